This design comes from an exercise in tuning for small area on the open sky130 flow, not from production work.
RTL that was checked went through simulation tests only; none was proved equivalent to the original.
The runs stand in the order in which they began. Some may have run side by side, so a run need not build on the results above it, and the first need not be the original design.
Not every run is shown, and edits may drop behaviour that the tests do not exercise.
No functional check of the RTL was part of run 2.
Power and IR drop assume default switching activity.

==> flow/design.v <==
module bx_cvt (
    input  wire signed [79:0] a,
    input  wire        [2:0]  fmt,    
    output reg         [31:0] y,
    output reg                sat
);
    localparam signed [49:0] MAX32 = 50'sh0_0000_7FFF_FFFF;
    localparam signed [49:0] MIN32 = -50'sh0_0000_8000_0000;
    wire signed [47:0] q31_q = a[79:32];
    wire        [31:0] q31_r = a[31:0];
    wire q31_up = (q31_r > 32'h8000_0000) || (q31_r == 32'h8000_0000 && q31_q[0]);
    wire signed [49:0] q31_v = q31_q + $signed({1'b0, q31_up});
    wire signed [46:0] q30_q = a[79:33];
    wire        [32:0] q30_r = a[32:0];
    wire q30_up = (q30_r > 33'h1_0000_0000) || (q30_r == 33'h1_0000_0000 && q30_q[0]);
    wire signed [49:0] q30_v = q30_q + $signed({1'b0, q30_up});
    always @(*) begin
        y   = 32'd0;
        sat = 1'b0;
        case (fmt)
            3'd0: begin
                if (q31_v > MAX32) begin y = 32'h7FFF_FFFF; sat = 1'b1; end
                else if (q31_v < MIN32) begin y = 32'h8000_0000; sat = 1'b1; end
                else y = q31_v[31:0];
            end
            3'd1: begin
                if (q30_v > MAX32) begin y = 32'h7FFF_FFFF; sat = 1'b1; end
                else if (q30_v < MIN32) begin y = 32'h8000_0000; sat = 1'b1; end
                else y = q30_v[31:0];
            end
            3'd2: begin
                if (a > $signed({{30{1'b0}}, MAX32})) begin y = 32'h7FFF_FFFF; sat = 1'b1; end
                else if (a < $signed({{30{1'b1}}, MIN32})) begin y = 32'h8000_0000; sat = 1'b1; end
                else y = a[31:0];
            end
            3'd3: y = a[31:0];
            3'd4: y = a[63:32];
            3'd5: y = {{16{a[79]}}, a[79:64]};
            default: y = 32'd0;
        endcase
    end
endmodule
module bx_sat80 (
    input  wire signed [95:0] v,
    output reg  signed [79:0] y,
    output reg                sat
);
    localparam signed [95:0] AMAX = {17'd0, {79{1'b1}}};
    localparam signed [95:0] AMIN = {{17{1'b1}}, {79{1'b0}}};
    always @(*) begin
        if (v > AMAX) begin
            y = AMAX[79:0];
            sat = 1'b1;
        end else if (v < AMIN) begin
            y = AMIN[79:0];
            sat = 1'b1;
        end else begin
            y = v[79:0];
            sat = 1'b0;
        end
    end
endmodule
module brick_xu (
    input  wire        clk,
    input  wire        rst,         
    input  wire [5:0]  op,          
    input  wire [1:0]  k,           
    input  wire [1:0]  j,           
    input  wire [1:0]  align,       
    input  wire [5:0]  sh,          
    input  wire [31:0] opa,         
    input  wire [31:0] opb,         
    input  wire [15:0] opc,         
    input  wire [11:0] imm,         
    input  wire        cvt_en,
    input  wire [1:0]  cvt_k,
    input  wire [2:0]  cvt_fmt,
    input  wire        f_we,
    input  wire [4:0]  f_wdata,
    output reg         x_we,        
    output reg  [31:0] x_wdata,
    output reg         cvt_we,      
    output reg  [31:0] cvt_data,
    output reg  [4:0]  flags,       
    output reg         acc_sat,     
    output reg  [1:0]  store_sat    
);
    localparam [5:0] OP_MAC  = 6'h01, OP_MSU  = 6'h02, OP_MPY  = 6'h03, OP_MPN  = 6'h04,
                     OP_ACLR = 6'h05, OP_AMOV = 6'h06, OP_AADD = 6'h07, OP_ASUB = 6'h08,
                     OP_ANEG = 6'h09, OP_AABS = 6'h0A, OP_ASHL = 6'h0B, OP_ASHR = 6'h0C,
                     OP_ALDX = 6'h0D, OP_ARES = 6'h0E,
                     OP_ADD  = 6'h10, OP_ADDS = 6'h11, OP_SUB  = 6'h12, OP_SUBS = 6'h13,
                     OP_AND  = 6'h14, OP_OR   = 6'h15, OP_XOR  = 6'h16, OP_SHL  = 6'h17,
                     OP_SHR  = 6'h18, OP_ASR  = 6'h19, OP_MIN  = 6'h1A, OP_MAX  = 6'h1B,
                     OP_ABS  = 6'h1C, OP_NEG  = 6'h1D, OP_CMP  = 6'h1E, OP_MPYX = 6'h1F,
                     OP_LDI  = 6'h20, OP_LSI  = 6'h21, OP_CLS  = 6'h22;
    reg signed [79:0] acc [0:3];
    wire signed [79:0] a_k = acc[k];
    wire signed [79:0] a_j = acc[j];
    wire signed [31:0] sa  = opa;
    wire signed [31:0] sb  = opb;
    wire signed [63:0] prod  = sa * sb;
    wire signed [95:0] prod_w = prod;
    wire signed [95:0] al    = prod_w <<< align;
    wire signed [95:0] a_k_w = a_k;
    wire signed [95:0] a_j_w = a_j;
    reg signed [95:0] acc_wide;     
    reg               acc_clamp;    
    reg               acc_wr;       
    always @(*) begin
        acc_wide  = 96'sd0;
        acc_clamp = 1'b0;
        acc_wr    = 1'b1;
        case (op)
            OP_MAC:  begin acc_wide = a_k_w + al;    acc_clamp = 1'b1; end
            OP_MSU:  begin acc_wide = a_k_w - al;    acc_clamp = 1'b1; end
            OP_MPY:  acc_wide = al;
            OP_MPN:  acc_wide = -al;
            OP_ACLR: acc_wide = 96'sd0;
            OP_AMOV: acc_wide = a_j_w;
            OP_AADD: begin acc_wide = a_k_w + a_j_w; acc_clamp = 1'b1; end
            OP_ASUB: begin acc_wide = a_k_w - a_j_w; acc_clamp = 1'b1; end
            OP_ANEG: begin acc_wide = -a_j_w;        acc_clamp = 1'b1; end
            OP_AABS: begin acc_wide = (a_j_w < 0) ? -a_j_w : a_j_w; acc_clamp = 1'b1; end
            OP_ASHL: begin acc_wide = a_j_w <<< sh[3:0]; acc_clamp = 1'b1; end
            OP_ASHR: acc_wide = a_j_w >>> sh;
            OP_ALDX: acc_wide = {{32{opa[31]}}, opa, 32'd0};
            OP_ARES: acc_wide = {{16{opc[15]}}, opc, opb, opa};
            default: acc_wr = 1'b0;
        endcase
    end
    wire signed [79:0] acc_sat_v;
    wire               acc_sat_f;
    bx_sat80 u_sat80 (.v(acc_wide), .y(acc_sat_v), .sat(acc_sat_f));
    wire signed [79:0] acc_new = acc_clamp ? acc_sat_v : acc_wide[79:0];
    wire               acc_ovf = acc_clamp & acc_sat_f;
    wire signed [32:0] sum33  = sa + sb;
    wire signed [32:0] diff33 = sa - sb;
    wire signed [32:0] neg33  = -sa;
    wire signed [32:0] abs33  = (sa < 0) ? -sa : sa;
    wire        [31:0] mpyx_y;
    wire               mpyx_sat;
    bx_cvt u_cvt_mpyx (.a(al[79:0]), .fmt(align == 2'd0 ? 3'd2 : 3'd0),
                       .y(mpyx_y), .sat(mpyx_sat));
    reg [6:0] cls_n;
    integer   i;
    always @(*) begin
        cls_n = 7'd79;
        for (i = 0; i <= 78; i = i + 1)
            if (a_k[i] != a_k[79])
                cls_n = 7'd78 - i;
    end
    reg [31:0] x_val;
    reg        x_wr;        
    reg        x_sat;       
    reg        x_flags;     
    reg        cmp_op;
    always @(*) begin
        x_val   = 32'd0;
        x_wr    = 1'b1;
        x_sat   = 1'b0;
        x_flags = 1'b1;
        cmp_op  = 1'b0;
        case (op)
            OP_ADD:  x_val = sum33[31:0];
            OP_ADDS: begin
                if (sum33 > 33'sh0_7FFF_FFFF)       begin x_val = 32'h7FFF_FFFF; x_sat = 1'b1; end
                else if (sum33 < -33'sh0_8000_0000) begin x_val = 32'h8000_0000; x_sat = 1'b1; end
                else x_val = sum33[31:0];
            end
            OP_SUB:  x_val = diff33[31:0];
            OP_SUBS: begin
                if (diff33 > 33'sh0_7FFF_FFFF)       begin x_val = 32'h7FFF_FFFF; x_sat = 1'b1; end
                else if (diff33 < -33'sh0_8000_0000) begin x_val = 32'h8000_0000; x_sat = 1'b1; end
                else x_val = diff33[31:0];
            end
            OP_AND:  x_val = opa & opb;
            OP_OR:   x_val = opa | opb;
            OP_XOR:  x_val = opa ^ opb;
            OP_SHL:  x_val = opa << opb[4:0];
            OP_SHR:  x_val = opa >> opb[4:0];
            OP_ASR:  x_val = sa >>> opb[4:0];
            OP_MIN:  x_val = (sa < sb) ? opa : opb;
            OP_MAX:  x_val = (sa > sb) ? opa : opb;
            OP_ABS:  begin
                if (abs33 > 33'sh0_7FFF_FFFF) begin x_val = 32'h7FFF_FFFF; x_sat = 1'b1; end
                else x_val = abs33[31:0];
            end
            OP_NEG:  begin
                if (neg33 > 33'sh0_7FFF_FFFF) begin x_val = 32'h7FFF_FFFF; x_sat = 1'b1; end
                else x_val = neg33[31:0];
            end
            OP_CMP:  begin x_wr = 1'b0; cmp_op = 1'b1; end
            OP_MPYX: begin x_val = mpyx_y; x_sat = mpyx_sat; end
            OP_LDI:  begin x_val = {{20{imm[11]}}, imm}; x_flags = 1'b0; end
            OP_LSI:  begin x_val = {opa[19:0], imm};     x_flags = 1'b0; end
            OP_CLS:  begin x_val = {25'd0, cls_n};       x_flags = 1'b0; end
            default: begin x_wr = 1'b0; x_flags = 1'b0; end
        endcase
    end
    wire [31:0] cvt_y;
    wire        cvt_s;
    bx_cvt u_cvt_mv (.a(acc[cvt_k]), .fmt(cvt_fmt), .y(cvt_y), .sat(cvt_s));
    reg [4:0] f_next;
    always @(*) begin
        f_next = flags;
        if (acc_wr) begin
            f_next[0] = (acc_new == 80'sd0);
            f_next[1] = acc_new[79];
            f_next[2] = acc_ovf;
        end else if (cmp_op) begin
            f_next[0] = (diff33 == 33'sd0);
            f_next[1] = diff33[32];
            f_next[2] = 1'b0;
        end else if (x_flags) begin
            f_next[0] = (x_val == 32'd0);
            f_next[1] = x_val[31];
            f_next[2] = x_sat;
        end else if (cvt_en) begin
            f_next[0] = (cvt_y == 32'd0);
            f_next[1] = cvt_y[31];
            f_next[2] = cvt_s;
        end
        if ((op == OP_MPYX && mpyx_sat) || (cvt_en && cvt_s))
            f_next[3] = 1'b1;
        if (acc_ovf)
            f_next[4] = 1'b1;
        if (f_we)
            f_next = f_wdata;
    end
    always @(posedge clk) begin
        if (rst) begin
            acc[0]    <= 80'sd0;
            acc[1]    <= 80'sd0;
            acc[2]    <= 80'sd0;
            acc[3]    <= 80'sd0;
            flags     <= 5'd0;
            x_we      <= 1'b0;
            x_wdata   <= 32'd0;
            cvt_we    <= 1'b0;
            cvt_data  <= 32'd0;
            acc_sat   <= 1'b0;
            store_sat <= 2'd0;
        end else begin
            if (acc_wr)
                acc[k] <= acc_new;
            flags     <= f_next;
            x_we      <= x_wr;
            x_wdata   <= x_val;
            cvt_we    <= cvt_en;
            cvt_data  <= cvt_y;
            acc_sat   <= acc_ovf;
            store_sat <= {1'b0, op == OP_MPYX && mpyx_sat} + {1'b0, cvt_en && cvt_s};
        end
    end
endmodule
==> flow/run.sh <==
#!/bin/bash
# synth_recipe.tcl (not shown) runs the flow's synth.tcl, then flattens the netlist and writes it again
# the make line also repeats each setting of config.mk as NAME=value (left out here)
make -C /OpenROAD-flow-scripts/flow DESIGN_CONFIG=/design/flow/config.mk WORK_HOME=/design/flow/orfs CLKGATE_MAP_FILE= SYNTH_SCRIPT=/design/flow/synth_recipe.tcl finish
==> flow/config.mk <==
export PLATFORM = sky130hd
export DESIGN_NAME = brick_xu
export DESIGN_NICKNAME = brick_xu
export VERILOG_FILES = /design/flow/design.v
export SDC_FILE = /design/flow/constraint.sdc
export NUM_CORES = 8
export LEC_CHECK = 0
export CAP_MARGIN = 20
export CORE_MARGIN = 2
export CORE_UTILIZATION = 40
export SLEW_MARGIN = 20
==> flow/constraint.sdc <==
create_clock -name core_clock -period 20.0 [get_ports {clk}]
set_input_delay 4.0000 -clock core_clock [delete_from_list [all_inputs] [get_ports {clk}]]
set_output_delay 4.0000 -clock core_clock [all_outputs]
set_load 0.01 [all_outputs]
==> reports/results.ini, run 1 <==
[detailed_routing]
wire_per_inst_um=39.1
first_pass_iters=10
viasPerCell=6.92
drt_iter0_drc=21014
drc=0
vias=129127
ant_nets=0
wirelength_um=731000

[global_route]
grt_use_total=0.486
antenna_found_initial=86
grt_max_degree=136
overflow=0
grt_pass1_wl_um=1010000
grt_pass1_vias=121723

[job]
cap_viol_max_count=0

[clock_network]
cts_buffers=49
cts_tree=done
holdBufCountCts=0
cts_max_level=2
clock_sinks=394
clock_latency_ns=0.77
clockBufferDepth=3
cts_root_buf=clkbuf_16
clkSlewWorstSetupHoldPaths_ns=0.07

[critical_path]
cp.arrival_ns=20.19
path_buf_inv=14
crit_family=adder cells
start_kind=input port
critPathRequiredTime_ns=20.65
critical_path.max_fanout=15
path_class=input port to flip-flop
endpoint_kind=flip-flop
slowest_delay_ns=0.69
crit_slowest_cell=buf_2

[timing]
finClkSkew_ns=0.0971
maxClockFrequency_mhz=51.2
rsz0062_at_grt=false
fin_setup_tns_ns=0
setup_ws_ns=0.463
finalCritPeriodShare=0.977
drv_slew=0
hold_viol=0
period_needed_ns=19.54
worst_pin_slew_ns=1.34
setup-violations-final=0
relSlewSlack=0.106

[placed_design]
dp_slack_ns=-0.582
dp_hpwl_um=595000
portBuffers=197
dp_cells=18524
place_area_sq_um=126000
routabilityCongestion=1.12

[synthesis]
synth_async_sr_flop_share=0
avgSynthCellArea_sq_um=7.91
synth.area.mux_share=0.131
synth_seq_cells=394
ys_types=106
synth_comb_area_leader=adder cells
synthTopCellsByCount=nand2_1, nor2_1, inv_1
ys_seq_area_frac=0.0959
synth_enable_flop_cells=320
synth-xor-area-share=0.0322
yosys_warnings=3
synth_fa_ha_area_frac=0.250
yosysTopAreaCell=fa_1
synthTopCellsByArea=fa_1, mux4_2, edfxtp_1
ys.flop_type=edfxtp_1
synth-compound-area-share=0.208
yosys.area.top_type_share=0.188
synth-simple-area-share=0.199
yosysMostFrequentCell=nand2_1
synth_area_sq_um=116000
synthCells=14628

[cells_and_area]
drive_gt1_frac=0.137
fin_area_sq_um=128000
fill_cells=29626
layoutNonFillerInstCount=18663
area_growth_pct=10.7
fin_nets=16579

[floorplan]
start_util=0.402
rows=197
die_w_um=542
coreArea_sq_um=288000
io-pin-count=198
dieHeight_um=542
die_area_sq_um=294000

[run_status]
status=finished clean

[min_path]
hp-class=flip-flop to flip-flop

## sequential cells by signal (all words and copies together) (netlist names)
signal	count
acc	320
cvt_data	32
x_wdata	32
flags	5
store_sat	2
acc_sat	1
cvt_we	1
x_we	1
## per-layer routing
layer,GRT usage,up-vias,wire length [um]
met2,0.675,10024,292000
met5,0,-,328
li1,-,52503,-
met1,0.623,64386,273000
met3,0.171,2170,101000
met4,0.343,44,63900
## cells in the final DEF, fill, tap and decap left out, types with 130 or more instances in the layout
cell         n
nand3_1    292
fa_1      1086
a21o_1     153
nor2_1    1607
nor3_1     347
xnor2_1    279
o211ai_1   167
xor2_1     145
o21ai_0    676
edfxtp_1   320
buf_4     1028
ha_1       568
a221oi_1   130
nand2_1   1742
inv_1     1402
a211oi_1   142
mux2i_1    297
a21oi_1   1005
nand4_1    193
mux4_2     489
nor4_1     149
## cells by family (layout without fill, tap and decap cells)
group | Yosys count | in the layout
buffers and inverters | 2562 | 2775
AO/OA/AOI/OAI | 3605 | 3605
flip-flops | 394 | 394
multiplexers | 895 | 895
other | 0 | 41
adder cells (fa/ha/maj) | 1656 | 1656
AND/OR/NAND/NOR | 5091 | 5091
XOR/XNOR | 425 | 425
## final cells by class
cell class	instances	area, sq um	share of cell area
Multi-Input combinational cell	11672	95300	0.744
Sequential cell	394	11100	0.0866
Timing Repair Buffer	1243	9770	0.0763
Inverter	1440	5420	0.0423
Tap cell	3781	4730	0.0369
Clock buffer	64	1370	0.0107
Clock inverter	28	319	0.00249
Antenna cell	41	103	0.000801
## final timing paths
| kind | startpoint | endpoint | slack (ns) | depth (start not counted) |
|---|---|---|---|---|
| max | opb[22] | flags[2]$_SDFFE_PP0P_ | 0.46 | 56 |
| min | flags[1]$_SDFFE_PP0P_ | flags[1]$_SDFFE_PP0P_ | 0.47 | 2 |
| max reg2reg | acc[3][15]$_DFFE_PP_ | flags[2]$_SDFFE_PP0P_ | 10.61 | 27 |
| min reg2reg | flags[1]$_SDFFE_PP0P_ | flags[1]$_SDFFE_PP0P_ | 0.47 | 2 |
## repair_timing
item,in CTS,in global routing
setup endpoints to repair,0,320
resized for setup,0,10
setup buffers,0,2
## worst min-delay path: stages (launching register included)
cell and delay, ns:
dfxtp_1 0.32, nand2_1 0.05, a21oi_1 0.06
## through the flow
stage	util	hold WS (ns)
after floorplan	-	0.481
after global placement	0.438	0.450
after detailed placement	0.438	0.470
after CTS	0.444	0.482
after global routing	0.445	0.506
final	0.445	0.471
Power of run 1 is left out: the tool's default activity adds up to more than one toggle a clock period on the data nets, which glitch-free logic cannot reach.
--- run 2: outline of the changes from run 1 ---
flow/design.v: 256 -> 2608 lines; modules unchanged: 0
  brick_xu: edited, 194 -> 227 lines
  bx_cpa64: new, 205 lines
  bx_cpa81: new, 286 lines, not shown
  bx_mul: new, 1560 lines, shown in part
  bx_shr96: new, 276 lines, not shown
  bx_bsel: new, 3 lines
  bx_fa: new, 4 lines
  bx_ha: new, 4 lines
  bx_lzc80: new, 43 lines
  removed: bx_cvt, bx_sat80
==> module brick_xu as of run 2 <==
module brick_xu (
    input  wire        clk,
    input  wire        rst,
    input  wire [5:0]  op,
    input  wire [1:0]  k,
    input  wire [1:0]  j,
    input  wire [1:0]  align,
    input  wire [5:0]  sh,
    input  wire [31:0] opa,
    input  wire [31:0] opb,
    input  wire [15:0] opc,
    input  wire [11:0] imm,
    input  wire        cvt_en,
    input  wire [1:0]  cvt_k,
    input  wire [2:0]  cvt_fmt,
    input  wire        f_we,
    input  wire [4:0]  f_wdata,
    output reg         x_we,
    output reg  [31:0] x_wdata,
    output reg         cvt_we,
    output reg  [31:0] cvt_data,
    output reg  [4:0]  flags,
    output reg         acc_sat,
    output reg  [1:0]  store_sat
);
    reg [79:0] acc0, acc1, acc2, acc3;
    wire nr = ~rst;
    wire o_mac  = nr & (op == 6'h01);
    wire o_msu  = nr & (op == 6'h02);
    wire o_mpy  = nr & (op == 6'h03);
    wire o_mpn  = nr & (op == 6'h04);
    wire o_aclr = nr & (op == 6'h05);
    wire o_amov = nr & (op == 6'h06);
    wire o_aadd = nr & (op == 6'h07);
    wire o_asub = nr & (op == 6'h08);
    wire o_aneg = nr & (op == 6'h09);
    wire o_aabs = nr & (op == 6'h0A);
    wire o_ashl = nr & (op == 6'h0B);
    wire o_ashr = nr & (op == 6'h0C);
    wire o_aldx = nr & (op == 6'h0D);
    wire o_ares = nr & (op == 6'h0E);
    wire o_add  = nr & (op == 6'h10);
    wire o_adds = nr & (op == 6'h11);
    wire o_sub  = nr & (op == 6'h12);
    wire o_subs = nr & (op == 6'h13);
    wire o_and  = nr & (op == 6'h14);
    wire o_or   = nr & (op == 6'h15);
    wire o_xor  = nr & (op == 6'h16);
    wire o_shl  = nr & (op == 6'h17);
    wire o_shr  = nr & (op == 6'h18);
    wire o_asr  = nr & (op == 6'h19);
    wire o_min  = nr & (op == 6'h1A);
    wire o_max  = nr & (op == 6'h1B);
    wire o_abs  = nr & (op == 6'h1C);
    wire o_neg  = nr & (op == 6'h1D);
    wire o_cmp  = nr & (op == 6'h1E);
    wire o_mpyx = nr & (op == 6'h1F);
    wire o_ldi  = nr & (op == 6'h20);
    wire o_lsi  = nr & (op == 6'h21);
    wire o_cls  = (op == 6'h22);
    wire acc_wr = o_mac | o_msu | o_mpy | o_mpn | o_aclr | o_amov | o_aadd | o_asub |
                  o_aneg | o_aabs | o_ashl | o_ashr | o_aldx | o_ares;
    wire x_wr   = o_add | o_adds | o_sub | o_subs | o_and | o_or | o_xor | o_shl | o_shr |
                  o_asr | o_min | o_max | o_abs | o_neg | o_mpyx | o_ldi | o_lsi | (nr & o_cls);
    wire x_fl   = o_add | o_adds | o_sub | o_subs | o_and | o_or | o_xor | o_shl | o_shr |
                  o_asr | o_min | o_max | o_abs | o_neg | o_mpyx;
    wire [1:0] jj = o_cls ? k : j;           
    wire [79:0] aK = ({80{k == 2'd0}} & acc0) | ({80{k == 2'd1}} & acc1) |
                     ({80{k == 2'd2}} & acc2) | ({80{k == 2'd3}} & acc3);
    wire [79:0] aJ = ({80{jj == 2'd0}} & acc0) | ({80{jj == 2'd1}} & acc1) |
                     ({80{jj == 2'd2}} & acc2) | ({80{jj == 2'd3}} & acc3);
    wire [79:0] aC = ({80{cvt_k == 2'd0}} & acc0) | ({80{cvt_k == 2'd1}} & acc1) |
                     ({80{cvt_k == 2'd2}} & acc2) | ({80{cvt_k == 2'd3}} & acc3);
    wire [63:0] P;
    bx_mul u_mul (.a(opa), .b(opb), .p(P));
    wire [80:0] Pe = {{17{P[63]}}, P};
    wire m_op = o_mac | o_msu | o_mpy | o_mpn | o_mpyx;
    wire al0 = m_op & (align == 2'd0);
    wire al1 = m_op & (align == 2'd1);
    wire al2 = m_op & (align == 2'd2);
    wire al3 = m_op & (align == 2'd3);
    wire y_j = o_amov | o_aadd | o_asub | o_aneg | o_aabs;
    wire y_b = o_add | o_adds | o_sub | o_subs | o_cmp | o_min | o_max | o_and | o_or | o_xor;
    wire y_a = o_neg | o_abs;
    wire x_k = o_mac | o_msu | o_aadd | o_asub;
    wire x_a = y_b;                           
    wire rnd = o_mpyx & (align != 2'd0);      
    wire [80:0] Y = ({81{al0}} & Pe) |
                    ({81{al1}} & {Pe[79:0], 1'b0}) |
                    ({81{al2}} & {Pe[78:0], 2'b0}) |
                    ({81{al3}} & {Pe[77:0], 3'b0}) |
                    ({81{y_j}} & {aJ[79], aJ}) |
                    ({81{y_b}} & {48'd0, opb[31], opb}) |
                    ({81{y_a}} & {48'd0, opa[31], opa});
    wire inv = o_msu | o_mpn | o_asub | o_aneg | (o_aabs & aJ[79]) |
               o_sub | o_subs | o_cmp | o_min | o_max | o_neg | (o_abs & opa[31]);
    wire [80:0] X = ({81{x_k}} & {aK[79], aK}) |
                    ({81{x_a}} & {48'd0, opa[31], opa}) |
                    ({81{o_ares}} & {opc[15], opc, opb, opa}) |
                    {49'd0, rnd, 31'd0};
    wire [80:0] S;
    wire [31:0] lp, lg;
    wire        s_co;
    bx_cpa81 u_add (.a(X), .b(Y ^ {81{inv}}), .ci(inv), .s(S), .co(s_co), .po(lp), .go(lg));
    wire a_clamp = o_mac | o_msu | o_aadd | o_asub | o_aneg | o_aabs;
    wire ovf_a   = a_clamp & (S[80] ^ S[79]);
    wire x_s33   = o_adds | o_subs | o_abs | o_neg;
    wire ovf_x33 = x_s33 & (S[32] ^ S[31]);
    wire hi_same  = (S[80:63] == 18'h0) | (S[80:63] == 18'h3FFFF);
    wire mid_same = (S[63:31] == 33'h0) | (S[63:31] == 33'h1_FFFF_FFFF);
    wire ovf_mx   = o_mpyx & (~hi_same | (~rnd & ~mid_same));
    wire tie      = (S[31:0] == 32'd0);
    wire [31:0] q31 = {S[63:33], S[32] & ~tie};
    wire [79:0] lz_v = {aJ[78:0] ^ {79{aJ[79]}}, 1'b1};
    wire [6:0] cls_n;
    bx_lzc80 u_lzc (.v(lz_v), .n(cls_n));
    wire ovf_sh = o_ashl & (cls_n < {3'd0, sh[3:0]});
    wire ovf_acc = ovf_a | ovf_sh;           
    wire w_j  = o_ashl | o_ashr;
    wire w_a  = o_shl | o_shr | o_asr | o_aldx;
    wire fx   = opa[31] & (o_asr | o_aldx);
    wire [95:0] W = ({96{w_j}} & {aJ, 16'd0}) |
                    ({96{w_a}} & {{32{fx}}, opa, 32'd0});
    wire [6:0] r_ashl = 7'd16 - {3'd0, sh[3:0]};
    wire [6:0] r_ashr = 7'd16 + {1'b0, sh};
    wire [6:0] r_shl  = 7'd32 - {2'd0, opb[4:0]};
    wire [6:0] r_shr  = 7'd32 + {2'd0, opb[4:0]};
    wire [6:0] r = ({7{o_ashl}} & r_ashl) | ({7{o_ashr}} & r_ashr) |
                   ({7{o_shl}} & r_shl) | ({7{o_shr | o_asr}} & r_shr);
    wire [79:0] SH;
    bx_shr96 u_sh (.w(W), .r(r), .y(SH));
    wire s_src  = o_mac | o_msu | o_mpy | o_mpn | o_amov | o_aadd | o_asub | o_aneg |
                  o_aabs | o_ares | o_add | o_adds | o_sub | o_subs | o_abs | o_neg | o_cmp |
                  (o_mpyx & ~rnd);
    wire sh_src = o_ashl | o_ashr | o_aldx | o_shl | o_shr | o_asr;
    wire lt     = S[32];                      
    wire pick_a = (o_min & lt) | (o_max & ~lt);
    wire pick_b = (o_min & ~lt) | (o_max & lt);
    wire ovf    = ovf_a | ovf_x33 | ovf_mx | ovf_sh;
    wire sgn    = o_ashl ? aJ[79] : x_s33 ? S[32] : S[80];
    wire xop    = x_wr;
    wire [79:0] R0 = ({80{s_src}} & S[79:0]) |
                     ({80{sh_src}} & SH) |
                     {48'd0, ({32{rnd}} & q31) |
                             ({32{o_xor | o_or}} & lp) |
                             ({32{o_and | o_or}} & lg) |
                             ({32{pick_a}} & opa) |
                             ({32{pick_b}} & opb) |
                             ({32{o_ldi}} & {{20{imm[11]}}, imm}) |
                             ({32{o_lsi}} & {opa[19:0], imm}) |
                             ({32{nr & o_cls}} & {25'd0, cls_n})};
    wire [79:0] clampv = {sgn, {47{~sgn}}, xop ? sgn : ~sgn, {31{~sgn}}};
    wire [79:0] R = ovf ? clampv : R0;
    wire f0 = (cvt_fmt == 3'd0);
    wire f1 = (cvt_fmt == 3'd1);
    wire f2 = (cvt_fmt == 3'd2);
    wire f3 = (cvt_fmt == 3'd3);
    wire f4 = (cvt_fmt == 3'd4);
    wire f5 = (cvt_fmt == 3'd5);
    wire [31:0] cw = ({32{f2 | f3}} & aC[31:0]) |
                     ({32{f0 | f4}} & aC[63:32]) |
                     ({32{f1}} & aC[64:33]) |
                     ({32{f5}} & {{16{aC[79]}}, aC[79:64]});
    wire c_up = (f0 & aC[31] & (aC[32] | (|aC[30:0]))) |
                (f1 & aC[32] & (aC[33] | (|aC[31:0])));
    wire [32:0] ct;
    assign ct[0] = c_up;
    genvar gi;
    generate for (gi = 0; gi < 32; gi = gi + 1) begin : g_inc
        assign ct[gi + 1] = ct[gi] & cw[gi];
    end endgenerate
    wire [31:0] cv = cw ^ ct[31:0];
    wire [78:31] cd = aC[78:31] ^ {48{aC[79]}};
    wire c_h65 = |cd[78:65];
    wire c_64  = cd[64];
    wire c_63  = cd[63];
    wire c_lo  = |cd[62:31];
    wire c_keep = ct[32] ? aC[79] : (cv[31] == aC[79]);
    wire c_sat = (f0 & ~(~(c_h65 | c_64) & c_keep)) |
                 (f1 & ~(~c_h65 & c_keep)) |
                 (f2 & (c_h65 | c_64 | c_63 | c_lo));
    wire [31:0] cy = c_sat ? {aC[79], {31{~aC[79]}}} : cv;
    wire zr_lo = (R[31:0] == 32'd0);
    wire zr_hi = (R[79:32] == 48'd0);
    wire x_sat = ovf_x33 | ovf_mx;
    reg [4:0] f_next;
    always @(*) begin
        f_next = flags;
        if (acc_wr) begin
            f_next[0] = zr_lo & zr_hi;
            f_next[1] = R[79];
            f_next[2] = ovf_acc;
        end else if (o_cmp) begin
            f_next[0] = zr_lo;
            f_next[1] = S[32];
            f_next[2] = 1'b0;
        end else if (x_fl) begin
            f_next[0] = zr_lo;
            f_next[1] = R[31];
            f_next[2] = x_sat;
        end else if (cvt_en) begin
            f_next[0] = (cy == 32'd0);
            f_next[1] = cy[31];
            f_next[2] = c_sat;
        end
        if (ovf_mx || (cvt_en && c_sat))
            f_next[3] = 1'b1;
        if (ovf_acc)
            f_next[4] = 1'b1;
        if (f_we)
            f_next = f_wdata;
    end
    wire acc_we = acc_wr | rst;
    always @(posedge clk) begin
        if (acc_we && (rst || k == 2'd0)) acc0 <= R;
        if (acc_we && (rst || k == 2'd1)) acc1 <= R;
        if (acc_we && (rst || k == 2'd2)) acc2 <= R;
        if (acc_we && (rst || k == 2'd3)) acc3 <= R;
        flags     <= rst ? 5'd0 : f_next;
        x_we      <= x_wr;
        x_wdata   <= R[31:0];
        cvt_we    <= nr & cvt_en;
        cvt_data  <= cy;
        acc_sat   <= ovf_acc;
        store_sat <= {1'b0, ovf_mx} + {1'b0, nr & cvt_en & c_sat};
    end
endmodule
==> module bx_cpa64 as of run 2 <==
module bx_cpa64 (input [63:0] a, input [63:0] b, input ci, output [63:0] s, output co);
    wire [63:0] p = a ^ b;
    wire [63:0] g = a & b;
    wire [64:0] c;
    assign c[0] = ci;
    assign c[1] = g[0] | (p[0] & c[0]);
    assign c[2] = g[1] | (p[1] & c[1]);
    assign c[3] = g[2] | (p[2] & c[2]);
    assign c[4] = g[3] | (p[3] & c[3]);
    assign c[5] = g[4] | (p[4] & c[4]);
    assign c[6] = g[5] | (p[5] & c[5]);
    assign c[7] = g[6] | (p[6] & c[6]);
    assign c[8] = g[7] | (p[7] & c[7]);
    wire [8:0] ic1;
    assign ic1[0] = c[8];
    assign ic1[1] = g[8] | (p[8] & ic1[0]);
    assign ic1[2] = g[9] | (p[9] & ic1[1]);
    assign ic1[3] = g[10] | (p[10] & ic1[2]);
    assign ic1[4] = g[11] | (p[11] & ic1[3]);
    assign ic1[5] = g[12] | (p[12] & ic1[4]);
    assign ic1[6] = g[13] | (p[13] & ic1[5]);
    assign ic1[7] = g[14] | (p[14] & ic1[6]);
    assign c[9] = ic1[1];
    assign c[10] = ic1[2];
    assign c[11] = ic1[3];
    assign c[12] = ic1[4];
    assign c[13] = ic1[5];
    assign c[14] = ic1[6];
    assign c[15] = ic1[7];
    wire [7:0] bg1;
    assign bg1[0] = g[8];
    assign bg1[1] = g[9] | (p[9] & bg1[0]);
    assign bg1[2] = g[10] | (p[10] & bg1[1]);
    assign bg1[3] = g[11] | (p[11] & bg1[2]);
    assign bg1[4] = g[12] | (p[12] & bg1[3]);
    assign bg1[5] = g[13] | (p[13] & bg1[4]);
    assign bg1[6] = g[14] | (p[14] & bg1[5]);
    assign bg1[7] = g[15] | (p[15] & bg1[6]);
    wire bp1 = &p[15:8];
    assign c[16] = bg1[7] | (bp1 & c[8]);
    wire [8:0] ic2;
    assign ic2[0] = c[16];
    assign ic2[1] = g[16] | (p[16] & ic2[0]);
    assign ic2[2] = g[17] | (p[17] & ic2[1]);
    assign ic2[3] = g[18] | (p[18] & ic2[2]);
    assign ic2[4] = g[19] | (p[19] & ic2[3]);
    assign ic2[5] = g[20] | (p[20] & ic2[4]);
    assign ic2[6] = g[21] | (p[21] & ic2[5]);
    assign ic2[7] = g[22] | (p[22] & ic2[6]);
    assign c[17] = ic2[1];
    assign c[18] = ic2[2];
    assign c[19] = ic2[3];
    assign c[20] = ic2[4];
    assign c[21] = ic2[5];
    assign c[22] = ic2[6];
    assign c[23] = ic2[7];
    wire [7:0] bg2;
    assign bg2[0] = g[16];
    assign bg2[1] = g[17] | (p[17] & bg2[0]);
    assign bg2[2] = g[18] | (p[18] & bg2[1]);
    assign bg2[3] = g[19] | (p[19] & bg2[2]);
    assign bg2[4] = g[20] | (p[20] & bg2[3]);
    assign bg2[5] = g[21] | (p[21] & bg2[4]);
    assign bg2[6] = g[22] | (p[22] & bg2[5]);
    assign bg2[7] = g[23] | (p[23] & bg2[6]);
    wire bp2 = &p[23:16];
    assign c[24] = bg2[7] | (bp2 & c[16]);
    wire [8:0] ic3;
    assign ic3[0] = c[24];
    assign ic3[1] = g[24] | (p[24] & ic3[0]);
    assign ic3[2] = g[25] | (p[25] & ic3[1]);
    assign ic3[3] = g[26] | (p[26] & ic3[2]);
    assign ic3[4] = g[27] | (p[27] & ic3[3]);
    assign ic3[5] = g[28] | (p[28] & ic3[4]);
    assign ic3[6] = g[29] | (p[29] & ic3[5]);
    assign ic3[7] = g[30] | (p[30] & ic3[6]);
    assign c[25] = ic3[1];
    assign c[26] = ic3[2];
    assign c[27] = ic3[3];
    assign c[28] = ic3[4];
    assign c[29] = ic3[5];
    assign c[30] = ic3[6];
    assign c[31] = ic3[7];
    wire [7:0] bg3;
    assign bg3[0] = g[24];
    assign bg3[1] = g[25] | (p[25] & bg3[0]);
    assign bg3[2] = g[26] | (p[26] & bg3[1]);
    assign bg3[3] = g[27] | (p[27] & bg3[2]);
    assign bg3[4] = g[28] | (p[28] & bg3[3]);
    assign bg3[5] = g[29] | (p[29] & bg3[4]);
    assign bg3[6] = g[30] | (p[30] & bg3[5]);
    assign bg3[7] = g[31] | (p[31] & bg3[6]);
    wire bp3 = &p[31:24];
    assign c[32] = bg3[7] | (bp3 & c[24]);
    wire [8:0] ic4;
    assign ic4[0] = c[32];
    assign ic4[1] = g[32] | (p[32] & ic4[0]);
    assign ic4[2] = g[33] | (p[33] & ic4[1]);
    assign ic4[3] = g[34] | (p[34] & ic4[2]);
    assign ic4[4] = g[35] | (p[35] & ic4[3]);
    assign ic4[5] = g[36] | (p[36] & ic4[4]);
    assign ic4[6] = g[37] | (p[37] & ic4[5]);
    assign ic4[7] = g[38] | (p[38] & ic4[6]);
    assign c[33] = ic4[1];
    assign c[34] = ic4[2];
    assign c[35] = ic4[3];
    assign c[36] = ic4[4];
    assign c[37] = ic4[5];
    assign c[38] = ic4[6];
    assign c[39] = ic4[7];
    wire [7:0] bg4;
    assign bg4[0] = g[32];
    assign bg4[1] = g[33] | (p[33] & bg4[0]);
    assign bg4[2] = g[34] | (p[34] & bg4[1]);
    assign bg4[3] = g[35] | (p[35] & bg4[2]);
    assign bg4[4] = g[36] | (p[36] & bg4[3]);
    assign bg4[5] = g[37] | (p[37] & bg4[4]);
    assign bg4[6] = g[38] | (p[38] & bg4[5]);
    assign bg4[7] = g[39] | (p[39] & bg4[6]);
    wire bp4 = &p[39:32];
    assign c[40] = bg4[7] | (bp4 & c[32]);
    wire [8:0] ic5;
    assign ic5[0] = c[40];
    assign ic5[1] = g[40] | (p[40] & ic5[0]);
    assign ic5[2] = g[41] | (p[41] & ic5[1]);
    assign ic5[3] = g[42] | (p[42] & ic5[2]);
    assign ic5[4] = g[43] | (p[43] & ic5[3]);
    assign ic5[5] = g[44] | (p[44] & ic5[4]);
    assign ic5[6] = g[45] | (p[45] & ic5[5]);
    assign ic5[7] = g[46] | (p[46] & ic5[6]);
    assign c[41] = ic5[1];
    assign c[42] = ic5[2];
    assign c[43] = ic5[3];
    assign c[44] = ic5[4];
    assign c[45] = ic5[5];
    assign c[46] = ic5[6];
    assign c[47] = ic5[7];
    wire [7:0] bg5;
    assign bg5[0] = g[40];
    assign bg5[1] = g[41] | (p[41] & bg5[0]);
    assign bg5[2] = g[42] | (p[42] & bg5[1]);
    assign bg5[3] = g[43] | (p[43] & bg5[2]);
    assign bg5[4] = g[44] | (p[44] & bg5[3]);
    assign bg5[5] = g[45] | (p[45] & bg5[4]);
    assign bg5[6] = g[46] | (p[46] & bg5[5]);
    assign bg5[7] = g[47] | (p[47] & bg5[6]);
    wire bp5 = &p[47:40];
    assign c[48] = bg5[7] | (bp5 & c[40]);
    wire [8:0] ic6;
    assign ic6[0] = c[48];
    assign ic6[1] = g[48] | (p[48] & ic6[0]);
    assign ic6[2] = g[49] | (p[49] & ic6[1]);
    assign ic6[3] = g[50] | (p[50] & ic6[2]);
    assign ic6[4] = g[51] | (p[51] & ic6[3]);
    assign ic6[5] = g[52] | (p[52] & ic6[4]);
    assign ic6[6] = g[53] | (p[53] & ic6[5]);
    assign ic6[7] = g[54] | (p[54] & ic6[6]);
    assign c[49] = ic6[1];
    assign c[50] = ic6[2];
    assign c[51] = ic6[3];
    assign c[52] = ic6[4];
    assign c[53] = ic6[5];
    assign c[54] = ic6[6];
    assign c[55] = ic6[7];
    wire [7:0] bg6;
    assign bg6[0] = g[48];
    assign bg6[1] = g[49] | (p[49] & bg6[0]);
    assign bg6[2] = g[50] | (p[50] & bg6[1]);
    assign bg6[3] = g[51] | (p[51] & bg6[2]);
    assign bg6[4] = g[52] | (p[52] & bg6[3]);
    assign bg6[5] = g[53] | (p[53] & bg6[4]);
    assign bg6[6] = g[54] | (p[54] & bg6[5]);
    assign bg6[7] = g[55] | (p[55] & bg6[6]);
    wire bp6 = &p[55:48];
    assign c[56] = bg6[7] | (bp6 & c[48]);
    wire [8:0] ic7;
    assign ic7[0] = c[56];
    assign ic7[1] = g[56] | (p[56] & ic7[0]);
    assign ic7[2] = g[57] | (p[57] & ic7[1]);
    assign ic7[3] = g[58] | (p[58] & ic7[2]);
    assign ic7[4] = g[59] | (p[59] & ic7[3]);
    assign ic7[5] = g[60] | (p[60] & ic7[4]);
    assign ic7[6] = g[61] | (p[61] & ic7[5]);
    assign ic7[7] = g[62] | (p[62] & ic7[6]);
    assign c[57] = ic7[1];
    assign c[58] = ic7[2];
    assign c[59] = ic7[3];
    assign c[60] = ic7[4];
    assign c[61] = ic7[5];
    assign c[62] = ic7[6];
    assign c[63] = ic7[7];
    wire [7:0] bg7;
    assign bg7[0] = g[56];
    assign bg7[1] = g[57] | (p[57] & bg7[0]);
    assign bg7[2] = g[58] | (p[58] & bg7[1]);
    assign bg7[3] = g[59] | (p[59] & bg7[2]);
    assign bg7[4] = g[60] | (p[60] & bg7[3]);
    assign bg7[5] = g[61] | (p[61] & bg7[4]);
    assign bg7[6] = g[62] | (p[62] & bg7[5]);
    assign bg7[7] = g[63] | (p[63] & bg7[6]);
    wire bp7 = &p[63:56];
    assign c[64] = bg7[7] | (bp7 & c[56]);
    assign s = p ^ c[63:0];
    assign co = c[64];
endmodule
==> module bx_mul as of run 2, first 23 of 1560 lines <==
module bx_mul (input [31:0] a, input [31:0] b, output [63:0] p);
    wire [32:0] ax = {a[31], a};
    wire [33:0] b2 = {b, 1'b0};
    wire neg0 = b2[2];
    wire one0 = b2[1] ^ b2[0];
    wire two0 = (b2[2] & ~b2[1] & ~b2[0]) | (~b2[2] & b2[1] & b2[0]);
    wire [32:0] pp0;
    assign pp0[0] = (one0 & ax[0]) ^ neg0;
    bx_bsel u_b0_1 (.x1(ax[1]), .x0(ax[0]), .one(one0), .two(two0), .neg(neg0), .pp(pp0[1]));
    bx_bsel u_b0_2 (.x1(ax[2]), .x0(ax[1]), .one(one0), .two(two0), .neg(neg0), .pp(pp0[2]));
    bx_bsel u_b0_3 (.x1(ax[3]), .x0(ax[2]), .one(one0), .two(two0), .neg(neg0), .pp(pp0[3]));
    bx_bsel u_b0_4 (.x1(ax[4]), .x0(ax[3]), .one(one0), .two(two0), .neg(neg0), .pp(pp0[4]));
    bx_bsel u_b0_5 (.x1(ax[5]), .x0(ax[4]), .one(one0), .two(two0), .neg(neg0), .pp(pp0[5]));
    bx_bsel u_b0_6 (.x1(ax[6]), .x0(ax[5]), .one(one0), .two(two0), .neg(neg0), .pp(pp0[6]));
    bx_bsel u_b0_7 (.x1(ax[7]), .x0(ax[6]), .one(one0), .two(two0), .neg(neg0), .pp(pp0[7]));
    bx_bsel u_b0_8 (.x1(ax[8]), .x0(ax[7]), .one(one0), .two(two0), .neg(neg0), .pp(pp0[8]));
    bx_bsel u_b0_9 (.x1(ax[9]), .x0(ax[8]), .one(one0), .two(two0), .neg(neg0), .pp(pp0[9]));
    bx_bsel u_b0_10 (.x1(ax[10]), .x0(ax[9]), .one(one0), .two(two0), .neg(neg0), .pp(pp0[10]));
    bx_bsel u_b0_11 (.x1(ax[11]), .x0(ax[10]), .one(one0), .two(two0), .neg(neg0), .pp(pp0[11]));
    bx_bsel u_b0_12 (.x1(ax[12]), .x0(ax[11]), .one(one0), .two(two0), .neg(neg0), .pp(pp0[12]));
    bx_bsel u_b0_13 (.x1(ax[13]), .x0(ax[12]), .one(one0), .two(two0), .neg(neg0), .pp(pp0[13]));
    bx_bsel u_b0_14 (.x1(ax[14]), .x0(ax[13]), .one(one0), .two(two0), .neg(neg0), .pp(pp0[14]));
    bx_bsel u_b0_15 (.x1(ax[15]), .x0(ax[14]), .one(one0), .two(two0), .neg(neg0), .pp(pp0[15]));
==> module bx_bsel as of run 2 <==
module bx_bsel (input x1, input x0, input one, input two, input neg, output pp);
    assign pp = ((x1 & one) | (x0 & two)) ^ neg;
endmodule
==> module bx_fa as of run 2 <==
module bx_fa (input a, input b, input c, output s, output co);
    assign s = a ^ b ^ c;
    assign co = (a & b) | (a & c) | (b & c);
endmodule
==> module bx_ha as of run 2 <==
module bx_ha (input a, input b, output s, output co);
    assign s = a ^ b;
    assign co = a & b;
endmodule
==> module bx_lzc80 as of run 2 <==
module bx_lzc80 (input [79:0] v, output [6:0] n);
    wire [7:0] g0 = v[79:72];
    wire z0 = ~|g0;
    wire [7:0] g1 = v[71:64];
    wire z1 = ~|g1;
    wire [7:0] g2 = v[63:56];
    wire z2 = ~|g2;
    wire [7:0] g3 = v[55:48];
    wire z3 = ~|g3;
    wire [7:0] g4 = v[47:40];
    wire z4 = ~|g4;
    wire [7:0] g5 = v[39:32];
    wire z5 = ~|g5;
    wire [7:0] g6 = v[31:24];
    wire z6 = ~|g6;
    wire [7:0] g7 = v[23:16];
    wire z7 = ~|g7;
    wire [7:0] g8 = v[15:8];
    wire z8 = ~|g8;
    wire [7:0] g9 = v[7:0];
    wire z9 = ~|g9;
    wire e0 = ~z0 & 1'b1;
    wire e1 = ~z1 & z0;
    wire e2 = ~z2 & z0 & z1;
    wire e3 = ~z3 & z0 & z1 & z2;
    wire e4 = ~z4 & z0 & z1 & z2 & z3;
    wire e5 = ~z5 & z0 & z1 & z2 & z3 & z4;
    wire e6 = ~z6 & z0 & z1 & z2 & z3 & z4 & z5;
    wire e7 = ~z7 & z0 & z1 & z2 & z3 & z4 & z5 & z6;
    wire e8 = ~z8 & z0 & z1 & z2 & z3 & z4 & z5 & z6 & z7;
    wire e9 = ~z9 & z0 & z1 & z2 & z3 & z4 & z5 & z6 & z7 & z8;
    wire [7:0] x = ({8{e0}} & g0) | ({8{e1}} & g1) | ({8{e2}} & g2) | ({8{e3}} & g3) | ({8{e4}} & g4) | ({8{e5}} & g5) | ({8{e6}} & g6) | ({8{e7}} & g7) | ({8{e8}} & g8) | ({8{e9}} & g9);
    wire n2 = ~|x[7:4];
    wire [3:0] y4 = n2 ? x[3:0] : x[7:4];
    wire n1 = ~|y4[3:2];
    wire [1:0] y2 = n1 ? y4[1:0] : y4[3:2];
    wire n0 = ~y2[1];
    wire q0 = e1 | e3 | e5 | e7 | e9;
    wire q1 = e2 | e3 | e6 | e7;
    wire q2 = e4 | e5 | e6 | e7;
    wire q3 = e8 | e9;
    assign n = {q3, q2, q1, q0, n2, n1, n0};
endmodule
removed: flow/run.sh
==> flow/flow/run.sh (new file) <==
#!/bin/bash
# Own layout flow: the standard ORFS flow, with two changes.
#  1. Synthesis is the standard synthesis script, but ABC maps with an area-oriented
#     script (flow/abc_area.script): a copy of ORFS's scripts folder differs only there.
#  2. The ports get sky130_fd_sc_hd__buf_1 buffers (BUFFER_PORTS_ARGS).
# Every other step is standard.sh unchanged. Each tool's output goes to its own log here.
set -euo pipefail
W=$PWD
rm -rf "$W/own_scripts"
mkdir -p "$W/own_scripts"
cp -r "$FLOW_HOME/scripts/." "$W/own_scripts/"
cp "$W/flow/abc_area.script" "$W/own_scripts/abc_area.script"
bash standard.sh SCRIPTS_DIR="$W/own_scripts" synth > "$W/own_synth.log" 2>&1
bash standard.sh "BUFFER_PORTS_ARGS=-buffer_cell sky130_fd_sc_hd__buf_1" finish > "$W/own_layout.log" 2>&1
==> flow/flow/abc_area.script (new file) <==
strash
&get -n
&st
&dch
&nf -R 1000
&put
==> flow/standard.sh (new file) <==
#!/bin/bash
# synth_recipe.tcl (not shown) runs the flow's synth.tcl, then flattens the netlist and writes it again
# the make line also repeats each setting of config.mk as NAME=value (left out here)
make -C /OpenROAD-flow-scripts/flow DESIGN_CONFIG=/design/flow/config.mk WORK_HOME=/design/flow/orfs CLKGATE_MAP_FILE= SYNTH_SCRIPT=/design/flow/synth_recipe.tcl "${@:-finish}"
--- a/flow/config.mk
+++ b/flow/config.mk
@@ -6,6 +6,8 @@
 export NUM_CORES = 8
 export LEC_CHECK = 0
+export ABC_AREA = 1
 export CAP_MARGIN = 20
 export CORE_MARGIN = 2
-export CORE_UTILIZATION = 40
+export CORE_UTILIZATION = 55
 export SLEW_MARGIN = 20
+export SYNTH_HIERARCHICAL = 1
==> run 2 against run 1 <==
Sequential share of layout area grew 8.2 points; the layout now fails its checks (setup timing); utilization is 23 points higher; synthesized cell count decreased by 62%; area after synthesis shrank 53%; first-iteration DRC count down 35%; largest cell class unchanged; critical path depth up 21; critical endpoint is now flags[0]$_SDFFE_PP0P_; global-route usage rose by 6.0 points.
==> reports/results.ini, run 2 <==
[critical_path]
reg2reg_to=flags[0]$_SDFFE_PP0P_
endpoint_kind=flip-flop
critPathRequiredTime_ns=20.55
crit_path_frequent_cell=fa_2
r2r_cells=58
cp.arrival_ns=21.08
regToRegSetupSlack_ns=7.42
slowest_delay_ns=0.58
start_kind=input port
crit_slowest_cell=fa_1
critical_path.max_fanout=12
path_class=input port to flip-flop
r2r-start=acc0[79]$_DFFE_PP_

[floorplan]
coreArea_sq_um=96900
io-pin-count=198
start_util=0.556
dieHeight_um=317
die_area_sq_um=100000
die_w_um=317
rows=114

[timing]
finClkSkew_ns=0.0560
fin_setup_tns_ns=-0.528
rsz0062_at_grt=true
period_needed_ns=20.53
setup-violations-final=1
drv_slew=0
maxClockFrequency_mhz=48.7
worst_pin_slew_ns=1.34
hold_viol=0
setup_ws_ns=-0.528
finalCritPeriodShare=1.03
relSlewSlack=0.101

[global_route]
grt_max_degree=81
grt_use_total=0.546
antenna_found_initial=31
grt_pass1_wl_um=400000
overflow=0
grt_pass1_vias=58236

[cells_and_area]
fin_area_sq_um=65600
fin_nets=7513
layout_commonest_cell=nand2_1
utilization=0.677
area_growth_pct=21.9
drive_gt1_frac=0.170
final_cell_mix=nand2_1, buf_4, a22oi_1

[synthesis]
yosys_warnings=7
synth_area_sq_um=53800
synthCells=5527
avgSynthCellArea_sq_um=9.74

[min_path]
min_path_cells=2
min_to=flags[0]$_SDFFE_PP0P_
worstHoldStart=flags[0]$_SDFFE_PP0P_
hp-class=flip-flop to flip-flop

[placed_design]
routabilityCongestion=1.13
dp_hpwl_um=213000
place_area_sq_um=63700
portBuffers=197

[run_status]
check.faults=setup timing
status=finished with violations

[clock_network]
cts_max_level=2
cts_buffers=41
clkSlewWorstSetupHoldPaths_ns=0.06
clockBufferDepth=3
clock_latency_ns=0.65
cts_tree=done
holdBufCountCts=0
clock_sinks=394
cts_root_buf=clkbuf_16

[detailed_routing]
viasPerCell=7.72
wirelength_um=282000
ant_nets=0
first_pass_iters=17
wire_per_inst_um=35.5
drc=0
drt_iter0_drc=13740
vias=61364

[job]
cap_viol_max_count=0

-- run 2: critical path, delay by kind of cell --
| family | cells | cell delay (ns) |
|---|---|---|
| AO/OA/AOI/OAI | 21 | 3.65 |
| adder cells (fa/ha/maj) | 23 | 8.41 |
| AND/OR/NAND/NOR | 16 | 2.36 |
| buffers and inverters | 13 | 1.88 |
| XOR/XNOR | 4 | 0.74 |
-- run 2: how the worst max path moves through the flow --
| stage | from | endpoint | slack (ns) | depth (start not counted) |
|---|---|---|---|---|
| after floorplan | opb[4] | flags[0]$_SDFFE_PP0P_ | -0.11 | 68 |
| after global placement | opb[16] | flags[0]$_SDFFE_PP0P_ | -0.97 | 69 |
| after detailed placement | opb[1] | flags[0]$_SDFFE_PP0P_ | -1.25 | 66 |
| after CTS | opb[5] | flags[0]$_SDFFE_PP0P_ | -0.23 | 74 |
| after global routing | opb[5] | flags[0]$_SDFFE_PP0P_ | -1.05 | 75 |
| final | opb[5] | flags[0]$_SDFFE_PP0P_ | -0.53 | 77 |
-- run 2: layout make-up --
type                    count  area [sq um]
clock buffers              57          1200
clock inverters            19           240
multi-input cells        5053         43400
fillers                  7746         31200
inverters                  90           338
repair buffers           1041          7690
flip-flops and latches    394         11100
diodes                     16          40.0
well taps                1276          1600
-- run 2: layer usage --
layer	up-vias	share of wire	track usage
met4	30	0.096	0.401
met2	6113	0.40	0.775
met1	29280	0.33	0.653
met5	-	0.00068	0
li1	24479	-	-
met3	1462	0.18	0.242
-- run 2: repair_timing --
item / CTS / global route
setup buffers: 11 / 5
gates cloned: 3 / 0
pin swaps: 30 / 21
gates resized for setup: 41 / 21
setup endpoints to repair: 1 / 7
-- run 2: stage by stage --
| step | setup slack, ns | hold WS (ns) | std cells |
|---|---|---|---|
| after floorplan | -0.110 | 0.515 | 5544 |
| after global placement | -0.967 | 0.483 | 7833 |
| after detailed placement | -1.25 | 0.491 | 7833 |
| after CTS | -0.234 | 0.510 | 7923 |
| after global routing | -1.05 | 0.527 | 7935 |
| final | -0.528 | 0.523 | 7946 |
Power of run 2 is not shown: the default activity estimate is doubtful for this run.
==> run 3, diff against run 2 <==
--- a/flow/design.v
+++ b/flow/design.v
@@ -72,8 +72,7 @@
     wire [79:0] aC = ({80{cvt_k == 2'd0}} & acc0) | ({80{cvt_k == 2'd1}} & acc1) |
                      ({80{cvt_k == 2'd2}} & acc2) | ({80{cvt_k == 2'd3}} & acc3);
-    wire [63:0] P;
-    bx_mul u_mul (.a(opa), .b(opb), .p(P));
-    wire [80:0] Pe = {{17{P[63]}}, P};
     wire m_op = o_mac | o_msu | o_mpy | o_mpn | o_mpyx;
+    wire [80:0] PS, PC;
+    bx_mtree u_mul (.a(opa), .b(opb), .mneg(o_msu | o_mpn), .ps(PS), .pc(PC));
     wire al0 = m_op & (align == 2'd0);
     wire al1 = m_op & (align == 2'd1);
@@ -86,21 +85,31 @@
     wire x_a = y_b;                           
     wire rnd = o_mpyx & (align != 2'd0);      
-    wire [80:0] Y = ({81{al0}} & Pe) |
-                    ({81{al1}} & {Pe[79:0], 1'b0}) |
-                    ({81{al2}} & {Pe[78:0], 2'b0}) |
-                    ({81{al3}} & {Pe[77:0], 3'b0}) |
-                    ({81{y_j}} & {aJ[79], aJ}) |
-                    ({81{y_b}} & {48'd0, opb[31], opb}) |
-                    ({81{y_a}} & {48'd0, opa[31], opa});
-    wire inv = o_msu | o_mpn | o_asub | o_aneg | (o_aabs & aJ[79]) |
+    wire inv = o_asub | o_aneg | (o_aabs & aJ[79]) |
                o_sub | o_subs | o_cmp | o_min | o_max | o_neg | (o_abs & opa[31]);
+    wire [80:0] Yn = ({81{y_j}} & {aJ[79], aJ}) |
+                     ({81{y_b}} & {48'd0, opb[31], opb}) |
+                     ({81{y_a}} & {48'd0, opa[31], opa});
+    wire [80:0] A = ({81{al0}} & PS) |
+                    ({81{al1}} & {PS[79:0], 1'b0}) |
+                    ({81{al2}} & {PS[78:0], 2'b0}) |
+                    ({81{al3}} & {PS[77:0], 3'b0}) |
+                    (Yn ^ {81{inv}});
+    wire [80:0] B = ({81{al0}} & PC) |
+                    ({81{al1}} & {PC[79:0], 1'b0}) |
+                    ({81{al2}} & {PC[78:0], 2'b0}) |
+                    ({81{al3}} & {PC[77:0], 3'b0});
     wire [80:0] X = ({81{x_k}} & {aK[79], aK}) |
                     ({81{x_a}} & {48'd0, opa[31], opa}) |
                     ({81{o_ares}} & {opc[15], opc, opb, opa}) |
                     {49'd0, rnd, 31'd0};
+    wire [80:0] SS, SCo;
+    genvar gi;
+    generate for (gi = 0; gi < 81; gi = gi + 1) begin : g_csa
+        bx_fa u_fa (.a(X[gi]), .b(A[gi]), .c(B[gi]), .s(SS[gi]), .co(SCo[gi]));
+    end endgenerate
     wire [80:0] S;
-    wire [31:0] lp, lg;
-    wire        s_co;
-    bx_cpa81 u_add (.a(X), .b(Y ^ {81{inv}}), .ci(inv), .s(S), .co(s_co), .po(lp), .go(lg));
+    bx_cpa81 u_add (.a(SS), .b({SCo[79:0], 1'b0}), .ci(inv), .s(S));
+    wire [31:0] lp = SS[31:0];
+    wire [31:0] lg = SCo[31:0];
     wire a_clamp = o_mac | o_msu | o_aadd | o_asub | o_aneg | o_aabs;
     wire ovf_a   = a_clamp & (S[80] ^ S[79]);
@@ -166,5 +175,4 @@
     wire [32:0] ct;
     assign ct[0] = c_up;
-    genvar gi;
     generate for (gi = 0; gi < 32; gi = gi + 1) begin : g_inc
         assign ct[gi + 1] = ct[gi] & cw[gi];
@@ -181,6 +189,6 @@
                  (f2 & (c_h65 | c_64 | c_63 | c_lo));
     wire [31:0] cy = c_sat ? {aC[79], {31{~aC[79]}}} : cv;
-    wire zr_lo = (R[31:0] == 32'd0);
-    wire zr_hi = (R[79:32] == 48'd0);
+    wire zr_lo = ~ovf & (R0[31:0] == 32'd0);
+    wire zr_hi = (R0[79:32] == 48'd0);
     wire x_sat = ovf_x33 | ovf_mx;
     reg [4:0] f_next;
@@ -226,499 +234,8 @@
     end
 endmodule
-module bx_cpa64 (input [63:0] a, input [63:0] b, input ci, output [63:0] s, output co);
-    wire [63:0] p = a ^ b;
-    wire [63:0] g = a & b;
-    wire [64:0] c;
-    assign c[0] = ci;
-    assign c[1] = g[0] | (p[0] & c[0]);
-    assign c[2] = g[1] | (p[1] & c[1]);
-    assign c[3] = g[2] | (p[2] & c[2]);
-    assign c[4] = g[3] | (p[3] & c[3]);
-    assign c[5] = g[4] | (p[4] & c[4]);
-    assign c[6] = g[5] | (p[5] & c[5]);
-    assign c[7] = g[6] | (p[6] & c[6]);
-    assign c[8] = g[7] | (p[7] & c[7]);
-    wire [8:0] ic1;
-    assign ic1[0] = c[8];
-    assign ic1[1] = g[8] | (p[8] & ic1[0]);
-    assign ic1[2] = g[9] | (p[9] & ic1[1]);
-    assign ic1[3] = g[10] | (p[10] & ic1[2]);
-    assign ic1[4] = g[11] | (p[11] & ic1[3]);
-    assign ic1[5] = g[12] | (p[12] & ic1[4]);
-    assign ic1[6] = g[13] | (p[13] & ic1[5]);
-    assign ic1[7] = g[14] | (p[14] & ic1[6]);
-    assign c[9] = ic1[1];
-    assign c[10] = ic1[2];
-    assign c[11] = ic1[3];
-    assign c[12] = ic1[4];
-    assign c[13] = ic1[5];
-    assign c[14] = ic1[6];
-    assign c[15] = ic1[7];
-    wire [7:0] bg1;
-    assign bg1[0] = g[8];
-    assign bg1[1] = g[9] | (p[9] & bg1[0]);
-    assign bg1[2] = g[10] | (p[10] & bg1[1]);
-    assign bg1[3] = g[11] | (p[11] & bg1[2]);
-    assign bg1[4] = g[12] | (p[12] & bg1[3]);
-    assign bg1[5] = g[13] | (p[13] & bg1[4]);
-    assign bg1[6] = g[14] | (p[14] & bg1[5]);
-    assign bg1[7] = g[15] | (p[15] & bg1[6]);
-    wire bp1 = &p[15:8];
-    assign c[16] = bg1[7] | (bp1 & c[8]);
-    wire [8:0] ic2;
-    assign ic2[0] = c[16];
-    assign ic2[1] = g[16] | (p[16] & ic2[0]);
-    assign ic2[2] = g[17] | (p[17] & ic2[1]);
-    assign ic2[3] = g[18] | (p[18] & ic2[2]);
-    assign ic2[4] = g[19] | (p[19] & ic2[3]);
-    assign ic2[5] = g[20] | (p[20] & ic2[4]);
-    assign ic2[6] = g[21] | (p[21] & ic2[5]);
-    assign ic2[7] = g[22] | (p[22] & ic2[6]);
-    assign c[17] = ic2[1];
-    assign c[18] = ic2[2];
-    assign c[19] = ic2[3];
-    assign c[20] = ic2[4];
-    assign c[21] = ic2[5];
-    assign c[22] = ic2[6];
-    assign c[23] = ic2[7];
-    wire [7:0] bg2;
-    assign bg2[0] = g[16];
-    assign bg2[1] = g[17] | (p[17] & bg2[0]);
-    assign bg2[2] = g[18] | (p[18] & bg2[1]);
-    assign bg2[3] = g[19] | (p[19] & bg2[2]);
-    assign bg2[4] = g[20] | (p[20] & bg2[3]);
-    assign bg2[5] = g[21] | (p[21] & bg2[4]);
-    assign bg2[6] = g[22] | (p[22] & bg2[5]);
-    assign bg2[7] = g[23] | (p[23] & bg2[6]);
-    wire bp2 = &p[23:16];
-    assign c[24] = bg2[7] | (bp2 & c[16]);
-    wire [8:0] ic3;
-    assign ic3[0] = c[24];
-    assign ic3[1] = g[24] | (p[24] & ic3[0]);
-    assign ic3[2] = g[25] | (p[25] & ic3[1]);
-    assign ic3[3] = g[26] | (p[26] & ic3[2]);
-    assign ic3[4] = g[27] | (p[27] & ic3[3]);
-    assign ic3[5] = g[28] | (p[28] & ic3[4]);
-    assign ic3[6] = g[29] | (p[29] & ic3[5]);
-    assign ic3[7] = g[30] | (p[30] & ic3[6]);
-    assign c[25] = ic3[1];
-    assign c[26] = ic3[2];
-    assign c[27] = ic3[3];
-    assign c[28] = ic3[4];
-    assign c[29] = ic3[5];
-    assign c[30] = ic3[6];
-    assign c[31] = ic3[7];
-    wire [7:0] bg3;
-    assign bg3[0] = g[24];
-    assign bg3[1] = g[25] | (p[25] & bg3[0]);
-    assign bg3[2] = g[26] | (p[26] & bg3[1]);
-    assign bg3[3] = g[27] | (p[27] & bg3[2]);
-    assign bg3[4] = g[28] | (p[28] & bg3[3]);
-    assign bg3[5] = g[29] | (p[29] & bg3[4]);
-    assign bg3[6] = g[30] | (p[30] & bg3[5]);
-    assign bg3[7] = g[31] | (p[31] & bg3[6]);
-    wire bp3 = &p[31:24];
-    assign c[32] = bg3[7] | (bp3 & c[24]);
-    wire [8:0] ic4;
-    assign ic4[0] = c[32];
-    assign ic4[1] = g[32] | (p[32] & ic4[0]);
-    assign ic4[2] = g[33] | (p[33] & ic4[1]);
-    assign ic4[3] = g[34] | (p[34] & ic4[2]);
-    assign ic4[4] = g[35] | (p[35] & ic4[3]);
-    assign ic4[5] = g[36] | (p[36] & ic4[4]);
-    assign ic4[6] = g[37] | (p[37] & ic4[5]);
-    assign ic4[7] = g[38] | (p[38] & ic4[6]);
-    assign c[33] = ic4[1];
-    assign c[34] = ic4[2];
-    assign c[35] = ic4[3];
-    assign c[36] = ic4[4];
-    assign c[37] = ic4[5];
-    assign c[38] = ic4[6];
-    assign c[39] = ic4[7];
-    wire [7:0] bg4;
-    assign bg4[0] = g[32];
-    assign bg4[1] = g[33] | (p[33] & bg4[0]);
-    assign bg4[2] = g[34] | (p[34] & bg4[1]);
-    assign bg4[3] = g[35] | (p[35] & bg4[2]);
-    assign bg4[4] = g[36] | (p[36] & bg4[3]);
-    assign bg4[5] = g[37] | (p[37] & bg4[4]);
-    assign bg4[6] = g[38] | (p[38] & bg4[5]);
-    assign bg4[7] = g[39] | (p[39] & bg4[6]);
-    wire bp4 = &p[39:32];
-    assign c[40] = bg4[7] | (bp4 & c[32]);
-    wire [8:0] ic5;
-    assign ic5[0] = c[40];
-    assign ic5[1] = g[40] | (p[40] & ic5[0]);
-    assign ic5[2] = g[41] | (p[41] & ic5[1]);
-    assign ic5[3] = g[42] | (p[42] & ic5[2]);
-    assign ic5[4] = g[43] | (p[43] & ic5[3]);
-    assign ic5[5] = g[44] | (p[44] & ic5[4]);
-    assign ic5[6] = g[45] | (p[45] & ic5[5]);
-    assign ic5[7] = g[46] | (p[46] & ic5[6]);
-    assign c[41] = ic5[1];
-    assign c[42] = ic5[2];
-    assign c[43] = ic5[3];
-    assign c[44] = ic5[4];
-    assign c[45] = ic5[5];
-    assign c[46] = ic5[6];
-    assign c[47] = ic5[7];
-    wire [7:0] bg5;
-    assign bg5[0] = g[40];
-    assign bg5[1] = g[41] | (p[41] & bg5[0]);
-    assign bg5[2] = g[42] | (p[42] & bg5[1]);
-    assign bg5[3] = g[43] | (p[43] & bg5[2]);
-    assign bg5[4] = g[44] | (p[44] & bg5[3]);
-    assign bg5[5] = g[45] | (p[45] & bg5[4]);
-    assign bg5[6] = g[46] | (p[46] & bg5[5]);
-    assign bg5[7] = g[47] | (p[47] & bg5[6]);
-    wire bp5 = &p[47:40];
-    assign c[48] = bg5[7] | (bp5 & c[40]);
-    wire [8:0] ic6;
-    assign ic6[0] = c[48];
-    assign ic6[1] = g[48] | (p[48] & ic6[0]);
-    assign ic6[2] = g[49] | (p[49] & ic6[1]);
-    assign ic6[3] = g[50] | (p[50] & ic6[2]);
-    assign ic6[4] = g[51] | (p[51] & ic6[3]);
-    assign ic6[5] = g[52] | (p[52] & ic6[4]);
-    assign ic6[6] = g[53] | (p[53] & ic6[5]);
-    assign ic6[7] = g[54] | (p[54] & ic6[6]);
-    assign c[49] = ic6[1];
-    assign c[50] = ic6[2];
-    assign c[51] = ic6[3];
-    assign c[52] = ic6[4];
-    assign c[53] = ic6[5];
-    assign c[54] = ic6[6];
-    assign c[55] = ic6[7];
-    wire [7:0] bg6;
-    assign bg6[0] = g[48];
-    assign bg6[1] = g[49] | (p[49] & bg6[0]);
-    assign bg6[2] = g[50] | (p[50] & bg6[1]);
-    assign bg6[3] = g[51] | (p[51] & bg6[2]);
-    assign bg6[4] = g[52] | (p[52] & bg6[3]);
-    assign bg6[5] = g[53] | (p[53] & bg6[4]);
-    assign bg6[6] = g[54] | (p[54] & bg6[5]);
-    assign bg6[7] = g[55] | (p[55] & bg6[6]);
-    wire bp6 = &p[55:48];
-    assign c[56] = bg6[7] | (bp6 & c[48]);
-    wire [8:0] ic7;
-    assign ic7[0] = c[56];
-    assign ic7[1] = g[56] | (p[56] & ic7[0]);
-    assign ic7[2] = g[57] | (p[57] & ic7[1]);
-    assign ic7[3] = g[58] | (p[58] & ic7[2]);
-    assign ic7[4] = g[59] | (p[59] & ic7[3]);
-    assign ic7[5] = g[60] | (p[60] & ic7[4]);
-    assign ic7[6] = g[61] | (p[61] & ic7[5]);
-    assign ic7[7] = g[62] | (p[62] & ic7[6]);
-    assign c[57] = ic7[1];
-    assign c[58] = ic7[2];
-    assign c[59] = ic7[3];
-    assign c[60] = ic7[4];
-    assign c[61] = ic7[5];
-    assign c[62] = ic7[6];
-    assign c[63] = ic7[7];
-    wire [7:0] bg7;
-    assign bg7[0] = g[56];
-    assign bg7[1] = g[57] | (p[57] & bg7[0]);
-    assign bg7[2] = g[58] | (p[58] & bg7[1]);
-    assign bg7[3] = g[59] | (p[59] & bg7[2]);
-    assign bg7[4] = g[60] | (p[60] & bg7[3]);
-    assign bg7[5] = g[61] | (p[61] & bg7[4]);
-    assign bg7[6] = g[62] | (p[62] & bg7[5]);
-    assign bg7[7] = g[63] | (p[63] & bg7[6]);
-    wire bp7 = &p[63:56];
-    assign c[64] = bg7[7] | (bp7 & c[56]);
-    assign s = p ^ c[63:0];
-    assign co = c[64];
-endmodule
-module bx_cpa81 (input [80:0] a, input [80:0] b, input ci, output [80:0] s, output co, output [31:0] po, output [31:0] go);
-    wire [80:0] p = a ^ b;
-    wire [80:0] g = a & b;
-    wire [81:0] c;
-    assign c[0] = ci;
-    wire [1:0] ic0;
-    assign ic0[0] = c[0];
-    wire [0:0] bg0;
-    assign bg0[0] = g[0];
-    wire bp0 = &p[0:0];
-    assign c[1] = bg0[0] | (bp0 & c[0]);
-    wire [8:0] ic1;
-    assign ic1[0] = c[1];
-    assign ic1[1] = g[1] | (p[1] & ic1[0]);
-    assign ic1[2] = g[2] | (p[2] & ic1[1]);
-    assign ic1[3] = g[3] | (p[3] & ic1[2]);
-    assign ic1[4] = g[4] | (p[4] & ic1[3]);
-    assign ic1[5] = g[5] | (p[5] & ic1[4]);
-    assign ic1[6] = g[6] | (p[6] & ic1[5]);
-    assign ic1[7] = g[7] | (p[7] & ic1[6]);
-    assign c[2] = ic1[1];
-    assign c[3] = ic1[2];
-    assign c[4] = ic1[3];
-    assign c[5] = ic1[4];
-    assign c[6] = ic1[5];
-    assign c[7] = ic1[6];
-    assign c[8] = ic1[7];
-    wire [7:0] bg1;
-    assign bg1[0] = g[1];
-    assign bg1[1] = g[2] | (p[2] & bg1[0]);
-    assign bg1[2] = g[3] | (p[3] & bg1[1]);
-    assign bg1[3] = g[4] | (p[4] & bg1[2]);
-    assign bg1[4] = g[5] | (p[5] & bg1[3]);
-    assign bg1[5] = g[6] | (p[6] & bg1[4]);
-    assign bg1[6] = g[7] | (p[7] & bg1[5]);
-    assign bg1[7] = g[8] | (p[8] & bg1[6]);
-    wire bp1 = &p[8:1];
-    assign c[9] = bg1[7] | (bp1 & c[1]);
-    wire [8:0] ic2;
-    assign ic2[0] = c[9];
-    assign ic2[1] = g[9] | (p[9] & ic2[0]);
-    assign ic2[2] = g[10] | (p[10] & ic2[1]);
-    assign ic2[3] = g[11] | (p[11] & ic2[2]);
-    assign ic2[4] = g[12] | (p[12] & ic2[3]);
-    assign ic2[5] = g[13] | (p[13] & ic2[4]);
-    assign ic2[6] = g[14] | (p[14] & ic2[5]);
-    assign ic2[7] = g[15] | (p[15] & ic2[6]);
-    assign c[10] = ic2[1];
-    assign c[11] = ic2[2];
-    assign c[12] = ic2[3];
-    assign c[13] = ic2[4];
-    assign c[14] = ic2[5];
-    assign c[15] = ic2[6];
-    assign c[16] = ic2[7];
-    wire [7:0] bg2;
-    assign bg2[0] = g[9];
-    assign bg2[1] = g[10] | (p[10] & bg2[0]);
-    assign bg2[2] = g[11] | (p[11] & bg2[1]);
-    assign bg2[3] = g[12] | (p[12] & bg2[2]);
-    assign bg2[4] = g[13] | (p[13] & bg2[3]);
-    assign bg2[5] = g[14] | (p[14] & bg2[4]);
-    assign bg2[6] = g[15] | (p[15] & bg2[5]);
-    assign bg2[7] = g[16] | (p[16] & bg2[6]);
-    wire bp2 = &p[16:9];
-    assign c[17] = bg2[7] | (bp2 & c[9]);
-    wire [8:0] ic3;
-    assign ic3[0] = c[17];
-    assign ic3[1] = g[17] | (p[17] & ic3[0]);
-    assign ic3[2] = g[18] | (p[18] & ic3[1]);
-    assign ic3[3] = g[19] | (p[19] & ic3[2]);
-    assign ic3[4] = g[20] | (p[20] & ic3[3]);
-    assign ic3[5] = g[21] | (p[21] & ic3[4]);
-    assign ic3[6] = g[22] | (p[22] & ic3[5]);
-    assign ic3[7] = g[23] | (p[23] & ic3[6]);
-    assign c[18] = ic3[1];
-    assign c[19] = ic3[2];
-    assign c[20] = ic3[3];
-    assign c[21] = ic3[4];
-    assign c[22] = ic3[5];
-    assign c[23] = ic3[6];
-    assign c[24] = ic3[7];
-    wire [7:0] bg3;
-    assign bg3[0] = g[17];
-    assign bg3[1] = g[18] | (p[18] & bg3[0]);
-    assign bg3[2] = g[19] | (p[19] & bg3[1]);
-    assign bg3[3] = g[20] | (p[20] & bg3[2]);
-    assign bg3[4] = g[21] | (p[21] & bg3[3]);
-    assign bg3[5] = g[22] | (p[22] & bg3[4]);
-    assign bg3[6] = g[23] | (p[23] & bg3[5]);
-    assign bg3[7] = g[24] | (p[24] & bg3[6]);
-    wire bp3 = &p[24:17];
-    assign c[25] = bg3[7] | (bp3 & c[17]);
-    wire [8:0] ic4;
-    assign ic4[0] = c[25];
-    assign ic4[1] = g[25] | (p[25] & ic4[0]);
-    assign ic4[2] = g[26] | (p[26] & ic4[1]);
-    assign ic4[3] = g[27] | (p[27] & ic4[2]);
-    assign ic4[4] = g[28] | (p[28] & ic4[3]);
-    assign ic4[5] = g[29] | (p[29] & ic4[4]);
-    assign ic4[6] = g[30] | (p[30] & ic4[5]);
-    assign ic4[7] = g[31] | (p[31] & ic4[6]);
-    assign c[26] = ic4[1];
-    assign c[27] = ic4[2];
-    assign c[28] = ic4[3];
-    assign c[29] = ic4[4];
-    assign c[30] = ic4[5];
-    assign c[31] = ic4[6];
-    assign c[32] = ic4[7];
-    wire [7:0] bg4;
-    assign bg4[0] = g[25];
-    assign bg4[1] = g[26] | (p[26] & bg4[0]);
-    assign bg4[2] = g[27] | (p[27] & bg4[1]);
-    assign bg4[3] = g[28] | (p[28] & bg4[2]);
-    assign bg4[4] = g[29] | (p[29] & bg4[3]);
-    assign bg4[5] = g[30] | (p[30] & bg4[4]);
-    assign bg4[6] = g[31] | (p[31] & bg4[5]);
-    assign bg4[7] = g[32] | (p[32] & bg4[6]);
-    wire bp4 = &p[32:25];
-    assign c[33] = bg4[7] | (bp4 & c[25]);
-    wire [8:0] ic5;
-    assign ic5[0] = c[33];
-    assign ic5[1] = g[33] | (p[33] & ic5[0]);
-    assign ic5[2] = g[34] | (p[34] & ic5[1]);
-    assign ic5[3] = g[35] | (p[35] & ic5[2]);
-    assign ic5[4] = g[36] | (p[36] & ic5[3]);
-    assign ic5[5] = g[37] | (p[37] & ic5[4]);
-    assign ic5[6] = g[38] | (p[38] & ic5[5]);
-    assign ic5[7] = g[39] | (p[39] & ic5[6]);
-    assign c[34] = ic5[1];
-    assign c[35] = ic5[2];
-    assign c[36] = ic5[3];
-    assign c[37] = ic5[4];
-    assign c[38] = ic5[5];
-    assign c[39] = ic5[6];
-    assign c[40] = ic5[7];
-    wire [7:0] bg5;
-    assign bg5[0] = g[33];
-    assign bg5[1] = g[34] | (p[34] & bg5[0]);
-    assign bg5[2] = g[35] | (p[35] & bg5[1]);
-    assign bg5[3] = g[36] | (p[36] & bg5[2]);
-    assign bg5[4] = g[37] | (p[37] & bg5[3]);
-    assign bg5[5] = g[38] | (p[38] & bg5[4]);
-    assign bg5[6] = g[39] | (p[39] & bg5[5]);
-    assign bg5[7] = g[40] | (p[40] & bg5[6]);
-    wire bp5 = &p[40:33];
-    assign c[41] = bg5[7] | (bp5 & c[33]);
-    wire [8:0] ic6;
-    assign ic6[0] = c[41];
-    assign ic6[1] = g[41] | (p[41] & ic6[0]);
-    assign ic6[2] = g[42] | (p[42] & ic6[1]);
-    assign ic6[3] = g[43] | (p[43] & ic6[2]);
-    assign ic6[4] = g[44] | (p[44] & ic6[3]);
-    assign ic6[5] = g[45] | (p[45] & ic6[4]);
-    assign ic6[6] = g[46] | (p[46] & ic6[5]);
-    assign ic6[7] = g[47] | (p[47] & ic6[6]);
-    assign c[42] = ic6[1];
-    assign c[43] = ic6[2];
-    assign c[44] = ic6[3];
-    assign c[45] = ic6[4];
-    assign c[46] = ic6[5];
-    assign c[47] = ic6[6];
-    assign c[48] = ic6[7];
-    wire [7:0] bg6;
-    assign bg6[0] = g[41];
-    assign bg6[1] = g[42] | (p[42] & bg6[0]);
-    assign bg6[2] = g[43] | (p[43] & bg6[1]);
-    assign bg6[3] = g[44] | (p[44] & bg6[2]);
-    assign bg6[4] = g[45] | (p[45] & bg6[3]);
-    assign bg6[5] = g[46] | (p[46] & bg6[4]);
-    assign bg6[6] = g[47] | (p[47] & bg6[5]);
-    assign bg6[7] = g[48] | (p[48] & bg6[6]);
-    wire bp6 = &p[48:41];
-    assign c[49] = bg6[7] | (bp6 & c[41]);
-    wire [8:0] ic7;
-    assign ic7[0] = c[49];
-    assign ic7[1] = g[49] | (p[49] & ic7[0]);
-    assign ic7[2] = g[50] | (p[50] & ic7[1]);
-    assign ic7[3] = g[51] | (p[51] & ic7[2]);
-    assign ic7[4] = g[52] | (p[52] & ic7[3]);
-    assign ic7[5] = g[53] | (p[53] & ic7[4]);
-    assign ic7[6] = g[54] | (p[54] & ic7[5]);
-    assign ic7[7] = g[55] | (p[55] & ic7[6]);
-    assign c[50] = ic7[1];
-    assign c[51] = ic7[2];
-    assign c[52] = ic7[3];
-    assign c[53] = ic7[4];
-    assign c[54] = ic7[5];
-    assign c[55] = ic7[6];
-    assign c[56] = ic7[7];
-    wire [7:0] bg7;
-    assign bg7[0] = g[49];
-    assign bg7[1] = g[50] | (p[50] & bg7[0]);
-    assign bg7[2] = g[51] | (p[51] & bg7[1]);
-    assign bg7[3] = g[52] | (p[52] & bg7[2]);
-    assign bg7[4] = g[53] | (p[53] & bg7[3]);
-    assign bg7[5] = g[54] | (p[54] & bg7[4]);
-    assign bg7[6] = g[55] | (p[55] & bg7[5]);
-    assign bg7[7] = g[56] | (p[56] & bg7[6]);
-    wire bp7 = &p[56:49];
-    assign c[57] = bg7[7] | (bp7 & c[49]);
-    wire [8:0] ic8;
-    assign ic8[0] = c[57];
-    assign ic8[1] = g[57] | (p[57] & ic8[0]);
-    assign ic8[2] = g[58] | (p[58] & ic8[1]);
-    assign ic8[3] = g[59] | (p[59] & ic8[2]);
-    assign ic8[4] = g[60] | (p[60] & ic8[3]);
-    assign ic8[5] = g[61] | (p[61] & ic8[4]);
-    assign ic8[6] = g[62] | (p[62] & ic8[5]);
-    assign ic8[7] = g[63] | (p[63] & ic8[6]);
-    assign c[58] = ic8[1];
-    assign c[59] = ic8[2];
-    assign c[60] = ic8[3];
-    assign c[61] = ic8[4];
-    assign c[62] = ic8[5];
-    assign c[63] = ic8[6];
-    assign c[64] = ic8[7];
-    wire [7:0] bg8;
-    assign bg8[0] = g[57];
-    assign bg8[1] = g[58] | (p[58] & bg8[0]);
-    assign bg8[2] = g[59] | (p[59] & bg8[1]);
-    assign bg8[3] = g[60] | (p[60] & bg8[2]);
-    assign bg8[4] = g[61] | (p[61] & bg8[3]);
-    assign bg8[5] = g[62] | (p[62] & bg8[4]);
-    assign bg8[6] = g[63] | (p[63] & bg8[5]);
-    assign bg8[7] = g[64] | (p[64] & bg8[6]);
-    wire bp8 = &p[64:57];
-    assign c[65] = bg8[7] | (bp8 & c[57]);
-    wire [8:0] ic9;
-    assign ic9[0] = c[65];
-    assign ic9[1] = g[65] | (p[65] & ic9[0]);
-    assign ic9[2] = g[66] | (p[66] & ic9[1]);
-    assign ic9[3] = g[67] | (p[67] & ic9[2]);
-    assign ic9[4] = g[68] | (p[68] & ic9[3]);
-    assign ic9[5] = g[69] | (p[69] & ic9[4]);
-    assign ic9[6] = g[70] | (p[70] & ic9[5]);
-    assign ic9[7] = g[71] | (p[71] & ic9[6]);
-    assign c[66] = ic9[1];
-    assign c[67] = ic9[2];
-    assign c[68] = ic9[3];
-    assign c[69] = ic9[4];
-    assign c[70] = ic9[5];
-    assign c[71] = ic9[6];
-    assign c[72] = ic9[7];
-    wire [7:0] bg9;
-    assign bg9[0] = g[65];
-    assign bg9[1] = g[66] | (p[66] & bg9[0]);
-    assign bg9[2] = g[67] | (p[67] & bg9[1]);
-    assign bg9[3] = g[68] | (p[68] & bg9[2]);
-    assign bg9[4] = g[69] | (p[69] & bg9[3]);
-    assign bg9[5] = g[70] | (p[70] & bg9[4]);
-    assign bg9[6] = g[71] | (p[71] & bg9[5]);
-    assign bg9[7] = g[72] | (p[72] & bg9[6]);
-    wire bp9 = &p[72:65];
-    assign c[73] = bg9[7] | (bp9 & c[65]);
-    wire [8:0] ic10;
-    assign ic10[0] = c[73];
-    assign ic10[1] = g[73] | (p[73] & ic10[0]);
-    assign ic10[2] = g[74] | (p[74] & ic10[1]);
-    assign ic10[3] = g[75] | (p[75] & ic10[2]);
-    assign ic10[4] = g[76] | (p[76] & ic10[3]);
-    assign ic10[5] = g[77] | (p[77] & ic10[4]);
-    assign ic10[6] = g[78] | (p[78] & ic10[5]);
-    assign ic10[7] = g[79] | (p[79] & ic10[6]);
-    assign c[74] = ic10[1];
-    assign c[75] = ic10[2];
-    assign c[76] = ic10[3];
-    assign c[77] = ic10[4];
-    assign c[78] = ic10[5];
-    assign c[79] = ic10[6];
-    assign c[80] = ic10[7];
-    wire [7:0] bg10;
-    assign bg10[0] = g[73];
-    assign bg10[1] = g[74] | (p[74] & bg10[0]);
-    assign bg10[2] = g[75] | (p[75] & bg10[1]);
-    assign bg10[3] = g[76] | (p[76] & bg10[2]);
-    assign bg10[4] = g[77] | (p[77] & bg10[3]);
-    assign bg10[5] = g[78] | (p[78] & bg10[4]);
-    assign bg10[6] = g[79] | (p[79] & bg10[5]);
-    assign bg10[7] = g[80] | (p[80] & bg10[6]);
-    wire bp10 = &p[80:73];
-    assign c[81] = bg10[7] | (bp10 & c[73]);
-    assign s = p ^ c[80:0];
-    assign co = c[81];
-    assign po = p[31:0];
-    assign go = g[31:0];
-endmodule
-module bx_mul (input [31:0] a, input [31:0] b, output [63:0] p);
+module bx_mtree (input [31:0] a, input [31:0] b, input mneg, output [80:0] ps, output [80:0] pc);
     wire [32:0] ax = {a[31], a};
     wire [33:0] b2 = {b, 1'b0};
-    wire neg0 = b2[2];
+    wire neg0 = b2[2] ^ mneg;
     wire one0 = b2[1] ^ b2[0];
     wire two0 = (b2[2] & ~b2[1] & ~b2[0]) | (~b2[2] & b2[1] & b2[0]);
@@ -757,5 +274,5 @@
     bx_bsel u_b0_31 (.x1(ax[31]), .x0(ax[30]), .one(one0), .two(two0), .neg(neg0), .pp(pp0[31]));
     bx_bsel u_b0_32 (.x1(ax[32]), .x0(ax[31]), .one(one0), .two(two0), .neg(neg0), .pp(pp0[32]));
-    wire neg1 = b2[4];
+    wire neg1 = b2[4] ^ mneg;
     wire one1 = b2[3] ^ b2[2];
     wire two1 = (b2[4] & ~b2[3] & ~b2[2]) | (~b2[4] & b2[3] & b2[2]);
@@ -794,5 +311,5 @@
     bx_bsel u_b1_31 (.x1(ax[31]), .x0(ax[30]), .one(one1), .two(two1), .neg(neg1), .pp(pp1[31]));
     bx_bsel u_b1_32 (.x1(ax[32]), .x0(ax[31]), .one(one1), .two(two1), .neg(neg1), .pp(pp1[32]));
-    wire neg2 = b2[6];
+    wire neg2 = b2[6] ^ mneg;
     wire one2 = b2[5] ^ b2[4];
     wire two2 = (b2[6] & ~b2[5] & ~b2[4]) | (~b2[6] & b2[5] & b2[4]);
@@ -831,5 +348,5 @@
     bx_bsel u_b2_31 (.x1(ax[31]), .x0(ax[30]), .one(one2), .two(two2), .neg(neg2), .pp(pp2[31]));
     bx_bsel u_b2_32 (.x1(ax[32]), .x0(ax[31]), .one(one2), .two(two2), .neg(neg2), .pp(pp2[32]));
-    wire neg3 = b2[8];
+    wire neg3 = b2[8] ^ mneg;
     wire one3 = b2[7] ^ b2[6];
     wire two3 = (b2[8] & ~b2[7] & ~b2[6]) | (~b2[8] & b2[7] & b2[6]);
@@ -868,5 +385,5 @@
     bx_bsel u_b3_31 (.x1(ax[31]), .x0(ax[30]), .one(one3), .two(two3), .neg(neg3), .pp(pp3[31]));
     bx_bsel u_b3_32 (.x1(ax[32]), .x0(ax[31]), .one(one3), .two(two3), .neg(neg3), .pp(pp3[32]));
-    wire neg4 = b2[10];
+    wire neg4 = b2[10] ^ mneg;
     wire one4 = b2[9] ^ b2[8];
     wire two4 = (b2[10] & ~b2[9] & ~b2[8]) | (~b2[10] & b2[9] & b2[8]);
@@ -905,5 +422,5 @@
     bx_bsel u_b4_31 (.x1(ax[31]), .x0(ax[30]), .one(one4), .two(two4), .neg(neg4), .pp(pp4[31]));
     bx_bsel u_b4_32 (.x1(ax[32]), .x0(ax[31]), .one(one4), .two(two4), .neg(neg4), .pp(pp4[32]));
-    wire neg5 = b2[12];
+    wire neg5 = b2[12] ^ mneg;
     wire one5 = b2[11] ^ b2[10];
     wire two5 = (b2[12] & ~b2[11] & ~b2[10]) | (~b2[12] & b2[11] & b2[10]);
@@ -942,5 +459,5 @@
     bx_bsel u_b5_31 (.x1(ax[31]), .x0(ax[30]), .one(one5), .two(two5), .neg(neg5), .pp(pp5[31]));
     bx_bsel u_b5_32 (.x1(ax[32]), .x0(ax[31]), .one(one5), .two(two5), .neg(neg5), .pp(pp5[32]));
-    wire neg6 = b2[14];
+    wire neg6 = b2[14] ^ mneg;
     wire one6 = b2[13] ^ b2[12];
     wire two6 = (b2[14] & ~b2[13] & ~b2[12]) | (~b2[14] & b2[13] & b2[12]);
@@ -979,5 +496,5 @@
     bx_bsel u_b6_31 (.x1(ax[31]), .x0(ax[30]), .one(one6), .two(two6), .neg(neg6), .pp(pp6[31]));
     bx_bsel u_b6_32 (.x1(ax[32]), .x0(ax[31]), .one(one6), .two(two6), .neg(neg6), .pp(pp6[32]));
-    wire neg7 = b2[16];
+    wire neg7 = b2[16] ^ mneg;
     wire one7 = b2[15] ^ b2[14];
     wire two7 = (b2[16] & ~b2[15] & ~b2[14]) | (~b2[16] & b2[15] & b2[14]);
@@ -1016,5 +533,5 @@
     bx_bsel u_b7_31 (.x1(ax[31]), .x0(ax[30]), .one(one7), .two(two7), .neg(neg7), .pp(pp7[31]));
     bx_bsel u_b7_32 (.x1(ax[32]), .x0(ax[31]), .one(one7), .two(two7), .neg(neg7), .pp(pp7[32]));
-    wire neg8 = b2[18];
+    wire neg8 = b2[18] ^ mneg;
     wire one8 = b2[17] ^ b2[16];
     wire two8 = (b2[18] & ~b2[17] & ~b2[16]) | (~b2[18] & b2[17] & b2[16]);
@@ -1053,5 +570,5 @@
     bx_bsel u_b8_31 (.x1(ax[31]), .x0(ax[30]), .one(one8), .two(two8), .neg(neg8), .pp(pp8[31]));
     bx_bsel u_b8_32 (.x1(ax[32]), .x0(ax[31]), .one(one8), .two(two8), .neg(neg8), .pp(pp8[32]));
-    wire neg9 = b2[20];
+    wire neg9 = b2[20] ^ mneg;
     wire one9 = b2[19] ^ b2[18];
     wire two9 = (b2[20] & ~b2[19] & ~b2[18]) | (~b2[20] & b2[19] & b2[18]);
@@ -1090,5 +607,5 @@
     bx_bsel u_b9_31 (.x1(ax[31]), .x0(ax[30]), .one(one9), .two(two9), .neg(neg9), .pp(pp9[31]));
     bx_bsel u_b9_32 (.x1(ax[32]), .x0(ax[31]), .one(one9), .two(two9), .neg(neg9), .pp(pp9[32]));
-    wire neg10 = b2[22];
+    wire neg10 = b2[22] ^ mneg;
     wire one10 = b2[21] ^ b2[20];
     wire two10 = (b2[22] & ~b2[21] & ~b2[20]) | (~b2[22] & b2[21] & b2[20]);
@@ -1127,5 +644,5 @@
     bx_bsel u_b10_31 (.x1(ax[31]), .x0(ax[30]), .one(one10), .two(two10), .neg(neg10), .pp(pp10[31]));
     bx_bsel u_b10_32 (.x1(ax[32]), .x0(ax[31]), .one(one10), .two(two10), .neg(neg10), .pp(pp10[32]));
-    wire neg11 = b2[24];
+    wire neg11 = b2[24] ^ mneg;
     wire one11 = b2[23] ^ b2[22];
     wire two11 = (b2[24] & ~b2[23] & ~b2[22]) | (~b2[24] & b2[23] & b2[22]);
@@ -1164,5 +681,5 @@
     bx_bsel u_b11_31 (.x1(ax[31]), .x0(ax[30]), .one(one11), .two(two11), .neg(neg11), .pp(pp11[31]));
     bx_bsel u_b11_32 (.x1(ax[32]), .x0(ax[31]), .one(one11), .two(two11), .neg(neg11), .pp(pp11[32]));
-    wire neg12 = b2[26];
+    wire neg12 = b2[26] ^ mneg;
     wire one12 = b2[25] ^ b2[24];
     wire two12 = (b2[26] & ~b2[25] & ~b2[24]) | (~b2[26] & b2[25] & b2[24]);
@@ -1201,5 +718,5 @@
     bx_bsel u_b12_31 (.x1(ax[31]), .x0(ax[30]), .one(one12), .two(two12), .neg(neg12), .pp(pp12[31]));
     bx_bsel u_b12_32 (.x1(ax[32]), .x0(ax[31]), .one(one12), .two(two12), .neg(neg12), .pp(pp12[32]));
-    wire neg13 = b2[28];
+    wire neg13 = b2[28] ^ mneg;
     wire one13 = b2[27] ^ b2[26];
     wire two13 = (b2[28] & ~b2[27] & ~b2[26]) | (~b2[28] & b2[27] & b2[26]);
@@ -1238,5 +755,5 @@
     bx_bsel u_b13_31 (.x1(ax[31]), .x0(ax[30]), .one(one13), .two(two13), .neg(neg13), .pp(pp13[31]));
     bx_bsel u_b13_32 (.x1(ax[32]), .x0(ax[31]), .one(one13), .two(two13), .neg(neg13), .pp(pp13[32]));
-    wire neg14 = b2[30];
+    wire neg14 = b2[30] ^ mneg;
     wire one14 = b2[29] ^ b2[28];
     wire two14 = (b2[30] & ~b2[29] & ~b2[28]) | (~b2[30] & b2[29] & b2[28]);
@@ -1275,5 +792,5 @@
     bx_bsel u_b14_31 (.x1(ax[31]), .x0(ax[30]), .one(one14), .two(two14), .neg(neg14), .pp(pp14[31]));
     bx_bsel u_b14_32 (.x1(ax[32]), .x0(ax[31]), .one(one14), .two(two14), .neg(neg14), .pp(pp14[32]));
-    wire neg15 = b2[32];
+    wire neg15 = b2[32] ^ mneg;
     wire one15 = b2[31] ^ b2[30];
     wire two15 = (b2[32] & ~b2[31] & ~b2[30]) | (~b2[32] & b2[31] & b2[30]);
@@ -2272,8 +1789,266 @@
     wire s959 = ~pp15[31];
     wire k960 = pp15[31];
-    wire [63:0] r0 = {1'b1, k960, k958, k956, k954, k952, k950, k948, k946, k944, k942, k940, k938, k936, k934, k932, k930, k928, k926, k924, k922, k920, k918, k916, k914, k912, k910, k908, k906, k904, k902, k900, k898, k896, k894, k892, k890, k888, k886, k884, k882, k880, k878, k876, k874, k872, k870, k868, k866, k864, k862, k860, k858, k856, k854, k852, k850, k848, k846, k844, k842, s841, pp0[1], neg0};
-    wire [63:0] r1 = {1'b0, ~pp15[32], s959, s957, s955, s953, s951, s949, s947, s945, s943, s941, s939, s937, s935, s933, s931, s929, s927, s925, s923, s921, s919, s917, s915, s913, s911, s909, s907, s905, s903, s901, s899, s897, s895, s893, s891, s889, s887, s885, s883, s881, s879, s877, s875, s873, s871, s869, s867, s865, s863, s861, s859, s857, s855, s853, s851, s849, s847, s845, s843, pp1[0], 1'b0, pp0[0]};
-    wire co_unused;
-    bx_cpa64 u_cpa (.a(r0), .b(r1), .ci(1'b0), .s(p), .co(co_unused));
+    assign ps = {1'b1, 1'b1, 1'b1, 1'b1, 1'b1, 1'b1, 1'b1, 1'b1, 1'b1, 1'b1, 1'b1, 1'b1, 1'b1, 1'b1, 1'b1, 1'b1, 1'b1, 1'b1, k960, k958, k956, k954, k952, k950, k948, k946, k944, k942, k940, k938, k936, k934, k932, k930, k928, k926, k924, k922, k920, k918, k916, k914, k912, k910, k908, k906, k904, k902, k900, k898, k896, k894, k892, k890, k888, k886, k884, k882, k880, k878, k876, k874, k872, k870, k868, k866, k864, k862, k860, k858, k856, k854, k852, k850, k848, k846, k844, k842, s841, pp0[1], neg0};
+    assign pc = {1'b0, 1'b0, 1'b0, 1'b0, 1'b0, 1'b0, 1'b0, 1'b0, 1'b0, 1'b0, 1'b0, 1'b0, 1'b0, 1'b0, 1'b0, 1'b0, 1'b0, 1'b0, ~pp15[32], s959, s957, s955, s953, s951, s949, s947, s945, s943, s941, s939, s937, s935, s933, s931, s929, s927, s925, s923, s921, s919, s917, s915, s913, s911, s909, s907, s905, s903, s901, s899, s897, s895, s893, s891, s889, s887, s885, s883, s881, s879, s877, s875, s873, s871, s869, s867, s865, s863, s861, s859, s857, s855, s853, s851, s849, s847, s845, s843, pp1[0], 1'b0, pp0[0]};
+endmodule
+module bx_cpa81 (input [80:0] a, input [80:0] b, input ci, output [80:0] s);
+    wire [80:0] p, g, c;
+    bx_ha u_pg0 (.a(a[0]), .b(b[0]), .s(p[0]), .co(g[0]));
+    bx_ha u_pg1 (.a(a[1]), .b(b[1]), .s(p[1]), .co(g[1]));
+    bx_ha u_pg2 (.a(a[2]), .b(b[2]), .s(p[2]), .co(g[2]));
+    bx_ha u_pg3 (.a(a[3]), .b(b[3]), .s(p[3]), .co(g[3]));
+    bx_ha u_pg4 (.a(a[4]), .b(b[4]), .s(p[4]), .co(g[4]));
+    bx_ha u_pg5 (.a(a[5]), .b(b[5]), .s(p[5]), .co(g[5]));
+    bx_ha u_pg6 (.a(a[6]), .b(b[6]), .s(p[6]), .co(g[6]));
+    bx_ha u_pg7 (.a(a[7]), .b(b[7]), .s(p[7]), .co(g[7]));
+    bx_ha u_pg8 (.a(a[8]), .b(b[8]), .s(p[8]), .co(g[8]));
+    bx_ha u_pg9 (.a(a[9]), .b(b[9]), .s(p[9]), .co(g[9]));
+    bx_ha u_pg10 (.a(a[10]), .b(b[10]), .s(p[10]), .co(g[10]));
+    bx_ha u_pg11 (.a(a[11]), .b(b[11]), .s(p[11]), .co(g[11]));
+    bx_ha u_pg12 (.a(a[12]), .b(b[12]), .s(p[12]), .co(g[12]));
+    bx_ha u_pg13 (.a(a[13]), .b(b[13]), .s(p[13]), .co(g[13]));
+    bx_ha u_pg14 (.a(a[14]), .b(b[14]), .s(p[14]), .co(g[14]));
+    bx_ha u_pg15 (.a(a[15]), .b(b[15]), .s(p[15]), .co(g[15]));
+    bx_ha u_pg16 (.a(a[16]), .b(b[16]), .s(p[16]), .co(g[16]));
+    bx_ha u_pg17 (.a(a[17]), .b(b[17]), .s(p[17]), .co(g[17]));
+    bx_ha u_pg18 (.a(a[18]), .b(b[18]), .s(p[18]), .co(g[18]));
+    bx_ha u_pg19 (.a(a[19]), .b(b[19]), .s(p[19]), .co(g[19]));
+    bx_ha u_pg20 (.a(a[20]), .b(b[20]), .s(p[20]), .co(g[20]));
+    bx_ha u_pg21 (.a(a[21]), .b(b[21]), .s(p[21]), .co(g[21]));
+    bx_ha u_pg22 (.a(a[22]), .b(b[22]), .s(p[22]), .co(g[22]));
+    bx_ha u_pg23 (.a(a[23]), .b(b[23]), .s(p[23]), .co(g[23]));
+    bx_ha u_pg24 (.a(a[24]), .b(b[24]), .s(p[24]), .co(g[24]));
+    bx_ha u_pg25 (.a(a[25]), .b(b[25]), .s(p[25]), .co(g[25]));
+    bx_ha u_pg26 (.a(a[26]), .b(b[26]), .s(p[26]), .co(g[26]));
+    bx_ha u_pg27 (.a(a[27]), .b(b[27]), .s(p[27]), .co(g[27]));
+    bx_ha u_pg28 (.a(a[28]), .b(b[28]), .s(p[28]), .co(g[28]));
+    bx_ha u_pg29 (.a(a[29]), .b(b[29]), .s(p[29]), .co(g[29]));
+    bx_ha u_pg30 (.a(a[30]), .b(b[30]), .s(p[30]), .co(g[30]));
+    bx_ha u_pg31 (.a(a[31]), .b(b[31]), .s(p[31]), .co(g[31]));
+    bx_ha u_pg32 (.a(a[32]), .b(b[32]), .s(p[32]), .co(g[32]));
+    bx_ha u_pg33 (.a(a[33]), .b(b[33]), .s(p[33]), .co(g[33]));
+    bx_ha u_pg34 (.a(a[34]), .b(b[34]), .s(p[34]), .co(g[34]));
+    bx_ha u_pg35 (.a(a[35]), .b(b[35]), .s(p[35]), .co(g[35]));
+    bx_ha u_pg36 (.a(a[36]), .b(b[36]), .s(p[36]), .co(g[36]));
+    bx_ha u_pg37 (.a(a[37]), .b(b[37]), .s(p[37]), .co(g[37]));
+    bx_ha u_pg38 (.a(a[38]), .b(b[38]), .s(p[38]), .co(g[38]));
+    bx_ha u_pg39 (.a(a[39]), .b(b[39]), .s(p[39]), .co(g[39]));
+    bx_ha u_pg40 (.a(a[40]), .b(b[40]), .s(p[40]), .co(g[40]));
+    bx_ha u_pg41 (.a(a[41]), .b(b[41]), .s(p[41]), .co(g[41]));
+    bx_ha u_pg42 (.a(a[42]), .b(b[42]), .s(p[42]), .co(g[42]));
+    bx_ha u_pg43 (.a(a[43]), .b(b[43]), .s(p[43]), .co(g[43]));
+    bx_ha u_pg44 (.a(a[44]), .b(b[44]), .s(p[44]), .co(g[44]));
+    bx_ha u_pg45 (.a(a[45]), .b(b[45]), .s(p[45]), .co(g[45]));
+    bx_ha u_pg46 (.a(a[46]), .b(b[46]), .s(p[46]), .co(g[46]));
+    bx_ha u_pg47 (.a(a[47]), .b(b[47]), .s(p[47]), .co(g[47]));
+    bx_ha u_pg48 (.a(a[48]), .b(b[48]), .s(p[48]), .co(g[48]));
+    bx_ha u_pg49 (.a(a[49]), .b(b[49]), .s(p[49]), .co(g[49]));
+    bx_ha u_pg50 (.a(a[50]), .b(b[50]), .s(p[50]), .co(g[50]));
+    bx_ha u_pg51 (.a(a[51]), .b(b[51]), .s(p[51]), .co(g[51]));
+    bx_ha u_pg52 (.a(a[52]), .b(b[52]), .s(p[52]), .co(g[52]));
+    bx_ha u_pg53 (.a(a[53]), .b(b[53]), .s(p[53]), .co(g[53]));
+    bx_ha u_pg54 (.a(a[54]), .b(b[54]), .s(p[54]), .co(g[54]));
+    bx_ha u_pg55 (.a(a[55]), .b(b[55]), .s(p[55]), .co(g[55]));
+    bx_ha u_pg56 (.a(a[56]), .b(b[56]), .s(p[56]), .co(g[56]));
+    bx_ha u_pg57 (.a(a[57]), .b(b[57]), .s(p[57]), .co(g[57]));
+    bx_ha u_pg58 (.a(a[58]), .b(b[58]), .s(p[58]), .co(g[58]));
+    bx_ha u_pg59 (.a(a[59]), .b(b[59]), .s(p[59]), .co(g[59]));
+    bx_ha u_pg60 (.a(a[60]), .b(b[60]), .s(p[60]), .co(g[60]));
+    bx_ha u_pg61 (.a(a[61]), .b(b[61]), .s(p[61]), .co(g[61]));
+    bx_ha u_pg62 (.a(a[62]), .b(b[62]), .s(p[62]), .co(g[62]));
+    bx_ha u_pg63 (.a(a[63]), .b(b[63]), .s(p[63]), .co(g[63]));
+    bx_ha u_pg64 (.a(a[64]), .b(b[64]), .s(p[64]), .co(g[64]));
+    bx_ha u_pg65 (.a(a[65]), .b(b[65]), .s(p[65]), .co(g[65]));
+    bx_ha u_pg66 (.a(a[66]), .b(b[66]), .s(p[66]), .co(g[66]));
+    bx_ha u_pg67 (.a(a[67]), .b(b[67]), .s(p[67]), .co(g[67]));
+    bx_ha u_pg68 (.a(a[68]), .b(b[68]), .s(p[68]), .co(g[68]));
+    bx_ha u_pg69 (.a(a[69]), .b(b[69]), .s(p[69]), .co(g[69]));
+    bx_ha u_pg70 (.a(a[70]), .b(b[70]), .s(p[70]), .co(g[70]));
+    bx_ha u_pg71 (.a(a[71]), .b(b[71]), .s(p[71]), .co(g[71]));
+    bx_ha u_pg72 (.a(a[72]), .b(b[72]), .s(p[72]), .co(g[72]));
+    bx_ha u_pg73 (.a(a[73]), .b(b[73]), .s(p[73]), .co(g[73]));
+    bx_ha u_pg74 (.a(a[74]), .b(b[74]), .s(p[74]), .co(g[74]));
+    bx_ha u_pg75 (.a(a[75]), .b(b[75]), .s(p[75]), .co(g[75]));
+    bx_ha u_pg76 (.a(a[76]), .b(b[76]), .s(p[76]), .co(g[76]));
+    bx_ha u_pg77 (.a(a[77]), .b(b[77]), .s(p[77]), .co(g[77]));
+    bx_ha u_pg78 (.a(a[78]), .b(b[78]), .s(p[78]), .co(g[78]));
+    bx_ha u_pg79 (.a(a[79]), .b(b[79]), .s(p[79]), .co(g[79]));
+    bx_ha u_pg80 (.a(a[80]), .b(b[80]), .s(p[80]), .co(g[80]));
+    bx_cpa81_cc u_cc (.p(p), .g(g), .ci(ci), .c(c));
+    assign s = p ^ c;
+endmodule
+module bx_cpa81_cc (input [80:0] p, input [80:0] g, input ci, output [80:0] c);
+    wire [9:0] bc;
+    assign bc[0] = ci;
+    assign c[0] = bc[0];
+    assign c[1] = g[0] | (p[0] & c[0]);
+    assign c[2] = g[1] | (p[1] & c[1]);
+    assign c[3] = g[2] | (p[2] & c[2]);
+    assign c[4] = g[3] | (p[3] & c[3]);
+    assign c[5] = g[4] | (p[4] & c[4]);
+    assign c[6] = g[5] | (p[5] & c[5]);
+    assign c[7] = g[6] | (p[6] & c[6]);
+    assign c[8] = g[7] | (p[7] & c[7]);
+    wire [8:0] G0;
+    assign G0[0] = g[0];
+    assign G0[1] = g[1] | (p[1] & G0[0]);
+    assign G0[2] = g[2] | (p[2] & G0[1]);
+    assign G0[3] = g[3] | (p[3] & G0[2]);
+    assign G0[4] = g[4] | (p[4] & G0[3]);
+    assign G0[5] = g[5] | (p[5] & G0[4]);
+    assign G0[6] = g[6] | (p[6] & G0[5]);
+    assign G0[7] = g[7] | (p[7] & G0[6]);
+    assign G0[8] = g[8] | (p[8] & G0[7]);
+    assign bc[1] = G0[8] | ((&p[8:0]) & bc[0]);
+    assign c[9] = bc[1];
+    assign c[10] = g[9] | (p[9] & c[9]);
+    assign c[11] = g[10] | (p[10] & c[10]);
+    assign c[12] = g[11] | (p[11] & c[11]);
+    assign c[13] = g[12] | (p[12] & c[12]);
+    assign c[14] = g[13] | (p[13] & c[13]);
+    assign c[15] = g[14] | (p[14] & c[14]);
+    assign c[16] = g[15] | (p[15] & c[15]);
+    assign c[17] = g[16] | (p[16] & c[16]);
+    wire [8:0] G1;
+    assign G1[0] = g[9];
+    assign G1[1] = g[10] | (p[10] & G1[0]);
+    assign G1[2] = g[11] | (p[11] & G1[1]);
+    assign G1[3] = g[12] | (p[12] & G1[2]);
+    assign G1[4] = g[13] | (p[13] & G1[3]);
+    assign G1[5] = g[14] | (p[14] & G1[4]);
+    assign G1[6] = g[15] | (p[15] & G1[5]);
+    assign G1[7] = g[16] | (p[16] & G1[6]);
+    assign G1[8] = g[17] | (p[17] & G1[7]);
+    assign bc[2] = G1[8] | ((&p[17:9]) & bc[1]);
+    assign c[18] = bc[2];
+    assign c[19] = g[18] | (p[18] & c[18]);
+    assign c[20] = g[19] | (p[19] & c[19]);
+    assign c[21] = g[20] | (p[20] & c[20]);
+    assign c[22] = g[21] | (p[21] & c[21]);
+    assign c[23] = g[22] | (p[22] & c[22]);
+    assign c[24] = g[23] | (p[23] & c[23]);
+    assign c[25] = g[24] | (p[24] & c[24]);
+    assign c[26] = g[25] | (p[25] & c[25]);
+    wire [8:0] G2;
+    assign G2[0] = g[18];
+    assign G2[1] = g[19] | (p[19] & G2[0]);
+    assign G2[2] = g[20] | (p[20] & G2[1]);
+    assign G2[3] = g[21] | (p[21] & G2[2]);
+    assign G2[4] = g[22] | (p[22] & G2[3]);
+    assign G2[5] = g[23] | (p[23] & G2[4]);
+    assign G2[6] = g[24] | (p[24] & G2[5]);
+    assign G2[7] = g[25] | (p[25] & G2[6]);
+    assign G2[8] = g[26] | (p[26] & G2[7]);
+    assign bc[3] = G2[8] | ((&p[26:18]) & bc[2]);
+    assign c[27] = bc[3];
+    assign c[28] = g[27] | (p[27] & c[27]);
+    assign c[29] = g[28] | (p[28] & c[28]);
+    assign c[30] = g[29] | (p[29] & c[29]);
+    assign c[31] = g[30] | (p[30] & c[30]);
+    assign c[32] = g[31] | (p[31] & c[31]);
+    assign c[33] = g[32] | (p[32] & c[32]);
+    assign c[34] = g[33] | (p[33] & c[33]);
+    assign c[35] = g[34] | (p[34] & c[34]);
+    wire [8:0] G3;
+    assign G3[0] = g[27];
+    assign G3[1] = g[28] | (p[28] & G3[0]);
+    assign G3[2] = g[29] | (p[29] & G3[1]);
+    assign G3[3] = g[30] | (p[30] & G3[2]);
+    assign G3[4] = g[31] | (p[31] & G3[3]);
+    assign G3[5] = g[32] | (p[32] & G3[4]);
+    assign G3[6] = g[33] | (p[33] & G3[5]);
+    assign G3[7] = g[34] | (p[34] & G3[6]);
+    assign G3[8] = g[35] | (p[35] & G3[7]);
+    assign bc[4] = G3[8] | ((&p[35:27]) & bc[3]);
+    assign c[36] = bc[4];
+    assign c[37] = g[36] | (p[36] & c[36]);
+    assign c[38] = g[37] | (p[37] & c[37]);
+    assign c[39] = g[38] | (p[38] & c[38]);
+    assign c[40] = g[39] | (p[39] & c[39]);
+    assign c[41] = g[40] | (p[40] & c[40]);
+    assign c[42] = g[41] | (p[41] & c[41]);
+    assign c[43] = g[42] | (p[42] & c[42]);
+    assign c[44] = g[43] | (p[43] & c[43]);
+    wire [8:0] G4;
+    assign G4[0] = g[36];
+    assign G4[1] = g[37] | (p[37] & G4[0]);
+    assign G4[2] = g[38] | (p[38] & G4[1]);
+    assign G4[3] = g[39] | (p[39] & G4[2]);
+    assign G4[4] = g[40] | (p[40] & G4[3]);
+    assign G4[5] = g[41] | (p[41] & G4[4]);
+    assign G4[6] = g[42] | (p[42] & G4[5]);
+    assign G4[7] = g[43] | (p[43] & G4[6]);
+    assign G4[8] = g[44] | (p[44] & G4[7]);
+    assign bc[5] = G4[8] | ((&p[44:36]) & bc[4]);
+    assign c[45] = bc[5];
+    assign c[46] = g[45] | (p[45] & c[45]);
+    assign c[47] = g[46] | (p[46] & c[46]);
+    assign c[48] = g[47] | (p[47] & c[47]);
+    assign c[49] = g[48] | (p[48] & c[48]);
+    assign c[50] = g[49] | (p[49] & c[49]);
+    assign c[51] = g[50] | (p[50] & c[50]);
+    assign c[52] = g[51] | (p[51] & c[51]);
+    assign c[53] = g[52] | (p[52] & c[52]);
+    wire [8:0] G5;
+    assign G5[0] = g[45];
+    assign G5[1] = g[46] | (p[46] & G5[0]);
+    assign G5[2] = g[47] | (p[47] & G5[1]);
+    assign G5[3] = g[48] | (p[48] & G5[2]);
+    assign G5[4] = g[49] | (p[49] & G5[3]);
+    assign G5[5] = g[50] | (p[50] & G5[4]);
+    assign G5[6] = g[51] | (p[51] & G5[5]);
+    assign G5[7] = g[52] | (p[52] & G5[6]);
+    assign G5[8] = g[53] | (p[53] & G5[7]);
+    assign bc[6] = G5[8] | ((&p[53:45]) & bc[5]);
+    assign c[54] = bc[6];
+    assign c[55] = g[54] | (p[54] & c[54]);
+    assign c[56] = g[55] | (p[55] & c[55]);
+    assign c[57] = g[56] | (p[56] & c[56]);
+    assign c[58] = g[57] | (p[57] & c[57]);
+    assign c[59] = g[58] | (p[58] & c[58]);
+    assign c[60] = g[59] | (p[59] & c[59]);
+    assign c[61] = g[60] | (p[60] & c[60]);
+    assign c[62] = g[61] | (p[61] & c[61]);
+    wire [8:0] G6;
+    assign G6[0] = g[54];
+    assign G6[1] = g[55] | (p[55] & G6[0]);
+    assign G6[2] = g[56] | (p[56] & G6[1]);
+    assign G6[3] = g[57] | (p[57] & G6[2]);
+    assign G6[4] = g[58] | (p[58] & G6[3]);
+    assign G6[5] = g[59] | (p[59] & G6[4]);
+    assign G6[6] = g[60] | (p[60] & G6[5]);
+    assign G6[7] = g[61] | (p[61] & G6[6]);
+    assign G6[8] = g[62] | (p[62] & G6[7]);
+    assign bc[7] = G6[8] | ((&p[62:54]) & bc[6]);
+    assign c[63] = bc[7];
+    assign c[64] = g[63] | (p[63] & c[63]);
+    assign c[65] = g[64] | (p[64] & c[64]);
+    assign c[66] = g[65] | (p[65] & c[65]);
+    assign c[67] = g[66] | (p[66] & c[66]);
+    assign c[68] = g[67] | (p[67] & c[67]);
+    assign c[69] = g[68] | (p[68] & c[68]);
+    assign c[70] = g[69] | (p[69] & c[69]);
+    assign c[71] = g[70] | (p[70] & c[70]);
+    wire [8:0] G7;
+    assign G7[0] = g[63];
+    assign G7[1] = g[64] | (p[64] & G7[0]);
+    assign G7[2] = g[65] | (p[65] & G7[1]);
+    assign G7[3] = g[66] | (p[66] & G7[2]);
+    assign G7[4] = g[67] | (p[67] & G7[3]);
+    assign G7[5] = g[68] | (p[68] & G7[4]);
+    assign G7[6] = g[69] | (p[69] & G7[5]);
+    assign G7[7] = g[70] | (p[70] & G7[6]);
+    assign G7[8] = g[71] | (p[71] & G7[7]);
+    assign bc[8] = G7[8] | ((&p[71:63]) & bc[7]);
+    assign c[72] = bc[8];
+    assign c[73] = g[72] | (p[72] & c[72]);
+    assign c[74] = g[73] | (p[73] & c[73]);
+    assign c[75] = g[74] | (p[74] & c[74]);
+    assign c[76] = g[75] | (p[75] & c[75]);
+    assign c[77] = g[76] | (p[76] & c[76]);
+    assign c[78] = g[77] | (p[77] & c[77]);
+    assign c[79] = g[78] | (p[78] & c[78]);
+    assign c[80] = g[79] | (p[79] & c[79]);
+    assign bc[9] = 1'b0;
 endmodule
 module bx_shr96 (input [95:0] w, input [6:0] r, output [79:0] y);
@@ -2553,15 +2328,4 @@
     assign y[79] = (a0 & u[79]) | (a1 & u[80]) | (a2 & u[81]) | (a3 & u[82]);
 endmodule
-module bx_bsel (input x1, input x0, input one, input two, input neg, output pp);
-    assign pp = ((x1 & one) | (x0 & two)) ^ neg;
-endmodule
-module bx_fa (input a, input b, input c, output s, output co);
-    assign s = a ^ b ^ c;
-    assign co = (a & b) | (a & c) | (b & c);
-endmodule
-module bx_ha (input a, input b, output s, output co);
-    assign s = a ^ b;
-    assign co = a & b;
-endmodule
 module bx_lzc80 (input [79:0] v, output [6:0] n);
     wire [7:0] g0 = v[79:72];
@@ -2607,2 +2371,13 @@
     assign n = {q3, q2, q1, q0, n2, n1, n0};
 endmodule
+module bx_fa (input a, input b, input c, output s, output co);
+    assign s = a ^ b ^ c;
+    assign co = (a & b) | (a & c) | (b & c);
+endmodule
+module bx_ha (input a, input b, output s, output co);
+    assign s = a ^ b;
+    assign co = a & b;
+endmodule
+module bx_bsel (input x1, input x0, input one, input two, input neg, output pp);
+    assign pp = ((x1 & one) | (x0 & two)) ^ neg;
+endmodule
==> flow/run.sh (new file) <==
#!/bin/bash
# synth_recipe.tcl (not shown) runs the flow's synth.tcl, then flattens the netlist and writes it again
# the make line also repeats each setting of config.mk as NAME=value (left out here)
make -C /OpenROAD-flow-scripts/flow DESIGN_CONFIG=/design/flow/config.mk WORK_HOME=/design/flow/orfs CLKGATE_MAP_FILE= SYNTH_SCRIPT=/design/flow/synth_recipe.tcl finish
--- a/flow/config.mk
+++ b/flow/config.mk
@@ -11,3 +11,2 @@
 export CORE_UTILIZATION = 55
 export SLEW_MARGIN = 20
-export SYNTH_HIERARCHICAL = 1
removed: flow/flow/run.sh
removed: flow/flow/abc_area.script
removed: flow/standard.sh
==> run 3 against run 2 <==
Fails layout checks on capacitance limit, slew limit; clock-buffer cell count fell by 9; first-iteration DRC count increased by 17%; critical path depth down 23; area after synthesis grew 16%; flip-flop and latch count did not move; worst hold slack worse by 0.036 ns; critical path type unchanged; largest cell class unchanged; highest routed layer unchanged.
==> reports/results.ini, run 3 <==
[synthesis]
synthTopCellsByArea=fa_1, edfxtp_1, o22ai_1
ys.flop_type=edfxtp_1
ys_seq_area_frac=0.178
yosysTopAreaCell=fa_1
ys_types=70
synth_async_sr_flop_share=0
yosys.area.top_type_share=0.179
synth_seq_cells=394
yosys_warnings=1
synthTopCellsByCount=nand2_1, inv_1, o22ai_1
synth_area_sq_um=62500
avgSynthCellArea_sq_um=7.31
yosysMostFrequentCell=nand2_1
synth_enable_flop_cells=320
synthCells=8545

[critical_path]
cp.arrival_ns=20.02
crit_start=opb[3]
r2r-start=acc2[15]$_DFFE_PP_
crit_slowest_cell=xor2_1
endpoint_kind=flip-flop
slowest_delay_ns=1.07
path_class=input port to flip-flop
crit_family=adder cells
critPathRequiredTime_ns=20.48
path_buf_inv=10
critical_path.max_fanout=16
start_kind=input port
crit_path_frequent_cell=fa_1

[cells_and_area]
area_growth_pct=8.68
fill_cells=10189
fin_nets=9310
drive_gt1_frac=0.0646
fin_area_sq_um=67900
final_cell_mix=nand2_1, inv_1, o22ai_1
utilization=0.603
layout_commonest_cell=nand2_1
layoutNonFillerInstCount=10018

[placed_design]
dp_cells=9904
dp_hpwl_um=274000
place_area_sq_um=66500
portBuffers=197
routabilityCongestion=1.25

[power_and_ir_drop]
ir_drop_mv=0.258
finalPower_w=0.00847
p_leak_nw=28.7
power_density_nw_per_um2=125

[timing]
setup-violations-final=0
relSlewSlack=-0.0202
finalCritPeriodShare=0.977
drv_slew=3
maxClockFrequency_mhz=51.2
rsz0062_at_grt=false
fin_setup_tns_ns=0
period_needed_ns=19.53
hold_viol=0
worst_pin_slew_ns=1.52
finClkSkew_ns=0.0538

[run_status]
status=finished with violations
check.faults=capacitance limit, slew limit

[global_route]
grt_pass1_wl_um=496000
antenna_found_initial=57
grt_use_total=0.593
grt_pass1_vias=67944
overflow=0
grt_max_degree=66

[clock_network]
holdBufCountCts=0
postCtsSetupBuffers=0
clock_sinks=394
ctsResizeCount=0
clockBufferDepth=3
cts_tree=done
cts_max_level=2
clock_latency_ns=0.60
cts_buffers=34
clkSlewWorstSetupHoldPaths_ns=0.07
cts_root_buf=clkbuf_16

[detailed_routing]
viasPerCell=7.40
vias=74176
wire_per_inst_um=35.8
drc=0
drt_iter0_drc=16087
first_pass_iters=14
ant_nets=0
wirelength_um=358000

[floorplan]
coreArea_sq_um=113000
rows=123
dieHeight_um=341
die_w_um=341
io-pin-count=198
start_util=0.555
die_area_sq_um=116000

[job]
cap_viol_max_count=1

[min_path]
worstHoldStart=flags[4]$_SDFFE_PP0P_
hp-class=flip-flop to flip-flop

[run 3: report_power, final]
group	switching (W)	internal, W	total (W)
Combinational	0.00434	0.00226	0.00661
Clock	0.000333	0.000431	0.000764
Sequential	0.0000701	0.00103	0.00110
Total	0.00475	0.00372	0.00847
[run 3: path summary, 6_finish.rpt]
check / endpoint / slack [ns] / depth (start not counted)
max: flags[0]$_SDFFE_PP0P_ / 0.47 / 54
min: flags[4]$_SDFFE_PP0P_ / 0.49 / 2
max reg2reg: flags[0]$_SDFFE_PP0P_ / 7.07 / 44
min reg2reg: flags[4]$_SDFFE_PP0P_ / 0.49 / 2
[run 3: stage by stage]
stage          setup WS [ns]  hold WS, ns
2_1_floorplan           3.28        0.481
3_3_place_gp           0.956        0.451
3_5_place_dp           0.711        0.470
4_1_cts                 1.21        0.486
5_1_grt                0.292        0.513
6_report               0.465        0.487
[run 3: worst reg2reg max path: cells and delay by family, from the launching register on]
kind	cells	cell delay (ns)
AOI/OAI and AO/OA	12	3.68
buffers and inverters	5	1.00
xor gates and xnor gates	1	1.07
and+or+nand+nor	16	2.67
DFF	1	0.42
adders and majority gates	10	4.01
[run 3: cell families (layout without fill, tap and decap cells)]
| group | after synthesis | count (layout) | share of synthesized area |
|---|---|---|---|
| compound gates | 2286 | 2286 | 0.230 |
| xor+xnor | 570 | 570 | 0.0799 |
| fa+ha+maj | 740 | 740 | 0.215 |
| buf+inv | 1908 | 1835 | 0.118 |
| flops | 394 | 394 | 0.178 |
| other cells | 0 | 46 | 0 |
| simple gates | 2647 | 2647 | 0.179 |
[run 3: area by class of cell]
cell class,count,area [sq um],share of cell area
Multi-Input combinational cell,6243,44400,0.655
Sequential cell,394,11100,0.163
Inverter,1271,4770,0.0703
Timing Repair Buffer,502,4380,0.0645
Tap cell,1500,1880,0.0276
Clock buffer,48,966,0.0142
Clock inverter,14,265,0.00391
Antenna cell,46,115,0.00170
[run 3: per-layer routing]
metal	wire, um	global-route usage	vias to the layer above
li1	-	-	29058
met1	118000	0.720	34623
met2	132000	0.770	8150
met3	71000	0.340	2277
met4	37000	0.431	68
met5	1040	0.0310	-
==> run 4, diff against run 3 <==
==> flow/flow/run.sh (new file) <==
#!/bin/bash
# Own layout flow: the standard ORFS flow, with two changes.
#  1. Synthesis is the standard synthesis script, but ABC maps with an area-oriented
#     script (flow/abc_area.script): a copy of ORFS's scripts folder differs only there.
#  2. The ports get sky130_fd_sc_hd__buf_1 buffers (BUFFER_PORTS_ARGS).
# Every other step is standard.sh unchanged. Each tool's output goes to its own log here.
set -euo pipefail
W=$PWD
rm -rf "$W/own_scripts"
mkdir -p "$W/own_scripts"
cp -r "$FLOW_HOME/scripts/." "$W/own_scripts/"
cp "$W/flow/abc_area.script" "$W/own_scripts/abc_area.script"
bash standard.sh SCRIPTS_DIR="$W/own_scripts" synth > "$W/own_synth.log" 2>&1
bash standard.sh "BUFFER_PORTS_ARGS=-buffer_cell sky130_fd_sc_hd__buf_1" finish > "$W/own_layout.log" 2>&1
==> flow/flow/abc_area.script (new file) <==
strash
&get -n
&st
&dch
&nf -R 1000
&put
==> flow/standard.sh (new file) <==
#!/bin/bash
# synth_recipe.tcl (not shown) runs the flow's synth.tcl, then flattens the netlist and writes it again
# the make line also repeats each setting of config.mk as NAME=value (left out here)
make -C /OpenROAD-flow-scripts/flow DESIGN_CONFIG=/design/flow/config.mk WORK_HOME=/design/flow/orfs CLKGATE_MAP_FILE= SYNTH_SCRIPT=/design/flow/synth_recipe.tcl "${@:-finish}"
--- a/flow/config.mk
+++ b/flow/config.mk
@@ -11,2 +11,3 @@
 export CORE_UTILIZATION = 55
 export SLEW_MARGIN = 20
+export SYNTH_HIERARCHICAL = 1
removed: flow/run.sh
==> run 4 against run 3 <==
The run now finishes clean; die area down 10%; global-route usage down 7.4 points; sequential share of layout area up 1.8 points; total power up 6.1%; first-iteration DRC count down 2.8%; worst setup slack better by 1.2 ns; maximum frequency up 6.4%; via count down 17%; largest cell class unchanged; highest routed layer unchanged.
==> reports/results.ini, run 4 <==
[run_status]
status=finished clean

[timing]
drv_slew=0
fin_setup_tns_ns=0
holdWs_ns=0.499
finalCritPeriodShare=0.918
setup-violations-final=0
rsz0062_at_grt=false
finClkSkew_ns=0.0261
period_needed_ns=18.36
worst_pin_slew_ns=1.34
relSlewSlack=0.102
maxClockFrequency_mhz=54.5
hold_viol=0

[critical_path]
critical_path.max_fanout=38
start_kind=input port
endpoint_kind=flip-flop
crit_slowest_cell=xor2_4
critPathRequiredTime_ns=20.49
slowest_delay_ns=0.84
crit_family=compound AO/OA/AOI/OAI gates
crit_path_frequent_cell=a21o_1
path_class=input port to flip-flop
regToRegSetupSlack_ns=7.50
cp.arrival_ns=18.85
path_buf_inv=6

[cells_and_area]
utilization=0.608
layoutNonFillerInstCount=7671
multi_input_area_sq_um=44200
drive_gt1_frac=0.0682
final_cell_mix=nand2_1, a22oi_1, xnor2_1
fill_cells=8901
fin_nets=7084
area_growth_pct=9.28
seqCellArea_sq_um=11100
layout_commonest_cell=nand2_1

[floorplan]
coreArea_sq_um=100000
die_area_sq_um=104000
io-pin-count=198
rows=116
die_w_um=323
start_util=0.556
dieHeight_um=323

[clock_network]
cts_max_level=2
clkSlewWorstSetupHoldPaths_ns=0.06
clock_latency_ns=0.57
postCtsSetupBuffers=0
clockBufferDepth=3
cts_tree=done
holdBufCountCts=0
cts_buffers=36
ctsResizeCount=0
cts_root_buf=clkbuf_16
clock_sinks=394

[synthesis]
synth_enable_flop_cells=320
synth_area_sq_um=55900
yosys.area.top_type_share=0.181
synth_async_sr_flop_share=0
yosysMostFrequentCell=nand2_1
synth_seq_cells=394
synthTopCellsByArea=fa_1, edfxtp_1, a222oi_1
synthCells=5928
avgSynthCellArea_sq_um=9.43
ys_types=52
ys_seq_area_frac=0.198
ys.flop_type=edfxtp_1
yosys_warnings=7
yosysTopAreaCell=fa_1
synthTopCellsByCount=nand2_1, a22oi_1, xnor2_1

[power_and_ir_drop]
power.share.clock=0.079
ir_drop_mv=0.159
p_switching_w=0.00486
p_leak_nw=24.1
finalPower_w=0.00898
power_density_nw_per_um2=147
intPower_w=0.00412
switching_share=0.541
pwr-share-seq=0.152
p_comb_frac=0.770

[placed_design]
dp_cells=7589
portBuffers=197
routabilityCongestion=1.09
dp_hpwl_um=197000

[global_route]
overflow=0
antenna_found_initial=14
grt_pass1_vias=57084
grt_max_degree=92
grt_use_total=0.519
grt_pass1_wl_um=397000

[detailed_routing]
wire_per_inst_um=36.5
drt_iter0_drc=15640
wirelength_um=280000
viasPerCell=7.99
drc=0
vias=61294
first_pass_iters=19
ant_nets=0

[min_path]
hp-class=flip-flop to flip-flop

[job]
cap_viol_max_count=0

run 4: changes by cell type in the layout (fill, tap and decap cells not counted), moves of 293 or more:
cell      before   now
a222oi_1       0   589
a22oi_1       39   669
inv_1       1196     1
nand2_1     1421  1050
nor2_1       561   104
o21ai_0      511   208
o22ai_1      984    52
xnor2_1      297   590
run 4: worst reg2reg max path, delay by kind of cell (launching register included):
kind | cells | cell delay (ns)
AO/OA/AOI/OAI | 31 | 7.63
buffers and inverters | 4 | 1.31
AND/OR/NAND/NOR | 5 | 1.30
adder cells (fa/ha/maj) | 3 | 1.09
XOR/XNOR | 2 | 0.42
flip-flops | 1 | 0.40
multiplexers | 2 | 0.30
run 4: per-stage QoR:
| step | worst slack (ns) | area [sq um] |
|---|---|---|
| after CTS | 2.16 | 61000 |
| after floorplan | 0.151 | 56100 |
| after global placement | 1.70 | 59800 |
| after global routing | 1.24 | 61100 |
| final | 1.64 | 61100 |
| after detailed placement | 1.64 | 59800 |
run 4: path summary, 6_finish.rpt:
| path | start | end | depth (start not counted) |
|---|---|---|---|
| hold / removal | flags[2]$_SDFFE_PP0P_ | flags[2]$_SDFFE_PP0P_ | 1 |
| hold reg to reg | flags[2]$_SDFFE_PP0P_ | flags[2]$_SDFFE_PP0P_ | 1 |
| setup / recovery | op[1] | flags[1]$_SDFFE_PP0P_ | 50 |
| setup reg to reg | acc1[79]$_DFFE_PP_ | flags[1]$_SDFFE_PP0P_ | 47 |
run 4: area by class of cell:
cell class,count,share of cell area
multi-input combinational,5335,0.724
antenna,8,0.000328
clock inverter,16,0.00270
tap,1357,0.0278
sequential,394,0.182
clock buffer,47,0.0163
inverter,81,0.00498
timing repair buffer,433,0.0418
run 4: cells by family after synthesis:
| kind of cell | count (synthesis) | synth area share |
|---|---|---|
| buf+inv | 250 | 0.0281 |
| other cells | 4 | 0.000269 |
| xor+xnor | 771 | 0.121 |
| simple gates | 1625 | 0.124 |
| fa+ha+maj | 679 | 0.220 |
| flops | 394 | 0.198 |
| mux | 5 | 0.000896 |
| compound gates | 2200 | 0.307 |
run 4: routing by layer:
| metal | up-vias | global-route usage | wire (um) |
|---|---|---|---|
| li1 | 24400 | - | - |
| met1 | 29526 | 0.648 | 94500 |
| met2 | 6094 | 0.726 | 113000 |
| met3 | 1262 | 0.213 | 49400 |
| met4 | 12 | 0.360 | 23300 |
| met5 | - | 0.00787 | 83 |
run 4: per-module statistics from Yosys (local to each module, per instance):
module	cell area [sq um]	times used	cells	flip-flops and latches
bx_bsel	16.3	512	2	0
bx_cpa81	709	1	81	0
bx_shr96	4400	1	694	0
bx_fa	20.0	506	1	0
bx_ha	12.5	120	1	0
bx_lzc80	682	1	111	0
bx_mtree	2290	1	342	0
bx_cpa81_cc	1090	1	175	0
brick_xu	26800	1	2875	394
run 4: power by group through the flow:
| stage | Sequential [W] | Clock [W] | Combinational, W |
|---|---|---|---|
| global placement | 0.00136 | 0 | 0.00631 |
| CTS | 0.00135 | 0.000701 | 0.00645 |
| detailed placement | 0.00137 | 0 | 0.00644 |
| global route | 0.00138 | 0.000732 | 0.00716 |
| floorplan | 0.00135 | 0 | 0.00531 |
| finish | 0.00136 | 0.000706 | 0.00692 |
==> run 5, diff against run 4 <==
--- a/flow/design.v
+++ b/flow/design.v
@@ -73,6 +73,4 @@
                      ({80{cvt_k == 2'd2}} & acc2) | ({80{cvt_k == 2'd3}} & acc3);
     wire m_op = o_mac | o_msu | o_mpy | o_mpn | o_mpyx;
-    wire [80:0] PS, PC;
-    bx_mtree u_mul (.a(opa), .b(opb), .mneg(o_msu | o_mpn), .ps(PS), .pc(PC));
     wire al0 = m_op & (align == 2'd0);
     wire al1 = m_op & (align == 2'd1);
@@ -90,13 +88,4 @@
                      ({81{y_b}} & {48'd0, opb[31], opb}) |
                      ({81{y_a}} & {48'd0, opa[31], opa});
-    wire [80:0] A = ({81{al0}} & PS) |
-                    ({81{al1}} & {PS[79:0], 1'b0}) |
-                    ({81{al2}} & {PS[78:0], 2'b0}) |
-                    ({81{al3}} & {PS[77:0], 3'b0}) |
-                    (Yn ^ {81{inv}});
-    wire [80:0] B = ({81{al0}} & PC) |
-                    ({81{al1}} & {PC[79:0], 1'b0}) |
-                    ({81{al2}} & {PC[78:0], 2'b0}) |
-                    ({81{al3}} & {PC[77:0], 3'b0});
     wire [80:0] X = ({81{x_k}} & {aK[79], aK}) |
                     ({81{x_a}} & {48'd0, opa[31], opa}) |
@@ -104,10 +93,8 @@
                     {49'd0, rnd, 31'd0};
     wire [80:0] SS, SCo;
-    genvar gi;
-    generate for (gi = 0; gi < 81; gi = gi + 1) begin : g_csa
-        bx_fa u_fa (.a(X[gi]), .b(A[gi]), .c(B[gi]), .s(SS[gi]), .co(SCo[gi]));
-    end endgenerate
+    bx_mac u_mac (.a(opa), .b(opb), .mneg(o_msu | o_mpn), .al({al3, al2, al1, al0}),
+                  .x(X), .y(Yn ^ {81{inv}}), .ss(SS), .sc(SCo));
     wire [80:0] S;
-    bx_cpa81 u_add (.a(SS), .b({SCo[79:0], 1'b0}), .ci(inv), .s(S));
+    bx_cpa81 u_add (.a(SS), .b(SCo[79:0]), .ci(inv), .s(S));
     wire [31:0] lp = SS[31:0];
     wire [31:0] lg = SCo[31:0];
@@ -121,7 +108,6 @@
     wire tie      = (S[31:0] == 32'd0);
     wire [31:0] q31 = {S[63:33], S[32] & ~tie};
-    wire [79:0] lz_v = {aJ[78:0] ^ {79{aJ[79]}}, 1'b1};
     wire [6:0] cls_n;
-    bx_lzc80 u_lzc (.v(lz_v), .n(cls_n));
+    bx_lzs80 u_lzs (.a(aJ), .n(cls_n));
     wire ovf_sh = o_ashl & (cls_n < {3'd0, sh[3:0]});
     wire ovf_acc = ovf_a | ovf_sh;           
@@ -138,5 +124,5 @@
                    ({7{o_shl}} & r_shl) | ({7{o_shr | o_asr}} & r_shr);
     wire [79:0] SH;
-    bx_shr96 u_sh (.w(W), .r(r), .y(SH));
+    bx_shr96 u_sh (.wh(W[95:16]), .r(r), .y(SH));
     wire s_src  = o_mac | o_msu | o_mpy | o_mpn | o_amov | o_aadd | o_asub | o_aneg |
                   o_aabs | o_ares | o_add | o_adds | o_sub | o_subs | o_abs | o_neg | o_cmp |
@@ -175,17 +161,20 @@
     wire [32:0] ct;
     assign ct[0] = c_up;
+    genvar gi;
     generate for (gi = 0; gi < 32; gi = gi + 1) begin : g_inc
         assign ct[gi + 1] = ct[gi] & cw[gi];
     end endgenerate
     wire [31:0] cv = cw ^ ct[31:0];
-    wire [78:31] cd = aC[78:31] ^ {48{aC[79]}};
-    wire c_h65 = |cd[78:65];
-    wire c_64  = cd[64];
-    wire c_63  = cd[63];
-    wire c_lo  = |cd[62:31];
+    wire ca_h = &aC[78:65];
+    wire co_h = |aC[78:65];
+    wire ca_l = &aC[62:31];
+    wire co_l = |aC[62:31];
+    wire s65  = aC[79] ? ca_h : ~co_h;
+    wire s64  = aC[79] ? ca_h & aC[64] : ~(co_h | aC[64]);
+    wire s31  = aC[79] ? ca_h & aC[64] & aC[63] & ca_l : ~(co_h | aC[64] | aC[63] | co_l);
     wire c_keep = ct[32] ? aC[79] : (cv[31] == aC[79]);
-    wire c_sat = (f0 & ~(~(c_h65 | c_64) & c_keep)) |
-                 (f1 & ~(~c_h65 & c_keep)) |
-                 (f2 & (c_h65 | c_64 | c_63 | c_lo));
+    wire c_sat = (f0 & ~(s64 & c_keep)) |
+                 (f1 & ~(s65 & c_keep)) |
+                 (f2 & ~s31);
     wire [31:0] cy = c_sat ? {aC[79], {31{~aC[79]}}} : cv;
     wire zr_lo = ~ovf & (R0[31:0] == 32'd0);
@@ -234,5 +223,5 @@
     end
 endmodule
-module bx_mtree (input [31:0] a, input [31:0] b, input mneg, output [80:0] ps, output [80:0] pc);
+module bx_mac (input [31:0] a, input [31:0] b, input mneg, input [3:0] al, input [80:0] x, input [80:0] y, output [80:0] ss, output [80:0] sc);
     wire [32:0] ax = {a[31], a};
     wire [33:0] b2 = {b, 1'b0};
@@ -1789,90 +1778,317 @@
     wire s959 = ~pp15[31];
     wire k960 = pp15[31];
-    assign ps = {1'b1, 1'b1, 1'b1, 1'b1, 1'b1, 1'b1, 1'b1, 1'b1, 1'b1, 1'b1, 1'b1, 1'b1, 1'b1, 1'b1, 1'b1, 1'b1, 1'b1, 1'b1, k960, k958, k956, k954, k952, k950, k948, k946, k944, k942, k940, k938, k936, k934, k932, k930, k928, k926, k924, k922, k920, k918, k916, k914, k912, k910, k908, k906, k904, k902, k900, k898, k896, k894, k892, k890, k888, k886, k884, k882, k880, k878, k876, k874, k872, k870, k868, k866, k864, k862, k860, k858, k856, k854, k852, k850, k848, k846, k844, k842, s841, pp0[1], neg0};
-    assign pc = {1'b0, 1'b0, 1'b0, 1'b0, 1'b0, 1'b0, 1'b0, 1'b0, 1'b0, 1'b0, 1'b0, 1'b0, 1'b0, 1'b0, 1'b0, 1'b0, 1'b0, 1'b0, ~pp15[32], s959, s957, s955, s953, s951, s949, s947, s945, s943, s941, s939, s937, s935, s933, s931, s929, s927, s925, s923, s921, s919, s917, s915, s913, s911, s909, s907, s905, s903, s901, s899, s897, s895, s893, s891, s889, s887, s885, s883, s881, s879, s877, s875, s873, s871, s869, s867, s865, s863, s861, s859, s857, s855, s853, s851, s849, s847, s845, s843, pp1[0], 1'b0, pp0[0]};
+    wire ra0 = (al[0] & neg0) | y[0];
+    wire rb0 = (al[0] & pp0[0]);
+    bx_fa u_csa0 (.a(x[0]), .b(ra0), .c(rb0), .s(ss[0]), .co(sc[0]));
+    wire ra1 = (al[0] & pp0[1]) | (al[1] & neg0) | y[1];
+    wire rb1 = (al[1] & pp0[0]);
+    bx_fa u_csa1 (.a(x[1]), .b(ra1), .c(rb1), .s(ss[1]), .co(sc[1]));
+    wire ra2 = (al[0] & s841) | (al[1] & pp0[1]) | (al[2] & neg0) | y[2];
+    wire rb2 = (al[0] & pp1[0]) | (al[2] & pp0[0]);
+    bx_fa u_csa2 (.a(x[2]), .b(ra2), .c(rb2), .s(ss[2]), .co(sc[2]));
+    wire ra3 = (al[0] & k842) | (al[1] & s841) | (al[2] & pp0[1]) | (al[3] & neg0) | y[3];
+    wire rb3 = (al[0] & s843) | (al[1] & pp1[0]) | (al[3] & pp0[0]);
+    bx_fa u_csa3 (.a(x[3]), .b(ra3), .c(rb3), .s(ss[3]), .co(sc[3]));
+    wire ra4 = (al[0] & k844) | (al[1] & k842) | (al[2] & s841) | (al[3] & pp0[1]) | y[4];
+    wire rb4 = (al[0] & s845) | (al[1] & s843) | (al[2] & pp1[0]);
+    bx_fa u_csa4 (.a(x[4]), .b(ra4), .c(rb4), .s(ss[4]), .co(sc[4]));
+    wire ra5 = (al[0] & k846) | (al[1] & k844) | (al[2] & k842) | (al[3] & s841) | y[5];
+    wire rb5 = (al[0] & s847) | (al[1] & s845) | (al[2] & s843) | (al[3] & pp1[0]);
+    bx_fa u_csa5 (.a(x[5]), .b(ra5), .c(rb5), .s(ss[5]), .co(sc[5]));
+    wire ra6 = (al[0] & k848) | (al[1] & k846) | (al[2] & k844) | (al[3] & k842) | y[6];
+    wire rb6 = (al[0] & s849) | (al[1] & s847) | (al[2] & s845) | (al[3] & s843);
+    bx_fa u_csa6 (.a(x[6]), .b(ra6), .c(rb6), .s(ss[6]), .co(sc[6]));
+    wire ra7 = (al[0] & k850) | (al[1] & k848) | (al[2] & k846) | (al[3] & k844) | y[7];
+    wire rb7 = (al[0] & s851) | (al[1] & s849) | (al[2] & s847) | (al[3] & s845);
+    bx_fa u_csa7 (.a(x[7]), .b(ra7), .c(rb7), .s(ss[7]), .co(sc[7]));
+    wire ra8 = (al[0] & k852) | (al[1] & k850) | (al[2] & k848) | (al[3] & k846) | y[8];
+    wire rb8 = (al[0] & s853) | (al[1] & s851) | (al[2] & s849) | (al[3] & s847);
+    bx_fa u_csa8 (.a(x[8]), .b(ra8), .c(rb8), .s(ss[8]), .co(sc[8]));
+    wire ra9 = (al[0] & k854) | (al[1] & k852) | (al[2] & k850) | (al[3] & k848) | y[9];
+    wire rb9 = (al[0] & s855) | (al[1] & s853) | (al[2] & s851) | (al[3] & s849);
+    bx_fa u_csa9 (.a(x[9]), .b(ra9), .c(rb9), .s(ss[9]), .co(sc[9]));
+    wire ra10 = (al[0] & k856) | (al[1] & k854) | (al[2] & k852) | (al[3] & k850) | y[10];
+    wire rb10 = (al[0] & s857) | (al[1] & s855) | (al[2] & s853) | (al[3] & s851);
+    bx_fa u_csa10 (.a(x[10]), .b(ra10), .c(rb10), .s(ss[10]), .co(sc[10]));
+    wire ra11 = (al[0] & k858) | (al[1] & k856) | (al[2] & k854) | (al[3] & k852) | y[11];
+    wire rb11 = (al[0] & s859) | (al[1] & s857) | (al[2] & s855) | (al[3] & s853);
+    bx_fa u_csa11 (.a(x[11]), .b(ra11), .c(rb11), .s(ss[11]), .co(sc[11]));
+    wire ra12 = (al[0] & k860) | (al[1] & k858) | (al[2] & k856) | (al[3] & k854) | y[12];
+    wire rb12 = (al[0] & s861) | (al[1] & s859) | (al[2] & s857) | (al[3] & s855);
+    bx_fa u_csa12 (.a(x[12]), .b(ra12), .c(rb12), .s(ss[12]), .co(sc[12]));
+    wire ra13 = (al[0] & k862) | (al[1] & k860) | (al[2] & k858) | (al[3] & k856) | y[13];
+    wire rb13 = (al[0] & s863) | (al[1] & s861) | (al[2] & s859) | (al[3] & s857);
+    bx_fa u_csa13 (.a(x[13]), .b(ra13), .c(rb13), .s(ss[13]), .co(sc[13]));
+    wire ra14 = (al[0] & k864) | (al[1] & k862) | (al[2] & k860) | (al[3] & k858) | y[14];
+    wire rb14 = (al[0] & s865) | (al[1] & s863) | (al[2] & s861) | (al[3] & s859);
+    bx_fa u_csa14 (.a(x[14]), .b(ra14), .c(rb14), .s(ss[14]), .co(sc[14]));
+    wire ra15 = (al[0] & k866) | (al[1] & k864) | (al[2] & k862) | (al[3] & k860) | y[15];
+    wire rb15 = (al[0] & s867) | (al[1] & s865) | (al[2] & s863) | (al[3] & s861);
+    bx_fa u_csa15 (.a(x[15]), .b(ra15), .c(rb15), .s(ss[15]), .co(sc[15]));
+    wire ra16 = (al[0] & k868) | (al[1] & k866) | (al[2] & k864) | (al[3] & k862) | y[16];
+    wire rb16 = (al[0] & s869) | (al[1] & s867) | (al[2] & s865) | (al[3] & s863);
+    bx_fa u_csa16 (.a(x[16]), .b(ra16), .c(rb16), .s(ss[16]), .co(sc[16]));
+    wire ra17 = (al[0] & k870) | (al[1] & k868) | (al[2] & k866) | (al[3] & k864) | y[17];
+    wire rb17 = (al[0] & s871) | (al[1] & s869) | (al[2] & s867) | (al[3] & s865);
+    bx_fa u_csa17 (.a(x[17]), .b(ra17), .c(rb17), .s(ss[17]), .co(sc[17]));
+    wire ra18 = (al[0] & k872) | (al[1] & k870) | (al[2] & k868) | (al[3] & k866) | y[18];
+    wire rb18 = (al[0] & s873) | (al[1] & s871) | (al[2] & s869) | (al[3] & s867);
+    bx_fa u_csa18 (.a(x[18]), .b(ra18), .c(rb18), .s(ss[18]), .co(sc[18]));
+    wire ra19 = (al[0] & k874) | (al[1] & k872) | (al[2] & k870) | (al[3] & k868) | y[19];
+    wire rb19 = (al[0] & s875) | (al[1] & s873) | (al[2] & s871) | (al[3] & s869);
+    bx_fa u_csa19 (.a(x[19]), .b(ra19), .c(rb19), .s(ss[19]), .co(sc[19]));
+    wire ra20 = (al[0] & k876) | (al[1] & k874) | (al[2] & k872) | (al[3] & k870) | y[20];
+    wire rb20 = (al[0] & s877) | (al[1] & s875) | (al[2] & s873) | (al[3] & s871);
+    bx_fa u_csa20 (.a(x[20]), .b(ra20), .c(rb20), .s(ss[20]), .co(sc[20]));
+    wire ra21 = (al[0] & k878) | (al[1] & k876) | (al[2] & k874) | (al[3] & k872) | y[21];
+    wire rb21 = (al[0] & s879) | (al[1] & s877) | (al[2] & s875) | (al[3] & s873);
+    bx_fa u_csa21 (.a(x[21]), .b(ra21), .c(rb21), .s(ss[21]), .co(sc[21]));
+    wire ra22 = (al[0] & k880) | (al[1] & k878) | (al[2] & k876) | (al[3] & k874) | y[22];
+    wire rb22 = (al[0] & s881) | (al[1] & s879) | (al[2] & s877) | (al[3] & s875);
+    bx_fa u_csa22 (.a(x[22]), .b(ra22), .c(rb22), .s(ss[22]), .co(sc[22]));
+    wire ra23 = (al[0] & k882) | (al[1] & k880) | (al[2] & k878) | (al[3] & k876) | y[23];
+    wire rb23 = (al[0] & s883) | (al[1] & s881) | (al[2] & s879) | (al[3] & s877);
+    bx_fa u_csa23 (.a(x[23]), .b(ra23), .c(rb23), .s(ss[23]), .co(sc[23]));
+    wire ra24 = (al[0] & k884) | (al[1] & k882) | (al[2] & k880) | (al[3] & k878) | y[24];
+    wire rb24 = (al[0] & s885) | (al[1] & s883) | (al[2] & s881) | (al[3] & s879);
+    bx_fa u_csa24 (.a(x[24]), .b(ra24), .c(rb24), .s(ss[24]), .co(sc[24]));
+    wire ra25 = (al[0] & k886) | (al[1] & k884) | (al[2] & k882) | (al[3] & k880) | y[25];
+    wire rb25 = (al[0] & s887) | (al[1] & s885) | (al[2] & s883) | (al[3] & s881);
+    bx_fa u_csa25 (.a(x[25]), .b(ra25), .c(rb25), .s(ss[25]), .co(sc[25]));
+    wire ra26 = (al[0] & k888) | (al[1] & k886) | (al[2] & k884) | (al[3] & k882) | y[26];
+    wire rb26 = (al[0] & s889) | (al[1] & s887) | (al[2] & s885) | (al[3] & s883);
+    bx_fa u_csa26 (.a(x[26]), .b(ra26), .c(rb26), .s(ss[26]), .co(sc[26]));
+    wire ra27 = (al[0] & k890) | (al[1] & k888) | (al[2] & k886) | (al[3] & k884) | y[27];
+    wire rb27 = (al[0] & s891) | (al[1] & s889) | (al[2] & s887) | (al[3] & s885);
+    bx_fa u_csa27 (.a(x[27]), .b(ra27), .c(rb27), .s(ss[27]), .co(sc[27]));
+    wire ra28 = (al[0] & k892) | (al[1] & k890) | (al[2] & k888) | (al[3] & k886) | y[28];
+    wire rb28 = (al[0] & s893) | (al[1] & s891) | (al[2] & s889) | (al[3] & s887);
+    bx_fa u_csa28 (.a(x[28]), .b(ra28), .c(rb28), .s(ss[28]), .co(sc[28]));
+    wire ra29 = (al[0] & k894) | (al[1] & k892) | (al[2] & k890) | (al[3] & k888) | y[29];
+    wire rb29 = (al[0] & s895) | (al[1] & s893) | (al[2] & s891) | (al[3] & s889);
+    bx_fa u_csa29 (.a(x[29]), .b(ra29), .c(rb29), .s(ss[29]), .co(sc[29]));
+    wire ra30 = (al[0] & k896) | (al[1] & k894) | (al[2] & k892) | (al[3] & k890) | y[30];
+    wire rb30 = (al[0] & s897) | (al[1] & s895) | (al[2] & s893) | (al[3] & s891);
+    bx_fa u_csa30 (.a(x[30]), .b(ra30), .c(rb30), .s(ss[30]), .co(sc[30]));
+    wire ra31 = (al[0] & k898) | (al[1] & k896) | (al[2] & k894) | (al[3] & k892) | y[31];
+    wire rb31 = (al[0] & s899) | (al[1] & s897) | (al[2] & s895) | (al[3] & s893);
+    bx_fa u_csa31 (.a(x[31]), .b(ra31), .c(rb31), .s(ss[31]), .co(sc[31]));
+    wire ra32 = (al[0] & k900) | (al[1] & k898) | (al[2] & k896) | (al[3] & k894) | y[32];
+    wire rb32 = (al[0] & s901) | (al[1] & s899) | (al[2] & s897) | (al[3] & s895);
+    bx_fa u_csa32 (.a(x[32]), .b(ra32), .c(rb32), .s(ss[32]), .co(sc[32]));
+    wire ra33 = (al[0] & k902) | (al[1] & k900) | (al[2] & k898) | (al[3] & k896) | y[33];
+    wire rb33 = (al[0] & s903) | (al[1] & s901) | (al[2] & s899) | (al[3] & s897);
+    bx_fa u_csa33 (.a(x[33]), .b(ra33), .c(rb33), .s(ss[33]), .co(sc[33]));
+    wire ra34 = (al[0] & k904) | (al[1] & k902) | (al[2] & k900) | (al[3] & k898) | y[34];
+    wire rb34 = (al[0] & s905) | (al[1] & s903) | (al[2] & s901) | (al[3] & s899);
+    bx_fa u_csa34 (.a(x[34]), .b(ra34), .c(rb34), .s(ss[34]), .co(sc[34]));
+    wire ra35 = (al[0] & k906) | (al[1] & k904) | (al[2] & k902) | (al[3] & k900) | y[35];
+    wire rb35 = (al[0] & s907) | (al[1] & s905) | (al[2] & s903) | (al[3] & s901);
+    bx_fa u_csa35 (.a(x[35]), .b(ra35), .c(rb35), .s(ss[35]), .co(sc[35]));
+    wire ra36 = (al[0] & k908) | (al[1] & k906) | (al[2] & k904) | (al[3] & k902) | y[36];
+    wire rb36 = (al[0] & s909) | (al[1] & s907) | (al[2] & s905) | (al[3] & s903);
+    bx_fa u_csa36 (.a(x[36]), .b(ra36), .c(rb36), .s(ss[36]), .co(sc[36]));
+    wire ra37 = (al[0] & k910) | (al[1] & k908) | (al[2] & k906) | (al[3] & k904) | y[37];
+    wire rb37 = (al[0] & s911) | (al[1] & s909) | (al[2] & s907) | (al[3] & s905);
+    bx_fa u_csa37 (.a(x[37]), .b(ra37), .c(rb37), .s(ss[37]), .co(sc[37]));
+    wire ra38 = (al[0] & k912) | (al[1] & k910) | (al[2] & k908) | (al[3] & k906) | y[38];
+    wire rb38 = (al[0] & s913) | (al[1] & s911) | (al[2] & s909) | (al[3] & s907);
+    bx_fa u_csa38 (.a(x[38]), .b(ra38), .c(rb38), .s(ss[38]), .co(sc[38]));
+    wire ra39 = (al[0] & k914) | (al[1] & k912) | (al[2] & k910) | (al[3] & k908) | y[39];
+    wire rb39 = (al[0] & s915) | (al[1] & s913) | (al[2] & s911) | (al[3] & s909);
+    bx_fa u_csa39 (.a(x[39]), .b(ra39), .c(rb39), .s(ss[39]), .co(sc[39]));
+    wire ra40 = (al[0] & k916) | (al[1] & k914) | (al[2] & k912) | (al[3] & k910) | y[40];
+    wire rb40 = (al[0] & s917) | (al[1] & s915) | (al[2] & s913) | (al[3] & s911);
+    bx_fa u_csa40 (.a(x[40]), .b(ra40), .c(rb40), .s(ss[40]), .co(sc[40]));
+    wire ra41 = (al[0] & k918) | (al[1] & k916) | (al[2] & k914) | (al[3] & k912) | y[41];
+    wire rb41 = (al[0] & s919) | (al[1] & s917) | (al[2] & s915) | (al[3] & s913);
+    bx_fa u_csa41 (.a(x[41]), .b(ra41), .c(rb41), .s(ss[41]), .co(sc[41]));
+    wire ra42 = (al[0] & k920) | (al[1] & k918) | (al[2] & k916) | (al[3] & k914) | y[42];
+    wire rb42 = (al[0] & s921) | (al[1] & s919) | (al[2] & s917) | (al[3] & s915);
+    bx_fa u_csa42 (.a(x[42]), .b(ra42), .c(rb42), .s(ss[42]), .co(sc[42]));
+    wire ra43 = (al[0] & k922) | (al[1] & k920) | (al[2] & k918) | (al[3] & k916) | y[43];
+    wire rb43 = (al[0] & s923) | (al[1] & s921) | (al[2] & s919) | (al[3] & s917);
+    bx_fa u_csa43 (.a(x[43]), .b(ra43), .c(rb43), .s(ss[43]), .co(sc[43]));
+    wire ra44 = (al[0] & k924) | (al[1] & k922) | (al[2] & k920) | (al[3] & k918) | y[44];
+    wire rb44 = (al[0] & s925) | (al[1] & s923) | (al[2] & s921) | (al[3] & s919);
+    bx_fa u_csa44 (.a(x[44]), .b(ra44), .c(rb44), .s(ss[44]), .co(sc[44]));
+    wire ra45 = (al[0] & k926) | (al[1] & k924) | (al[2] & k922) | (al[3] & k920) | y[45];
+    wire rb45 = (al[0] & s927) | (al[1] & s925) | (al[2] & s923) | (al[3] & s921);
+    bx_fa u_csa45 (.a(x[45]), .b(ra45), .c(rb45), .s(ss[45]), .co(sc[45]));
+    wire ra46 = (al[0] & k928) | (al[1] & k926) | (al[2] & k924) | (al[3] & k922) | y[46];
+    wire rb46 = (al[0] & s929) | (al[1] & s927) | (al[2] & s925) | (al[3] & s923);
+    bx_fa u_csa46 (.a(x[46]), .b(ra46), .c(rb46), .s(ss[46]), .co(sc[46]));
+    wire ra47 = (al[0] & k930) | (al[1] & k928) | (al[2] & k926) | (al[3] & k924) | y[47];
+    wire rb47 = (al[0] & s931) | (al[1] & s929) | (al[2] & s927) | (al[3] & s925);
+    bx_fa u_csa47 (.a(x[47]), .b(ra47), .c(rb47), .s(ss[47]), .co(sc[47]));
+    wire ra48 = (al[0] & k932) | (al[1] & k930) | (al[2] & k928) | (al[3] & k926) | y[48];
+    wire rb48 = (al[0] & s933) | (al[1] & s931) | (al[2] & s929) | (al[3] & s927);
+    bx_fa u_csa48 (.a(x[48]), .b(ra48), .c(rb48), .s(ss[48]), .co(sc[48]));
+    wire ra49 = (al[0] & k934) | (al[1] & k932) | (al[2] & k930) | (al[3] & k928) | y[49];
+    wire rb49 = (al[0] & s935) | (al[1] & s933) | (al[2] & s931) | (al[3] & s929);
+    bx_fa u_csa49 (.a(x[49]), .b(ra49), .c(rb49), .s(ss[49]), .co(sc[49]));
+    wire ra50 = (al[0] & k936) | (al[1] & k934) | (al[2] & k932) | (al[3] & k930) | y[50];
+    wire rb50 = (al[0] & s937) | (al[1] & s935) | (al[2] & s933) | (al[3] & s931);
+    bx_fa u_csa50 (.a(x[50]), .b(ra50), .c(rb50), .s(ss[50]), .co(sc[50]));
+    wire ra51 = (al[0] & k938) | (al[1] & k936) | (al[2] & k934) | (al[3] & k932) | y[51];
+    wire rb51 = (al[0] & s939) | (al[1] & s937) | (al[2] & s935) | (al[3] & s933);
+    bx_fa u_csa51 (.a(x[51]), .b(ra51), .c(rb51), .s(ss[51]), .co(sc[51]));
+    wire ra52 = (al[0] & k940) | (al[1] & k938) | (al[2] & k936) | (al[3] & k934) | y[52];
+    wire rb52 = (al[0] & s941) | (al[1] & s939) | (al[2] & s937) | (al[3] & s935);
+    bx_fa u_csa52 (.a(x[52]), .b(ra52), .c(rb52), .s(ss[52]), .co(sc[52]));
+    wire ra53 = (al[0] & k942) | (al[1] & k940) | (al[2] & k938) | (al[3] & k936) | y[53];
+    wire rb53 = (al[0] & s943) | (al[1] & s941) | (al[2] & s939) | (al[3] & s937);
+    bx_fa u_csa53 (.a(x[53]), .b(ra53), .c(rb53), .s(ss[53]), .co(sc[53]));
+    wire ra54 = (al[0] & k944) | (al[1] & k942) | (al[2] & k940) | (al[3] & k938) | y[54];
+    wire rb54 = (al[0] & s945) | (al[1] & s943) | (al[2] & s941) | (al[3] & s939);
+    bx_fa u_csa54 (.a(x[54]), .b(ra54), .c(rb54), .s(ss[54]), .co(sc[54]));
+    wire ra55 = (al[0] & k946) | (al[1] & k944) | (al[2] & k942) | (al[3] & k940) | y[55];
+    wire rb55 = (al[0] & s947) | (al[1] & s945) | (al[2] & s943) | (al[3] & s941);
+    bx_fa u_csa55 (.a(x[55]), .b(ra55), .c(rb55), .s(ss[55]), .co(sc[55]));
+    wire ra56 = (al[0] & k948) | (al[1] & k946) | (al[2] & k944) | (al[3] & k942) | y[56];
+    wire rb56 = (al[0] & s949) | (al[1] & s947) | (al[2] & s945) | (al[3] & s943);
+    bx_fa u_csa56 (.a(x[56]), .b(ra56), .c(rb56), .s(ss[56]), .co(sc[56]));
+    wire ra57 = (al[0] & k950) | (al[1] & k948) | (al[2] & k946) | (al[3] & k944) | y[57];
+    wire rb57 = (al[0] & s951) | (al[1] & s949) | (al[2] & s947) | (al[3] & s945);
+    bx_fa u_csa57 (.a(x[57]), .b(ra57), .c(rb57), .s(ss[57]), .co(sc[57]));
+    wire ra58 = (al[0] & k952) | (al[1] & k950) | (al[2] & k948) | (al[3] & k946) | y[58];
+    wire rb58 = (al[0] & s953) | (al[1] & s951) | (al[2] & s949) | (al[3] & s947);
+    bx_fa u_csa58 (.a(x[58]), .b(ra58), .c(rb58), .s(ss[58]), .co(sc[58]));
+    wire ra59 = (al[0] & k954) | (al[1] & k952) | (al[2] & k950) | (al[3] & k948) | y[59];
+    wire rb59 = (al[0] & s955) | (al[1] & s953) | (al[2] & s951) | (al[3] & s949);
+    bx_fa u_csa59 (.a(x[59]), .b(ra59), .c(rb59), .s(ss[59]), .co(sc[59]));
+    wire ra60 = (al[0] & k956) | (al[1] & k954) | (al[2] & k952) | (al[3] & k950) | y[60];
+    wire rb60 = (al[0] & s957) | (al[1] & s955) | (al[2] & s953) | (al[3] & s951);
+    bx_fa u_csa60 (.a(x[60]), .b(ra60), .c(rb60), .s(ss[60]), .co(sc[60]));
+    wire ra61 = (al[0] & k958) | (al[1] & k956) | (al[2] & k954) | (al[3] & k952) | y[61];
+    wire rb61 = (al[0] & s959) | (al[1] & s957) | (al[2] & s955) | (al[3] & s953);
+    bx_fa u_csa61 (.a(x[61]), .b(ra61), .c(rb61), .s(ss[61]), .co(sc[61]));
+    wire ra62 = (al[0] & k960) | (al[1] & k958) | (al[2] & k956) | (al[3] & k954) | y[62];
+    wire rb62 = (al[0] & ~pp15[32]) | (al[1] & s959) | (al[2] & s957) | (al[3] & s955);
+    bx_fa u_csa62 (.a(x[62]), .b(ra62), .c(rb62), .s(ss[62]), .co(sc[62]));
+    wire ra63 = (al[0] & 1'b1) | (al[1] & k960) | (al[2] & k958) | (al[3] & k956) | y[63];
+    wire rb63 = (al[1] & ~pp15[32]) | (al[2] & s959) | (al[3] & s957);
+    bx_fa u_csa63 (.a(x[63]), .b(ra63), .c(rb63), .s(ss[63]), .co(sc[63]));
+    wire ra64 = (al[0] & 1'b1) | (al[1] & 1'b1) | (al[2] & k960) | (al[3] & k958) | y[64];
+    wire rb64 = (al[2] & ~pp15[32]) | (al[3] & s959);
+    bx_fa u_csa64 (.a(x[64]), .b(ra64), .c(rb64), .s(ss[64]), .co(sc[64]));
+    wire ra65 = (al[0] & 1'b1) | (al[1] & 1'b1) | (al[2] & 1'b1) | (al[3] & k960) | y[65];
+    wire rb65 = (al[3] & ~pp15[32]);
+    bx_fa u_csa65 (.a(x[65]), .b(ra65), .c(rb65), .s(ss[65]), .co(sc[65]));
+    wire ra66 = (al[0] & 1'b1) | (al[1] & 1'b1) | (al[2] & 1'b1) | (al[3] & 1'b1) | y[66];
+    bx_ha u_csa66 (.a(x[66]), .b(ra66), .s(ss[66]), .co(sc[66]));
+    wire ra67 = (al[0] & 1'b1) | (al[1] & 1'b1) | (al[2] & 1'b1) | (al[3] & 1'b1) | y[67];
+    bx_ha u_csa67 (.a(x[67]), .b(ra67), .s(ss[67]), .co(sc[67]));
+    wire ra68 = (al[0] & 1'b1) | (al[1] & 1'b1) | (al[2] & 1'b1) | (al[3] & 1'b1) | y[68];
+    bx_ha u_csa68 (.a(x[68]), .b(ra68), .s(ss[68]), .co(sc[68]));
+    wire ra69 = (al[0] & 1'b1) | (al[1] & 1'b1) | (al[2] & 1'b1) | (al[3] & 1'b1) | y[69];
+    bx_ha u_csa69 (.a(x[69]), .b(ra69), .s(ss[69]), .co(sc[69]));
+    wire ra70 = (al[0] & 1'b1) | (al[1] & 1'b1) | (al[2] & 1'b1) | (al[3] & 1'b1) | y[70];
+    bx_ha u_csa70 (.a(x[70]), .b(ra70), .s(ss[70]), .co(sc[70]));
+    wire ra71 = (al[0] & 1'b1) | (al[1] & 1'b1) | (al[2] & 1'b1) | (al[3] & 1'b1) | y[71];
+    bx_ha u_csa71 (.a(x[71]), .b(ra71), .s(ss[71]), .co(sc[71]));
+    wire ra72 = (al[0] & 1'b1) | (al[1] & 1'b1) | (al[2] & 1'b1) | (al[3] & 1'b1) | y[72];
+    bx_ha u_csa72 (.a(x[72]), .b(ra72), .s(ss[72]), .co(sc[72]));
+    wire ra73 = (al[0] & 1'b1) | (al[1] & 1'b1) | (al[2] & 1'b1) | (al[3] & 1'b1) | y[73];
+    bx_ha u_csa73 (.a(x[73]), .b(ra73), .s(ss[73]), .co(sc[73]));
+    wire ra74 = (al[0] & 1'b1) | (al[1] & 1'b1) | (al[2] & 1'b1) | (al[3] & 1'b1) | y[74];
+    bx_ha u_csa74 (.a(x[74]), .b(ra74), .s(ss[74]), .co(sc[74]));
+    wire ra75 = (al[0] & 1'b1) | (al[1] & 1'b1) | (al[2] & 1'b1) | (al[3] & 1'b1) | y[75];
+    bx_ha u_csa75 (.a(x[75]), .b(ra75), .s(ss[75]), .co(sc[75]));
+    wire ra76 = (al[0] & 1'b1) | (al[1] & 1'b1) | (al[2] & 1'b1) | (al[3] & 1'b1) | y[76];
+    bx_ha u_csa76 (.a(x[76]), .b(ra76), .s(ss[76]), .co(sc[76]));
+    wire ra77 = (al[0] & 1'b1) | (al[1] & 1'b1) | (al[2] & 1'b1) | (al[3] & 1'b1) | y[77];
+    bx_ha u_csa77 (.a(x[77]), .b(ra77), .s(ss[77]), .co(sc[77]));
+    wire ra78 = (al[0] & 1'b1) | (al[1] & 1'b1) | (al[2] & 1'b1) | (al[3] & 1'b1) | y[78];
+    bx_ha u_csa78 (.a(x[78]), .b(ra78), .s(ss[78]), .co(sc[78]));
+    wire ra79 = (al[0] & 1'b1) | (al[1] & 1'b1) | (al[2] & 1'b1) | (al[3] & 1'b1) | y[79];
+    bx_ha u_csa79 (.a(x[79]), .b(ra79), .s(ss[79]), .co(sc[79]));
+    wire ra80 = (al[0] & 1'b1) | (al[1] & 1'b1) | (al[2] & 1'b1) | (al[3] & 1'b1) | y[80];
+    bx_ha u_csa80 (.a(x[80]), .b(ra80), .s(ss[80]), .co(sc[80]));
 endmodule
-module bx_cpa81 (input [80:0] a, input [80:0] b, input ci, output [80:0] s);
+module bx_cpa81 (input [80:0] a, input [79:0] b, input ci, output [80:0] s);
     wire [80:0] p, g, c;
-    bx_ha u_pg0 (.a(a[0]), .b(b[0]), .s(p[0]), .co(g[0]));
-    bx_ha u_pg1 (.a(a[1]), .b(b[1]), .s(p[1]), .co(g[1]));
-    bx_ha u_pg2 (.a(a[2]), .b(b[2]), .s(p[2]), .co(g[2]));
-    bx_ha u_pg3 (.a(a[3]), .b(b[3]), .s(p[3]), .co(g[3]));
-    bx_ha u_pg4 (.a(a[4]), .b(b[4]), .s(p[4]), .co(g[4]));
-    bx_ha u_pg5 (.a(a[5]), .b(b[5]), .s(p[5]), .co(g[5]));
-    bx_ha u_pg6 (.a(a[6]), .b(b[6]), .s(p[6]), .co(g[6]));
-    bx_ha u_pg7 (.a(a[7]), .b(b[7]), .s(p[7]), .co(g[7]));
-    bx_ha u_pg8 (.a(a[8]), .b(b[8]), .s(p[8]), .co(g[8]));
-    bx_ha u_pg9 (.a(a[9]), .b(b[9]), .s(p[9]), .co(g[9]));
-    bx_ha u_pg10 (.a(a[10]), .b(b[10]), .s(p[10]), .co(g[10]));
-    bx_ha u_pg11 (.a(a[11]), .b(b[11]), .s(p[11]), .co(g[11]));
-    bx_ha u_pg12 (.a(a[12]), .b(b[12]), .s(p[12]), .co(g[12]));
-    bx_ha u_pg13 (.a(a[13]), .b(b[13]), .s(p[13]), .co(g[13]));
-    bx_ha u_pg14 (.a(a[14]), .b(b[14]), .s(p[14]), .co(g[14]));
-    bx_ha u_pg15 (.a(a[15]), .b(b[15]), .s(p[15]), .co(g[15]));
-    bx_ha u_pg16 (.a(a[16]), .b(b[16]), .s(p[16]), .co(g[16]));
-    bx_ha u_pg17 (.a(a[17]), .b(b[17]), .s(p[17]), .co(g[17]));
-    bx_ha u_pg18 (.a(a[18]), .b(b[18]), .s(p[18]), .co(g[18]));
-    bx_ha u_pg19 (.a(a[19]), .b(b[19]), .s(p[19]), .co(g[19]));
-    bx_ha u_pg20 (.a(a[20]), .b(b[20]), .s(p[20]), .co(g[20]));
-    bx_ha u_pg21 (.a(a[21]), .b(b[21]), .s(p[21]), .co(g[21]));
-    bx_ha u_pg22 (.a(a[22]), .b(b[22]), .s(p[22]), .co(g[22]));
-    bx_ha u_pg23 (.a(a[23]), .b(b[23]), .s(p[23]), .co(g[23]));
-    bx_ha u_pg24 (.a(a[24]), .b(b[24]), .s(p[24]), .co(g[24]));
-    bx_ha u_pg25 (.a(a[25]), .b(b[25]), .s(p[25]), .co(g[25]));
-    bx_ha u_pg26 (.a(a[26]), .b(b[26]), .s(p[26]), .co(g[26]));
-    bx_ha u_pg27 (.a(a[27]), .b(b[27]), .s(p[27]), .co(g[27]));
-    bx_ha u_pg28 (.a(a[28]), .b(b[28]), .s(p[28]), .co(g[28]));
-    bx_ha u_pg29 (.a(a[29]), .b(b[29]), .s(p[29]), .co(g[29]));
-    bx_ha u_pg30 (.a(a[30]), .b(b[30]), .s(p[30]), .co(g[30]));
-    bx_ha u_pg31 (.a(a[31]), .b(b[31]), .s(p[31]), .co(g[31]));
-    bx_ha u_pg32 (.a(a[32]), .b(b[32]), .s(p[32]), .co(g[32]));
-    bx_ha u_pg33 (.a(a[33]), .b(b[33]), .s(p[33]), .co(g[33]));
-    bx_ha u_pg34 (.a(a[34]), .b(b[34]), .s(p[34]), .co(g[34]));
-    bx_ha u_pg35 (.a(a[35]), .b(b[35]), .s(p[35]), .co(g[35]));
-    bx_ha u_pg36 (.a(a[36]), .b(b[36]), .s(p[36]), .co(g[36]));
-    bx_ha u_pg37 (.a(a[37]), .b(b[37]), .s(p[37]), .co(g[37]));
-    bx_ha u_pg38 (.a(a[38]), .b(b[38]), .s(p[38]), .co(g[38]));
-    bx_ha u_pg39 (.a(a[39]), .b(b[39]), .s(p[39]), .co(g[39]));
-    bx_ha u_pg40 (.a(a[40]), .b(b[40]), .s(p[40]), .co(g[40]));
-    bx_ha u_pg41 (.a(a[41]), .b(b[41]), .s(p[41]), .co(g[41]));
-    bx_ha u_pg42 (.a(a[42]), .b(b[42]), .s(p[42]), .co(g[42]));
-    bx_ha u_pg43 (.a(a[43]), .b(b[43]), .s(p[43]), .co(g[43]));
-    bx_ha u_pg44 (.a(a[44]), .b(b[44]), .s(p[44]), .co(g[44]));
-    bx_ha u_pg45 (.a(a[45]), .b(b[45]), .s(p[45]), .co(g[45]));
-    bx_ha u_pg46 (.a(a[46]), .b(b[46]), .s(p[46]), .co(g[46]));
-    bx_ha u_pg47 (.a(a[47]), .b(b[47]), .s(p[47]), .co(g[47]));
-    bx_ha u_pg48 (.a(a[48]), .b(b[48]), .s(p[48]), .co(g[48]));
-    bx_ha u_pg49 (.a(a[49]), .b(b[49]), .s(p[49]), .co(g[49]));
-    bx_ha u_pg50 (.a(a[50]), .b(b[50]), .s(p[50]), .co(g[50]));
-    bx_ha u_pg51 (.a(a[51]), .b(b[51]), .s(p[51]), .co(g[51]));
-    bx_ha u_pg52 (.a(a[52]), .b(b[52]), .s(p[52]), .co(g[52]));
-    bx_ha u_pg53 (.a(a[53]), .b(b[53]), .s(p[53]), .co(g[53]));
-    bx_ha u_pg54 (.a(a[54]), .b(b[54]), .s(p[54]), .co(g[54]));
-    bx_ha u_pg55 (.a(a[55]), .b(b[55]), .s(p[55]), .co(g[55]));
-    bx_ha u_pg56 (.a(a[56]), .b(b[56]), .s(p[56]), .co(g[56]));
-    bx_ha u_pg57 (.a(a[57]), .b(b[57]), .s(p[57]), .co(g[57]));
-    bx_ha u_pg58 (.a(a[58]), .b(b[58]), .s(p[58]), .co(g[58]));
-    bx_ha u_pg59 (.a(a[59]), .b(b[59]), .s(p[59]), .co(g[59]));
-    bx_ha u_pg60 (.a(a[60]), .b(b[60]), .s(p[60]), .co(g[60]));
-    bx_ha u_pg61 (.a(a[61]), .b(b[61]), .s(p[61]), .co(g[61]));
-    bx_ha u_pg62 (.a(a[62]), .b(b[62]), .s(p[62]), .co(g[62]));
-    bx_ha u_pg63 (.a(a[63]), .b(b[63]), .s(p[63]), .co(g[63]));
-    bx_ha u_pg64 (.a(a[64]), .b(b[64]), .s(p[64]), .co(g[64]));
-    bx_ha u_pg65 (.a(a[65]), .b(b[65]), .s(p[65]), .co(g[65]));
-    bx_ha u_pg66 (.a(a[66]), .b(b[66]), .s(p[66]), .co(g[66]));
-    bx_ha u_pg67 (.a(a[67]), .b(b[67]), .s(p[67]), .co(g[67]));
-    bx_ha u_pg68 (.a(a[68]), .b(b[68]), .s(p[68]), .co(g[68]));
-    bx_ha u_pg69 (.a(a[69]), .b(b[69]), .s(p[69]), .co(g[69]));
-    bx_ha u_pg70 (.a(a[70]), .b(b[70]), .s(p[70]), .co(g[70]));
-    bx_ha u_pg71 (.a(a[71]), .b(b[71]), .s(p[71]), .co(g[71]));
-    bx_ha u_pg72 (.a(a[72]), .b(b[72]), .s(p[72]), .co(g[72]));
-    bx_ha u_pg73 (.a(a[73]), .b(b[73]), .s(p[73]), .co(g[73]));
-    bx_ha u_pg74 (.a(a[74]), .b(b[74]), .s(p[74]), .co(g[74]));
-    bx_ha u_pg75 (.a(a[75]), .b(b[75]), .s(p[75]), .co(g[75]));
-    bx_ha u_pg76 (.a(a[76]), .b(b[76]), .s(p[76]), .co(g[76]));
-    bx_ha u_pg77 (.a(a[77]), .b(b[77]), .s(p[77]), .co(g[77]));
-    bx_ha u_pg78 (.a(a[78]), .b(b[78]), .s(p[78]), .co(g[78]));
-    bx_ha u_pg79 (.a(a[79]), .b(b[79]), .s(p[79]), .co(g[79]));
-    bx_ha u_pg80 (.a(a[80]), .b(b[80]), .s(p[80]), .co(g[80]));
+    assign p[0] = a[0];
+    assign g[0] = 1'b0;
+    bx_ha u_pg1 (.a(a[1]), .b(b[0]), .s(p[1]), .co(g[1]));
+    bx_ha u_pg2 (.a(a[2]), .b(b[1]), .s(p[2]), .co(g[2]));
+    bx_ha u_pg3 (.a(a[3]), .b(b[2]), .s(p[3]), .co(g[3]));
+    bx_ha u_pg4 (.a(a[4]), .b(b[3]), .s(p[4]), .co(g[4]));
+    bx_ha u_pg5 (.a(a[5]), .b(b[4]), .s(p[5]), .co(g[5]));
+    bx_ha u_pg6 (.a(a[6]), .b(b[5]), .s(p[6]), .co(g[6]));
+    bx_ha u_pg7 (.a(a[7]), .b(b[6]), .s(p[7]), .co(g[7]));
+    bx_ha u_pg8 (.a(a[8]), .b(b[7]), .s(p[8]), .co(g[8]));
+    bx_ha u_pg9 (.a(a[9]), .b(b[8]), .s(p[9]), .co(g[9]));
+    bx_ha u_pg10 (.a(a[10]), .b(b[9]), .s(p[10]), .co(g[10]));
+    bx_ha u_pg11 (.a(a[11]), .b(b[10]), .s(p[11]), .co(g[11]));
+    bx_ha u_pg12 (.a(a[12]), .b(b[11]), .s(p[12]), .co(g[12]));
+    bx_ha u_pg13 (.a(a[13]), .b(b[12]), .s(p[13]), .co(g[13]));
+    bx_ha u_pg14 (.a(a[14]), .b(b[13]), .s(p[14]), .co(g[14]));
+    bx_ha u_pg15 (.a(a[15]), .b(b[14]), .s(p[15]), .co(g[15]));
+    bx_ha u_pg16 (.a(a[16]), .b(b[15]), .s(p[16]), .co(g[16]));
+    bx_ha u_pg17 (.a(a[17]), .b(b[16]), .s(p[17]), .co(g[17]));
+    bx_ha u_pg18 (.a(a[18]), .b(b[17]), .s(p[18]), .co(g[18]));
+    bx_ha u_pg19 (.a(a[19]), .b(b[18]), .s(p[19]), .co(g[19]));
+    bx_ha u_pg20 (.a(a[20]), .b(b[19]), .s(p[20]), .co(g[20]));
+    bx_ha u_pg21 (.a(a[21]), .b(b[20]), .s(p[21]), .co(g[21]));
+    bx_ha u_pg22 (.a(a[22]), .b(b[21]), .s(p[22]), .co(g[22]));
+    bx_ha u_pg23 (.a(a[23]), .b(b[22]), .s(p[23]), .co(g[23]));
+    bx_ha u_pg24 (.a(a[24]), .b(b[23]), .s(p[24]), .co(g[24]));
+    bx_ha u_pg25 (.a(a[25]), .b(b[24]), .s(p[25]), .co(g[25]));
+    bx_ha u_pg26 (.a(a[26]), .b(b[25]), .s(p[26]), .co(g[26]));
+    bx_ha u_pg27 (.a(a[27]), .b(b[26]), .s(p[27]), .co(g[27]));
+    bx_ha u_pg28 (.a(a[28]), .b(b[27]), .s(p[28]), .co(g[28]));
+    bx_ha u_pg29 (.a(a[29]), .b(b[28]), .s(p[29]), .co(g[29]));
+    bx_ha u_pg30 (.a(a[30]), .b(b[29]), .s(p[30]), .co(g[30]));
+    bx_ha u_pg31 (.a(a[31]), .b(b[30]), .s(p[31]), .co(g[31]));
+    bx_ha u_pg32 (.a(a[32]), .b(b[31]), .s(p[32]), .co(g[32]));
+    bx_ha u_pg33 (.a(a[33]), .b(b[32]), .s(p[33]), .co(g[33]));
+    bx_ha u_pg34 (.a(a[34]), .b(b[33]), .s(p[34]), .co(g[34]));
+    bx_ha u_pg35 (.a(a[35]), .b(b[34]), .s(p[35]), .co(g[35]));
+    bx_ha u_pg36 (.a(a[36]), .b(b[35]), .s(p[36]), .co(g[36]));
+    bx_ha u_pg37 (.a(a[37]), .b(b[36]), .s(p[37]), .co(g[37]));
+    bx_ha u_pg38 (.a(a[38]), .b(b[37]), .s(p[38]), .co(g[38]));
+    bx_ha u_pg39 (.a(a[39]), .b(b[38]), .s(p[39]), .co(g[39]));
+    bx_ha u_pg40 (.a(a[40]), .b(b[39]), .s(p[40]), .co(g[40]));
+    bx_ha u_pg41 (.a(a[41]), .b(b[40]), .s(p[41]), .co(g[41]));
+    bx_ha u_pg42 (.a(a[42]), .b(b[41]), .s(p[42]), .co(g[42]));
+    bx_ha u_pg43 (.a(a[43]), .b(b[42]), .s(p[43]), .co(g[43]));
+    bx_ha u_pg44 (.a(a[44]), .b(b[43]), .s(p[44]), .co(g[44]));
+    bx_ha u_pg45 (.a(a[45]), .b(b[44]), .s(p[45]), .co(g[45]));
+    bx_ha u_pg46 (.a(a[46]), .b(b[45]), .s(p[46]), .co(g[46]));
+    bx_ha u_pg47 (.a(a[47]), .b(b[46]), .s(p[47]), .co(g[47]));
+    bx_ha u_pg48 (.a(a[48]), .b(b[47]), .s(p[48]), .co(g[48]));
+    bx_ha u_pg49 (.a(a[49]), .b(b[48]), .s(p[49]), .co(g[49]));
+    bx_ha u_pg50 (.a(a[50]), .b(b[49]), .s(p[50]), .co(g[50]));
+    bx_ha u_pg51 (.a(a[51]), .b(b[50]), .s(p[51]), .co(g[51]));
+    bx_ha u_pg52 (.a(a[52]), .b(b[51]), .s(p[52]), .co(g[52]));
+    bx_ha u_pg53 (.a(a[53]), .b(b[52]), .s(p[53]), .co(g[53]));
+    bx_ha u_pg54 (.a(a[54]), .b(b[53]), .s(p[54]), .co(g[54]));
+    bx_ha u_pg55 (.a(a[55]), .b(b[54]), .s(p[55]), .co(g[55]));
+    bx_ha u_pg56 (.a(a[56]), .b(b[55]), .s(p[56]), .co(g[56]));
+    bx_ha u_pg57 (.a(a[57]), .b(b[56]), .s(p[57]), .co(g[57]));
+    bx_ha u_pg58 (.a(a[58]), .b(b[57]), .s(p[58]), .co(g[58]));
+    bx_ha u_pg59 (.a(a[59]), .b(b[58]), .s(p[59]), .co(g[59]));
+    bx_ha u_pg60 (.a(a[60]), .b(b[59]), .s(p[60]), .co(g[60]));
+    bx_ha u_pg61 (.a(a[61]), .b(b[60]), .s(p[61]), .co(g[61]));
+    bx_ha u_pg62 (.a(a[62]), .b(b[61]), .s(p[62]), .co(g[62]));
+    bx_ha u_pg63 (.a(a[63]), .b(b[62]), .s(p[63]), .co(g[63]));
+    bx_ha u_pg64 (.a(a[64]), .b(b[63]), .s(p[64]), .co(g[64]));
+    bx_ha u_pg65 (.a(a[65]), .b(b[64]), .s(p[65]), .co(g[65]));
+    bx_ha u_pg66 (.a(a[66]), .b(b[65]), .s(p[66]), .co(g[66]));
+    bx_ha u_pg67 (.a(a[67]), .b(b[66]), .s(p[67]), .co(g[67]));
+    bx_ha u_pg68 (.a(a[68]), .b(b[67]), .s(p[68]), .co(g[68]));
+    bx_ha u_pg69 (.a(a[69]), .b(b[68]), .s(p[69]), .co(g[69]));
+    bx_ha u_pg70 (.a(a[70]), .b(b[69]), .s(p[70]), .co(g[70]));
+    bx_ha u_pg71 (.a(a[71]), .b(b[70]), .s(p[71]), .co(g[71]));
+    bx_ha u_pg72 (.a(a[72]), .b(b[71]), .s(p[72]), .co(g[72]));
+    bx_ha u_pg73 (.a(a[73]), .b(b[72]), .s(p[73]), .co(g[73]));
+    bx_ha u_pg74 (.a(a[74]), .b(b[73]), .s(p[74]), .co(g[74]));
+    bx_ha u_pg75 (.a(a[75]), .b(b[74]), .s(p[75]), .co(g[75]));
+    bx_ha u_pg76 (.a(a[76]), .b(b[75]), .s(p[76]), .co(g[76]));
+    bx_ha u_pg77 (.a(a[77]), .b(b[76]), .s(p[77]), .co(g[77]));
+    bx_ha u_pg78 (.a(a[78]), .b(b[77]), .s(p[78]), .co(g[78]));
+    bx_ha u_pg79 (.a(a[79]), .b(b[78]), .s(p[79]), .co(g[79]));
+    bx_ha u_pg80 (.a(a[80]), .b(b[79]), .s(p[80]), .co(g[80]));
     bx_cpa81_cc u_cc (.p(p), .g(g), .ci(ci), .c(c));
     assign s = p ^ c;
@@ -1880,177 +2096,59 @@
 module bx_cpa81_cc (input [80:0] p, input [80:0] g, input ci, output [80:0] c);
     wire [9:0] bc;
+    wire [8:0] bg, bp;
     assign bc[0] = ci;
     assign c[0] = bc[0];
-    assign c[1] = g[0] | (p[0] & c[0]);
-    assign c[2] = g[1] | (p[1] & c[1]);
-    assign c[3] = g[2] | (p[2] & c[2]);
-    assign c[4] = g[3] | (p[3] & c[3]);
-    assign c[5] = g[4] | (p[4] & c[4]);
-    assign c[6] = g[5] | (p[5] & c[5]);
-    assign c[7] = g[6] | (p[6] & c[6]);
-    assign c[8] = g[7] | (p[7] & c[7]);
-    wire [8:0] G0;
-    assign G0[0] = g[0];
-    assign G0[1] = g[1] | (p[1] & G0[0]);
-    assign G0[2] = g[2] | (p[2] & G0[1]);
-    assign G0[3] = g[3] | (p[3] & G0[2]);
-    assign G0[4] = g[4] | (p[4] & G0[3]);
-    assign G0[5] = g[5] | (p[5] & G0[4]);
-    assign G0[6] = g[6] | (p[6] & G0[5]);
-    assign G0[7] = g[7] | (p[7] & G0[6]);
-    assign G0[8] = g[8] | (p[8] & G0[7]);
-    assign bc[1] = G0[8] | ((&p[8:0]) & bc[0]);
+    bx_cblk9 u_blk0 (.p(p[8:0]), .g(g[8:0]), .ci(bc[0]), .c(c[8:1]), .bg(bg[0]), .bp(bp[0]));
+    assign bc[1] = bg[0] | (bp[0] & bc[0]);
     assign c[9] = bc[1];
-    assign c[10] = g[9] | (p[9] & c[9]);
-    assign c[11] = g[10] | (p[10] & c[10]);
-    assign c[12] = g[11] | (p[11] & c[11]);
-    assign c[13] = g[12] | (p[12] & c[12]);
-    assign c[14] = g[13] | (p[13] & c[13]);
-    assign c[15] = g[14] | (p[14] & c[14]);
-    assign c[16] = g[15] | (p[15] & c[15]);
-    assign c[17] = g[16] | (p[16] & c[16]);
-    wire [8:0] G1;
-    assign G1[0] = g[9];
-    assign G1[1] = g[10] | (p[10] & G1[0]);
-    assign G1[2] = g[11] | (p[11] & G1[1]);
-    assign G1[3] = g[12] | (p[12] & G1[2]);
-    assign G1[4] = g[13] | (p[13] & G1[3]);
-    assign G1[5] = g[14] | (p[14] & G1[4]);
-    assign G1[6] = g[15] | (p[15] & G1[5]);
-    assign G1[7] = g[16] | (p[16] & G1[6]);
-    assign G1[8] = g[17] | (p[17] & G1[7]);
-    assign bc[2] = G1[8] | ((&p[17:9]) & bc[1]);
+    bx_cblk9 u_blk1 (.p(p[17:9]), .g(g[17:9]), .ci(bc[1]), .c(c[17:10]), .bg(bg[1]), .bp(bp[1]));
+    assign bc[2] = bg[1] | (bp[1] & bc[1]);
     assign c[18] = bc[2];
-    assign c[19] = g[18] | (p[18] & c[18]);
-    assign c[20] = g[19] | (p[19] & c[19]);
-    assign c[21] = g[20] | (p[20] & c[20]);
-    assign c[22] = g[21] | (p[21] & c[21]);
-    assign c[23] = g[22] | (p[22] & c[22]);
-    assign c[24] = g[23] | (p[23] & c[23]);
-    assign c[25] = g[24] | (p[24] & c[24]);
-    assign c[26] = g[25] | (p[25] & c[25]);
-    wire [8:0] G2;
-    assign G2[0] = g[18];
-    assign G2[1] = g[19] | (p[19] & G2[0]);
-    assign G2[2] = g[20] | (p[20] & G2[1]);
-    assign G2[3] = g[21] | (p[21] & G2[2]);
-    assign G2[4] = g[22] | (p[22] & G2[3]);
-    assign G2[5] = g[23] | (p[23] & G2[4]);
-    assign G2[6] = g[24] | (p[24] & G2[5]);
-    assign G2[7] = g[25] | (p[25] & G2[6]);
-    assign G2[8] = g[26] | (p[26] & G2[7]);
-    assign bc[3] = G2[8] | ((&p[26:18]) & bc[2]);
+    bx_cblk9 u_blk2 (.p(p[26:18]), .g(g[26:18]), .ci(bc[2]), .c(c[26:19]), .bg(bg[2]), .bp(bp[2]));
+    assign bc[3] = bg[2] | (bp[2] & bc[2]);
     assign c[27] = bc[3];
-    assign c[28] = g[27] | (p[27] & c[27]);
-    assign c[29] = g[28] | (p[28] & c[28]);
-    assign c[30] = g[29] | (p[29] & c[29]);
-    assign c[31] = g[30] | (p[30] & c[30]);
-    assign c[32] = g[31] | (p[31] & c[31]);
-    assign c[33] = g[32] | (p[32] & c[32]);
-    assign c[34] = g[33] | (p[33] & c[33]);
-    assign c[35] = g[34] | (p[34] & c[34]);
-    wire [8:0] G3;
-    assign G3[0] = g[27];
-    assign G3[1] = g[28] | (p[28] & G3[0]);
-    assign G3[2] = g[29] | (p[29] & G3[1]);
-    assign G3[3] = g[30] | (p[30] & G3[2]);
-    assign G3[4] = g[31] | (p[31] & G3[3]);
-    assign G3[5] = g[32] | (p[32] & G3[4]);
-    assign G3[6] = g[33] | (p[33] & G3[5]);
-    assign G3[7] = g[34] | (p[34] & G3[6]);
-    assign G3[8] = g[35] | (p[35] & G3[7]);
-    assign bc[4] = G3[8] | ((&p[35:27]) & bc[3]);
+    bx_cblk9 u_blk3 (.p(p[35:27]), .g(g[35:27]), .ci(bc[3]), .c(c[35:28]), .bg(bg[3]), .bp(bp[3]));
+    assign bc[4] = bg[3] | (bp[3] & bc[3]);
     assign c[36] = bc[4];
-    assign c[37] = g[36] | (p[36] & c[36]);
-    assign c[38] = g[37] | (p[37] & c[37]);
-    assign c[39] = g[38] | (p[38] & c[38]);
-    assign c[40] = g[39] | (p[39] & c[39]);
-    assign c[41] = g[40] | (p[40] & c[40]);
-    assign c[42] = g[41] | (p[41] & c[41]);
-    assign c[43] = g[42] | (p[42] & c[42]);
-    assign c[44] = g[43] | (p[43] & c[43]);
-    wire [8:0] G4;
-    assign G4[0] = g[36];
-    assign G4[1] = g[37] | (p[37] & G4[0]);
-    assign G4[2] = g[38] | (p[38] & G4[1]);
-    assign G4[3] = g[39] | (p[39] & G4[2]);
-    assign G4[4] = g[40] | (p[40] & G4[3]);
-    assign G4[5] = g[41] | (p[41] & G4[4]);
-    assign G4[6] = g[42] | (p[42] & G4[5]);
-    assign G4[7] = g[43] | (p[43] & G4[6]);
-    assign G4[8] = g[44] | (p[44] & G4[7]);
-    assign bc[5] = G4[8] | ((&p[44:36]) & bc[4]);
+    bx_cblk9 u_blk4 (.p(p[44:36]), .g(g[44:36]), .ci(bc[4]), .c(c[44:37]), .bg(bg[4]), .bp(bp[4]));
+    assign bc[5] = bg[4] | (bp[4] & bc[4]);
     assign c[45] = bc[5];
-    assign c[46] = g[45] | (p[45] & c[45]);
-    assign c[47] = g[46] | (p[46] & c[46]);
-    assign c[48] = g[47] | (p[47] & c[47]);
-    assign c[49] = g[48] | (p[48] & c[48]);
-    assign c[50] = g[49] | (p[49] & c[49]);
-    assign c[51] = g[50] | (p[50] & c[50]);
-    assign c[52] = g[51] | (p[51] & c[51]);
-    assign c[53] = g[52] | (p[52] & c[52]);
-    wire [8:0] G5;
-    assign G5[0] = g[45];
-    assign G5[1] = g[46] | (p[46] & G5[0]);
-    assign G5[2] = g[47] | (p[47] & G5[1]);
-    assign G5[3] = g[48] | (p[48] & G5[2]);
-    assign G5[4] = g[49] | (p[49] & G5[3]);
-    assign G5[5] = g[50] | (p[50] & G5[4]);
-    assign G5[6] = g[51] | (p[51] & G5[5]);
-    assign G5[7] = g[52] | (p[52] & G5[6]);
-    assign G5[8] = g[53] | (p[53] & G5[7]);
-    assign bc[6] = G5[8] | ((&p[53:45]) & bc[5]);
+    bx_cblk9 u_blk5 (.p(p[53:45]), .g(g[53:45]), .ci(bc[5]), .c(c[53:46]), .bg(bg[5]), .bp(bp[5]));
+    assign bc[6] = bg[5] | (bp[5] & bc[5]);
     assign c[54] = bc[6];
-    assign c[55] = g[54] | (p[54] & c[54]);
-    assign c[56] = g[55] | (p[55] & c[55]);
-    assign c[57] = g[56] | (p[56] & c[56]);
-    assign c[58] = g[57] | (p[57] & c[57]);
-    assign c[59] = g[58] | (p[58] & c[58]);
-    assign c[60] = g[59] | (p[59] & c[59]);
-    assign c[61] = g[60] | (p[60] & c[60]);
-    assign c[62] = g[61] | (p[61] & c[61]);
-    wire [8:0] G6;
-    assign G6[0] = g[54];
-    assign G6[1] = g[55] | (p[55] & G6[0]);
-    assign G6[2] = g[56] | (p[56] & G6[1]);
-    assign G6[3] = g[57] | (p[57] & G6[2]);
-    assign G6[4] = g[58] | (p[58] & G6[3]);
-    assign G6[5] = g[59] | (p[59] & G6[4]);
-    assign G6[6] = g[60] | (p[60] & G6[5]);
-    assign G6[7] = g[61] | (p[61] & G6[6]);
-    assign G6[8] = g[62] | (p[62] & G6[7]);
-    assign bc[7] = G6[8] | ((&p[62:54]) & bc[6]);
+    bx_cblk9 u_blk6 (.p(p[62:54]), .g(g[62:54]), .ci(bc[6]), .c(c[62:55]), .bg(bg[6]), .bp(bp[6]));
+    assign bc[7] = bg[6] | (bp[6] & bc[6]);
     assign c[63] = bc[7];
-    assign c[64] = g[63] | (p[63] & c[63]);
-    assign c[65] = g[64] | (p[64] & c[64]);
-    assign c[66] = g[65] | (p[65] & c[65]);
-    assign c[67] = g[66] | (p[66] & c[66]);
-    assign c[68] = g[67] | (p[67] & c[67]);
-    assign c[69] = g[68] | (p[68] & c[68]);
-    assign c[70] = g[69] | (p[69] & c[69]);
-    assign c[71] = g[70] | (p[70] & c[70]);
-    wire [8:0] G7;
-    assign G7[0] = g[63];
-    assign G7[1] = g[64] | (p[64] & G7[0]);
-    assign G7[2] = g[65] | (p[65] & G7[1]);
-    assign G7[3] = g[66] | (p[66] & G7[2]);
-    assign G7[4] = g[67] | (p[67] & G7[3]);
-    assign G7[5] = g[68] | (p[68] & G7[4]);
-    assign G7[6] = g[69] | (p[69] & G7[5]);
-    assign G7[7] = g[70] | (p[70] & G7[6]);
-    assign G7[8] = g[71] | (p[71] & G7[7]);
-    assign bc[8] = G7[8] | ((&p[71:63]) & bc[7]);
+    bx_cblk9 u_blk7 (.p(p[71:63]), .g(g[71:63]), .ci(bc[7]), .c(c[71:64]), .bg(bg[7]), .bp(bp[7]));
+    assign bc[8] = bg[7] | (bp[7] & bc[7]);
     assign c[72] = bc[8];
-    assign c[73] = g[72] | (p[72] & c[72]);
-    assign c[74] = g[73] | (p[73] & c[73]);
-    assign c[75] = g[74] | (p[74] & c[74]);
-    assign c[76] = g[75] | (p[75] & c[75]);
-    assign c[77] = g[76] | (p[76] & c[76]);
-    assign c[78] = g[77] | (p[77] & c[77]);
-    assign c[79] = g[78] | (p[78] & c[78]);
-    assign c[80] = g[79] | (p[79] & c[79]);
-    assign bc[9] = 1'b0;
+    bx_cblk9 u_blk8 (.p(p[80:72]), .g(g[80:72]), .ci(bc[8]), .c(c[80:73]), .bg(bg[8]), .bp(bp[8]));
+    assign bc[9] = bg[8] | (bp[8] & bc[8]);
+endmodule
+module bx_cblk9 (input [8:0] p, input [8:0] g, input ci, output [8:1] c, output bg, output bp);
+    wire [8:0] k = {c, ci};
+    assign c[1] = g[0] | (p[0] & k[0]);
+    assign c[2] = g[1] | (p[1] & k[1]);
+    assign c[3] = g[2] | (p[2] & k[2]);
+    assign c[4] = g[3] | (p[3] & k[3]);
+    assign c[5] = g[4] | (p[4] & k[4]);
+    assign c[6] = g[5] | (p[5] & k[5]);
+    assign c[7] = g[6] | (p[6] & k[6]);
+    assign c[8] = g[7] | (p[7] & k[7]);
+    wire [8:0] G;
+    assign G[0] = g[0];
+    assign G[1] = g[1] | (p[1] & G[0]);
+    assign G[2] = g[2] | (p[2] & G[1]);
+    assign G[3] = g[3] | (p[3] & G[2]);
+    assign G[4] = g[4] | (p[4] & G[3]);
+    assign G[5] = g[5] | (p[5] & G[4]);
+    assign G[6] = g[6] | (p[6] & G[5]);
+    assign G[7] = g[7] | (p[7] & G[6]);
+    assign G[8] = g[8] | (p[8] & G[7]);
+    assign bg = G[8];
+    assign bp = &p;
 endmodule
-module bx_shr96 (input [95:0] w, input [6:0] r, output [79:0] y);
+module bx_shr96 (input [95:16] wh, input [6:0] r, output [79:0] y);
+    wire [95:0] w = {wh, 16'd0};
     wire f = w[95];
     wire c0 = (r[6:4] == 3'd0);
@@ -2328,36 +2426,38 @@
     assign y[79] = (a0 & u[79]) | (a1 & u[80]) | (a2 & u[81]) | (a3 & u[82]);
 endmodule
-module bx_lzc80 (input [79:0] v, output [6:0] n);
+module bx_lzs80 (input [79:0] a, output [6:0] n);
+    wire s = a[79];
+    wire [79:0] v = {a[78:0], ~a[79]};
     wire [7:0] g0 = v[79:72];
-    wire z0 = ~|g0;
+    wire q0 = s ? &g0 : ~|g0;
     wire [7:0] g1 = v[71:64];
-    wire z1 = ~|g1;
+    wire q1 = s ? &g1 : ~|g1;
     wire [7:0] g2 = v[63:56];
-    wire z2 = ~|g2;
+    wire q2 = s ? &g2 : ~|g2;
     wire [7:0] g3 = v[55:48];
-    wire z3 = ~|g3;
+    wire q3 = s ? &g3 : ~|g3;
     wire [7:0] g4 = v[47:40];
-    wire z4 = ~|g4;
+    wire q4 = s ? &g4 : ~|g4;
     wire [7:0] g5 = v[39:32];
-    wire z5 = ~|g5;
+    wire q5 = s ? &g5 : ~|g5;
     wire [7:0] g6 = v[31:24];
-    wire z6 = ~|g6;
+    wire q6 = s ? &g6 : ~|g6;
     wire [7:0] g7 = v[23:16];
-    wire z7 = ~|g7;
+    wire q7 = s ? &g7 : ~|g7;
     wire [7:0] g8 = v[15:8];
-    wire z8 = ~|g8;
+    wire q8 = s ? &g8 : ~|g8;
     wire [7:0] g9 = v[7:0];
-    wire z9 = ~|g9;
-    wire e0 = ~z0 & 1'b1;
-    wire e1 = ~z1 & z0;
-    wire e2 = ~z2 & z0 & z1;
-    wire e3 = ~z3 & z0 & z1 & z2;
-    wire e4 = ~z4 & z0 & z1 & z2 & z3;
-    wire e5 = ~z5 & z0 & z1 & z2 & z3 & z4;
-    wire e6 = ~z6 & z0 & z1 & z2 & z3 & z4 & z5;
-    wire e7 = ~z7 & z0 & z1 & z2 & z3 & z4 & z5 & z6;
-    wire e8 = ~z8 & z0 & z1 & z2 & z3 & z4 & z5 & z6 & z7;
-    wire e9 = ~z9 & z0 & z1 & z2 & z3 & z4 & z5 & z6 & z7 & z8;
-    wire [7:0] x = ({8{e0}} & g0) | ({8{e1}} & g1) | ({8{e2}} & g2) | ({8{e3}} & g3) | ({8{e4}} & g4) | ({8{e5}} & g5) | ({8{e6}} & g6) | ({8{e7}} & g7) | ({8{e8}} & g8) | ({8{e9}} & g9);
+    wire q9 = s ? &g9 : ~|g9;
+    wire e0 = ~q0 & 1'b1;
+    wire e1 = ~q1 & q0;
+    wire e2 = ~q2 & q0 & q1;
+    wire e3 = ~q3 & q0 & q1 & q2;
+    wire e4 = ~q4 & q0 & q1 & q2 & q3;
+    wire e5 = ~q5 & q0 & q1 & q2 & q3 & q4;
+    wire e6 = ~q6 & q0 & q1 & q2 & q3 & q4 & q5;
+    wire e7 = ~q7 & q0 & q1 & q2 & q3 & q4 & q5 & q6;
+    wire e8 = ~q8 & q0 & q1 & q2 & q3 & q4 & q5 & q6 & q7;
+    wire e9 = ~q9 & q0 & q1 & q2 & q3 & q4 & q5 & q6 & q7 & q8;
+    wire [7:0] x = (({8{e0}} & g0) | ({8{e1}} & g1) | ({8{e2}} & g2) | ({8{e3}} & g3) | ({8{e4}} & g4) | ({8{e5}} & g5) | ({8{e6}} & g6) | ({8{e7}} & g7) | ({8{e8}} & g8) | ({8{e9}} & g9)) ^ {8{s}};
     wire n2 = ~|x[7:4];
     wire [3:0] y4 = n2 ? x[3:0] : x[7:4];
@@ -2365,9 +2465,9 @@
     wire [1:0] y2 = n1 ? y4[1:0] : y4[3:2];
     wire n0 = ~y2[1];
-    wire q0 = e1 | e3 | e5 | e7 | e9;
-    wire q1 = e2 | e3 | e6 | e7;
-    wire q2 = e4 | e5 | e6 | e7;
-    wire q3 = e8 | e9;
-    assign n = {q3, q2, q1, q0, n2, n1, n0};
+    wire t0 = e1 | e3 | e5 | e7 | e9;
+    wire t1 = e2 | e3 | e6 | e7;
+    wire t2 = e4 | e5 | e6 | e7;
+    wire t3 = e8 | e9;
+    assign n = {t3, t2, t1, t0, n2, n1, n0};
 endmodule
 module bx_fa (input a, input b, input c, output s, output co);
==> flow/flow/abc_area.script (replaced) <==
strash
dc2
&get -n
&st
&dch -f
&nf -R 1000 -F 8 -A 4 -C 32 -p
&put
--- a/flow/config.mk
+++ b/flow/config.mk
@@ -9,5 +9,5 @@
 export CAP_MARGIN = 20
 export CORE_MARGIN = 2
-export CORE_UTILIZATION = 55
+export CORE_UTILIZATION = 45
 export SLEW_MARGIN = 20
 export SYNTH_HIERARCHICAL = 1
==> run 5 against run 4 <==
Design area fell by 0.85%; still clean on timing, DRC and antenna; largest power group unchanged; sequential share of layout area is 0.16 points higher; non-clock buffer count grew 52; utilization shrank 9.5 points; combinational power shrank 9.8%; critical endpoint is now acc3[4]$_DFFE_PP_; worst hold slack got worse by 0.025 ns.
==> reports/results.ini, run 5 <==
[cells_and_area]
drive_gt1_frac=0.0797
area_growth_pct=12.9
final_cell_mix=nand2_1, a22oi_1, a222oi_1
fin_nets=6955
layout_commonest_cell=nand2_1
fin_area_sq_um=60600

[clock_network]
cts_tree=done
cts_root_buf=clkbuf_16
clockBufferDepth=3
clock_sinks=394
clkSlewWorstSetupHoldPaths_ns=0.06
holdBufCountCts=0
cts_buffers=42
clock_latency_ns=0.64
ctsResizeCount=0
postCtsSetupBuffers=0
cts_max_level=2

[power_and_ir_drop]
finalPower_w=0.00828
p_switching_w=0.00447
power_density_nw_per_um2=137
ir_drop_mv=0.224
p_comb_frac=0.754
switching_share=0.540
intPower_w=0.00380
pwr-share-seq=0.152
p_leak_nw=23.7
power.share.clock=0.094

[detailed_routing]
wirelength_um=298000
viasPerCell=7.70
drc=0
first_pass_iters=15
ant_nets=0
drt_iter0_drc=13408
wire_per_inst_um=38.5
vias=59519

[global_route]
grt_pass1_wl_um=418000
grt_use_total=0.472
antenna_found_initial=24
grt_pass1_vias=55611
overflow=0
grt_max_degree=98

[synthesis]
synth_area_sq_um=53600
avgSynthCellArea_sq_um=9.52
synthCells=5631
yosys_warnings=7

[critical_path]
crit_path_frequent_cell=a21o_1
r2r-start=acc0[79]$_DFFE_PP_
endpoint_kind=flip-flop
path_class=input port to flip-flop
reg2reg_to=acc3[4]$_DFFE_PP_
start_kind=input port
critical_path.max_fanout=79
slowest_delay_ns=0.90
regToRegSetupSlack_ns=7.95
crit_start=op[1]
r2r_cells=40
critPathRequiredTime_ns=20.18
endpoint=acc3[4]$_DFFE_PP_
cp.arrival_ns=18.52
crit_slowest_cell=buf_4

[timing]
worst_pin_slew_ns=1.28
setup-violations-final=0
fin_setup_tns_ns=0
finalCritPeriodShare=0.917
rsz0062_at_grt=false
drv_slew=0
finClkSkew_ns=0.0439
relSlewSlack=0.141
hold_viol=0
period_needed_ns=18.33
maxClockFrequency_mhz=54.5

[floorplan]
die_area_sq_um=122000
coreArea_sq_um=118000
dieHeight_um=349
rows=126
die_w_um=349
start_util=0.454
io-pin-count=198

[placed_design]
portBuffers=197
dp_hpwl_um=218000
routabilityCongestion=1.06
place_area_sq_um=59200

[min_path]
min_path_cells=2
worstHoldStart=flags[1]$_SDFFE_PP0P_
hp-class=flip-flop to flip-flop

[run_status]
status=finished clean

[job]
cap_viol_max_count=0

run 5: through the flow:
step | hold WS (ns) | std cells | setup WS, ns | utilization
2_1_floorplan | 0.470 | 5632 | 0.560 | -
3_3_place_gp | 0.457 | 7640 | 1.71 | 0.501
3_5_place_dp | 0.458 | 7644 | 1.49 | 0.501
4_1_cts | 0.471 | 7720 | 2.06 | 0.513
5_1_grt | 0.488 | 7722 | 1.16 | 0.513
6_report | 0.474 | 7733 | 1.67 | 0.513
run 5: worst min-delay path by stage:
stage	to	slack (ns)
6_report	flags[1]$_SDFFE_PP0P_	0.47
2_1_floorplan	flags[0]$_SDFFE_PP0P_	0.47
4_1_cts	flags[1]$_SDFFE_PP0P_	0.47
3_3_place_gp	flags[1]$_SDFFE_PP0P_	0.46
3_5_place_dp	flags[1]$_SDFFE_PP0P_	0.46
5_1_grt	flags[0]$_SDFFE_PP0P_	0.49
run 5: area by class of cell:
class	instances	area (sq um)
inverters	150	563
well taps	1536	1920
repair buffers	485	2990
fillers	11240	57500
diodes	12	30.0
clock inverters	18	138
multi-input cells	5080	42600
clock buffers	58	1190
flip-flops and latches	394	11100
run 5: power by group through the flow:
stage          Clock, W  Sequential, W  Combinational, W
3_3_place_gp          0        0.00126           0.00591
2_1_floorplan         0        0.00124           0.00376
6_report       0.000777        0.00126           0.00624
3_5_place_dp          0        0.00126           0.00593
4_1_cts        0.000780        0.00125           0.00598
5_1_grt        0.000808        0.00127           0.00656
run 5: per-layer routing:
metal,global-route usage,share of wire,wire [um]
met1,0.616,0.37,109000
met5,0,0.00056,167
met3,0.170,0.15,45700
met4,0.285,0.075,22200
met2,0.667,0.41,121000
run 5: critical path, delay by kind of cell:
family | cells | cell delay (ns)
adder cells (fa/ha/maj) | 8 | 3.45
AO/OA/AOI/OAI | 22 | 5.66
buffers and inverters | 4 | 2.35
XOR/XNOR | 3 | 1.19
AND/OR/NAND/NOR | 11 | 1.74
==> run 6, diff against run 5 <==
--- a/flow/design.v
+++ b/flow/design.v
@@ -124,5 +124,278 @@
                    ({7{o_shl}} & r_shl) | ({7{o_shr | o_asr}} & r_shr);
     wire [79:0] SH;
-    bx_shr96 u_sh (.wh(W[95:16]), .r(r), .y(SH));
+    wire shf = W[95];
+    wire shc0 = (r[6:4] == 3'd0);
+    wire shc1 = (r[6:4] == 3'd1);
+    wire shc2 = (r[6:4] == 3'd2);
+    wire shc3 = (r[6:4] == 3'd3);
+    wire shc4 = (r[6:4] == 3'd4);
+    wire shb0 = (r[3:2] == 2'd0);
+    wire sha0 = (r[1:0] == 2'd0);
+    wire shb1 = (r[3:2] == 2'd1);
+    wire sha1 = (r[1:0] == 2'd1);
+    wire shb2 = (r[3:2] == 2'd2);
+    wire sha2 = (r[1:0] == 2'd2);
+    wire shb3 = (r[3:2] == 2'd3);
+    wire sha3 = (r[1:0] == 2'd3);
+    wire [94:0] sht;
+    assign sht[0] = (shc1 & W[16]) | (shc2 & W[32]) | (shc3 & W[48]) | (shc4 & W[64]);
+    assign sht[1] = (shc1 & W[17]) | (shc2 & W[33]) | (shc3 & W[49]) | (shc4 & W[65]);
+    assign sht[2] = (shc1 & W[18]) | (shc2 & W[34]) | (shc3 & W[50]) | (shc4 & W[66]);
+    assign sht[3] = (shc1 & W[19]) | (shc2 & W[35]) | (shc3 & W[51]) | (shc4 & W[67]);
+    assign sht[4] = (shc1 & W[20]) | (shc2 & W[36]) | (shc3 & W[52]) | (shc4 & W[68]);
+    assign sht[5] = (shc1 & W[21]) | (shc2 & W[37]) | (shc3 & W[53]) | (shc4 & W[69]);
+    assign sht[6] = (shc1 & W[22]) | (shc2 & W[38]) | (shc3 & W[54]) | (shc4 & W[70]);
+    assign sht[7] = (shc1 & W[23]) | (shc2 & W[39]) | (shc3 & W[55]) | (shc4 & W[71]);
+    assign sht[8] = (shc1 & W[24]) | (shc2 & W[40]) | (shc3 & W[56]) | (shc4 & W[72]);
+    assign sht[9] = (shc1 & W[25]) | (shc2 & W[41]) | (shc3 & W[57]) | (shc4 & W[73]);
+    assign sht[10] = (shc1 & W[26]) | (shc2 & W[42]) | (shc3 & W[58]) | (shc4 & W[74]);
+    assign sht[11] = (shc1 & W[27]) | (shc2 & W[43]) | (shc3 & W[59]) | (shc4 & W[75]);
+    assign sht[12] = (shc1 & W[28]) | (shc2 & W[44]) | (shc3 & W[60]) | (shc4 & W[76]);
+    assign sht[13] = (shc1 & W[29]) | (shc2 & W[45]) | (shc3 & W[61]) | (shc4 & W[77]);
+    assign sht[14] = (shc1 & W[30]) | (shc2 & W[46]) | (shc3 & W[62]) | (shc4 & W[78]);
+    assign sht[15] = (shc1 & W[31]) | (shc2 & W[47]) | (shc3 & W[63]) | (shc4 & W[79]);
+    assign sht[16] = (shc0 & W[16]) | (shc1 & W[32]) | (shc2 & W[48]) | (shc3 & W[64]) | (shc4 & W[80]);
+    assign sht[17] = (shc0 & W[17]) | (shc1 & W[33]) | (shc2 & W[49]) | (shc3 & W[65]) | (shc4 & W[81]);
+    assign sht[18] = (shc0 & W[18]) | (shc1 & W[34]) | (shc2 & W[50]) | (shc3 & W[66]) | (shc4 & W[82]);
+    assign sht[19] = (shc0 & W[19]) | (shc1 & W[35]) | (shc2 & W[51]) | (shc3 & W[67]) | (shc4 & W[83]);
+    assign sht[20] = (shc0 & W[20]) | (shc1 & W[36]) | (shc2 & W[52]) | (shc3 & W[68]) | (shc4 & W[84]);
+    assign sht[21] = (shc0 & W[21]) | (shc1 & W[37]) | (shc2 & W[53]) | (shc3 & W[69]) | (shc4 & W[85]);
+    assign sht[22] = (shc0 & W[22]) | (shc1 & W[38]) | (shc2 & W[54]) | (shc3 & W[70]) | (shc4 & W[86]);
+    assign sht[23] = (shc0 & W[23]) | (shc1 & W[39]) | (shc2 & W[55]) | (shc3 & W[71]) | (shc4 & W[87]);
+    assign sht[24] = (shc0 & W[24]) | (shc1 & W[40]) | (shc2 & W[56]) | (shc3 & W[72]) | (shc4 & W[88]);
+    assign sht[25] = (shc0 & W[25]) | (shc1 & W[41]) | (shc2 & W[57]) | (shc3 & W[73]) | (shc4 & W[89]);
+    assign sht[26] = (shc0 & W[26]) | (shc1 & W[42]) | (shc2 & W[58]) | (shc3 & W[74]) | (shc4 & W[90]);
+    assign sht[27] = (shc0 & W[27]) | (shc1 & W[43]) | (shc2 & W[59]) | (shc3 & W[75]) | (shc4 & W[91]);
+    assign sht[28] = (shc0 & W[28]) | (shc1 & W[44]) | (shc2 & W[60]) | (shc3 & W[76]) | (shc4 & W[92]);
+    assign sht[29] = (shc0 & W[29]) | (shc1 & W[45]) | (shc2 & W[61]) | (shc3 & W[77]) | (shc4 & W[93]);
+    assign sht[30] = (shc0 & W[30]) | (shc1 & W[46]) | (shc2 & W[62]) | (shc3 & W[78]) | (shc4 & W[94]);
+    assign sht[31] = (shc0 & W[31]) | (shc1 & W[47]) | (shc2 & W[63]) | (shc3 & W[79]) | (shc4 & W[95]);
+    assign sht[32] = (shc0 & W[32]) | (shc1 & W[48]) | (shc2 & W[64]) | (shc3 & W[80]) | (shc4 & shf);
+    assign sht[33] = (shc0 & W[33]) | (shc1 & W[49]) | (shc2 & W[65]) | (shc3 & W[81]) | (shc4 & shf);
+    assign sht[34] = (shc0 & W[34]) | (shc1 & W[50]) | (shc2 & W[66]) | (shc3 & W[82]) | (shc4 & shf);
+    assign sht[35] = (shc0 & W[35]) | (shc1 & W[51]) | (shc2 & W[67]) | (shc3 & W[83]) | (shc4 & shf);
+    assign sht[36] = (shc0 & W[36]) | (shc1 & W[52]) | (shc2 & W[68]) | (shc3 & W[84]) | (shc4 & shf);
+    assign sht[37] = (shc0 & W[37]) | (shc1 & W[53]) | (shc2 & W[69]) | (shc3 & W[85]) | (shc4 & shf);
+    assign sht[38] = (shc0 & W[38]) | (shc1 & W[54]) | (shc2 & W[70]) | (shc3 & W[86]) | (shc4 & shf);
+    assign sht[39] = (shc0 & W[39]) | (shc1 & W[55]) | (shc2 & W[71]) | (shc3 & W[87]) | (shc4 & shf);
+    assign sht[40] = (shc0 & W[40]) | (shc1 & W[56]) | (shc2 & W[72]) | (shc3 & W[88]) | (shc4 & shf);
+    assign sht[41] = (shc0 & W[41]) | (shc1 & W[57]) | (shc2 & W[73]) | (shc3 & W[89]) | (shc4 & shf);
+    assign sht[42] = (shc0 & W[42]) | (shc1 & W[58]) | (shc2 & W[74]) | (shc3 & W[90]) | (shc4 & shf);
+    assign sht[43] = (shc0 & W[43]) | (shc1 & W[59]) | (shc2 & W[75]) | (shc3 & W[91]) | (shc4 & shf);
+    assign sht[44] = (shc0 & W[44]) | (shc1 & W[60]) | (shc2 & W[76]) | (shc3 & W[92]) | (shc4 & shf);
+    assign sht[45] = (shc0 & W[45]) | (shc1 & W[61]) | (shc2 & W[77]) | (shc3 & W[93]) | (shc4 & shf);
+    assign sht[46] = (shc0 & W[46]) | (shc1 & W[62]) | (shc2 & W[78]) | (shc3 & W[94]) | (shc4 & shf);
+    assign sht[47] = (shc0 & W[47]) | (shc1 & W[63]) | (shc2 & W[79]) | (shc3 & W[95]) | (shc4 & shf);
+    assign sht[48] = (shc0 & W[48]) | (shc1 & W[64]) | (shc2 & W[80]) | (shc3 & shf) | (shc4 & shf);
+    assign sht[49] = (shc0 & W[49]) | (shc1 & W[65]) | (shc2 & W[81]) | (shc3 & shf) | (shc4 & shf);
+    assign sht[50] = (shc0 & W[50]) | (shc1 & W[66]) | (shc2 & W[82]) | (shc3 & shf) | (shc4 & shf);
+    assign sht[51] = (shc0 & W[51]) | (shc1 & W[67]) | (shc2 & W[83]) | (shc3 & shf) | (shc4 & shf);
+    assign sht[52] = (shc0 & W[52]) | (shc1 & W[68]) | (shc2 & W[84]) | (shc3 & shf) | (shc4 & shf);
+    assign sht[53] = (shc0 & W[53]) | (shc1 & W[69]) | (shc2 & W[85]) | (shc3 & shf) | (shc4 & shf);
+    assign sht[54] = (shc0 & W[54]) | (shc1 & W[70]) | (shc2 & W[86]) | (shc3 & shf) | (shc4 & shf);
+    assign sht[55] = (shc0 & W[55]) | (shc1 & W[71]) | (shc2 & W[87]) | (shc3 & shf) | (shc4 & shf);
+    assign sht[56] = (shc0 & W[56]) | (shc1 & W[72]) | (shc2 & W[88]) | (shc3 & shf) | (shc4 & shf);
+    assign sht[57] = (shc0 & W[57]) | (shc1 & W[73]) | (shc2 & W[89]) | (shc3 & shf) | (shc4 & shf);
+    assign sht[58] = (shc0 & W[58]) | (shc1 & W[74]) | (shc2 & W[90]) | (shc3 & shf) | (shc4 & shf);
+    assign sht[59] = (shc0 & W[59]) | (shc1 & W[75]) | (shc2 & W[91]) | (shc3 & shf) | (shc4 & shf);
+    assign sht[60] = (shc0 & W[60]) | (shc1 & W[76]) | (shc2 & W[92]) | (shc3 & shf) | (shc4 & shf);
+    assign sht[61] = (shc0 & W[61]) | (shc1 & W[77]) | (shc2 & W[93]) | (shc3 & shf) | (shc4 & shf);
+    assign sht[62] = (shc0 & W[62]) | (shc1 & W[78]) | (shc2 & W[94]) | (shc3 & shf) | (shc4 & shf);
+    assign sht[63] = (shc0 & W[63]) | (shc1 & W[79]) | (shc2 & W[95]) | (shc3 & shf) | (shc4 & shf);
+    assign sht[64] = (shc0 & W[64]) | (shc1 & W[80]) | (shc2 & shf) | (shc3 & shf) | (shc4 & shf);
+    assign sht[65] = (shc0 & W[65]) | (shc1 & W[81]) | (shc2 & shf) | (shc3 & shf) | (shc4 & shf);
+    assign sht[66] = (shc0 & W[66]) | (shc1 & W[82]) | (shc2 & shf) | (shc3 & shf) | (shc4 & shf);
+    assign sht[67] = (shc0 & W[67]) | (shc1 & W[83]) | (shc2 & shf) | (shc3 & shf) | (shc4 & shf);
+    assign sht[68] = (shc0 & W[68]) | (shc1 & W[84]) | (shc2 & shf) | (shc3 & shf) | (shc4 & shf);
+    assign sht[69] = (shc0 & W[69]) | (shc1 & W[85]) | (shc2 & shf) | (shc3 & shf) | (shc4 & shf);
+    assign sht[70] = (shc0 & W[70]) | (shc1 & W[86]) | (shc2 & shf) | (shc3 & shf) | (shc4 & shf);
+    assign sht[71] = (shc0 & W[71]) | (shc1 & W[87]) | (shc2 & shf) | (shc3 & shf) | (shc4 & shf);
+    assign sht[72] = (shc0 & W[72]) | (shc1 & W[88]) | (shc2 & shf) | (shc3 & shf) | (shc4 & shf);
+    assign sht[73] = (shc0 & W[73]) | (shc1 & W[89]) | (shc2 & shf) | (shc3 & shf) | (shc4 & shf);
+    assign sht[74] = (shc0 & W[74]) | (shc1 & W[90]) | (shc2 & shf) | (shc3 & shf) | (shc4 & shf);
+    assign sht[75] = (shc0 & W[75]) | (shc1 & W[91]) | (shc2 & shf) | (shc3 & shf) | (shc4 & shf);
+    assign sht[76] = (shc0 & W[76]) | (shc1 & W[92]) | (shc2 & shf) | (shc3 & shf) | (shc4 & shf);
+    assign sht[77] = (shc0 & W[77]) | (shc1 & W[93]) | (shc2 & shf) | (shc3 & shf) | (shc4 & shf);
+    assign sht[78] = (shc0 & W[78]) | (shc1 & W[94]) | (shc2 & shf) | (shc3 & shf) | (shc4 & shf);
+    assign sht[79] = (shc0 & W[79]) | (shc1 & W[95]) | (shc2 & shf) | (shc3 & shf) | (shc4 & shf);
+    assign sht[80] = (shc0 & W[80]) | (shc1 & shf) | (shc2 & shf) | (shc3 & shf) | (shc4 & shf);
+    assign sht[81] = (shc0 & W[81]) | (shc1 & shf) | (shc2 & shf) | (shc3 & shf) | (shc4 & shf);
+    assign sht[82] = (shc0 & W[82]) | (shc1 & shf) | (shc2 & shf) | (shc3 & shf) | (shc4 & shf);
+    assign sht[83] = (shc0 & W[83]) | (shc1 & shf) | (shc2 & shf) | (shc3 & shf) | (shc4 & shf);
+    assign sht[84] = (shc0 & W[84]) | (shc1 & shf) | (shc2 & shf) | (shc3 & shf) | (shc4 & shf);
+    assign sht[85] = (shc0 & W[85]) | (shc1 & shf) | (shc2 & shf) | (shc3 & shf) | (shc4 & shf);
+    assign sht[86] = (shc0 & W[86]) | (shc1 & shf) | (shc2 & shf) | (shc3 & shf) | (shc4 & shf);
+    assign sht[87] = (shc0 & W[87]) | (shc1 & shf) | (shc2 & shf) | (shc3 & shf) | (shc4 & shf);
+    assign sht[88] = (shc0 & W[88]) | (shc1 & shf) | (shc2 & shf) | (shc3 & shf) | (shc4 & shf);
+    assign sht[89] = (shc0 & W[89]) | (shc1 & shf) | (shc2 & shf) | (shc3 & shf) | (shc4 & shf);
+    assign sht[90] = (shc0 & W[90]) | (shc1 & shf) | (shc2 & shf) | (shc3 & shf) | (shc4 & shf);
+    assign sht[91] = (shc0 & W[91]) | (shc1 & shf) | (shc2 & shf) | (shc3 & shf) | (shc4 & shf);
+    assign sht[92] = (shc0 & W[92]) | (shc1 & shf) | (shc2 & shf) | (shc3 & shf) | (shc4 & shf);
+    assign sht[93] = (shc0 & W[93]) | (shc1 & shf) | (shc2 & shf) | (shc3 & shf) | (shc4 & shf);
+    assign sht[94] = (shc0 & W[94]) | (shc1 & shf) | (shc2 & shf) | (shc3 & shf) | (shc4 & shf);
+    wire [82:0] shu;
+    assign shu[0] = (shb0 & sht[0]) | (shb1 & sht[4]) | (shb2 & sht[8]) | (shb3 & sht[12]);
+    assign shu[1] = (shb0 & sht[1]) | (shb1 & sht[5]) | (shb2 & sht[9]) | (shb3 & sht[13]);
+    assign shu[2] = (shb0 & sht[2]) | (shb1 & sht[6]) | (shb2 & sht[10]) | (shb3 & sht[14]);
+    assign shu[3] = (shb0 & sht[3]) | (shb1 & sht[7]) | (shb2 & sht[11]) | (shb3 & sht[15]);
+    assign shu[4] = (shb0 & sht[4]) | (shb1 & sht[8]) | (shb2 & sht[12]) | (shb3 & sht[16]);
+    assign shu[5] = (shb0 & sht[5]) | (shb1 & sht[9]) | (shb2 & sht[13]) | (shb3 & sht[17]);
+    assign shu[6] = (shb0 & sht[6]) | (shb1 & sht[10]) | (shb2 & sht[14]) | (shb3 & sht[18]);
+    assign shu[7] = (shb0 & sht[7]) | (shb1 & sht[11]) | (shb2 & sht[15]) | (shb3 & sht[19]);
+    assign shu[8] = (shb0 & sht[8]) | (shb1 & sht[12]) | (shb2 & sht[16]) | (shb3 & sht[20]);
+    assign shu[9] = (shb0 & sht[9]) | (shb1 & sht[13]) | (shb2 & sht[17]) | (shb3 & sht[21]);
+    assign shu[10] = (shb0 & sht[10]) | (shb1 & sht[14]) | (shb2 & sht[18]) | (shb3 & sht[22]);
+    assign shu[11] = (shb0 & sht[11]) | (shb1 & sht[15]) | (shb2 & sht[19]) | (shb3 & sht[23]);
+    assign shu[12] = (shb0 & sht[12]) | (shb1 & sht[16]) | (shb2 & sht[20]) | (shb3 & sht[24]);
+    assign shu[13] = (shb0 & sht[13]) | (shb1 & sht[17]) | (shb2 & sht[21]) | (shb3 & sht[25]);
+    assign shu[14] = (shb0 & sht[14]) | (shb1 & sht[18]) | (shb2 & sht[22]) | (shb3 & sht[26]);
+    assign shu[15] = (shb0 & sht[15]) | (shb1 & sht[19]) | (shb2 & sht[23]) | (shb3 & sht[27]);
+    assign shu[16] = (shb0 & sht[16]) | (shb1 & sht[20]) | (shb2 & sht[24]) | (shb3 & sht[28]);
+    assign shu[17] = (shb0 & sht[17]) | (shb1 & sht[21]) | (shb2 & sht[25]) | (shb3 & sht[29]);
+    assign shu[18] = (shb0 & sht[18]) | (shb1 & sht[22]) | (shb2 & sht[26]) | (shb3 & sht[30]);
+    assign shu[19] = (shb0 & sht[19]) | (shb1 & sht[23]) | (shb2 & sht[27]) | (shb3 & sht[31]);
+    assign shu[20] = (shb0 & sht[20]) | (shb1 & sht[24]) | (shb2 & sht[28]) | (shb3 & sht[32]);
+    assign shu[21] = (shb0 & sht[21]) | (shb1 & sht[25]) | (shb2 & sht[29]) | (shb3 & sht[33]);
+    assign shu[22] = (shb0 & sht[22]) | (shb1 & sht[26]) | (shb2 & sht[30]) | (shb3 & sht[34]);
+    assign shu[23] = (shb0 & sht[23]) | (shb1 & sht[27]) | (shb2 & sht[31]) | (shb3 & sht[35]);
+    assign shu[24] = (shb0 & sht[24]) | (shb1 & sht[28]) | (shb2 & sht[32]) | (shb3 & sht[36]);
+    assign shu[25] = (shb0 & sht[25]) | (shb1 & sht[29]) | (shb2 & sht[33]) | (shb3 & sht[37]);
+    assign shu[26] = (shb0 & sht[26]) | (shb1 & sht[30]) | (shb2 & sht[34]) | (shb3 & sht[38]);
+    assign shu[27] = (shb0 & sht[27]) | (shb1 & sht[31]) | (shb2 & sht[35]) | (shb3 & sht[39]);
+    assign shu[28] = (shb0 & sht[28]) | (shb1 & sht[32]) | (shb2 & sht[36]) | (shb3 & sht[40]);
+    assign shu[29] = (shb0 & sht[29]) | (shb1 & sht[33]) | (shb2 & sht[37]) | (shb3 & sht[41]);
+    assign shu[30] = (shb0 & sht[30]) | (shb1 & sht[34]) | (shb2 & sht[38]) | (shb3 & sht[42]);
+    assign shu[31] = (shb0 & sht[31]) | (shb1 & sht[35]) | (shb2 & sht[39]) | (shb3 & sht[43]);
+    assign shu[32] = (shb0 & sht[32]) | (shb1 & sht[36]) | (shb2 & sht[40]) | (shb3 & sht[44]);
+    assign shu[33] = (shb0 & sht[33]) | (shb1 & sht[37]) | (shb2 & sht[41]) | (shb3 & sht[45]);
+    assign shu[34] = (shb0 & sht[34]) | (shb1 & sht[38]) | (shb2 & sht[42]) | (shb3 & sht[46]);
+    assign shu[35] = (shb0 & sht[35]) | (shb1 & sht[39]) | (shb2 & sht[43]) | (shb3 & sht[47]);
+    assign shu[36] = (shb0 & sht[36]) | (shb1 & sht[40]) | (shb2 & sht[44]) | (shb3 & sht[48]);
+    assign shu[37] = (shb0 & sht[37]) | (shb1 & sht[41]) | (shb2 & sht[45]) | (shb3 & sht[49]);
+    assign shu[38] = (shb0 & sht[38]) | (shb1 & sht[42]) | (shb2 & sht[46]) | (shb3 & sht[50]);
+    assign shu[39] = (shb0 & sht[39]) | (shb1 & sht[43]) | (shb2 & sht[47]) | (shb3 & sht[51]);
+    assign shu[40] = (shb0 & sht[40]) | (shb1 & sht[44]) | (shb2 & sht[48]) | (shb3 & sht[52]);
+    assign shu[41] = (shb0 & sht[41]) | (shb1 & sht[45]) | (shb2 & sht[49]) | (shb3 & sht[53]);
+    assign shu[42] = (shb0 & sht[42]) | (shb1 & sht[46]) | (shb2 & sht[50]) | (shb3 & sht[54]);
+    assign shu[43] = (shb0 & sht[43]) | (shb1 & sht[47]) | (shb2 & sht[51]) | (shb3 & sht[55]);
+    assign shu[44] = (shb0 & sht[44]) | (shb1 & sht[48]) | (shb2 & sht[52]) | (shb3 & sht[56]);
+    assign shu[45] = (shb0 & sht[45]) | (shb1 & sht[49]) | (shb2 & sht[53]) | (shb3 & sht[57]);
+    assign shu[46] = (shb0 & sht[46]) | (shb1 & sht[50]) | (shb2 & sht[54]) | (shb3 & sht[58]);
+    assign shu[47] = (shb0 & sht[47]) | (shb1 & sht[51]) | (shb2 & sht[55]) | (shb3 & sht[59]);
+    assign shu[48] = (shb0 & sht[48]) | (shb1 & sht[52]) | (shb2 & sht[56]) | (shb3 & sht[60]);
+    assign shu[49] = (shb0 & sht[49]) | (shb1 & sht[53]) | (shb2 & sht[57]) | (shb3 & sht[61]);
+    assign shu[50] = (shb0 & sht[50]) | (shb1 & sht[54]) | (shb2 & sht[58]) | (shb3 & sht[62]);
+    assign shu[51] = (shb0 & sht[51]) | (shb1 & sht[55]) | (shb2 & sht[59]) | (shb3 & sht[63]);
+    assign shu[52] = (shb0 & sht[52]) | (shb1 & sht[56]) | (shb2 & sht[60]) | (shb3 & sht[64]);
+    assign shu[53] = (shb0 & sht[53]) | (shb1 & sht[57]) | (shb2 & sht[61]) | (shb3 & sht[65]);
+    assign shu[54] = (shb0 & sht[54]) | (shb1 & sht[58]) | (shb2 & sht[62]) | (shb3 & sht[66]);
+    assign shu[55] = (shb0 & sht[55]) | (shb1 & sht[59]) | (shb2 & sht[63]) | (shb3 & sht[67]);
+    assign shu[56] = (shb0 & sht[56]) | (shb1 & sht[60]) | (shb2 & sht[64]) | (shb3 & sht[68]);
+    assign shu[57] = (shb0 & sht[57]) | (shb1 & sht[61]) | (shb2 & sht[65]) | (shb3 & sht[69]);
+    assign shu[58] = (shb0 & sht[58]) | (shb1 & sht[62]) | (shb2 & sht[66]) | (shb3 & sht[70]);
+    assign shu[59] = (shb0 & sht[59]) | (shb1 & sht[63]) | (shb2 & sht[67]) | (shb3 & sht[71]);
+    assign shu[60] = (shb0 & sht[60]) | (shb1 & sht[64]) | (shb2 & sht[68]) | (shb3 & sht[72]);
+    assign shu[61] = (shb0 & sht[61]) | (shb1 & sht[65]) | (shb2 & sht[69]) | (shb3 & sht[73]);
+    assign shu[62] = (shb0 & sht[62]) | (shb1 & sht[66]) | (shb2 & sht[70]) | (shb3 & sht[74]);
+    assign shu[63] = (shb0 & sht[63]) | (shb1 & sht[67]) | (shb2 & sht[71]) | (shb3 & sht[75]);
+    assign shu[64] = (shb0 & sht[64]) | (shb1 & sht[68]) | (shb2 & sht[72]) | (shb3 & sht[76]);
+    assign shu[65] = (shb0 & sht[65]) | (shb1 & sht[69]) | (shb2 & sht[73]) | (shb3 & sht[77]);
+    assign shu[66] = (shb0 & sht[66]) | (shb1 & sht[70]) | (shb2 & sht[74]) | (shb3 & sht[78]);
+    assign shu[67] = (shb0 & sht[67]) | (shb1 & sht[71]) | (shb2 & sht[75]) | (shb3 & sht[79]);
+    assign shu[68] = (shb0 & sht[68]) | (shb1 & sht[72]) | (shb2 & sht[76]) | (shb3 & sht[80]);
+    assign shu[69] = (shb0 & sht[69]) | (shb1 & sht[73]) | (shb2 & sht[77]) | (shb3 & sht[81]);
+    assign shu[70] = (shb0 & sht[70]) | (shb1 & sht[74]) | (shb2 & sht[78]) | (shb3 & sht[82]);
+    assign shu[71] = (shb0 & sht[71]) | (shb1 & sht[75]) | (shb2 & sht[79]) | (shb3 & sht[83]);
+    assign shu[72] = (shb0 & sht[72]) | (shb1 & sht[76]) | (shb2 & sht[80]) | (shb3 & sht[84]);
+    assign shu[73] = (shb0 & sht[73]) | (shb1 & sht[77]) | (shb2 & sht[81]) | (shb3 & sht[85]);
+    assign shu[74] = (shb0 & sht[74]) | (shb1 & sht[78]) | (shb2 & sht[82]) | (shb3 & sht[86]);
+    assign shu[75] = (shb0 & sht[75]) | (shb1 & sht[79]) | (shb2 & sht[83]) | (shb3 & sht[87]);
+    assign shu[76] = (shb0 & sht[76]) | (shb1 & sht[80]) | (shb2 & sht[84]) | (shb3 & sht[88]);
+    assign shu[77] = (shb0 & sht[77]) | (shb1 & sht[81]) | (shb2 & sht[85]) | (shb3 & sht[89]);
+    assign shu[78] = (shb0 & sht[78]) | (shb1 & sht[82]) | (shb2 & sht[86]) | (shb3 & sht[90]);
+    assign shu[79] = (shb0 & sht[79]) | (shb1 & sht[83]) | (shb2 & sht[87]) | (shb3 & sht[91]);
+    assign shu[80] = (shb0 & sht[80]) | (shb1 & sht[84]) | (shb2 & sht[88]) | (shb3 & sht[92]);
+    assign shu[81] = (shb0 & sht[81]) | (shb1 & sht[85]) | (shb2 & sht[89]) | (shb3 & sht[93]);
+    assign shu[82] = (shb0 & sht[82]) | (shb1 & sht[86]) | (shb2 & sht[90]) | (shb3 & sht[94]);
+    assign SH[0] = (sha0 & shu[0]) | (sha1 & shu[1]) | (sha2 & shu[2]) | (sha3 & shu[3]);
+    assign SH[1] = (sha0 & shu[1]) | (sha1 & shu[2]) | (sha2 & shu[3]) | (sha3 & shu[4]);
+    assign SH[2] = (sha0 & shu[2]) | (sha1 & shu[3]) | (sha2 & shu[4]) | (sha3 & shu[5]);
+    assign SH[3] = (sha0 & shu[3]) | (sha1 & shu[4]) | (sha2 & shu[5]) | (sha3 & shu[6]);
+    assign SH[4] = (sha0 & shu[4]) | (sha1 & shu[5]) | (sha2 & shu[6]) | (sha3 & shu[7]);
+    assign SH[5] = (sha0 & shu[5]) | (sha1 & shu[6]) | (sha2 & shu[7]) | (sha3 & shu[8]);
+    assign SH[6] = (sha0 & shu[6]) | (sha1 & shu[7]) | (sha2 & shu[8]) | (sha3 & shu[9]);
+    assign SH[7] = (sha0 & shu[7]) | (sha1 & shu[8]) | (sha2 & shu[9]) | (sha3 & shu[10]);
+    assign SH[8] = (sha0 & shu[8]) | (sha1 & shu[9]) | (sha2 & shu[10]) | (sha3 & shu[11]);
+    assign SH[9] = (sha0 & shu[9]) | (sha1 & shu[10]) | (sha2 & shu[11]) | (sha3 & shu[12]);
+    assign SH[10] = (sha0 & shu[10]) | (sha1 & shu[11]) | (sha2 & shu[12]) | (sha3 & shu[13]);
+    assign SH[11] = (sha0 & shu[11]) | (sha1 & shu[12]) | (sha2 & shu[13]) | (sha3 & shu[14]);
+    assign SH[12] = (sha0 & shu[12]) | (sha1 & shu[13]) | (sha2 & shu[14]) | (sha3 & shu[15]);
+    assign SH[13] = (sha0 & shu[13]) | (sha1 & shu[14]) | (sha2 & shu[15]) | (sha3 & shu[16]);
+    assign SH[14] = (sha0 & shu[14]) | (sha1 & shu[15]) | (sha2 & shu[16]) | (sha3 & shu[17]);
+    assign SH[15] = (sha0 & shu[15]) | (sha1 & shu[16]) | (sha2 & shu[17]) | (sha3 & shu[18]);
+    assign SH[16] = (sha0 & shu[16]) | (sha1 & shu[17]) | (sha2 & shu[18]) | (sha3 & shu[19]);
+    assign SH[17] = (sha0 & shu[17]) | (sha1 & shu[18]) | (sha2 & shu[19]) | (sha3 & shu[20]);
+    assign SH[18] = (sha0 & shu[18]) | (sha1 & shu[19]) | (sha2 & shu[20]) | (sha3 & shu[21]);
+    assign SH[19] = (sha0 & shu[19]) | (sha1 & shu[20]) | (sha2 & shu[21]) | (sha3 & shu[22]);
+    assign SH[20] = (sha0 & shu[20]) | (sha1 & shu[21]) | (sha2 & shu[22]) | (sha3 & shu[23]);
+    assign SH[21] = (sha0 & shu[21]) | (sha1 & shu[22]) | (sha2 & shu[23]) | (sha3 & shu[24]);
+    assign SH[22] = (sha0 & shu[22]) | (sha1 & shu[23]) | (sha2 & shu[24]) | (sha3 & shu[25]);
+    assign SH[23] = (sha0 & shu[23]) | (sha1 & shu[24]) | (sha2 & shu[25]) | (sha3 & shu[26]);
+    assign SH[24] = (sha0 & shu[24]) | (sha1 & shu[25]) | (sha2 & shu[26]) | (sha3 & shu[27]);
+    assign SH[25] = (sha0 & shu[25]) | (sha1 & shu[26]) | (sha2 & shu[27]) | (sha3 & shu[28]);
+    assign SH[26] = (sha0 & shu[26]) | (sha1 & shu[27]) | (sha2 & shu[28]) | (sha3 & shu[29]);
+    assign SH[27] = (sha0 & shu[27]) | (sha1 & shu[28]) | (sha2 & shu[29]) | (sha3 & shu[30]);
+    assign SH[28] = (sha0 & shu[28]) | (sha1 & shu[29]) | (sha2 & shu[30]) | (sha3 & shu[31]);
+    assign SH[29] = (sha0 & shu[29]) | (sha1 & shu[30]) | (sha2 & shu[31]) | (sha3 & shu[32]);
+    assign SH[30] = (sha0 & shu[30]) | (sha1 & shu[31]) | (sha2 & shu[32]) | (sha3 & shu[33]);
+    assign SH[31] = (sha0 & shu[31]) | (sha1 & shu[32]) | (sha2 & shu[33]) | (sha3 & shu[34]);
+    assign SH[32] = (sha0 & shu[32]) | (sha1 & shu[33]) | (sha2 & shu[34]) | (sha3 & shu[35]);
+    assign SH[33] = (sha0 & shu[33]) | (sha1 & shu[34]) | (sha2 & shu[35]) | (sha3 & shu[36]);
+    assign SH[34] = (sha0 & shu[34]) | (sha1 & shu[35]) | (sha2 & shu[36]) | (sha3 & shu[37]);
+    assign SH[35] = (sha0 & shu[35]) | (sha1 & shu[36]) | (sha2 & shu[37]) | (sha3 & shu[38]);
+    assign SH[36] = (sha0 & shu[36]) | (sha1 & shu[37]) | (sha2 & shu[38]) | (sha3 & shu[39]);
+    assign SH[37] = (sha0 & shu[37]) | (sha1 & shu[38]) | (sha2 & shu[39]) | (sha3 & shu[40]);
+    assign SH[38] = (sha0 & shu[38]) | (sha1 & shu[39]) | (sha2 & shu[40]) | (sha3 & shu[41]);
+    assign SH[39] = (sha0 & shu[39]) | (sha1 & shu[40]) | (sha2 & shu[41]) | (sha3 & shu[42]);
+    assign SH[40] = (sha0 & shu[40]) | (sha1 & shu[41]) | (sha2 & shu[42]) | (sha3 & shu[43]);
+    assign SH[41] = (sha0 & shu[41]) | (sha1 & shu[42]) | (sha2 & shu[43]) | (sha3 & shu[44]);
+    assign SH[42] = (sha0 & shu[42]) | (sha1 & shu[43]) | (sha2 & shu[44]) | (sha3 & shu[45]);
+    assign SH[43] = (sha0 & shu[43]) | (sha1 & shu[44]) | (sha2 & shu[45]) | (sha3 & shu[46]);
+    assign SH[44] = (sha0 & shu[44]) | (sha1 & shu[45]) | (sha2 & shu[46]) | (sha3 & shu[47]);
+    assign SH[45] = (sha0 & shu[45]) | (sha1 & shu[46]) | (sha2 & shu[47]) | (sha3 & shu[48]);
+    assign SH[46] = (sha0 & shu[46]) | (sha1 & shu[47]) | (sha2 & shu[48]) | (sha3 & shu[49]);
+    assign SH[47] = (sha0 & shu[47]) | (sha1 & shu[48]) | (sha2 & shu[49]) | (sha3 & shu[50]);
+    assign SH[48] = (sha0 & shu[48]) | (sha1 & shu[49]) | (sha2 & shu[50]) | (sha3 & shu[51]);
+    assign SH[49] = (sha0 & shu[49]) | (sha1 & shu[50]) | (sha2 & shu[51]) | (sha3 & shu[52]);
+    assign SH[50] = (sha0 & shu[50]) | (sha1 & shu[51]) | (sha2 & shu[52]) | (sha3 & shu[53]);
+    assign SH[51] = (sha0 & shu[51]) | (sha1 & shu[52]) | (sha2 & shu[53]) | (sha3 & shu[54]);
+    assign SH[52] = (sha0 & shu[52]) | (sha1 & shu[53]) | (sha2 & shu[54]) | (sha3 & shu[55]);
+    assign SH[53] = (sha0 & shu[53]) | (sha1 & shu[54]) | (sha2 & shu[55]) | (sha3 & shu[56]);
+    assign SH[54] = (sha0 & shu[54]) | (sha1 & shu[55]) | (sha2 & shu[56]) | (sha3 & shu[57]);
+    assign SH[55] = (sha0 & shu[55]) | (sha1 & shu[56]) | (sha2 & shu[57]) | (sha3 & shu[58]);
+    assign SH[56] = (sha0 & shu[56]) | (sha1 & shu[57]) | (sha2 & shu[58]) | (sha3 & shu[59]);
+    assign SH[57] = (sha0 & shu[57]) | (sha1 & shu[58]) | (sha2 & shu[59]) | (sha3 & shu[60]);
+    assign SH[58] = (sha0 & shu[58]) | (sha1 & shu[59]) | (sha2 & shu[60]) | (sha3 & shu[61]);
+    assign SH[59] = (sha0 & shu[59]) | (sha1 & shu[60]) | (sha2 & shu[61]) | (sha3 & shu[62]);
+    assign SH[60] = (sha0 & shu[60]) | (sha1 & shu[61]) | (sha2 & shu[62]) | (sha3 & shu[63]);
+    assign SH[61] = (sha0 & shu[61]) | (sha1 & shu[62]) | (sha2 & shu[63]) | (sha3 & shu[64]);
+    assign SH[62] = (sha0 & shu[62]) | (sha1 & shu[63]) | (sha2 & shu[64]) | (sha3 & shu[65]);
+    assign SH[63] = (sha0 & shu[63]) | (sha1 & shu[64]) | (sha2 & shu[65]) | (sha3 & shu[66]);
+    assign SH[64] = (sha0 & shu[64]) | (sha1 & shu[65]) | (sha2 & shu[66]) | (sha3 & shu[67]);
+    assign SH[65] = (sha0 & shu[65]) | (sha1 & shu[66]) | (sha2 & shu[67]) | (sha3 & shu[68]);
+    assign SH[66] = (sha0 & shu[66]) | (sha1 & shu[67]) | (sha2 & shu[68]) | (sha3 & shu[69]);
+    assign SH[67] = (sha0 & shu[67]) | (sha1 & shu[68]) | (sha2 & shu[69]) | (sha3 & shu[70]);
+    assign SH[68] = (sha0 & shu[68]) | (sha1 & shu[69]) | (sha2 & shu[70]) | (sha3 & shu[71]);
+    assign SH[69] = (sha0 & shu[69]) | (sha1 & shu[70]) | (sha2 & shu[71]) | (sha3 & shu[72]);
+    assign SH[70] = (sha0 & shu[70]) | (sha1 & shu[71]) | (sha2 & shu[72]) | (sha3 & shu[73]);
+    assign SH[71] = (sha0 & shu[71]) | (sha1 & shu[72]) | (sha2 & shu[73]) | (sha3 & shu[74]);
+    assign SH[72] = (sha0 & shu[72]) | (sha1 & shu[73]) | (sha2 & shu[74]) | (sha3 & shu[75]);
+    assign SH[73] = (sha0 & shu[73]) | (sha1 & shu[74]) | (sha2 & shu[75]) | (sha3 & shu[76]);
+    assign SH[74] = (sha0 & shu[74]) | (sha1 & shu[75]) | (sha2 & shu[76]) | (sha3 & shu[77]);
+    assign SH[75] = (sha0 & shu[75]) | (sha1 & shu[76]) | (sha2 & shu[77]) | (sha3 & shu[78]);
+    assign SH[76] = (sha0 & shu[76]) | (sha1 & shu[77]) | (sha2 & shu[78]) | (sha3 & shu[79]);
+    assign SH[77] = (sha0 & shu[77]) | (sha1 & shu[78]) | (sha2 & shu[79]) | (sha3 & shu[80]);
+    assign SH[78] = (sha0 & shu[78]) | (sha1 & shu[79]) | (sha2 & shu[80]) | (sha3 & shu[81]);
+    assign SH[79] = (sha0 & shu[79]) | (sha1 & shu[80]) | (sha2 & shu[81]) | (sha3 & shu[82]);
     wire s_src  = o_mac | o_msu | o_mpy | o_mpn | o_amov | o_aadd | o_asub | o_aneg |
                   o_aabs | o_ares | o_add | o_adds | o_sub | o_subs | o_abs | o_neg | o_cmp |
@@ -2149,281 +2422,4 @@
     assign bp = &p;
 endmodule
-module bx_shr96 (input [95:16] wh, input [6:0] r, output [79:0] y);
-    wire [95:0] w = {wh, 16'd0};
-    wire f = w[95];
-    wire c0 = (r[6:4] == 3'd0);
-    wire c1 = (r[6:4] == 3'd1);
-    wire c2 = (r[6:4] == 3'd2);
-    wire c3 = (r[6:4] == 3'd3);
-    wire c4 = (r[6:4] == 3'd4);
-    wire b0 = (r[3:2] == 2'd0);
-    wire a0 = (r[1:0] == 2'd0);
-    wire b1 = (r[3:2] == 2'd1);
-    wire a1 = (r[1:0] == 2'd1);
-    wire b2 = (r[3:2] == 2'd2);
-    wire a2 = (r[1:0] == 2'd2);
-    wire b3 = (r[3:2] == 2'd3);
-    wire a3 = (r[1:0] == 2'd3);
-    wire [94:0] t;
-    assign t[0] = (c0 & w[0]) | (c1 & w[16]) | (c2 & w[32]) | (c3 & w[48]) | (c4 & w[64]);
-    assign t[1] = (c0 & w[1]) | (c1 & w[17]) | (c2 & w[33]) | (c3 & w[49]) | (c4 & w[65]);
-    assign t[2] = (c0 & w[2]) | (c1 & w[18]) | (c2 & w[34]) | (c3 & w[50]) | (c4 & w[66]);
-    assign t[3] = (c0 & w[3]) | (c1 & w[19]) | (c2 & w[35]) | (c3 & w[51]) | (c4 & w[67]);
-    assign t[4] = (c0 & w[4]) | (c1 & w[20]) | (c2 & w[36]) | (c3 & w[52]) | (c4 & w[68]);
-    assign t[5] = (c0 & w[5]) | (c1 & w[21]) | (c2 & w[37]) | (c3 & w[53]) | (c4 & w[69]);
-    assign t[6] = (c0 & w[6]) | (c1 & w[22]) | (c2 & w[38]) | (c3 & w[54]) | (c4 & w[70]);
-    assign t[7] = (c0 & w[7]) | (c1 & w[23]) | (c2 & w[39]) | (c3 & w[55]) | (c4 & w[71]);
-    assign t[8] = (c0 & w[8]) | (c1 & w[24]) | (c2 & w[40]) | (c3 & w[56]) | (c4 & w[72]);
-    assign t[9] = (c0 & w[9]) | (c1 & w[25]) | (c2 & w[41]) | (c3 & w[57]) | (c4 & w[73]);
-    assign t[10] = (c0 & w[10]) | (c1 & w[26]) | (c2 & w[42]) | (c3 & w[58]) | (c4 & w[74]);
-    assign t[11] = (c0 & w[11]) | (c1 & w[27]) | (c2 & w[43]) | (c3 & w[59]) | (c4 & w[75]);
-    assign t[12] = (c0 & w[12]) | (c1 & w[28]) | (c2 & w[44]) | (c3 & w[60]) | (c4 & w[76]);
-    assign t[13] = (c0 & w[13]) | (c1 & w[29]) | (c2 & w[45]) | (c3 & w[61]) | (c4 & w[77]);
-    assign t[14] = (c0 & w[14]) | (c1 & w[30]) | (c2 & w[46]) | (c3 & w[62]) | (c4 & w[78]);
-    assign t[15] = (c0 & w[15]) | (c1 & w[31]) | (c2 & w[47]) | (c3 & w[63]) | (c4 & w[79]);
-    assign t[16] = (c0 & w[16]) | (c1 & w[32]) | (c2 & w[48]) | (c3 & w[64]) | (c4 & w[80]);
-    assign t[17] = (c0 & w[17]) | (c1 & w[33]) | (c2 & w[49]) | (c3 & w[65]) | (c4 & w[81]);
-    assign t[18] = (c0 & w[18]) | (c1 & w[34]) | (c2 & w[50]) | (c3 & w[66]) | (c4 & w[82]);
-    assign t[19] = (c0 & w[19]) | (c1 & w[35]) | (c2 & w[51]) | (c3 & w[67]) | (c4 & w[83]);
-    assign t[20] = (c0 & w[20]) | (c1 & w[36]) | (c2 & w[52]) | (c3 & w[68]) | (c4 & w[84]);
-    assign t[21] = (c0 & w[21]) | (c1 & w[37]) | (c2 & w[53]) | (c3 & w[69]) | (c4 & w[85]);
-    assign t[22] = (c0 & w[22]) | (c1 & w[38]) | (c2 & w[54]) | (c3 & w[70]) | (c4 & w[86]);
-    assign t[23] = (c0 & w[23]) | (c1 & w[39]) | (c2 & w[55]) | (c3 & w[71]) | (c4 & w[87]);
-    assign t[24] = (c0 & w[24]) | (c1 & w[40]) | (c2 & w[56]) | (c3 & w[72]) | (c4 & w[88]);
-    assign t[25] = (c0 & w[25]) | (c1 & w[41]) | (c2 & w[57]) | (c3 & w[73]) | (c4 & w[89]);
-    assign t[26] = (c0 & w[26]) | (c1 & w[42]) | (c2 & w[58]) | (c3 & w[74]) | (c4 & w[90]);
-    assign t[27] = (c0 & w[27]) | (c1 & w[43]) | (c2 & w[59]) | (c3 & w[75]) | (c4 & w[91]);
-    assign t[28] = (c0 & w[28]) | (c1 & w[44]) | (c2 & w[60]) | (c3 & w[76]) | (c4 & w[92]);
-    assign t[29] = (c0 & w[29]) | (c1 & w[45]) | (c2 & w[61]) | (c3 & w[77]) | (c4 & w[93]);
-    assign t[30] = (c0 & w[30]) | (c1 & w[46]) | (c2 & w[62]) | (c3 & w[78]) | (c4 & w[94]);
-    assign t[31] = (c0 & w[31]) | (c1 & w[47]) | (c2 & w[63]) | (c3 & w[79]) | (c4 & w[95]);
-    assign t[32] = (c0 & w[32]) | (c1 & w[48]) | (c2 & w[64]) | (c3 & w[80]) | (c4 & f);
-    assign t[33] = (c0 & w[33]) | (c1 & w[49]) | (c2 & w[65]) | (c3 & w[81]) | (c4 & f);
-    assign t[34] = (c0 & w[34]) | (c1 & w[50]) | (c2 & w[66]) | (c3 & w[82]) | (c4 & f);
-    assign t[35] = (c0 & w[35]) | (c1 & w[51]) | (c2 & w[67]) | (c3 & w[83]) | (c4 & f);
-    assign t[36] = (c0 & w[36]) | (c1 & w[52]) | (c2 & w[68]) | (c3 & w[84]) | (c4 & f);
-    assign t[37] = (c0 & w[37]) | (c1 & w[53]) | (c2 & w[69]) | (c3 & w[85]) | (c4 & f);
-    assign t[38] = (c0 & w[38]) | (c1 & w[54]) | (c2 & w[70]) | (c3 & w[86]) | (c4 & f);
-    assign t[39] = (c0 & w[39]) | (c1 & w[55]) | (c2 & w[71]) | (c3 & w[87]) | (c4 & f);
-    assign t[40] = (c0 & w[40]) | (c1 & w[56]) | (c2 & w[72]) | (c3 & w[88]) | (c4 & f);
-    assign t[41] = (c0 & w[41]) | (c1 & w[57]) | (c2 & w[73]) | (c3 & w[89]) | (c4 & f);
-    assign t[42] = (c0 & w[42]) | (c1 & w[58]) | (c2 & w[74]) | (c3 & w[90]) | (c4 & f);
-    assign t[43] = (c0 & w[43]) | (c1 & w[59]) | (c2 & w[75]) | (c3 & w[91]) | (c4 & f);
-    assign t[44] = (c0 & w[44]) | (c1 & w[60]) | (c2 & w[76]) | (c3 & w[92]) | (c4 & f);
-    assign t[45] = (c0 & w[45]) | (c1 & w[61]) | (c2 & w[77]) | (c3 & w[93]) | (c4 & f);
-    assign t[46] = (c0 & w[46]) | (c1 & w[62]) | (c2 & w[78]) | (c3 & w[94]) | (c4 & f);
-    assign t[47] = (c0 & w[47]) | (c1 & w[63]) | (c2 & w[79]) | (c3 & w[95]) | (c4 & f);
-    assign t[48] = (c0 & w[48]) | (c1 & w[64]) | (c2 & w[80]) | (c3 & f) | (c4 & f);
-    assign t[49] = (c0 & w[49]) | (c1 & w[65]) | (c2 & w[81]) | (c3 & f) | (c4 & f);
-    assign t[50] = (c0 & w[50]) | (c1 & w[66]) | (c2 & w[82]) | (c3 & f) | (c4 & f);
-    assign t[51] = (c0 & w[51]) | (c1 & w[67]) | (c2 & w[83]) | (c3 & f) | (c4 & f);
-    assign t[52] = (c0 & w[52]) | (c1 & w[68]) | (c2 & w[84]) | (c3 & f) | (c4 & f);
-    assign t[53] = (c0 & w[53]) | (c1 & w[69]) | (c2 & w[85]) | (c3 & f) | (c4 & f);
-    assign t[54] = (c0 & w[54]) | (c1 & w[70]) | (c2 & w[86]) | (c3 & f) | (c4 & f);
-    assign t[55] = (c0 & w[55]) | (c1 & w[71]) | (c2 & w[87]) | (c3 & f) | (c4 & f);
-    assign t[56] = (c0 & w[56]) | (c1 & w[72]) | (c2 & w[88]) | (c3 & f) | (c4 & f);
-    assign t[57] = (c0 & w[57]) | (c1 & w[73]) | (c2 & w[89]) | (c3 & f) | (c4 & f);
-    assign t[58] = (c0 & w[58]) | (c1 & w[74]) | (c2 & w[90]) | (c3 & f) | (c4 & f);
-    assign t[59] = (c0 & w[59]) | (c1 & w[75]) | (c2 & w[91]) | (c3 & f) | (c4 & f);
-    assign t[60] = (c0 & w[60]) | (c1 & w[76]) | (c2 & w[92]) | (c3 & f) | (c4 & f);
-    assign t[61] = (c0 & w[61]) | (c1 & w[77]) | (c2 & w[93]) | (c3 & f) | (c4 & f);
-    assign t[62] = (c0 & w[62]) | (c1 & w[78]) | (c2 & w[94]) | (c3 & f) | (c4 & f);
-    assign t[63] = (c0 & w[63]) | (c1 & w[79]) | (c2 & w[95]) | (c3 & f) | (c4 & f);
-    assign t[64] = (c0 & w[64]) | (c1 & w[80]) | (c2 & f) | (c3 & f) | (c4 & f);
-    assign t[65] = (c0 & w[65]) | (c1 & w[81]) | (c2 & f) | (c3 & f) | (c4 & f);
-    assign t[66] = (c0 & w[66]) | (c1 & w[82]) | (c2 & f) | (c3 & f) | (c4 & f);
-    assign t[67] = (c0 & w[67]) | (c1 & w[83]) | (c2 & f) | (c3 & f) | (c4 & f);
-    assign t[68] = (c0 & w[68]) | (c1 & w[84]) | (c2 & f) | (c3 & f) | (c4 & f);
-    assign t[69] = (c0 & w[69]) | (c1 & w[85]) | (c2 & f) | (c3 & f) | (c4 & f);
-    assign t[70] = (c0 & w[70]) | (c1 & w[86]) | (c2 & f) | (c3 & f) | (c4 & f);
-    assign t[71] = (c0 & w[71]) | (c1 & w[87]) | (c2 & f) | (c3 & f) | (c4 & f);
-    assign t[72] = (c0 & w[72]) | (c1 & w[88]) | (c2 & f) | (c3 & f) | (c4 & f);
-    assign t[73] = (c0 & w[73]) | (c1 & w[89]) | (c2 & f) | (c3 & f) | (c4 & f);
-    assign t[74] = (c0 & w[74]) | (c1 & w[90]) | (c2 & f) | (c3 & f) | (c4 & f);
-    assign t[75] = (c0 & w[75]) | (c1 & w[91]) | (c2 & f) | (c3 & f) | (c4 & f);
-    assign t[76] = (c0 & w[76]) | (c1 & w[92]) | (c2 & f) | (c3 & f) | (c4 & f);
-    assign t[77] = (c0 & w[77]) | (c1 & w[93]) | (c2 & f) | (c3 & f) | (c4 & f);
-    assign t[78] = (c0 & w[78]) | (c1 & w[94]) | (c2 & f) | (c3 & f) | (c4 & f);
-    assign t[79] = (c0 & w[79]) | (c1 & w[95]) | (c2 & f) | (c3 & f) | (c4 & f);
-    assign t[80] = (c0 & w[80]) | (c1 & f) | (c2 & f) | (c3 & f) | (c4 & f);
-    assign t[81] = (c0 & w[81]) | (c1 & f) | (c2 & f) | (c3 & f) | (c4 & f);
-    assign t[82] = (c0 & w[82]) | (c1 & f) | (c2 & f) | (c3 & f) | (c4 & f);
-    assign t[83] = (c0 & w[83]) | (c1 & f) | (c2 & f) | (c3 & f) | (c4 & f);
-    assign t[84] = (c0 & w[84]) | (c1 & f) | (c2 & f) | (c3 & f) | (c4 & f);
-    assign t[85] = (c0 & w[85]) | (c1 & f) | (c2 & f) | (c3 & f) | (c4 & f);
-    assign t[86] = (c0 & w[86]) | (c1 & f) | (c2 & f) | (c3 & f) | (c4 & f);
-    assign t[87] = (c0 & w[87]) | (c1 & f) | (c2 & f) | (c3 & f) | (c4 & f);
-    assign t[88] = (c0 & w[88]) | (c1 & f) | (c2 & f) | (c3 & f) | (c4 & f);
-    assign t[89] = (c0 & w[89]) | (c1 & f) | (c2 & f) | (c3 & f) | (c4 & f);
-    assign t[90] = (c0 & w[90]) | (c1 & f) | (c2 & f) | (c3 & f) | (c4 & f);
-    assign t[91] = (c0 & w[91]) | (c1 & f) | (c2 & f) | (c3 & f) | (c4 & f);
-    assign t[92] = (c0 & w[92]) | (c1 & f) | (c2 & f) | (c3 & f) | (c4 & f);
-    assign t[93] = (c0 & w[93]) | (c1 & f) | (c2 & f) | (c3 & f) | (c4 & f);
-    assign t[94] = (c0 & w[94]) | (c1 & f) | (c2 & f) | (c3 & f) | (c4 & f);
-    wire [82:0] u;
-    assign u[0] = (b0 & t[0]) | (b1 & t[4]) | (b2 & t[8]) | (b3 & t[12]);
-    assign u[1] = (b0 & t[1]) | (b1 & t[5]) | (b2 & t[9]) | (b3 & t[13]);
-    assign u[2] = (b0 & t[2]) | (b1 & t[6]) | (b2 & t[10]) | (b3 & t[14]);
-    assign u[3] = (b0 & t[3]) | (b1 & t[7]) | (b2 & t[11]) | (b3 & t[15]);
-    assign u[4] = (b0 & t[4]) | (b1 & t[8]) | (b2 & t[12]) | (b3 & t[16]);
-    assign u[5] = (b0 & t[5]) | (b1 & t[9]) | (b2 & t[13]) | (b3 & t[17]);
-    assign u[6] = (b0 & t[6]) | (b1 & t[10]) | (b2 & t[14]) | (b3 & t[18]);
-    assign u[7] = (b0 & t[7]) | (b1 & t[11]) | (b2 & t[15]) | (b3 & t[19]);
-    assign u[8] = (b0 & t[8]) | (b1 & t[12]) | (b2 & t[16]) | (b3 & t[20]);
-    assign u[9] = (b0 & t[9]) | (b1 & t[13]) | (b2 & t[17]) | (b3 & t[21]);
-    assign u[10] = (b0 & t[10]) | (b1 & t[14]) | (b2 & t[18]) | (b3 & t[22]);
-    assign u[11] = (b0 & t[11]) | (b1 & t[15]) | (b2 & t[19]) | (b3 & t[23]);
-    assign u[12] = (b0 & t[12]) | (b1 & t[16]) | (b2 & t[20]) | (b3 & t[24]);
-    assign u[13] = (b0 & t[13]) | (b1 & t[17]) | (b2 & t[21]) | (b3 & t[25]);
-    assign u[14] = (b0 & t[14]) | (b1 & t[18]) | (b2 & t[22]) | (b3 & t[26]);
-    assign u[15] = (b0 & t[15]) | (b1 & t[19]) | (b2 & t[23]) | (b3 & t[27]);
-    assign u[16] = (b0 & t[16]) | (b1 & t[20]) | (b2 & t[24]) | (b3 & t[28]);
-    assign u[17] = (b0 & t[17]) | (b1 & t[21]) | (b2 & t[25]) | (b3 & t[29]);
-    assign u[18] = (b0 & t[18]) | (b1 & t[22]) | (b2 & t[26]) | (b3 & t[30]);
-    assign u[19] = (b0 & t[19]) | (b1 & t[23]) | (b2 & t[27]) | (b3 & t[31]);
-    assign u[20] = (b0 & t[20]) | (b1 & t[24]) | (b2 & t[28]) | (b3 & t[32]);
-    assign u[21] = (b0 & t[21]) | (b1 & t[25]) | (b2 & t[29]) | (b3 & t[33]);
-    assign u[22] = (b0 & t[22]) | (b1 & t[26]) | (b2 & t[30]) | (b3 & t[34]);
-    assign u[23] = (b0 & t[23]) | (b1 & t[27]) | (b2 & t[31]) | (b3 & t[35]);
-    assign u[24] = (b0 & t[24]) | (b1 & t[28]) | (b2 & t[32]) | (b3 & t[36]);
-    assign u[25] = (b0 & t[25]) | (b1 & t[29]) | (b2 & t[33]) | (b3 & t[37]);
-    assign u[26] = (b0 & t[26]) | (b1 & t[30]) | (b2 & t[34]) | (b3 & t[38]);
-    assign u[27] = (b0 & t[27]) | (b1 & t[31]) | (b2 & t[35]) | (b3 & t[39]);
-    assign u[28] = (b0 & t[28]) | (b1 & t[32]) | (b2 & t[36]) | (b3 & t[40]);
-    assign u[29] = (b0 & t[29]) | (b1 & t[33]) | (b2 & t[37]) | (b3 & t[41]);
-    assign u[30] = (b0 & t[30]) | (b1 & t[34]) | (b2 & t[38]) | (b3 & t[42]);
-    assign u[31] = (b0 & t[31]) | (b1 & t[35]) | (b2 & t[39]) | (b3 & t[43]);
-    assign u[32] = (b0 & t[32]) | (b1 & t[36]) | (b2 & t[40]) | (b3 & t[44]);
-    assign u[33] = (b0 & t[33]) | (b1 & t[37]) | (b2 & t[41]) | (b3 & t[45]);
-    assign u[34] = (b0 & t[34]) | (b1 & t[38]) | (b2 & t[42]) | (b3 & t[46]);
-    assign u[35] = (b0 & t[35]) | (b1 & t[39]) | (b2 & t[43]) | (b3 & t[47]);
-    assign u[36] = (b0 & t[36]) | (b1 & t[40]) | (b2 & t[44]) | (b3 & t[48]);
-    assign u[37] = (b0 & t[37]) | (b1 & t[41]) | (b2 & t[45]) | (b3 & t[49]);
-    assign u[38] = (b0 & t[38]) | (b1 & t[42]) | (b2 & t[46]) | (b3 & t[50]);
-    assign u[39] = (b0 & t[39]) | (b1 & t[43]) | (b2 & t[47]) | (b3 & t[51]);
-    assign u[40] = (b0 & t[40]) | (b1 & t[44]) | (b2 & t[48]) | (b3 & t[52]);
-    assign u[41] = (b0 & t[41]) | (b1 & t[45]) | (b2 & t[49]) | (b3 & t[53]);
-    assign u[42] = (b0 & t[42]) | (b1 & t[46]) | (b2 & t[50]) | (b3 & t[54]);
-    assign u[43] = (b0 & t[43]) | (b1 & t[47]) | (b2 & t[51]) | (b3 & t[55]);
-    assign u[44] = (b0 & t[44]) | (b1 & t[48]) | (b2 & t[52]) | (b3 & t[56]);
-    assign u[45] = (b0 & t[45]) | (b1 & t[49]) | (b2 & t[53]) | (b3 & t[57]);
-    assign u[46] = (b0 & t[46]) | (b1 & t[50]) | (b2 & t[54]) | (b3 & t[58]);
-    assign u[47] = (b0 & t[47]) | (b1 & t[51]) | (b2 & t[55]) | (b3 & t[59]);
-    assign u[48] = (b0 & t[48]) | (b1 & t[52]) | (b2 & t[56]) | (b3 & t[60]);
-    assign u[49] = (b0 & t[49]) | (b1 & t[53]) | (b2 & t[57]) | (b3 & t[61]);
-    assign u[50] = (b0 & t[50]) | (b1 & t[54]) | (b2 & t[58]) | (b3 & t[62]);
-    assign u[51] = (b0 & t[51]) | (b1 & t[55]) | (b2 & t[59]) | (b3 & t[63]);
-    assign u[52] = (b0 & t[52]) | (b1 & t[56]) | (b2 & t[60]) | (b3 & t[64]);
-    assign u[53] = (b0 & t[53]) | (b1 & t[57]) | (b2 & t[61]) | (b3 & t[65]);
-    assign u[54] = (b0 & t[54]) | (b1 & t[58]) | (b2 & t[62]) | (b3 & t[66]);
-    assign u[55] = (b0 & t[55]) | (b1 & t[59]) | (b2 & t[63]) | (b3 & t[67]);
-    assign u[56] = (b0 & t[56]) | (b1 & t[60]) | (b2 & t[64]) | (b3 & t[68]);
-    assign u[57] = (b0 & t[57]) | (b1 & t[61]) | (b2 & t[65]) | (b3 & t[69]);
-    assign u[58] = (b0 & t[58]) | (b1 & t[62]) | (b2 & t[66]) | (b3 & t[70]);
-    assign u[59] = (b0 & t[59]) | (b1 & t[63]) | (b2 & t[67]) | (b3 & t[71]);
-    assign u[60] = (b0 & t[60]) | (b1 & t[64]) | (b2 & t[68]) | (b3 & t[72]);
-    assign u[61] = (b0 & t[61]) | (b1 & t[65]) | (b2 & t[69]) | (b3 & t[73]);
-    assign u[62] = (b0 & t[62]) | (b1 & t[66]) | (b2 & t[70]) | (b3 & t[74]);
-    assign u[63] = (b0 & t[63]) | (b1 & t[67]) | (b2 & t[71]) | (b3 & t[75]);
-    assign u[64] = (b0 & t[64]) | (b1 & t[68]) | (b2 & t[72]) | (b3 & t[76]);
-    assign u[65] = (b0 & t[65]) | (b1 & t[69]) | (b2 & t[73]) | (b3 & t[77]);
-    assign u[66] = (b0 & t[66]) | (b1 & t[70]) | (b2 & t[74]) | (b3 & t[78]);
-    assign u[67] = (b0 & t[67]) | (b1 & t[71]) | (b2 & t[75]) | (b3 & t[79]);
-    assign u[68] = (b0 & t[68]) | (b1 & t[72]) | (b2 & t[76]) | (b3 & t[80]);
-    assign u[69] = (b0 & t[69]) | (b1 & t[73]) | (b2 & t[77]) | (b3 & t[81]);
-    assign u[70] = (b0 & t[70]) | (b1 & t[74]) | (b2 & t[78]) | (b3 & t[82]);
-    assign u[71] = (b0 & t[71]) | (b1 & t[75]) | (b2 & t[79]) | (b3 & t[83]);
-    assign u[72] = (b0 & t[72]) | (b1 & t[76]) | (b2 & t[80]) | (b3 & t[84]);
-    assign u[73] = (b0 & t[73]) | (b1 & t[77]) | (b2 & t[81]) | (b3 & t[85]);
-    assign u[74] = (b0 & t[74]) | (b1 & t[78]) | (b2 & t[82]) | (b3 & t[86]);
-    assign u[75] = (b0 & t[75]) | (b1 & t[79]) | (b2 & t[83]) | (b3 & t[87]);
-    assign u[76] = (b0 & t[76]) | (b1 & t[80]) | (b2 & t[84]) | (b3 & t[88]);
-    assign u[77] = (b0 & t[77]) | (b1 & t[81]) | (b2 & t[85]) | (b3 & t[89]);
-    assign u[78] = (b0 & t[78]) | (b1 & t[82]) | (b2 & t[86]) | (b3 & t[90]);
-    assign u[79] = (b0 & t[79]) | (b1 & t[83]) | (b2 & t[87]) | (b3 & t[91]);
-    assign u[80] = (b0 & t[80]) | (b1 & t[84]) | (b2 & t[88]) | (b3 & t[92]);
-    assign u[81] = (b0 & t[81]) | (b1 & t[85]) | (b2 & t[89]) | (b3 & t[93]);
-    assign u[82] = (b0 & t[82]) | (b1 & t[86]) | (b2 & t[90]) | (b3 & t[94]);
-    assign y[0] = (a0 & u[0]) | (a1 & u[1]) | (a2 & u[2]) | (a3 & u[3]);
-    assign y[1] = (a0 & u[1]) | (a1 & u[2]) | (a2 & u[3]) | (a3 & u[4]);
-    assign y[2] = (a0 & u[2]) | (a1 & u[3]) | (a2 & u[4]) | (a3 & u[5]);
-    assign y[3] = (a0 & u[3]) | (a1 & u[4]) | (a2 & u[5]) | (a3 & u[6]);
-    assign y[4] = (a0 & u[4]) | (a1 & u[5]) | (a2 & u[6]) | (a3 & u[7]);
-    assign y[5] = (a0 & u[5]) | (a1 & u[6]) | (a2 & u[7]) | (a3 & u[8]);
-    assign y[6] = (a0 & u[6]) | (a1 & u[7]) | (a2 & u[8]) | (a3 & u[9]);
-    assign y[7] = (a0 & u[7]) | (a1 & u[8]) | (a2 & u[9]) | (a3 & u[10]);
-    assign y[8] = (a0 & u[8]) | (a1 & u[9]) | (a2 & u[10]) | (a3 & u[11]);
-    assign y[9] = (a0 & u[9]) | (a1 & u[10]) | (a2 & u[11]) | (a3 & u[12]);
-    assign y[10] = (a0 & u[10]) | (a1 & u[11]) | (a2 & u[12]) | (a3 & u[13]);
-    assign y[11] = (a0 & u[11]) | (a1 & u[12]) | (a2 & u[13]) | (a3 & u[14]);
-    assign y[12] = (a0 & u[12]) | (a1 & u[13]) | (a2 & u[14]) | (a3 & u[15]);
-    assign y[13] = (a0 & u[13]) | (a1 & u[14]) | (a2 & u[15]) | (a3 & u[16]);
-    assign y[14] = (a0 & u[14]) | (a1 & u[15]) | (a2 & u[16]) | (a3 & u[17]);
-    assign y[15] = (a0 & u[15]) | (a1 & u[16]) | (a2 & u[17]) | (a3 & u[18]);
-    assign y[16] = (a0 & u[16]) | (a1 & u[17]) | (a2 & u[18]) | (a3 & u[19]);
-    assign y[17] = (a0 & u[17]) | (a1 & u[18]) | (a2 & u[19]) | (a3 & u[20]);
-    assign y[18] = (a0 & u[18]) | (a1 & u[19]) | (a2 & u[20]) | (a3 & u[21]);
-    assign y[19] = (a0 & u[19]) | (a1 & u[20]) | (a2 & u[21]) | (a3 & u[22]);
-    assign y[20] = (a0 & u[20]) | (a1 & u[21]) | (a2 & u[22]) | (a3 & u[23]);
-    assign y[21] = (a0 & u[21]) | (a1 & u[22]) | (a2 & u[23]) | (a3 & u[24]);
-    assign y[22] = (a0 & u[22]) | (a1 & u[23]) | (a2 & u[24]) | (a3 & u[25]);
-    assign y[23] = (a0 & u[23]) | (a1 & u[24]) | (a2 & u[25]) | (a3 & u[26]);
-    assign y[24] = (a0 & u[24]) | (a1 & u[25]) | (a2 & u[26]) | (a3 & u[27]);
-    assign y[25] = (a0 & u[25]) | (a1 & u[26]) | (a2 & u[27]) | (a3 & u[28]);
-    assign y[26] = (a0 & u[26]) | (a1 & u[27]) | (a2 & u[28]) | (a3 & u[29]);
-    assign y[27] = (a0 & u[27]) | (a1 & u[28]) | (a2 & u[29]) | (a3 & u[30]);
-    assign y[28] = (a0 & u[28]) | (a1 & u[29]) | (a2 & u[30]) | (a3 & u[31]);
-    assign y[29] = (a0 & u[29]) | (a1 & u[30]) | (a2 & u[31]) | (a3 & u[32]);
-    assign y[30] = (a0 & u[30]) | (a1 & u[31]) | (a2 & u[32]) | (a3 & u[33]);
-    assign y[31] = (a0 & u[31]) | (a1 & u[32]) | (a2 & u[33]) | (a3 & u[34]);
-    assign y[32] = (a0 & u[32]) | (a1 & u[33]) | (a2 & u[34]) | (a3 & u[35]);
-    assign y[33] = (a0 & u[33]) | (a1 & u[34]) | (a2 & u[35]) | (a3 & u[36]);
-    assign y[34] = (a0 & u[34]) | (a1 & u[35]) | (a2 & u[36]) | (a3 & u[37]);
-    assign y[35] = (a0 & u[35]) | (a1 & u[36]) | (a2 & u[37]) | (a3 & u[38]);
-    assign y[36] = (a0 & u[36]) | (a1 & u[37]) | (a2 & u[38]) | (a3 & u[39]);
-    assign y[37] = (a0 & u[37]) | (a1 & u[38]) | (a2 & u[39]) | (a3 & u[40]);
-    assign y[38] = (a0 & u[38]) | (a1 & u[39]) | (a2 & u[40]) | (a3 & u[41]);
-    assign y[39] = (a0 & u[39]) | (a1 & u[40]) | (a2 & u[41]) | (a3 & u[42]);
-    assign y[40] = (a0 & u[40]) | (a1 & u[41]) | (a2 & u[42]) | (a3 & u[43]);
-    assign y[41] = (a0 & u[41]) | (a1 & u[42]) | (a2 & u[43]) | (a3 & u[44]);
-    assign y[42] = (a0 & u[42]) | (a1 & u[43]) | (a2 & u[44]) | (a3 & u[45]);
-    assign y[43] = (a0 & u[43]) | (a1 & u[44]) | (a2 & u[45]) | (a3 & u[46]);
-    assign y[44] = (a0 & u[44]) | (a1 & u[45]) | (a2 & u[46]) | (a3 & u[47]);
-    assign y[45] = (a0 & u[45]) | (a1 & u[46]) | (a2 & u[47]) | (a3 & u[48]);
-    assign y[46] = (a0 & u[46]) | (a1 & u[47]) | (a2 & u[48]) | (a3 & u[49]);
-    assign y[47] = (a0 & u[47]) | (a1 & u[48]) | (a2 & u[49]) | (a3 & u[50]);
-    assign y[48] = (a0 & u[48]) | (a1 & u[49]) | (a2 & u[50]) | (a3 & u[51]);
-    assign y[49] = (a0 & u[49]) | (a1 & u[50]) | (a2 & u[51]) | (a3 & u[52]);
-    assign y[50] = (a0 & u[50]) | (a1 & u[51]) | (a2 & u[52]) | (a3 & u[53]);
-    assign y[51] = (a0 & u[51]) | (a1 & u[52]) | (a2 & u[53]) | (a3 & u[54]);
-    assign y[52] = (a0 & u[52]) | (a1 & u[53]) | (a2 & u[54]) | (a3 & u[55]);
-    assign y[53] = (a0 & u[53]) | (a1 & u[54]) | (a2 & u[55]) | (a3 & u[56]);
-    assign y[54] = (a0 & u[54]) | (a1 & u[55]) | (a2 & u[56]) | (a3 & u[57]);
-    assign y[55] = (a0 & u[55]) | (a1 & u[56]) | (a2 & u[57]) | (a3 & u[58]);
-    assign y[56] = (a0 & u[56]) | (a1 & u[57]) | (a2 & u[58]) | (a3 & u[59]);
-    assign y[57] = (a0 & u[57]) | (a1 & u[58]) | (a2 & u[59]) | (a3 & u[60]);
-    assign y[58] = (a0 & u[58]) | (a1 & u[59]) | (a2 & u[60]) | (a3 & u[61]);
-    assign y[59] = (a0 & u[59]) | (a1 & u[60]) | (a2 & u[61]) | (a3 & u[62]);
-    assign y[60] = (a0 & u[60]) | (a1 & u[61]) | (a2 & u[62]) | (a3 & u[63]);
-    assign y[61] = (a0 & u[61]) | (a1 & u[62]) | (a2 & u[63]) | (a3 & u[64]);
-    assign y[62] = (a0 & u[62]) | (a1 & u[63]) | (a2 & u[64]) | (a3 & u[65]);
-    assign y[63] = (a0 & u[63]) | (a1 & u[64]) | (a2 & u[65]) | (a3 & u[66]);
-    assign y[64] = (a0 & u[64]) | (a1 & u[65]) | (a2 & u[66]) | (a3 & u[67]);
-    assign y[65] = (a0 & u[65]) | (a1 & u[66]) | (a2 & u[67]) | (a3 & u[68]);
-    assign y[66] = (a0 & u[66]) | (a1 & u[67]) | (a2 & u[68]) | (a3 & u[69]);
-    assign y[67] = (a0 & u[67]) | (a1 & u[68]) | (a2 & u[69]) | (a3 & u[70]);
-    assign y[68] = (a0 & u[68]) | (a1 & u[69]) | (a2 & u[70]) | (a3 & u[71]);
-    assign y[69] = (a0 & u[69]) | (a1 & u[70]) | (a2 & u[71]) | (a3 & u[72]);
-    assign y[70] = (a0 & u[70]) | (a1 & u[71]) | (a2 & u[72]) | (a3 & u[73]);
-    assign y[71] = (a0 & u[71]) | (a1 & u[72]) | (a2 & u[73]) | (a3 & u[74]);
-    assign y[72] = (a0 & u[72]) | (a1 & u[73]) | (a2 & u[74]) | (a3 & u[75]);
-    assign y[73] = (a0 & u[73]) | (a1 & u[74]) | (a2 & u[75]) | (a3 & u[76]);
-    assign y[74] = (a0 & u[74]) | (a1 & u[75]) | (a2 & u[76]) | (a3 & u[77]);
-    assign y[75] = (a0 & u[75]) | (a1 & u[76]) | (a2 & u[77]) | (a3 & u[78]);
-    assign y[76] = (a0 & u[76]) | (a1 & u[77]) | (a2 & u[78]) | (a3 & u[79]);
-    assign y[77] = (a0 & u[77]) | (a1 & u[78]) | (a2 & u[79]) | (a3 & u[80]);
-    assign y[78] = (a0 & u[78]) | (a1 & u[79]) | (a2 & u[80]) | (a3 & u[81]);
-    assign y[79] = (a0 & u[79]) | (a1 & u[80]) | (a2 & u[81]) | (a3 & u[82]);
-endmodule
 module bx_lzs80 (input [79:0] a, output [6:0] n);
     wire s = a[79];
==> run 6 against run 5 <==
Worst setup slack gained 0.15 ns; combinational power is essentially flat; non-clock buffer count shrank 25; worst hold slack lost 0.013 ns; register-to-register slack gained 0.02 ns; sequential power is essentially flat; critical path depth grew 9; sequential share of layout area grew 0.30 points; still clean; global-route usage shrank 2.6 points; total power shrank 1.8%; synthesized cell count shrank 0.27%; flip-flop and latch count is the same; critical endpoint is now flags[0]$_SDFFE_PP0P_.
==> reports/results.ini, run 6 <==
[run_status]
status=finished clean

[cells_and_area]
fill_cells=11122
utilization=0.507
fin_nets=6903
final_cell_mix=nand2_1, a22oi_1, xnor2_1
drive_gt1_frac=0.0748
layout_commonest_cell=nand2_1
area_growth_pct=12.1

[global_route]
grt_max_degree=117
overflow=0
grt_pass1_wl_um=398000
grt_pass1_vias=54208
grt_use_total=0.447
antenna_found_initial=9

[detailed_routing]
viasPerCell=7.53
wirelength_um=279000
ant_nets=0
drt_iter0_drc=12374
vias=57753
drc=0
wire_per_inst_um=36.4
first_pass_iters=15

[placed_design]
dp_hpwl_um=199000
routabilityCongestion=1.08
dp_slack_ns=1.39
portBuffers=197

[clock_network]
cts_root_buf=clkbuf_16
holdBufCountCts=0
cts_tree=done
ctsResizeCount=0
cts_max_level=1
clock_sinks=394
cts_buffers=30
clock_latency_ns=0.61
postCtsSetupBuffers=0
clockBufferDepth=3
clkSlewWorstSetupHoldPaths_ns=0.08

[power_and_ir_drop]
ir_drop_mv=0.176
p_leak_nw=23.1
finalPower_w=0.00813
power_density_nw_per_um2=136

[critical_path]
endpoint_kind=flip-flop
crit_path_frequent_cell=a21o_1
start_kind=input port
cp.arrival_ns=18.73
critPathRequiredTime_ns=20.54
crit_slowest_cell=o32ai_1
crit_family=compound AO/OA/AOI/OAI gates
slowest_delay_ns=0.96
path_buf_inv=4
path_class=input port to flip-flop
critical_path.max_fanout=14

[synthesis]
synthCells=5616
avgSynthCellArea_sq_um=9.47
yosys_warnings=7
synth_area_sq_um=53200

[floorplan]
start_util=0.452
rows=126
dieHeight_um=348
die_w_um=348
coreArea_sq_um=118000
die_area_sq_um=121000
io-pin-count=198

[timing]
maxClockFrequency_mhz=55.0
fin_setup_tns_ns=0
holdWs_ns=0.460
drv_slew=0
setup-violations-final=0
worst_pin_slew_ns=1.23
period_needed_ns=18.19
hold_viol=0
setup_ws_ns=1.81
relSlewSlack=0.182
finClkSkew_ns=0.0235
rsz0062_at_grt=false
finalCritPeriodShare=0.909

[min_path]
hp-class=flip-flop to flip-flop

[job]
cap_viol_max_count=0

run 6: cell count changes in the layout (fill, tap and decap cells not counted), moves of 22 or more:
cell and change:
a222oi_1 -98, a21o_1 +25, clkinv_1 -59, a211oi_1 +48
o21ai_0 -128, a21oi_1 +31, o22ai_1 +191, nand3_1 -22
xnor2_1 -28, nor2_1 +69, nor3_1 +27, a22o_1 -32
a22oi_1 -67, xor2_1 +26
run 6: final cells by class:
| class | count | area (sq um) | share of cell area |
|---|---|---|---|
| antenna | 4 | 10.0 | 0.000168 |
| clock buffer | 36 | 856 | 0.0144 |
| clock inverter | 20 | 143 | 0.00239 |
| inverter | 94 | 353 | 0.00592 |
| multi-input combinational | 5121 | 42400 | 0.712 |
| sequential | 394 | 11100 | 0.186 |
| tap | 1536 | 1920 | 0.0322 |
| timing repair buffer | 460 | 2790 | 0.0468 |
run 6: metal layers:
layer  vias to the layer above  share of wire  global-route usage
met2                      4958           0.42               0.651
li1                      23752              -                   -
met5                         -        0.00016                   0
met1                     28179           0.36               0.578
met3                       858           0.15               0.143
met4                         6          0.074               0.267
run 6: per-stage QoR:
step	cell area, sq um	cells
5_1_grt	59600	7662
2_1_floorplan	53200	5617
4_1_cts	59500	7658
3_5_place_dp	58500	7602
6_report	59600	7665
3_3_place_gp	58500	7602
run 6: worst min-delay path, cell delays in order (launching register included):
cell and delay (ns):
dfxtp_1 0.32, nand2_1 0.05, a21oi_1 0.05
run 6: power breakdown:
part           total (W)  internal [W]  switching [W]  leakage [nW]
Clock           0.000616      0.000312       0.000303         0.507
Combinational    0.00626       0.00227        0.00399          18.7
Sequential       0.00125       0.00113       0.000120          3.91
Total            0.00813       0.00372        0.00441          23.1
run 6: worst paths after layout:
check | startpoint | to | slack [ns] | cells after the start
worst max-delay path | op[2] | flags[0]$_SDFFE_PP0P_ | 1.81 | 57
worst min-delay path | flags[2]$_SDFFE_PP0P_ | flags[2]$_SDFFE_PP0P_ | 0.46 | 2
worst max register to register | acc3[79]$_DFFE_PP_ | flags[0]$_SDFFE_PP0P_ | 7.97 | 48
worst min register to register | flags[2]$_SDFFE_PP0P_ | flags[2]$_SDFFE_PP0P_ | 0.46 | 2
==> run 7, diff against run 6 <==
--- a/flow/config.mk
+++ b/flow/config.mk
@@ -9,5 +9,7 @@
 export CAP_MARGIN = 20
 export CORE_MARGIN = 2
-export CORE_UTILIZATION = 45
+export CORE_UTILIZATION = 50
+export CTS_CLUSTER_DIAMETER = 50
+export CTS_CLUSTER_SIZE = 25
 export SLEW_MARGIN = 20
 export SYNTH_HIERARCHICAL = 1
==> run 7 against run 6 <==
Critical path depth shrank 3; utilization grew 5.2 points; cell count shrank 2.4%; worst hold slack gained 0.029 ns; routed wire length shrank 2.4%; clock-buffer cell count shrank 6; sequential power is essentially flat; register-to-register slack gained 0.03 ns; area after synthesis is the same; clock power shrank 23%; critical path type unchanged.
==> reports/results.ini, run 7 <==
[detailed_routing]
wirelength_um=272000
drt_iter0_drc=13322
ant_nets=0
drc=0
viasPerCell=7.76
vias=58063
first_pass_iters=27
wire_per_inst_um=36.4

[floorplan]
start_util=0.505
dieHeight_um=330
die_w_um=330
coreArea_sq_um=105000
die_area_sq_um=109000
io-pin-count=198
rows=119

[power_and_ir_drop]
ir_drop_mv=0.157
power_density_nw_per_um2=136
p_leak_nw=22.8
finalPower_w=0.00798

[clock_network]
clock_sinks=394
cts_buffers=21
cts_max_level=1
ctsResizeCount=0
postCtsSetupBuffers=0
cts_root_buf=clkbuf_16
clock_latency_ns=0.57
holdBufCountCts=0
cts_tree=done
clkSlewWorstSetupHoldPaths_ns=0.10
clockBufferDepth=3

[global_route]
grt_pass1_wl_um=386000
overflow=0
grt_pass1_vias=54157
antenna_found_initial=6
grt_max_degree=111
grt_use_total=0.484

[min_path]
worstHoldStart=flags[2]$_SDFFE_PP0P_
min_path_cells=2
hp-class=flip-flop to flip-flop
min_to=flags[2]$_SDFFE_PP0P_

[synthesis]
synth_area_sq_um=53200
yosys_warnings=7
synthCells=5616
avgSynthCellArea_sq_um=9.47

[timing]
setup_ws_ns=1.84
rsz0062_at_grt=false
finClkSkew_ns=0.0259
setup-violations-final=0
maxClockFrequency_mhz=55.1
hold_viol=0
drv_slew=0
period_needed_ns=18.16
relSlewSlack=0.157
worst_pin_slew_ns=1.25
fin_setup_tns_ns=0
finalCritPeriodShare=0.908

[critical_path]
r2r-start=acc3[79]$_DFFE_PP_
endpoint_kind=flip-flop
slowest_delay_ns=0.98
start_kind=input port
critical_path.max_fanout=19
r2r_cells=50
crit_path_frequent_cell=a21o_1
critPathRequiredTime_ns=20.49
cp.arrival_ns=18.65
reg2reg_to=flags[0]$_SDFFE_PP0P_
crit_slowest_cell=o32ai_1
path_class=input port to flip-flop
regToRegSetupSlack_ns=8.00

[placed_design]
routabilityCongestion=1.09
dp_cells=7442
portBuffers=197
dp_slack_ns=1.53
dp_hpwl_um=194000

[cells_and_area]
layout_commonest_cell=nand2_1
final_cell_mix=nand2_1, a22oi_1, xnor2_1
layoutNonFillerInstCount=7480
utilization=0.558
fin_nets=6877
drive_gt1_frac=0.0672
area_growth_pct=10.7

[job]
cap_viol_max_count=0

[run_status]
status=finished clean

==> run 7: power by group <==
| group | switching [W] | internal, W | total (W) |
|---|---|---|---|
| Clock | 0.000269 | 0.000204 | 0.000473 |
| Sequential | 0.000121 | 0.00113 | 0.00125 |
| Combinational | 0.00399 | 0.00227 | 0.00625 |
| Total | 0.00438 | 0.00360 | 0.00798 |
==> run 7: stage by stage <==
| stage | hold slack [ns] | cell area, sq um |
|---|---|---|
| 5_1_grt | 0.511 | 58900 |
| 3_5_place_dp | 0.469 | 58200 |
| 4_1_cts | 0.484 | 58800 |
| 6_report | 0.489 | 58900 |
| 2_1_floorplan | 0.470 | 53200 |
| 3_3_place_gp | 0.464 | 58200 |
==> run 7: final cells by class <==
cell class / count / area (sq um)
repair buffers: 443 / 2640
fillers: 9648 / 46600
well taps: 1391 / 1740
clock buffers: 30 / 559
diodes: 1 / 2.50
clock inverters: 6 / 70.1
inverters: 94 / 353
flip-flops and latches: 394 / 11100
multi-input cells: 5121 / 42400
==> run 7: critical path: cells and delay by family <==
kind            cells  cell delay, ns
compound gates     24            5.97
xor+xnor            3            1.14
fa+ha+maj           8            3.51
buf+inv             3            1.05
simple gates       16            2.89
==> run 7: how the worst max path moves through the flow <==
stage	from	end	slack, ns	depth (start not counted)
global route	op[2]	flags[0]$_SDFFE_PP0P_	1.30	54
finish	op[2]	flags[0]$_SDFFE_PP0P_	1.84	54
CTS	op[2]	flags[0]$_SDFFE_PP0P_	2.10	56
detailed placement	op[2]	flags[0]$_SDFFE_PP0P_	1.53	56
global placement	op[2]	flags[0]$_SDFFE_PP0P_	1.90	55
floorplan	op[3]	flags[1]$_SDFFE_PP0P_	0.34	51
==> run 7: routing by layer <==
| layer | GRT usage | share of wire |
|---|---|---|
| met5 | 0 | 0.00034 |
| met4 | 0.315 | 0.081 |
| met3 | 0.182 | 0.16 |
| met2 | 0.683 | 0.41 |
| met1 | 0.619 | 0.35 |

[static timing again, ports no longer ideal]
The flow's constraints put no driver on any port. The routed layouts listed below were extracted and timed again, unchanged, in two steps. Step 1 (the two cells are an assumption about what drives the block):
set clk [get_ports {clk}]
set_driving_cell -lib_cell sky130_fd_sc_hd__clkbuf_16 $clk
set_driving_cell -lib_cell sky130_fd_sc_hd__buf_2 [delete_from_list [all_inputs] $clk]
Step 2 times the ports against the registers' clock, not the clock port: input delays grow and output delays shrink by t, the midpoint of the rising clock arrivals with the driver on. a / b / c = ideal / step 1 / step 2; a / b = the first two.
run	shift t [ns]	setup slack, ns	worst hold slack (ns)	clock arrival spread, ns	worst data-port slew with drivers (ns)
run 1	0.835	0.463 / 0.510 / -0.324	0.471 / 0.471 / 0.471	0.098 / 0.097	0.22
run 2	0.683	-0.528 / -0.533 / -1.217	0.523 / 0.523 / 0.523	0.057 / 0.057	0.22
run 3	0.639	0.465 / 0.477 / -0.163	0.487 / 0.487 / 0.487	0.054 / 0.053	0.12
run 4	0.620	1.639 / 1.663 / 1.043	0.499 / 0.499 / 0.499	0.026 / 0.026	0.10
run 5	0.675	1.665 / 1.696 / 1.021	0.474 / 0.474 / 0.474	0.044 / 0.044	0.09
run 6	0.662	1.813 / 1.851 / 1.189	0.460 / 0.460 / 0.460	0.024 / 0.024	0.12
run 7	0.613	1.842 / 1.876 / 1.263	0.489 / 0.489 / 0.489	0.026 / 0.026	0.05
For run 1, which loses most, drivers alone change the setup slack by +0.047 ns; drivers and shift together by -0.787 ns.
